Context: an optimization exercise on an open-source flow, tuned for small area and a short achievable clock period. The choices shown serve that exercise and are no tape-out recipe.
Where RTL was checked, it was by simulation tests only, not by an equivalence proof against the original.
Runs are listed by start time; runs that overlapped did not see each other's results, and the first one shown may already differ from the original design.
Not every run is shown, and edits may drop behaviour that the tests do not exercise.
Only the layout flow was run in runs 2 to 4; the RTL was not checked for function there.
No activity file was given, so power comes from the tool's default toggle rates.

==> design.v <==
module fmt_convert (
    input  wire        clk,
    input  wire        rst,
    input  wire        in_valid,
    input  wire [3:0]  in_src,
    input  wire [3:0]  in_dst,
    input  wire [63:0] in_data,
    output reg         out_valid,
    output reg  [63:0] out_data
);
    reg        s0_valid;
    reg [3:0]  s0_src;
    reg [3:0]  s0_dst;
    reg [63:0] s0_data;
    always @(posedge clk) begin
        if (rst)
            s0_valid <= 1'b0;
        else
            s0_valid <= in_valid;
        s0_src  <= in_src;
        s0_dst  <= in_dst;
        s0_data <= in_data;
    end
    reg        src_ok;        
    reg        src_int;       
    reg        src_sign;
    reg [7:0]  src_field;     
    reg [22:0] src_mant;      
    reg [4:0]  src_mbits;
    reg [7:0]  src_bias;
    reg [7:0]  src_emax;      
    reg        src_has_inf;   
    reg        src_e4m3;      
    reg [63:0] src_ival;      
    always @* begin
        src_ok      = 1'b1;
        src_int     = 1'b0;
        src_sign    = 1'b0;
        src_field   = 8'd0;
        src_mant    = 23'd0;
        src_mbits   = 5'd0;
        src_bias    = 8'd0;
        src_emax    = 8'd0;
        src_has_inf = 1'b0;
        src_e4m3    = 1'b0;
        src_ival    = 64'd0;
        case (s0_src)
            4'd0: begin  
                src_sign = s0_data[31]; src_field = s0_data[30:23];
                src_mant = s0_data[22:0];
                src_mbits = 5'd23; src_bias = 8'd127; src_emax = 8'd255;
                src_has_inf = 1'b1;
            end
            4'd1: begin  
                src_sign = s0_data[15]; src_field = s0_data[14:7];
                src_mant = {16'd0, s0_data[6:0]};
                src_mbits = 5'd7; src_bias = 8'd127; src_emax = 8'd255;
                src_has_inf = 1'b1;
            end
            4'd2: begin  
                src_sign = s0_data[15]; src_field = {3'd0, s0_data[14:10]};
                src_mant = {13'd0, s0_data[9:0]};
                src_mbits = 5'd10; src_bias = 8'd15; src_emax = 8'd31;
                src_has_inf = 1'b1;
            end
            4'd3: begin  
                src_sign = s0_data[7]; src_field = {3'd0, s0_data[6:2]};
                src_mant = {21'd0, s0_data[1:0]};
                src_mbits = 5'd2; src_bias = 8'd15; src_emax = 8'd31;
                src_has_inf = 1'b1;
            end
            4'd4: begin  
                src_sign = s0_data[7]; src_field = {4'd0, s0_data[6:3]};
                src_mant = {20'd0, s0_data[2:0]};
                src_mbits = 5'd3; src_bias = 8'd7; src_emax = 8'd15;
                src_e4m3 = 1'b1;
            end
            4'd5: begin  
                src_sign = s0_data[5]; src_field = {5'd0, s0_data[4:2]};
                src_mant = {21'd0, s0_data[1:0]};
                src_mbits = 5'd2; src_bias = 8'd3; src_emax = 8'd7;
            end
            4'd6: begin  
                src_sign = s0_data[5]; src_field = {6'd0, s0_data[4:3]};
                src_mant = {20'd0, s0_data[2:0]};
                src_mbits = 5'd3; src_bias = 8'd1; src_emax = 8'd3;
            end
            4'd7: begin  
                src_sign = s0_data[3]; src_field = {6'd0, s0_data[2:1]};
                src_mant = {22'd0, s0_data[0]};
                src_mbits = 5'd1; src_bias = 8'd1; src_emax = 8'd3;
            end
            4'd8: begin  
                src_int = 1'b1;
                src_ival = {{60{s0_data[3]}}, s0_data[3:0]};
            end
            4'd9: begin  
                src_int = 1'b1;
                src_ival = {{56{s0_data[7]}}, s0_data[7:0]};
            end
            4'd10: begin  
                src_int = 1'b1;
                src_ival = {{32{s0_data[31]}}, s0_data[31:0]};
            end
            4'd11: begin  
                src_int = 1'b1;
                src_ival = s0_data;
            end
            default: src_ok = 1'b0;
        endcase
        if (src_int)
            src_sign = src_ival[63];
    end
    wire src_all_ones = !src_int && (src_field == src_emax);
    wire src_mant_ones = (src_mant == ((23'd1 << src_mbits) - 23'd1));
    wire src_is_nan = src_all_ones &&
                      ((src_has_inf && src_mant != 23'd0) ||
                       (src_e4m3 && src_mant_ones));
    wire src_is_inf = src_all_ones && src_has_inf && (src_mant == 23'd0);
    reg [63:0]       src_mag;
    reg signed [9:0] src_exp;
    always @* begin
        if (src_int) begin
            src_mag = src_ival[63] ? (~src_ival + 64'd1) : src_ival;
            src_exp = 10'sd0;
        end else if (src_field == 8'd0) begin
            src_mag = {41'd0, src_mant};
            src_exp = 10'sd1 - $signed({2'b00, src_bias}) - $signed({5'b00000, src_mbits});
        end else begin
            src_mag = {41'd0, src_mant} | (64'd1 << src_mbits);
            src_exp = $signed({2'b00, src_field}) - $signed({2'b00, src_bias})
                      - $signed({5'b00000, src_mbits});
        end
    end
    wire src_zero = (src_mag == 64'd0);
    reg [6:0] lz;
    integer i;
    always @* begin
        lz = 7'd64;
        for (i = 0; i < 64; i = i + 1)
            if (src_mag[i])
                lz = 7'd63 - i[6:0];
    end
    wire [63:0]       norm  = src_mag << lz[5:0];
    wire signed [9:0] e_msb = src_exp + 10'sd63 - $signed({3'b000, lz});
    reg        dst_ok;
    reg        dst_int;
    reg [6:0]  dst_width;
    reg [4:0]  dst_mbits;
    reg [7:0]  dst_bias;
    reg [31:0] dst_max;       
    reg [31:0] dst_inf;       
    reg [31:0] dst_nan;       
    always @* begin
        dst_ok    = 1'b1;
        dst_int   = 1'b0;
        dst_width = 7'd0;
        dst_mbits = 5'd0;
        dst_bias  = 8'd0;
        dst_max   = 32'd0;
        dst_inf   = 32'd0;
        dst_nan   = 32'd0;
        case (s0_dst)
            4'd0: begin
                dst_width = 7'd32; dst_mbits = 5'd23; dst_bias = 8'd127;
                dst_max = 32'h7F7F_FFFF; dst_inf = 32'h7F80_0000; dst_nan = 32'h7FC0_0000;
            end
            4'd1: begin
                dst_width = 7'd16; dst_mbits = 5'd7; dst_bias = 8'd127;
                dst_max = 32'h7F7F; dst_inf = 32'h7F80; dst_nan = 32'h7FC0;
            end
            4'd2: begin
                dst_width = 7'd16; dst_mbits = 5'd10; dst_bias = 8'd15;
                dst_max = 32'h7BFF; dst_inf = 32'h7C00; dst_nan = 32'h7E00;
            end
            4'd3: begin
                dst_width = 7'd8; dst_mbits = 5'd2; dst_bias = 8'd15;
                dst_max = 32'h7B; dst_inf = 32'h7C; dst_nan = 32'h7E;
            end
            4'd4: begin
                dst_width = 7'd8; dst_mbits = 5'd3; dst_bias = 8'd7;
                dst_max = 32'h7E; dst_inf = 32'h7E; dst_nan = 32'h7F;
            end
            4'd5: begin
                dst_width = 7'd6; dst_mbits = 5'd2; dst_bias = 8'd3;
                dst_max = 32'h1F; dst_inf = 32'h1F;
            end
            4'd6: begin
                dst_width = 7'd6; dst_mbits = 5'd3; dst_bias = 8'd1;
                dst_max = 32'h1F; dst_inf = 32'h1F;
            end
            4'd7: begin
                dst_width = 7'd4; dst_mbits = 5'd1; dst_bias = 8'd1;
                dst_max = 32'h7; dst_inf = 32'h7;
            end
            4'd8:  begin dst_int = 1'b1; dst_width = 7'd4;  end
            4'd9:  begin dst_int = 1'b1; dst_width = 7'd8;  end
            4'd10: begin dst_int = 1'b1; dst_width = 7'd32; end
            4'd11: begin dst_int = 1'b1; dst_width = 7'd64; end
            default: dst_ok = 1'b0;
        endcase
    end
    wire signed [9:0] dst_emin = 10'sd1 - $signed({2'b00, dst_bias});
    wire              dst_sub  = (e_msb < dst_emin);    
    wire signed [10:0] rsh_f = 11'sd63 - $signed({6'd0, dst_mbits})
                               + (dst_sub ? (dst_emin - e_msb) : 11'sd0);
    wire signed [10:0] rsh_i = 11'sd63 - e_msb;
    wire signed [10:0] rsh   = dst_int ? rsh_i : rsh_f;
    wire               int_big = dst_int && (e_msb >= 10'sd63);
    wire [6:0]         rsh_c = (rsh < 11'sd0)   ? 7'd0   :
                               (rsh > 11'sd127) ? 7'd127 : rsh[6:0];
    wire [127:0] shifted = {norm, 64'd0} >> rsh_c;
    wire [63:0]  kept    = shifted[127:64];
    wire         guard   = shifted[63];
    wire         sticky  = |shifted[62:0];
    wire         rnd_up  = guard && (sticky || kept[0]);
    wire [64:0]  rounded = {1'b0, kept} + {64'd0, rnd_up};
    wire signed [10:0] field_m1 = e_msb + $signed({3'b000, dst_bias}) - 11'sd1;
    wire [40:0] enc_base = dst_sub ? 41'd0 : ({30'd0, field_m1[9:0]} << dst_mbits);
    wire [40:0] enc_mag  = enc_base + {16'd0, rounded[24:0]};
    wire [31:0] enc_sat  = (enc_mag > {9'd0, dst_max}) ? dst_max : enc_mag[31:0];
    wire [63:0] dst_sign_bit = 64'd1 << (dst_width - 7'd1);
    reg [63:0] fres;
    always @* begin
        if (src_is_nan)
            fres = {32'd0, dst_nan};
        else if (src_is_inf)
            fres = {32'd0, dst_inf} | (src_sign ? dst_sign_bit : 64'd0);
        else if (src_zero)
            fres = src_sign ? dst_sign_bit : 64'd0;
        else
            fres = {32'd0, enc_sat} | (src_sign ? dst_sign_bit : 64'd0);
    end
    wire [63:0] int_hi  = (64'd1 << (dst_width - 7'd1)) - 64'd1;
    wire [64:0] int_lo  = {1'b0, int_hi} + 65'd1;
    wire [63:0] int_neg_lo = ~int_hi;    
    reg [63:0] ires;
    always @* begin
        if (src_int)
            ires = src_ival;                        
        else if (src_is_nan || src_zero)
            ires = 64'd0;
        else if (src_is_inf || int_big)
            ires = src_sign ? int_neg_lo : int_hi;
        else if (!src_sign)
            ires = (rounded > {1'b0, int_hi}) ? int_hi : rounded[63:0];
        else
            ires = (rounded > int_lo) ? int_neg_lo : (~rounded[63:0] + 64'd1);
    end
    wire [63:0] width_mask = (dst_width == 7'd64) ? {64{1'b1}} :
                             ((64'd1 << dst_width) - 64'd1);
    wire [63:0] result = (!src_ok || !dst_ok) ? 64'd0 :
                         ((dst_int ? ires : fres) & width_mask);
    always @(posedge clk) begin
        if (rst)
            out_valid <= 1'b0;
        else
            out_valid <= s0_valid;
        out_data <= result;
    end
endmodule
==> run.sh <==
#!/bin/bash
# synth_recipe.tcl (not shown) runs the flow's synth.tcl, then flattens the netlist and writes it again
# the make line also repeats each setting of config.mk as NAME=value (left out here)
make -C /OpenROAD-flow-scripts/flow DESIGN_CONFIG=/design/flow/config.mk WORK_HOME=/design/flow/orfs CLKGATE_MAP_FILE= SYNTH_SCRIPT=/design/flow/synth_recipe.tcl finish
==> config.mk <==
export PLATFORM = sky130hd
export DESIGN_NAME = fmt_convert
export DESIGN_NICKNAME = fmt_convert
export VERILOG_FILES = /design/flow/design.v
export SDC_FILE = /design/flow/constraint.sdc
export NUM_CORES = 4
export LEC_CHECK = 0
export CAP_MARGIN = 30
export CORE_MARGIN = 2
export CORE_UTILIZATION = 25
export SLEW_MARGIN = 30
==> constraint.sdc <==
create_clock -name core_clock -period 22.0 [get_ports {clk}]
set_input_delay 4.4000 -clock core_clock [delete_from_list [all_inputs] [get_ports {clk}]]
set_output_delay 4.4000 -clock core_clock [all_outputs]
set_load 0.01 [all_outputs]
==> results of run 1 <==
[cell families after synthesis]
kind of cell,after synthesis,synth area share
flops,163,0.0715
compound gates,2443,0.377
fa+ha+maj,295,0.0822
simple gates,2773,0.300
xor+xnor,245,0.0477
buf+inv,641,0.0654
mux,236,0.0565
[synth_stat cells (all sizes together), types with 76 or more instances]
master	number	area, um^2
a211oi	119	946
a21o	86	647
a21oi	513	2590
a22oi	77	583
a31oi	111	722
buf	199	1310
clkbuf	247	930
dfxtp	163	3260
ha	286	3580
inv	188	711
mux2i	175	1790
nand2	716	2710
nand3	258	1300
nand4	157	1050
nor2	711	2680
nor3	303	1550
nor4	122	886
o211ai	98	756
o21ai	474	2420
o22ai	103	663
or3	76	480
xnor2	172	1510
[final cells by class]
| type | instances | area, um^2 | area share |
|---|---|---|---|
| diodes | 5 | 12.5 | 0.000226 |
| repair buffers | 903 | 7290 | 0.132 |
| well taps | 2370 | 2970 | 0.0536 |
| clock buffers | 17 | 425 | 0.00769 |
| multi-input cells | 5993 | 40400 | 0.730 |
| inverters | 195 | 739 | 0.0134 |
| flip-flops and latches | 163 | 3280 | 0.0592 |
| clock inverters | 15 | 214 | 0.00387 |
[final timing paths]
check | startpoint | end | slack [ns] | cells after the start
worst max-delay path | s0_src[3] | out_data[8] | 0.91 | 97
worst min-delay path | s0_valid | out_valid | 0.44 | 1
worst max register to register | s0_src[3] | out_data[8] | 0.91 | 97
worst min register to register | s0_valid | out_valid | 0.44 | 1
[worst max-delay path, delay by kind of cell (launching register included)]
kind	cells	cell delay, ns
muxes	1	0.12
buffers and inverters	13	2.28
xor gates and xnor gates	1	0.12
DFF	1	0.37
AOI/OAI and AO/OA	48	10.99
adders and majority gates	8	2.49
and+or+nand+nor	26	4.55
[metal layers]
metal	global-route usage	vias to the layer above
met5	0	-
met4	0.198	8
met3	0.0963	1025
met2	0.549	4873
met1	0.495	32100
li1	-	27300
[state kept, by name, indices dropped and copies added, names as in the netlist]
signal / count
dst_bias: 2
dst_inf: 4
dst_int: 1
dst_max: 8
dst_mbits: 2
dst_nan: 6
dst_ok: 1
dst_width: 5
out_data: 64
out_valid: 1
s0_data: 64
s0_src: 4
s0_valid: 1
[stage by stage]
stage | util | TNS [ns] | hold WS (ns) | setup WS, ns | cell area (um^2)
after floorplan | - | 0 | 0.414 | 1.07 | 45600
after global placement | 0.297 | -23.12 | 0.420 | -1.03 | 53700
after detailed placement | 0.297 | -2.12 | 0.423 | -0.329 | 53800
after CTS | 0.301 | 0 | 0.442 | 0.0805 | 54500
after global routing | 0.305 | -0.0788 | 0.474 | -0.0548 | 55300
final | 0.306 | 0 | 0.443 | 0.906 | 55300
[timing repair]
item | 4_1_cts | 5_1_grt
setup buffers | 0 | 20
gates resized for setup | 6 | 112
gates cloned | 0 | 1
pin swaps | 0 | 13
setup endpoints to repair | 31 | 33
hold buffers | 0 | 0
==> summary.txt, run 1 <==
# TYPE chip_impl_metric gauge
chip_impl_metric{name="detailed_place_hpwl",unit="um"} 293000
chip_impl_metric{name="initial_core_utilization",unit=""} 0.252
chip_impl_metric{name="yosysSeqAreaShare",unit=""} 0.0715
chip_impl_metric{name="setup_viol",unit=""} 0
chip_impl_metric{name="ctsHtreeMaxLevel",unit=""} 4
chip_impl_metric{name="finalClockSkew",unit="ns"} 0.0289
chip_impl_metric{name="synth_cells",unit=""} 6796
chip_impl_metric{name="cp_data_arrival_time",unit="ns"} 21.49
chip_impl_info{name="critical_path.startpoint_type",value="register"} 1
chip_impl_metric{name="first_pass_grt_wire_length",unit="um"} 497000
chip_impl_info{name="worstSetupPathType",value="register to register"} 1
chip_impl_info{name="cts_tree",value="done"} 1
chip_impl_metric{name="layout.nets",unit=""} 7642
chip_impl_metric{name="drive_above_1_share",unit=""} 0.171
chip_impl_metric{name="ant_nets",unit=""} 0
chip_impl_info{name="cp-end-kind",value="register"} 1
chip_impl_metric{name="antenna_found_initial",unit=""} 13
chip_impl_metric{name="yosysUniqueCellTypes",unit=""} 149
chip_impl_metric{name="synthArstFlopShare",unit=""} 0
chip_impl_metric{name="syn2layout_area_growth",unit="%"} 21.2
chip_impl_info{name="top_signal_layer_used",value="met5"} 1
chip_impl_metric{name="fmax",unit="MHz"} 47.4
chip_impl_metric{name="synth.avg_cell_area",unit="um^2"} 6.71
chip_impl_metric{name="critical_path_required",unit="ns"} 22.40
chip_impl_metric{name="drt_first_iter_violations",unit=""} 11000
chip_impl_metric{name="gp_congestion",unit=""} 1.06
chip_impl_metric{name="die-width",unit="um"} 431
chip_impl_info{name="cp_common_cell",value="a21oi_1"} 1
chip_impl_metric{name="drc",unit=""} 0
chip_impl_metric{name="layout.cells.non_filler",unit=""} 9661
chip_impl_metric{name="slew-limit-headroom",unit=""} 0.198
chip_impl_metric{name="first_global_vias",unit=""} 60400
chip_impl_info{name="hold_class",value="register to register"} 1
chip_impl_metric{name="detail_route.first_pass.iterations",unit=""} 9
chip_impl_metric{name="worstMarginPinSlew",unit="ns"} 1.18
chip_impl_metric{name="length_of_routed_wiring_on_met1",unit="um"} 149000
chip_impl_metric{name="slew_viol_final",unit=""} 0
chip_impl_metric{name="placed_cells",unit=""} 9601
chip_impl_metric{name="report.final.hold_viol_count",unit=""} 0
chip_impl_metric{name="crit_path_max_fanout",unit=""} 31
chip_impl_metric{name="routed-via-count",unit=""} 65300
chip_impl_info{name="result_of_the_run",value="finished clean"} 1
chip_impl_info{name="layout.cells.most_common",value="buf_4"} 1
chip_impl_metric{name="wirelength",unit="um"} 365000
chip_impl_metric{name="max-clock-path-buffers",unit=""} 2
chip_impl_metric{name="pin_count_of_the_biggest_net_entering_global_routing",unit=""} 94
chip_impl_metric{name="insertion_delay",unit="ns"} 0.54
chip_impl_metric{name="clkSlewWorstSetupHoldPaths",unit="ns"} 0.08
chip_impl_metric{name="mappedNetlistNets",unit=""} 7165
chip_impl_metric{name="synth.ff_latch_count",unit=""} 163
chip_impl_metric{name="floorplan.die_area",unit="um^2"} 186000
chip_impl_info{name="layout.cells.most_common_list",value="buf_4, nand2_1, nor2_1, a21oi_1, o21ai_0"} 1
chip_impl_metric{name="clkSinkCount",unit=""} 163
chip_impl_metric{name="cap_violations",unit=""} 0
chip_impl_metric{name="yosys_warnings",unit=""} 1
chip_impl_metric{name="met3RoutedLength",unit="um"} 41300
chip_impl_metric{name="drt-wirelength-per-cell",unit="um"} 37.8
chip_impl_info{name="cts_root_buf",value="clkbuf_16"} 1
chip_impl_info{name="worst_path_max_delay_cell",value="a2111oi_0"} 1
chip_impl_metric{name="core",unit="um^2"} 181000
chip_impl_metric{name="synth-edff-count",unit=""} 0
chip_impl_metric{name="number_of_fill_cells",unit=""} 19700
chip_impl_metric{name="core.rowCount",unit=""} 156
chip_impl_metric{name="post_detailed_route_via_to_cell_ratio",unit=""} 6.76
chip_impl_metric{name="gr-total-overflow",unit=""} 0
chip_impl_metric{name="syn_area",unit="um^2"} 45600
chip_impl_metric{name="cp_slowest_stage_delay",unit="ns"} 0.83
chip_impl_metric{name="inserted_clock_buffers",unit=""} 17
chip_impl_metric{name="grt_util_all_layers",unit=""} 0.373
chip_impl_info{name="flip_flop_cell_with_the_highest_count_after_synthesis",value="dfxtp_1"} 1
chip_impl_metric{name="fin_crit_sh",unit=""} 0.959
chip_impl_metric{name="design.portCount",unit=""} 140
chip_impl_metric{name="dr_wl_met2",unit="um"} 150000
chip_impl_metric{name="placement.io_buffers",unit=""} 139
chip_impl_metric{name="floorplan.die.height",unit="um"} 431
chip_impl_metric{name="timing.final.crit_period",unit="ns"} 21.09
Power of run 1 is left out: the tool's default activity adds up to more than one toggle a clock period on the data nets, which glitch-free logic cannot reach.
==> run 2: changes to the inputs <==
==> design.v (replaced) <==
module fmt_convert (
    input  wire        clk,
    input  wire        rst,
    input  wire        in_valid,
    input  wire [3:0]  in_src,
    input  wire [3:0]  in_dst,
    input  wire [63:0] in_data,
    output reg         out_valid,
    output reg  [63:0] out_data
);
    reg        s0_valid;
    reg [3:0]  s0_src;
    reg [3:0]  s0_dst;
    reg [63:0] s0_data;
    always @(posedge clk) begin
        if (rst)
            s0_valid <= 1'b0;
        else
            s0_valid <= in_valid;
        s0_src  <= in_src;
        s0_dst  <= in_dst;
        s0_data <= in_data;
    end
    wire [63:0] d = s0_data;
    wire src_int = s0_src[3] & ~s0_src[2];    
    wire src_ok  = ~s0_src[3] | src_int;
    wire dst_int0 = s0_dst[3] & ~s0_dst[2];
    wire dst_ok0  = ~s0_dst[3] | dst_int0;
    reg        f_sign;
    reg [7:0]  f_e;       
    reg [22:0] f_m;       
    reg [6:0]  f_bias;
    reg        f_top;     
    reg        f_nan;
    reg        f_inf;
    always @* begin
        f_sign = 1'b0; f_e = 8'd0; f_m = 23'd0; f_bias = 7'd0;
        f_top = 1'b0; f_nan = 1'b0; f_inf = 1'b0;
        case (s0_src[2:0])
            3'd0: begin  
                f_sign = d[31]; f_e = d[30:23]; f_m = d[22:0]; f_bias = 7'd127;
                f_top = &d[30:23];
                f_nan = f_top & (|d[22:0]); f_inf = f_top & ~(|d[22:0]);
            end
            3'd1: begin  
                f_sign = d[15]; f_e = d[14:7]; f_m = {d[6:0], 16'd0}; f_bias = 7'd127;
                f_top = &d[14:7];
                f_nan = f_top & (|d[6:0]); f_inf = f_top & ~(|d[6:0]);
            end
            3'd2: begin  
                f_sign = d[15]; f_e = {3'd0, d[14:10]}; f_m = {d[9:0], 13'd0}; f_bias = 7'd15;
                f_top = &d[14:10];
                f_nan = f_top & (|d[9:0]); f_inf = f_top & ~(|d[9:0]);
            end
            3'd3: begin  
                f_sign = d[7]; f_e = {3'd0, d[6:2]}; f_m = {d[1:0], 21'd0}; f_bias = 7'd15;
                f_top = &d[6:2];
                f_nan = f_top & (|d[1:0]); f_inf = f_top & ~(|d[1:0]);
            end
            3'd4: begin  
                f_sign = d[7]; f_e = {4'd0, d[6:3]}; f_m = {d[2:0], 20'd0}; f_bias = 7'd7;
                f_nan = &d[6:0];
            end
            3'd5: begin  
                f_sign = d[5]; f_e = {5'd0, d[4:2]}; f_m = {d[1:0], 21'd0}; f_bias = 7'd3;
            end
            3'd6: begin  
                f_sign = d[5]; f_e = {6'd0, d[4:3]}; f_m = {d[2:0], 20'd0}; f_bias = 7'd1;
            end
            default: begin  
                f_sign = d[3]; f_e = {6'd0, d[2:1]}; f_m = {d[0], 22'd0}; f_bias = 7'd1;
            end
        endcase
    end
    reg [63:0] ival;
    always @* begin
        case (s0_src[1:0])
            2'd0:    ival = {{60{d[3]}}, d[3:0]};
            2'd1:    ival = {{56{d[7]}}, d[7:0]};
            2'd2:    ival = {{32{d[31]}}, d[31:0]};
            default: ival = d;
        endcase
    end
    wire        i_sign = ival[63];
    wire [63:0] i_mag  = (ival ^ {64{i_sign}}) + {63'd0, i_sign};
    wire        f_hid  = |f_e;
    wire signed [9:0] f_exp = $signed({2'b00, f_e[7:1], f_e[0] | ~f_hid})
                              - $signed({3'b000, f_bias});
    wire        a_sign = src_int ? i_sign : f_sign;
    wire        a_nan  = ~src_int & f_nan;
    wire        a_inf  = ~src_int & f_inf;
    wire [63:0] x0     = src_int ? i_mag : {f_hid, f_m, 40'd0};
    wire signed [9:0] x_exp = src_int ? 10'sd63 : f_exp;
    wire z5 = ~|x0[63:32];
    wire [63:0] x1 = z5 ? {x0[31:0], 32'd0} : x0;
    wire z4 = ~|x1[63:48];
    wire [63:0] x2 = z4 ? {x1[47:0], 16'd0} : x1;
    wire z3 = ~|x2[63:56];
    wire [63:0] x3 = z3 ? {x2[55:0], 8'd0} : x2;
    wire z2 = ~|x3[63:60];
    wire [63:0] x4 = z2 ? {x3[59:0], 4'd0} : x3;
    wire z1 = ~|x4[63:62];
    wire [63:0] x5 = z1 ? {x4[61:0], 2'd0} : x4;
    wire z0 = ~x5[63];
    wire [63:0] x6 = z0 ? {x5[62:0], 1'd0} : x5;
    wire st0 = (~z5 & (|x0[6:0]))   | (~z4 & (|x1[22:7]))  |
               (~z3 & (|x2[30:23]))  | (~z2 & (|x3[34:31])) |
               (~z1 & (|x4[36:35]))  | (~z0 & x5[37]);
    wire [25:0] n_sig  = x6[63:38];
    wire        n_zero = ~x6[63];
    wire signed [9:0] n_exp = x_exp - $signed({4'd0, z5, z4, z3, z2, z1, z0});
    wire ii0 = src_int & dst_int0;
    reg        s1_valid;
    reg [3:0]  s1_dst;
    reg        s1_ok;
    reg        s1_ii;
    reg        s1_sign;
    reg        s1_nan;
    reg        s1_inf;
    reg        s1_zero;
    reg        s1_st;
    reg signed [9:0] s1_exp;
    reg [63:0] s1_x;       
    always @(posedge clk) begin
        if (rst)
            s1_valid <= 1'b0;
        else
            s1_valid <= s0_valid;
        s1_dst  <= s0_dst;
        s1_ok   <= src_ok & dst_ok0;
        s1_ii   <= ii0;
        s1_sign <= a_sign;
        s1_nan  <= a_nan;
        s1_inf  <= a_inf;
        s1_zero <= n_zero;
        s1_st   <= st0;
        s1_exp  <= n_exp;
        s1_x    <= ii0 ? ival : {38'd0, n_sig};
    end
    wire dst_int = s1_dst[3];
    reg [4:0]  d_mb;        
    reg signed [9:0] d_emin;    
    reg signed [9:0] d_qmin;    
    reg [7:0]  d_bm1;       
    reg [8:0]  d_elim;      
    reg [5:0]  d_wm1;       
    always @* begin
        d_mb = 5'd0; d_emin = 10'sd0; d_qmin = 10'sd0; d_bm1 = 8'd0;
        d_elim = 9'd0; d_wm1 = 6'd63;
        case (s1_dst)
            4'd0: begin d_mb = 5'd23; d_emin = -10'sd126; d_qmin = -10'sd149; d_bm1 = 8'd126; d_elim = 9'd255; end
            4'd1: begin d_mb = 5'd7;  d_emin = -10'sd126; d_qmin = -10'sd133; d_bm1 = 8'd126; d_elim = 9'd255; end
            4'd2: begin d_mb = 5'd10; d_emin = -10'sd14;  d_qmin = -10'sd24;  d_bm1 = 8'd14;  d_elim = 9'd31;  end
            4'd3: begin d_mb = 5'd2;  d_emin = -10'sd14;  d_qmin = -10'sd16;  d_bm1 = 8'd14;  d_elim = 9'd31;  end
            4'd4: begin d_mb = 5'd3;  d_emin = -10'sd6;   d_qmin = -10'sd9;   d_bm1 = 8'd6;   d_elim = 9'd16;  end
            4'd5: begin d_mb = 5'd2;  d_emin = -10'sd2;   d_qmin = -10'sd4;   d_bm1 = 8'd2;   d_elim = 9'd8;   end
            4'd6: begin d_mb = 5'd3;  d_emin = 10'sd0;    d_qmin = -10'sd3;   d_bm1 = 8'd0;   d_elim = 9'd4;   end
            4'd7: begin d_mb = 5'd1;  d_emin = 10'sd0;    d_qmin = -10'sd1;   d_bm1 = 8'd0;   d_elim = 9'd4;   end
            4'd8:  d_wm1 = 6'd3;
            4'd9:  d_wm1 = 6'd7;
            4'd10: d_wm1 = 6'd31;
            default: d_wm1 = 6'd63;
        endcase
    end
    wire [25:0] n = s1_x[25:0];
    wire        sub = ~dst_int & (s1_exp < d_emin);
    wire signed [9:0] t = dst_int ? s1_exp :
                          sub     ? (s1_exp - d_qmin) : $signed({5'd0, d_mb});
    wire signed [10:0] rsh_w = 11'sd63 - t;
    wire [6:0]  rsh = (rsh_w < 11'sd0)  ? 7'd0  :
                      (rsh_w > 11'sd66) ? 7'd66 : rsh_w[6:0];
    wire [64:0] shd   = {n, 39'd0} >> rsh;
    wire [63:0] kept  = shd[64:1];
    wire        guard = shd[0];
    reg  [25:0] smask;
    integer k;
    always @* begin
        for (k = 0; k < 26; k = k + 1)
            smask[k] = (rsh > (k + 39));
    end
    wire sticky = s1_st | (|(n & smask));
    wire rnd    = guard & (sticky | kept[0]);
    wire        neg  = dst_int & s1_sign;
    wire [63:0] incd = (kept ^ {64{neg}}) + {63'd0, rnd ^ neg};
    wire        i_big = (s1_exp >= $signed({4'd0, d_wm1}));
    wire        i_top = incd[d_wm1];
    wire        i_sat = s1_inf | i_big | (~s1_sign & i_top);
    wire [63:0] i_lim = s1_sign ? (64'd1 << d_wm1) : ((64'd1 << d_wm1) - 64'd1);
    wire [63:0] ires0 = s1_ii ? s1_x :
                        (s1_nan | s1_zero) ? 64'd0 :
                        i_sat ? i_lim : incd;
    reg  [63:0] ires;
    always @* begin
        case (s1_dst[1:0])
            2'd0:    ires = {60'd0, ires0[3:0]};
            2'd1:    ires = {56'd0, ires0[7:0]};
            2'd2:    ires = {32'd0, ires0[31:0]};
            default: ires = ires0;
        endcase
    end
    wire [1:0] r_hi = {incd[d_mb + 5'd1], incd[d_mb]};
    wire [8:0] e_base = sub ? 9'd0 : (s1_exp[8:0] + {1'b0, d_bm1});
    wire [8:0] e_fld  = e_base + {7'd0, r_hi};
    wire       f_sat  = (e_fld >= d_elim) |
                        ((s1_dst[2:0] == 3'd4) & (e_fld == 9'd15) & (&incd[2:0]));
    wire       o_sign = s1_sign & ~s1_nan;
    reg [63:0] fres;
    always @* begin
        fres = 64'd0;
        case (s1_dst[2:0])
            3'd0: begin
                if (s1_nan)                fres[30:0] = 31'h7FC0_0000;
                else if (s1_inf)           fres[30:0] = 31'h7F80_0000;
                else if (s1_zero)          fres[30:0] = 31'd0;
                else if (f_sat)            fres[30:0] = 31'h7F7F_FFFF;
                else                       fres[30:0] = {e_fld[7:0], incd[22:0]};
                fres[31] = o_sign;
            end
            3'd1: begin
                if (s1_nan)                fres[14:0] = 15'h7FC0;
                else if (s1_inf)           fres[14:0] = 15'h7F80;
                else if (s1_zero)          fres[14:0] = 15'd0;
                else if (f_sat)            fres[14:0] = 15'h7F7F;
                else                       fres[14:0] = {e_fld[7:0], incd[6:0]};
                fres[15] = o_sign;
            end
            3'd2: begin
                if (s1_nan)                fres[14:0] = 15'h7E00;
                else if (s1_inf)           fres[14:0] = 15'h7C00;
                else if (s1_zero)          fres[14:0] = 15'd0;
                else if (f_sat)            fres[14:0] = 15'h7BFF;
                else                       fres[14:0] = {e_fld[4:0], incd[9:0]};
                fres[15] = o_sign;
            end
            3'd3: begin
                if (s1_nan)                fres[6:0] = 7'h7E;
                else if (s1_inf)           fres[6:0] = 7'h7C;
                else if (s1_zero)          fres[6:0] = 7'd0;
                else if (f_sat)            fres[6:0] = 7'h7B;
                else                       fres[6:0] = {e_fld[4:0], incd[1:0]};
                fres[7] = o_sign;
            end
            3'd4: begin
                if (s1_nan)                fres[6:0] = 7'h7F;
                else if (s1_inf)           fres[6:0] = 7'h7E;
                else if (s1_zero)          fres[6:0] = 7'd0;
                else if (f_sat)            fres[6:0] = 7'h7E;
                else                       fres[6:0] = {e_fld[3:0], incd[2:0]};
                fres[7] = o_sign;
            end
            3'd5: begin
                if (s1_nan)                fres[4:0] = 5'd0;
                else if (s1_inf | f_sat)   fres[4:0] = 5'h1F;
                else if (s1_zero)          fres[4:0] = 5'd0;
                else                       fres[4:0] = {e_fld[2:0], incd[1:0]};
                fres[5] = o_sign;
            end
            3'd6: begin
                if (s1_nan)                fres[4:0] = 5'd0;
                else if (s1_inf | f_sat)   fres[4:0] = 5'h1F;
                else if (s1_zero)          fres[4:0] = 5'd0;
                else                       fres[4:0] = {e_fld[1:0], incd[2:0]};
                fres[5] = o_sign;
            end
            default: begin
                if (s1_nan)                fres[2:0] = 3'd0;
                else if (s1_inf | f_sat)   fres[2:0] = 3'h7;
                else if (s1_zero)          fres[2:0] = 3'd0;
                else                       fres[2:0] = {e_fld[1:0], incd[0]};
                fres[3] = o_sign;
            end
        endcase
    end
    wire [63:0] result = ~s1_ok ? 64'd0 : (dst_int ? ires : fres);
    always @(posedge clk) begin
        if (rst)
            out_valid <= 1'b0;
        else
            out_valid <= s1_valid;
        out_data <= result;
    end
endmodule
==> run 2 against run 1 <==
Area after synthesis down 45%. Via count is 56% lower. Core utilization fell by 1.9 points. Global-route usage is 14 points lower. Non-clock buffer count is 694 lower. Critical path depth is 43 lower. Critical path type unchanged. Worst setup slack improved by 6.1 ns. Hold slack lost 0.0048 ns. Register-to-register slack improved by 6.1 ns. Critical endpoint is now out_data[4].
==> summary.txt, run 2 <==
# TYPE chip_impl_metric gauge
chip_impl_info{name="result_of_the_run",value="finished clean"} 1
chip_impl_metric{name="fmax",unit="MHz"} 66.5
chip_impl_metric{name="inserted_clock_buffers",unit=""} 30
chip_impl_metric{name="mappedNetlistNets",unit=""} 3579
chip_impl_metric{name="totalNegativeSetupSlack",unit="ns"} 0
chip_impl_metric{name="gp_congestion",unit=""} 1.05
chip_impl_info{name="rsz_0062_raised_after_global_routing",value="false"} 1
chip_impl_metric{name="syn2layout_area_growth",unit="%"} 13.7
chip_impl_info{name="layout.cells.most_common",value="nand2_1"} 1
chip_impl_metric{name="synth_cells",unit=""} 3431
chip_impl_metric{name="insertion_delay",unit="ns"} 0.59
chip_impl_metric{name="cts_post_setup_buffers_inserted",unit=""} 0
chip_impl_metric{name="pwr_density_cell",unit="nW/um^2"} 133
chip_impl_metric{name="synth-edff-count",unit=""} 0
chip_impl_metric{name="drive_above_1_share",unit=""} 0.0832
chip_impl_info{name="ys_top_cells_by_area",value="dfxtp_1, xnor2_1, nand2_1"} 1
chip_impl_metric{name="drt_first_iter_violations",unit=""} 4214
chip_impl_metric{name="floorplan.die_area",unit="um^2"} 103000
chip_impl_metric{name="detailed_place_hpwl",unit="um"} 99600
chip_impl_metric{name="post_cts_hold_buffer_count",unit=""} 0
chip_impl_metric{name="antenna_found_initial",unit=""} 1
chip_impl_metric{name="post-route-worst-setup-slack",unit="ns"} 6.96
chip_impl_metric{name="place_ws",unit="ns"} 7.48
chip_impl_metric{name="drc",unit=""} 0
chip_impl_metric{name="cp_slowest_stage_delay",unit="ns"} 0.87
chip_impl_metric{name="routed-via-count",unit=""} 28800
chip_impl_metric{name="design.portCount",unit=""} 140
chip_impl_metric{name="post_detailed_route_via_to_cell_ratio",unit=""} 6.08
chip_impl_metric{name="post_route_worst_hold_slack",unit="ns"} 0.439
chip_impl_metric{name="syn_area",unit="um^2"} 25200
chip_impl_metric{name="sequential_cell_area",unit="um^2"} 4930
chip_impl_metric{name="p_leak",unit="nW"} 10.3
chip_impl_info{name="cts_root_buf",value="clkbuf_16"} 1
chip_impl_metric{name="synth.avg_cell_area",unit="um^2"} 7.35
chip_impl_info{name="hold_class",value="register to register"} 1
chip_impl_info{name="critical_path.startpoint_type",value="register"} 1
chip_impl_metric{name="ir_drop",unit="mV"} 0.0984
chip_impl_metric{name="yosysUniqueCellTypes",unit=""} 133
chip_impl_metric{name="multi_input_area",unit="um^2"} 18800
chip_impl_metric{name="number_of_fill_cells",unit=""} 10900
chip_impl_metric{name="drt-wirelength-per-cell",unit="um"} 27.3
chip_impl_metric{name="grt_util_all_layers",unit=""} 0.238
chip_impl_metric{name="crit_path_max_fanout",unit=""} 22
chip_impl_metric{name="slew_viol_final",unit=""} 0
chip_impl_metric{name="slew-limit-headroom",unit=""} 0.279
chip_impl_metric{name="clkSinkCount",unit=""} 246
chip_impl_metric{name="post_cts_resized",unit=""} 0
chip_impl_info{name="critPathTopFamily",value="compound AO/OA/AOI/OAI gates"} 1
chip_impl_metric{name="first_pass_grt_wire_length",unit="um"} 185000
chip_impl_metric{name="wirelength",unit="um"} 129000
chip_impl_metric{name="cp_data_arrival_time",unit="ns"} 15.49
chip_impl_info{name="worstSetupPathType",value="register to register"} 1
chip_impl_metric{name="synth.top_cell.area_share",unit=""} 0.195
chip_impl_metric{name="yosysSeqAreaShare",unit=""} 0.195
chip_impl_metric{name="max-clock-path-buffers",unit=""} 3
chip_impl_metric{name="fin_crit_sh",unit=""} 0.684
chip_impl_metric{name="floorplan.die.height",unit="um"} 322
chip_impl_metric{name="clkSlewWorstSetupHoldPaths",unit="ns"} 0.06
chip_impl_metric{name="gr-total-overflow",unit=""} 0
chip_impl_metric{name="placement.io_buffers",unit=""} 139
chip_impl_metric{name="finalClockSkew",unit="ns"} 0.0171
chip_impl_metric{name="ctsHtreeMaxLevel",unit=""} 1
chip_impl_metric{name="core.rowCount",unit=""} 116
chip_impl_metric{name="timing.final.crit_period",unit="ns"} 15.04
chip_impl_metric{name="pin_count_of_the_biggest_net_entering_global_routing",unit=""} 61
chip_impl_info{name="flip_flop_cell_with_the_highest_count_after_synthesis",value="dfxtp_1"} 1
chip_impl_metric{name="first_global_vias",unit=""} 26400
chip_impl_info{name="cts_tree",value="done"} 1
chip_impl_metric{name="layout.nets",unit=""} 3564
chip_impl_metric{name="synth.ff_latch_count",unit=""} 246
chip_impl_metric{name="cap_violations",unit=""} 0
chip_impl_info{name="worst_path_max_delay_cell",value="dfxtp_1"} 1
chip_impl_metric{name="critical_path_required",unit="ns"} 22.44
chip_impl_info{name="layout.cells.most_common_list",value="nand2_1, nor2_1, a21oi_1, dfxtp_1, o21ai_0"} 1
chip_impl_metric{name="post-layout-total-power",unit="mW"} 3.81
chip_impl_metric{name="initial_core_utilization",unit=""} 0.252
chip_impl_metric{name="worstMarginPinSlew",unit="ns"} 1.07
chip_impl_info{name="synth_common_cells",value="nand2_1, nor2_1, a21oi_1, dfxtp_1, o21ai_0"} 1
chip_impl_metric{name="ant_nets",unit=""} 0
chip_impl_info{name="most_frequent_cell_after_synthesis",value="nand2_1"} 1
chip_impl_metric{name="die-width",unit="um"} 322
chip_impl_info{name="cp-end-kind",value="register"} 1
chip_impl_metric{name="synthArstFlopShare",unit=""} 0
chip_impl_info{name="synth_area_leader_cell",value="dfxtp_1"} 1
chip_impl_metric{name="setup_viol",unit=""} 0
chip_impl_metric{name="crit_buf_inv",unit=""} 4
chip_impl_metric{name="report.final.hold_viol_count",unit=""} 0
chip_impl_metric{name="detail_route.first_pass.iterations",unit=""} 8
chip_impl_metric{name="yosys_warnings",unit=""} 1
chip_impl_metric{name="core",unit="um^2"} 100000
-- run 2: cell types whose count changed after synthesis, sizes merged, moves of 80 or more --
cell	before	now
a21oi	513	253
nor3	303	88
buf	199	100
ha	286	68
nand4	157	61
nor2	711	279
a211oi	119	29
o21ai	474	224
dfxtp	163	246
inv	188	108
clkbuf	247	156
nand2	716	360
nand3	258	145
-- run 2: area by class of cell --
type | instances | area share
Antenna cell | 1 | 0.0000873
Clock buffer | 34 | 0.0274
Clock inverter | 18 | 0.00755
Inverter | 112 | 0.0147
Multi-Input combinational cell | 2817 | 0.655
Sequential cell | 246 | 0.172
Tap cell | 1298 | 0.0566
Timing Repair Buffer | 209 | 0.0668
-- run 2: worst register-to-register path, delay by kind of cell, from the launching register on --
kind | cells | cell delay [ns]
AO/OA/AOI/OAI | 21 | 5.73
XOR/XNOR | 3 | 1.03
adder cells (fa/ha/maj) | 8 | 2.42
buffers and inverters | 4 | 0.39
flip-flops | 1 | 0.87
multiplexers | 1 | 0.15
AND/OR/NAND/NOR | 17 | 4.32
-- run 2: per-layer routing --
layer,vias to the layer above,part of all wire,global-route usage
li1,12800,-,-
met1,13800,0.42,0.320
met2,1862,0.42,0.360
met3,356,0.11,0.0607
met4,0,0.046,0.0927
met5,-,0,0
-- run 2: logic make-up after synthesis --
kind of cell / Yosys count / share of synthesized area
buffers and inverters: 368 / 0.0632
and+or+nand+nor: 1290 / 0.260
AOI/OAI and AO/OA: 1100 / 0.308
adders and majority gates: 73 / 0.0377
DFF: 246 / 0.195
xor gates and xnor gates: 199 / 0.0691
muxes: 155 / 0.0670
-- run 2: final timing paths --
path	cells after the start	end	slack (ns)	start
worst max-delay path	54	out_data[4]	6.96	d_qmin[0]
worst min-delay path	1	out_data[61]	0.44	s1_x[61]
worst max register to register	54	out_data[4]	6.96	d_qmin[0]
worst min register to register	1	out_data[61]	0.44	s1_x[61]
-- run 2: where the power goes --
| part | switching [mW] | internal [mW] | total (mW) |
|---|---|---|---|
| clock network | 0.205 | 0.295 | 0.500 |
| logic | 1.93 | 0.813 | 2.74 |
| registers | 0.0801 | 0.487 | 0.567 |
| total | 2.22 | 1.59 | 3.81 |
-- run 2: metrics by stage --
stage,std cells,util,area (um^2)
2_1_floorplan,3431,-,25200
3_3_place_gp,4681,0.276,27600
3_5_place_dp,4682,0.277,27700
4_1_cts,4734,0.287,28700
5_1_grt,4734,0.287,28700
6_report,4735,0.287,28700
==> run 3: changes to the inputs <==
==> design.v (replaced) <==
module fmt_convert (
    input  wire        clk,
    input  wire        rst,
    input  wire        in_valid,
    input  wire [3:0]  in_src,
    input  wire [3:0]  in_dst,
    input  wire [63:0] in_data,
    output reg         out_valid,
    output reg  [63:0] out_data
);
    function [10:0] add10;
        input [9:0] a;
        input [9:0] b;
        input       cin;
        reg   [9:0] g, p, gg, pp;
        integer l, i, j;
        begin
            g = a & b;
            p = a ^ b;
            gg = g;
            pp = p;
            gg[0] = g[0] | (p[0] & cin);
            for (l = 0; l < 4; l = l + 1)
                for (i = 0; i < 10; i = i + 1)
                    if ((i >> l) & 1) begin
                        j = ((i >> l) << l) - 1;
                        gg[i] = gg[i] | (pp[i] & gg[j]);
                        pp[i] = pp[i] & pp[j];
                    end
            add10[0] = p[0] ^ cin;
            for (i = 1; i < 10; i = i + 1)
                add10[i] = p[i] ^ gg[i-1];
            add10[10] = gg[9];
        end
    endfunction
    function [25:0] inc25;
        input [24:0] a;
        input        cin;
        reg   [24:0] pp;
        integer l, i, j;
        begin
            pp = a;
            for (l = 0; l < 5; l = l + 1)
                for (i = 0; i < 25; i = i + 1)
                    if ((i >> l) & 1) begin
                        j = ((i >> l) << l) - 1;
                        pp[i] = pp[i] & pp[j];
                    end
            inc25[0] = a[0] ^ cin;
            for (i = 1; i < 25; i = i + 1)
                inc25[i] = a[i] ^ (cin & pp[i-1]);
            inc25[25] = cin & pp[24];
        end
    endfunction
    function [9:0] t_tab;
        input       si;      
        input [2:0] s;
        input [2:0] d;
        begin
            case ({si, s, d})
                7'd0: t_tab = 10'h3FF;
                7'd1: t_tab = 10'h3FF;
                7'd2: t_tab = 10'h38F;
                7'd3: t_tab = 10'h38F;
                7'd4: t_tab = 10'h387;
                7'd5: t_tab = 10'h383;
                7'd6: t_tab = 10'h381;
                7'd7: t_tab = 10'h381;
                7'd8: t_tab = 10'h3FF;
                7'd9: t_tab = 10'h3FF;
                7'd10: t_tab = 10'h38F;
                7'd11: t_tab = 10'h38F;
                7'd12: t_tab = 10'h387;
                7'd13: t_tab = 10'h383;
                7'd14: t_tab = 10'h381;
                7'd15: t_tab = 10'h381;
                7'd16: t_tab = 10'h06F;
                7'd17: t_tab = 10'h06F;
                7'd18: t_tab = 10'h3FF;
                7'd19: t_tab = 10'h3FF;
                7'd20: t_tab = 10'h3F7;
                7'd21: t_tab = 10'h3F3;
                7'd22: t_tab = 10'h3F1;
                7'd23: t_tab = 10'h3F1;
                7'd24: t_tab = 10'h06F;
                7'd25: t_tab = 10'h06F;
                7'd26: t_tab = 10'h3FF;
                7'd27: t_tab = 10'h3FF;
                7'd28: t_tab = 10'h3F7;
                7'd29: t_tab = 10'h3F3;
                7'd30: t_tab = 10'h3F1;
                7'd31: t_tab = 10'h3F1;
                7'd32: t_tab = 10'h077;
                7'd33: t_tab = 10'h077;
                7'd34: t_tab = 10'h007;
                7'd35: t_tab = 10'h007;
                7'd36: t_tab = 10'h3FF;
                7'd37: t_tab = 10'h3FB;
                7'd38: t_tab = 10'h3F9;
                7'd39: t_tab = 10'h3F9;
                7'd40: t_tab = 10'h07B;
                7'd41: t_tab = 10'h07B;
                7'd42: t_tab = 10'h00B;
                7'd43: t_tab = 10'h00B;
                7'd44: t_tab = 10'h003;
                7'd45: t_tab = 10'h3FF;
                7'd46: t_tab = 10'h3FD;
                7'd47: t_tab = 10'h3FD;
                7'd48: t_tab = 10'h07D;
                7'd49: t_tab = 10'h07D;
                7'd50: t_tab = 10'h00D;
                7'd51: t_tab = 10'h00D;
                7'd52: t_tab = 10'h005;
                7'd53: t_tab = 10'h001;
                7'd54: t_tab = 10'h3FF;
                7'd55: t_tab = 10'h3FF;
                7'd56: t_tab = 10'h07D;
                7'd57: t_tab = 10'h07D;
                7'd58: t_tab = 10'h00D;
                7'd59: t_tab = 10'h00D;
                7'd60: t_tab = 10'h005;
                7'd61: t_tab = 10'h001;
                7'd62: t_tab = 10'h3FF;
                7'd63: t_tab = 10'h3FF;
                default: t_tab = 10'h000;
            endcase
            if (si)
                case (d)
                    3'd0: t_tab = 10'h0BD;
                    3'd1: t_tab = 10'h0BD;
                    3'd2: t_tab = 10'h04D;
                    3'd3: t_tab = 10'h04D;
                    3'd4: t_tab = 10'h045;
                    3'd5: t_tab = 10'h041;
                    3'd6: t_tab = 10'h03F;
                    3'd7: t_tab = 10'h03F;
                endcase
        end
    endfunction
    function [9:0] r_tab;
        input       di;      
        input [2:0] s;
        input [2:0] d;
        begin
            case ({di, s, d})
                7'd0: r_tab = 10'h029;
                7'd1: r_tab = 10'h039;
                7'd2: r_tab = 10'h0A6;
                7'd3: r_tab = 10'h0AE;
                7'd4: r_tab = 10'h0B5;
                7'd5: r_tab = 10'h0BA;
                7'd6: r_tab = 10'h0BB;
                7'd7: r_tab = 10'h0BD;
                7'd8: r_tab = 10'h029;
                7'd9: r_tab = 10'h039;
                7'd10: r_tab = 10'h0A6;
                7'd11: r_tab = 10'h0AE;
                7'd12: r_tab = 10'h0B5;
                7'd13: r_tab = 10'h0BA;
                7'd14: r_tab = 10'h0BB;
                7'd15: r_tab = 10'h0BD;
                7'd16: r_tab = 10'h3B9;
                7'd17: r_tab = 10'h3C9;
                7'd18: r_tab = 10'h036;
                7'd19: r_tab = 10'h03E;
                7'd20: r_tab = 10'h045;
                7'd21: r_tab = 10'h04A;
                7'd22: r_tab = 10'h04B;
                7'd23: r_tab = 10'h04D;
                7'd24: r_tab = 10'h3B9;
                7'd25: r_tab = 10'h3C9;
                7'd26: r_tab = 10'h036;
                7'd27: r_tab = 10'h03E;
                7'd28: r_tab = 10'h045;
                7'd29: r_tab = 10'h04A;
                7'd30: r_tab = 10'h04B;
                7'd31: r_tab = 10'h04D;
                7'd32: r_tab = 10'h3B1;
                7'd33: r_tab = 10'h3C1;
                7'd34: r_tab = 10'h02E;
                7'd35: r_tab = 10'h036;
                7'd36: r_tab = 10'h03D;
                7'd37: r_tab = 10'h042;
                7'd38: r_tab = 10'h043;
                7'd39: r_tab = 10'h045;
                7'd40: r_tab = 10'h3AD;
                7'd41: r_tab = 10'h3BD;
                7'd42: r_tab = 10'h02A;
                7'd43: r_tab = 10'h032;
                7'd44: r_tab = 10'h039;
                7'd45: r_tab = 10'h03E;
                7'd46: r_tab = 10'h03F;
                7'd47: r_tab = 10'h041;
                7'd48: r_tab = 10'h3AB;
                7'd49: r_tab = 10'h3BB;
                7'd50: r_tab = 10'h028;
                7'd51: r_tab = 10'h030;
                7'd52: r_tab = 10'h037;
                7'd53: r_tab = 10'h03C;
                7'd54: r_tab = 10'h03D;
                7'd55: r_tab = 10'h03F;
                7'd56: r_tab = 10'h3AB;
                7'd57: r_tab = 10'h3BB;
                7'd58: r_tab = 10'h028;
                7'd59: r_tab = 10'h030;
                7'd60: r_tab = 10'h037;
                7'd61: r_tab = 10'h03C;
                7'd62: r_tab = 10'h03D;
                7'd63: r_tab = 10'h03F;
                7'd64: r_tab = 10'h0BE;
                7'd65: r_tab = 10'h0BE;
                7'd66: r_tab = 10'h0BE;
                7'd67: r_tab = 10'h0BE;
                7'd68: r_tab = 10'h0BE;
                7'd69: r_tab = 10'h0BE;
                7'd70: r_tab = 10'h0BE;
                7'd71: r_tab = 10'h0BE;
                7'd72: r_tab = 10'h0BE;
                7'd73: r_tab = 10'h0BE;
                7'd74: r_tab = 10'h0BE;
                7'd75: r_tab = 10'h0BE;
                7'd76: r_tab = 10'h0BE;
                7'd77: r_tab = 10'h0BE;
                7'd78: r_tab = 10'h0BE;
                7'd79: r_tab = 10'h0BE;
                7'd80: r_tab = 10'h04E;
                7'd81: r_tab = 10'h04E;
                7'd82: r_tab = 10'h04E;
                7'd83: r_tab = 10'h04E;
                7'd84: r_tab = 10'h04E;
                7'd85: r_tab = 10'h04E;
                7'd86: r_tab = 10'h04E;
                7'd87: r_tab = 10'h04E;
                7'd88: r_tab = 10'h04E;
                7'd89: r_tab = 10'h04E;
                7'd90: r_tab = 10'h04E;
                7'd91: r_tab = 10'h04E;
                7'd92: r_tab = 10'h04E;
                7'd93: r_tab = 10'h04E;
                7'd94: r_tab = 10'h04E;
                7'd95: r_tab = 10'h04E;
                7'd96: r_tab = 10'h046;
                7'd97: r_tab = 10'h046;
                7'd98: r_tab = 10'h046;
                7'd99: r_tab = 10'h046;
                7'd100: r_tab = 10'h046;
                7'd101: r_tab = 10'h046;
                7'd102: r_tab = 10'h046;
                7'd103: r_tab = 10'h046;
                7'd104: r_tab = 10'h042;
                7'd105: r_tab = 10'h042;
                7'd106: r_tab = 10'h042;
                7'd107: r_tab = 10'h042;
                7'd108: r_tab = 10'h042;
                7'd109: r_tab = 10'h042;
                7'd110: r_tab = 10'h042;
                7'd111: r_tab = 10'h042;
                7'd112: r_tab = 10'h040;
                7'd113: r_tab = 10'h040;
                7'd114: r_tab = 10'h040;
                7'd115: r_tab = 10'h040;
                7'd116: r_tab = 10'h040;
                7'd117: r_tab = 10'h040;
                7'd118: r_tab = 10'h040;
                7'd119: r_tab = 10'h040;
                7'd120: r_tab = 10'h040;
                7'd121: r_tab = 10'h040;
                7'd122: r_tab = 10'h040;
                7'd123: r_tab = 10'h040;
                7'd124: r_tab = 10'h040;
                7'd125: r_tab = 10'h040;
                7'd126: r_tab = 10'h040;
                7'd127: r_tab = 10'h040;
                default: r_tab = 10'h000;
            endcase
        end
    endfunction
    function [7:0] b_tab;
        input [2:0] s;
        input [1:0] d;
        begin
            case ({s, d})
                5'd0: b_tab = 8'd130;
                5'd1: b_tab = 8'd134;
                5'd2: b_tab = 8'd158;
                5'd3: b_tab = 8'd190;
                5'd4: b_tab = 8'd130;
                5'd5: b_tab = 8'd134;
                5'd6: b_tab = 8'd158;
                5'd7: b_tab = 8'd190;
                5'd8: b_tab = 8'd18;
                5'd9: b_tab = 8'd22;
                5'd10: b_tab = 8'd46;
                5'd11: b_tab = 8'd78;
                5'd12: b_tab = 8'd18;
                5'd13: b_tab = 8'd22;
                5'd14: b_tab = 8'd46;
                5'd15: b_tab = 8'd78;
                5'd16: b_tab = 8'd10;
                5'd17: b_tab = 8'd14;
                5'd18: b_tab = 8'd38;
                5'd19: b_tab = 8'd70;
                5'd20: b_tab = 8'd6;
                5'd21: b_tab = 8'd10;
                5'd22: b_tab = 8'd34;
                5'd23: b_tab = 8'd66;
                5'd24: b_tab = 8'd4;
                5'd25: b_tab = 8'd8;
                5'd26: b_tab = 8'd32;
                5'd27: b_tab = 8'd64;
                5'd28: b_tab = 8'd4;
                5'd29: b_tab = 8'd8;
                5'd30: b_tab = 8'd32;
                5'd31: b_tab = 8'd64;
                default: b_tab = 8'd0;
            endcase
        end
    endfunction
    reg        s0_valid;
    reg [3:0]  s0_src;
    reg [3:0]  s0_dst;
    reg [63:0] s0_data;
    always @(posedge clk) begin
        if (rst)
            s0_valid <= 1'b0;
        else
            s0_valid <= in_valid;
        s0_src  <= in_src;
        s0_dst  <= in_dst;
        s0_data <= in_data;
    end
    wire [63:0] d = s0_data;
    wire src_int = s0_src[3] & ~s0_src[2];    
    wire src_ok  = ~s0_src[3] | src_int;
    wire dst_int = s0_dst[3] & ~s0_dst[2];
    wire dst_ok  = ~s0_dst[3] | dst_int;
    reg        f_sign;
    reg [7:0]  f_e;       
    reg [22:0] f_m;       
    reg        f_nan;
    reg        f_inf;
    always @* begin
        f_sign = 1'b0; f_e = 8'd0; f_m = 23'd0;
        f_nan = 1'b0; f_inf = 1'b0;
        case (s0_src[2:0])
            3'd0: begin  
                f_sign = d[31]; f_e = d[30:23]; f_m = d[22:0];
                f_nan = (&d[30:23]) & (|d[22:0]); f_inf = (&d[30:23]) & ~(|d[22:0]);
            end
            3'd1: begin  
                f_sign = d[15]; f_e = d[14:7]; f_m = {d[6:0], 16'd0};
                f_nan = (&d[14:7]) & (|d[6:0]); f_inf = (&d[14:7]) & ~(|d[6:0]);
            end
            3'd2: begin  
                f_sign = d[15]; f_e = {3'd0, d[14:10]}; f_m = {d[9:0], 13'd0};
                f_nan = (&d[14:10]) & (|d[9:0]); f_inf = (&d[14:10]) & ~(|d[9:0]);
            end
            3'd3: begin  
                f_sign = d[7]; f_e = {3'd0, d[6:2]}; f_m = {d[1:0], 21'd0};
                f_nan = (&d[6:2]) & (|d[1:0]); f_inf = (&d[6:2]) & ~(|d[1:0]);
            end
            3'd4: begin  
                f_sign = d[7]; f_e = {4'd0, d[6:3]}; f_m = {d[2:0], 20'd0};
                f_nan = &d[6:0];
            end
            3'd5: begin  
                f_sign = d[5]; f_e = {5'd0, d[4:2]}; f_m = {d[1:0], 21'd0};
            end
            3'd6: begin  
                f_sign = d[5]; f_e = {6'd0, d[4:3]}; f_m = {d[2:0], 20'd0};
            end
            default: begin  
                f_sign = d[3]; f_e = {6'd0, d[2:1]}; f_m = {d[0], 22'd0};
            end
        endcase
    end
    reg [63:0] ival;
    always @* begin
        case (s0_src[1:0])
            2'd0:    ival = {{60{d[3]}}, d[3:0]};
            2'd1:    ival = {{56{d[7]}}, d[7:0]};
            2'd2:    ival = {{32{d[31]}}, d[31:0]};
            default: ival = d;
        endcase
    end
    wire i_sign = ival[63];
    wire        f_hid = |f_e;
    wire [23:0] f_sig = {f_hid, f_m};
    wire [7:0]  f_e1  = {f_e[7:1], f_e[0] | ~f_hid};    
    wire a_sign = src_int ? i_sign : f_sign;
    wire a_nan  = ~src_int & f_nan;
    wire a_inf  = ~src_int & f_inf;
    wire ii     = src_int & dst_int;
    wire [63:0] x0 = src_int ? ival : {f_sig, 40'd0};
    wire        p  = src_int & i_sign;    
    wire z5 = ~|(x0[63:32] ^ {32{p}});
    wire [63:0] x1 = z5 ? {x0[31:0], 32'd0} : x0;
    wire z4 = ~|(x1[63:48] ^ {16{p}});
    wire [63:0] x2 = z4 ? {x1[47:0], 16'd0} : x1;
    wire z3 = ~|(x2[63:56] ^ {8{p}});
    wire [63:0] x3 = z3 ? {x2[55:0], 8'd0} : x2;
    wire z2 = ~|(x3[63:60] ^ {4{p}});
    wire [63:0] x4 = z2 ? {x3[59:0], 4'd0} : x3;
    wire st_a = (~z5 & (|x0[6:0]))  | (~z4 & (|x1[22:7])) |
                (~z3 & (|x2[30:23])) | (~z2 & (|x3[34:31]));
    wire zero = src_int ? (~p & ~(|x4[63:60])) : ~(|f_sig);
    wire [9:0]  c1   = t_tab(src_int, s0_src[2:0], s0_dst[2:0]);
    wire [10:0] t_w  = add10({2'b00, src_int ? 8'd0 : f_e1}, c1, 1'b0);
    wire [9:0]  t_fb = t_w[9:0];
    reg [23:0] tmask;
    integer j;
    always @* begin
        for (j = 0; j < 24; j = j + 1)
            tmask[23 - j] = ($signed(c1) >= j - 1);
    end
    wire sub = ~src_int & (f_hid ? t_fb[9] : ~(|(f_sig & tmask)));
    wire        neg2 = dst_int & f_sign;
    wire [25:0] nsig = inc25({1'b1, ~f_sig}, 1'b1);
    wire [24:0] s25  = neg2 ? nsig[24:0] : {1'b0, f_sig};
    wire [10:0] r_w  = add10(r_tab(dst_int, s0_src[2:0], s0_dst[2:0]), ~{2'b00, f_e1}, 1'b1);
    wire        r_big = r_w[9] | r_w[8] | r_w[7] | (r_w[6] & (r_w[5:0] >= 6'd2));
    wire [6:0]  rsh  = r_big ? 7'd66 : r_w[6:0];
    wire [10:0] b_w  = add10({2'b00, f_e1}, ~{2'b00, b_tab(s0_src[2:0], s0_dst[1:0])}, 1'b1);
    wire        i_big = b_w[10];
    reg        s1_valid;
    reg [3:0]  s1_dst;
    reg        s1_ok;
    reg        s1_ii;
    reg        s1_sign;
    reg        s1_negi;     
    reg        s1_neg2;     
    reg        s1_nan;
    reg        s1_inf;
    reg        s1_zero;
    reg        s1_big;
    reg        s1_use2;     
    reg        s1_p;
    reg        s1_st;
    reg [9:0]  s1_t;
    reg [3:0]  s1_z;
    reg [63:0] s1_x;        
    always @(posedge clk) begin
        if (rst)
            s1_valid <= 1'b0;
        else
            s1_valid <= s0_valid;
        s1_dst  <= s0_dst;
        s1_ok   <= src_ok & dst_ok;
        s1_ii   <= ii;
        s1_sign <= a_sign;
        s1_negi <= src_int & i_sign & ~dst_int;
        s1_neg2 <= neg2;
        s1_nan  <= a_nan;
        s1_inf  <= a_inf;
        s1_zero <= zero;
        s1_big  <= i_big;
        s1_use2 <= dst_int | sub;
        s1_p    <= p;
        s1_st   <= st_a;
        s1_t    <= t_fb;
        s1_z    <= {z5, z4, z3, z2};
        s1_x    <= ii ? ival : {3'd0, s25, rsh, x4[63:35]};
    end
    wire [28:0] y4 = s1_x[28:0];           
    wire z1 = ~|(y4[28:27] ^ {2{s1_p}});
    wire [26:0] y5 = z1 ? y4[26:0] : y4[28:2];    
    wire z0 = ~(y5[26] ^ s1_p);
    wire [25:0] n  = z0 ? y5[25:0] : y5[26:1];    
    wire st_n = s1_st | (~z1 & (|y4[1:0])) | (~z0 & y5[0]);
    wire [10:0] n_w = add10(s1_t, ~{4'd0, s1_z, z1, z0}, 1'b1);
    wire [8:0]  n_fb = n_w[8:0];
    reg [23:0] ka;
    reg        ga;
    reg        sa;
    always @* begin
        case (s1_dst[2:0])
            3'd0:    begin ka = n[25:2];           ga = n[1];  sa = n[0];       end
            3'd1:    begin ka = {16'd0, n[25:18]}; ga = n[17]; sa = |n[16:0];   end
            3'd2:    begin ka = {13'd0, n[25:15]}; ga = n[14]; sa = |n[13:0];   end
            3'd3,
            3'd5:    begin ka = {21'd0, n[25:23]}; ga = n[22]; sa = |n[21:0];   end
            3'd4,
            3'd6:    begin ka = {20'd0, n[25:22]}; ga = n[21]; sa = |n[20:0];   end
            default: begin ka = {22'd0, n[25:24]}; ga = n[23]; sa = |n[22:0];   end
        endcase
    end
    wire [24:0] v25  = s1_x[60:36];
    wire [6:0]  rsh1 = s1_x[35:29];
    wire signed [65:0] sv = {v25, 41'd0};
    wire [65:0] shd = sv >>> rsh1;
    reg  [23:0] smask;
    integer k;
    always @* begin
        for (k = 0; k < 24; k = k + 1)
            smask[k] = (rsh1 > (k + 41));
    end
    wire sb = |(v25[23:0] & smask);
    wire [63:0] kk = s1_ii ? s1_x : s1_use2 ? shd[64:1] : {40'd0, ka};
    wire        gg = s1_use2 ? shd[0] : ga;
    wire        ss = s1_use2 ? sb : (sa | st_n);
    wire        rr = ~s1_ii & gg & (ss | kk[0]);
    reg        s2_valid;
    reg [3:0]  s2_dst;
    reg        s2_ok;
    reg        s2_ii;
    reg        s2_sign;
    reg        s2_negi;
    reg        s2_neg2;
    reg        s2_nan;
    reg        s2_inf;
    reg        s2_zero;
    reg        s2_big;
    reg        s2_rnd;
    reg [8:0]  s2_fb;       
    reg [63:0] s2_k;
    always @(posedge clk) begin
        if (rst)
            s2_valid <= 1'b0;
        else
            s2_valid <= s1_valid;
        s2_dst  <= s1_dst;
        s2_ok   <= s1_ok;
        s2_ii   <= s1_ii;
        s2_sign <= s1_sign;
        s2_negi <= s1_negi;
        s2_neg2 <= s1_neg2;
        s2_nan  <= s1_nan;
        s2_inf  <= s1_inf;
        s2_zero <= s1_zero;
        s2_big  <= s1_big;
        s2_rnd  <= rr;
        s2_fb   <= s1_use2 ? 9'd0 : n_fb;
        s2_k    <= kk;
    end
    wire        dint = s2_dst[3];
    wire [25:0] lo   = inc25(s2_k[24:0] ^ {25{s2_negi}}, s2_rnd ^ s2_negi);
    wire        c25  = lo[25];
    wire [63:0] incd = {s2_k[63:26] ^ {38{c25 & s2_neg2}}, s2_k[25] ^ c25, lo[24:0]};
    reg        i_top;      
    reg [63:0] i_lim;
    always @* begin
        case (s2_dst[1:0])
            2'd0:    begin i_top = incd[3];  i_lim = s2_sign ? 64'h8 : 64'h7; end
            2'd1:    begin i_top = incd[7];  i_lim = s2_sign ? 64'h80 : 64'h7F; end
            2'd2:    begin i_top = incd[31]; i_lim = s2_sign ? 64'h8000_0000 : 64'h7FFF_FFFF; end
            default: begin i_top = incd[63]; i_lim = s2_sign ? 64'h8000_0000_0000_0000 : 64'h7FFF_FFFF_FFFF_FFFF; end
        endcase
    end
    wire        i_sat = ~s2_ii & (s2_inf | s2_big | (~s2_sign & i_top));
    wire [63:0] ires0 = (s2_nan | (s2_zero & ~s2_ii)) ? 64'd0 :
                        i_sat ? i_lim : incd;
    reg  [63:0] ires;
    always @* begin
        case (s2_dst[1:0])
            2'd0:    ires = {60'd0, ires0[3:0]};
            2'd1:    ires = {56'd0, ires0[7:0]};
            2'd2:    ires = {32'd0, ires0[31:0]};
            default: ires = ires0;
        endcase
    end
    reg [1:0] r_hi;
    reg [8:0] elim;     
    always @* begin
        case (s2_dst[2:0])
            3'd0:    begin r_hi = lo[24:23]; elim = 9'd255; end
            3'd1:    begin r_hi = lo[8:7];   elim = 9'd255; end
            3'd2:    begin r_hi = lo[11:10]; elim = 9'd31;  end
            3'd3:    begin r_hi = lo[3:2];   elim = 9'd31;  end
            3'd4:    begin r_hi = lo[4:3];   elim = 9'd16;  end
            3'd5:    begin r_hi = lo[3:2];   elim = 9'd8;   end
            3'd6:    begin r_hi = lo[4:3];   elim = 9'd4;   end
            default: begin r_hi = lo[2:1];   elim = 9'd4;   end
        endcase
        r_hi[1] = r_hi[1] ^ s2_negi;
    end
    wire [10:0] fb1 = add10({1'b0, s2_fb}, 10'd1, 1'b0);
    wire [10:0] fb2 = add10({1'b0, s2_fb}, 10'd2, 1'b0);
    wire [10:0] sg0 = add10({1'b0, s2_fb}, ~{1'b0, elim}, 1'b1);
    wire [10:0] sg1 = add10({1'b0, fb1[8:0]}, ~{1'b0, elim}, 1'b1);
    wire [10:0] sg2 = add10({1'b0, fb2[8:0]}, ~{1'b0, elim}, 1'b1);
    wire        e4  = (s2_dst[2:0] == 3'd4);
    wire [8:0]  e_fld = r_hi[1] ? fb2[8:0] : r_hi[0] ? fb1[8:0] : s2_fb;
    wire        f_ge  = r_hi[1] ? sg2[10] : r_hi[0] ? sg1[10] : sg0[10];
    wire        f_15  = r_hi[1] ? (s2_fb == 9'd13) : r_hi[0] ? (s2_fb == 9'd14) : (s2_fb == 9'd15);
    wire        f_sat = f_ge | (e4 & f_15 & (&lo[2:0]));
    wire        o_sign = s2_sign & ~s2_nan;
    reg [63:0] fres;
    always @* begin
        fres = 64'd0;
        case (s2_dst[2:0])
            3'd0: begin
                if (s2_nan)                fres[30:0] = 31'h7FC0_0000;
                else if (s2_inf)           fres[30:0] = 31'h7F80_0000;
                else if (s2_zero)          fres[30:0] = 31'd0;
                else if (f_sat)            fres[30:0] = 31'h7F7F_FFFF;
                else                       fres[30:0] = {e_fld[7:0], lo[22:0]};
                fres[31] = o_sign;
            end
            3'd1: begin
                if (s2_nan)                fres[14:0] = 15'h7FC0;
                else if (s2_inf)           fres[14:0] = 15'h7F80;
                else if (s2_zero)          fres[14:0] = 15'd0;
                else if (f_sat)            fres[14:0] = 15'h7F7F;
                else                       fres[14:0] = {e_fld[7:0], lo[6:0]};
                fres[15] = o_sign;
            end
            3'd2: begin
                if (s2_nan)                fres[14:0] = 15'h7E00;
                else if (s2_inf)           fres[14:0] = 15'h7C00;
                else if (s2_zero)          fres[14:0] = 15'd0;
                else if (f_sat)            fres[14:0] = 15'h7BFF;
                else                       fres[14:0] = {e_fld[4:0], lo[9:0]};
                fres[15] = o_sign;
            end
            3'd3: begin
                if (s2_nan)                fres[6:0] = 7'h7E;
                else if (s2_inf)           fres[6:0] = 7'h7C;
                else if (s2_zero)          fres[6:0] = 7'd0;
                else if (f_sat)            fres[6:0] = 7'h7B;
                else                       fres[6:0] = {e_fld[4:0], lo[1:0]};
                fres[7] = o_sign;
            end
            3'd4: begin
                if (s2_nan)                fres[6:0] = 7'h7F;
                else if (s2_inf)           fres[6:0] = 7'h7E;
                else if (s2_zero)          fres[6:0] = 7'd0;
                else if (f_sat)            fres[6:0] = 7'h7E;
                else                       fres[6:0] = {e_fld[3:0], lo[2:0]};
                fres[7] = o_sign;
            end
            3'd5: begin
                if (s2_nan)                fres[4:0] = 5'd0;
                else if (s2_inf | f_sat)   fres[4:0] = 5'h1F;
                else if (s2_zero)          fres[4:0] = 5'd0;
                else                       fres[4:0] = {e_fld[2:0], lo[1:0]};
                fres[5] = o_sign;
            end
            3'd6: begin
                if (s2_nan)                fres[4:0] = 5'd0;
                else if (s2_inf | f_sat)   fres[4:0] = 5'h1F;
                else if (s2_zero)          fres[4:0] = 5'd0;
                else                       fres[4:0] = {e_fld[1:0], lo[2:0]};
                fres[5] = o_sign;
            end
            default: begin
                if (s2_nan)                fres[2:0] = 3'd0;
                else if (s2_inf | f_sat)   fres[2:0] = 3'h7;
                else if (s2_zero)          fres[2:0] = 3'd0;
                else                       fres[2:0] = {e_fld[1:0], lo[0]};
                fres[3] = o_sign;
            end
        endcase
    end
    wire [63:0] result = ~s2_ok ? 64'd0 : (dint ? ires : fres);
    always @(posedge clk) begin
        if (rst)
            out_valid <= 1'b0;
        else
            out_valid <= s2_valid;
        out_data <= result;
    end
endmodule
--- a/config.mk
+++ b/config.mk
@@ -5,6 +5,7 @@
 export SDC_FILE = /design/flow/constraint.sdc
 export NUM_CORES = 4
 export LEC_CHECK = 0
+export ABC_AREA = 1
 export CAP_MARGIN = 30
 export CORE_MARGIN = 2
 export CORE_UTILIZATION = 25
==> run 3 against run 2 <==
Power is 38% lower. Critical path depth down 22. Hold slack got worse by 0.11 ns. Sequential share of layout area is 8.4 points higher. Critical path type unchanged. Global-route usage decreased by 4.0 points. Final cell count up 2.7%. Still clean on timing, DRC and antenna. Die area fell by 8.8%. Largest cell class unchanged. Largest power group unchanged. Clock power grew 37%.
==> summary.txt, run 3 <==
# TYPE chip_impl_metric gauge
chip_impl_info{name="result_of_the_run",value="finished clean"} 1
chip_impl_metric{name="routed-via-count",unit=""} 25100
chip_impl_metric{name="cp_slowest_stage_delay",unit="ns"} 0.82
chip_impl_info{name="flip_flop_cell_with_the_highest_count_after_synthesis",value="dfxtp_1"} 1
chip_impl_metric{name="slew_viol_final",unit=""} 0
chip_impl_metric{name="initial_core_utilization",unit=""} 0.251
chip_impl_metric{name="post-layout-total-power",unit="mW"} 2.37
chip_impl_metric{name="yosys_warnings",unit=""} 1
chip_impl_metric{name="cts_post_setup_buffers_inserted",unit=""} 0
chip_impl_metric{name="antenna_found_initial",unit=""} 4
chip_impl_metric{name="insertion_delay",unit="ns"} 0.58
chip_impl_info{name="cp-endpoint",value="s1_x[4]"} 1
chip_impl_metric{name="sequentialPowerShare",unit=""} 0.324
chip_impl_metric{name="synth.avg_cell_area",unit="um^2"} 6.31
chip_impl_metric{name="clkSlewWorstSetupHoldPaths",unit="ns"} 0.06
chip_impl_metric{name="cellInternalPower",unit="mW"} 1.39
chip_impl_metric{name="hold_path_depth",unit=""} 0
chip_impl_metric{name="r2r_setup_slack",unit="ns"} 14.01
chip_impl_metric{name="synth.top_cell.area_share",unit=""} 0.295
chip_impl_metric{name="yosysUniqueCellTypes",unit=""} 61
chip_impl_metric{name="die-width",unit="um"} 307
chip_impl_metric{name="timing.reg2reg.worst_path_depth",unit=""} 32
chip_impl_metric{name="synth_cells",unit=""} 3639
chip_impl_metric{name="synth_simple_gate_area_share",unit=""} 0.313
chip_impl_metric{name="synth-adder-area-share",unit=""} 0.0465
chip_impl_metric{name="totalNegativeSetupSlack",unit="ns"} 0
chip_impl_metric{name="drt_first_iter_violations",unit=""} 2970
chip_impl_metric{name="setup_viol",unit=""} 0
chip_impl_metric{name="floorplan.die_area",unit="um^2"} 94300
chip_impl_metric{name="pwr-share-comb",unit=""} 0.387
chip_impl_info{name="synth_common_cells",value="nand2_1, o21ai_0, inv_1, dfxtp_1, nor2_1"} 1
chip_impl_info{name="most_frequent_cell_after_synthesis",value="nand2_1"} 1
chip_impl_metric{name="layout.nets",unit=""} 3804
chip_impl_metric{name="placement.io_buffers",unit=""} 139
chip_impl_metric{name="worstMarginPinSlew",unit="ns"} 0.989
chip_impl_metric{name="inserted_clock_buffers",unit=""} 41
chip_impl_metric{name="synthArstFlopShare",unit=""} 0
chip_impl_metric{name="max-clock-path-buffers",unit=""} 3
chip_impl_metric{name="antenna_cells",unit=""} 0
chip_impl_metric{name="ant_nets",unit=""} 0
chip_impl_metric{name="finalClockSkew",unit="ns"} 0.0294
chip_impl_info{name="hold_class",value="register to register"} 1
chip_impl_info{name="critPathTopFamily",value="simple AND/OR/NAND/NOR gates"} 1
chip_impl_metric{name="post_detailed_route_via_to_cell_ratio",unit=""} 5.17
chip_impl_metric{name="report.final.hold_viol_count",unit=""} 0
chip_impl_metric{name="power.clock.fraction",unit=""} 0.289
chip_impl_metric{name="first_pass_grt_wire_length",unit="um"} 144000
chip_impl_info{name="rsz_0062_raised_after_global_routing",value="false"} 1
chip_impl_info{name="worstSetupPathType",value="register to register"} 1
chip_impl_metric{name="core",unit="um^2"} 91400
chip_impl_metric{name="number_of_fill_cells",unit=""} 10300
chip_impl_metric{name="crit_buf_inv",unit=""} 6
chip_impl_metric{name="syn2layout_area_growth",unit="%"} 15.3
chip_impl_metric{name="synth-edff-count",unit=""} 0
chip_impl_metric{name="fin_crit_sh",unit=""} 0.363
chip_impl_metric{name="ctsHtreeMaxLevel",unit=""} 2
chip_impl_metric{name="clkSinkCount",unit=""} 339
chip_impl_metric{name="gr-total-overflow",unit=""} 0
chip_impl_metric{name="floorplan.die.height",unit="um"} 307
chip_impl_info{name="cp-end-kind",value="register"} 1
chip_impl_info{name="setup.worst_path.start",value="s0_src[1]"} 1
chip_impl_metric{name="yosysSeqAreaShare",unit=""} 0.295
chip_impl_metric{name="wirelength",unit="um"} 96000
chip_impl_info{name="layout.cells.most_common",value="nand2_1"} 1
chip_impl_metric{name="drive_above_1_share",unit=""} 0.0470
chip_impl_metric{name="netSwitchingPower",unit="mW"} 0.982
chip_impl_metric{name="fmax",unit="MHz"} 125
chip_impl_metric{name="cap_violations",unit=""} 0
chip_impl_info{name="cts_root_buf",value="clkbuf_16"} 1
chip_impl_info{name="cts_tree",value="done"} 1
chip_impl_metric{name="p_leak",unit="nW"} 11.9
chip_impl_metric{name="post_cts_resized",unit=""} 0
chip_impl_info{name="ys_top_cells_by_area",value="dfxtp_1, nand2_1, o21ai_0"} 1
chip_impl_info{name="worst_path_max_delay_cell",value="inv_2"} 1
chip_impl_metric{name="detailed_place_hpwl",unit="um"} 75500
chip_impl_metric{name="post_cts_hold_buffer_count",unit=""} 0
chip_impl_info{name="synth_comb_area_leader",value="simple AND/OR/NAND/NOR gates"} 1
chip_impl_metric{name="crit_path_max_fanout",unit=""} 80
chip_impl_metric{name="synth-compound-area-share",unit=""} 0.203
chip_impl_metric{name="cp_data_arrival_time",unit="ns"} 8.42
chip_impl_info{name="cp_common_cell",value="nand2_1"} 1
chip_impl_info{name="r2r-start",value="s0_src[1]"} 1
chip_impl_metric{name="mappedNetlistNets",unit=""} 3794
chip_impl_metric{name="critical_path_required",unit="ns"} 22.43
chip_impl_info{name="critical_path.startpoint_type",value="register"} 1
chip_impl_metric{name="critical_path_cell_count",unit=""} 32
chip_impl_metric{name="post_route_worst_hold_slack",unit="ns"} 0.325
chip_impl_metric{name="pwr_density_cell",unit="nW/um^2"} 89.5
chip_impl_metric{name="timing.final.crit_period",unit="ns"} 7.99
chip_impl_metric{name="synth.mux.area_fraction",unit=""} 0.0148
chip_impl_metric{name="detail_route.first_pass.iterations",unit=""} 6
chip_impl_metric{name="gp_congestion",unit=""} 1.05
chip_impl_metric{name="design.portCount",unit=""} 140
chip_impl_info{name="critical_path.reg2reg.endpoint",value="s1_x[4]"} 1
chip_impl_metric{name="drt-wirelength-per-cell",unit="um"} 19.7
chip_impl_metric{name="grt_util_all_layers",unit=""} 0.197
chip_impl_metric{name="ir_drop",unit="mV"} 0.0463
chip_impl_metric{name="core.rowCount",unit=""} 111
chip_impl_info{name="layout.cells.most_common_list",value="nand2_1, o21ai_0, inv_1, dfxtp_1, nor2_1"} 1
chip_impl_metric{name="pin_count_of_the_biggest_net_entering_global_routing",unit=""} 81
chip_impl_metric{name="first_global_vias",unit=""} 23200
chip_impl_metric{name="slew-limit-headroom",unit=""} 0.341
chip_impl_metric{name="syn_area",unit="um^2"} 23000
chip_impl_metric{name="synth.ff_latch_count",unit=""} 339
chip_impl_metric{name="p_sw_frac",unit=""} 0.414
chip_impl_info{name="synth_area_leader_cell",value="dfxtp_1"} 1
chip_impl_metric{name="drc",unit=""} 0
chip_impl_metric{name="synthXorXnorAreaFrac",unit=""} 0.0267
run 3: metrics by stage:
| stage | worst slack, ns | cell area [um^2] | cells | utilization |
|---|---|---|---|---|
| 2_1_floorplan | 16.77 | 23000 | 3639 | - |
| 3_3_place_gp | 14.29 | 25100 | 4792 | 0.275 |
| 3_5_place_dp | 14.27 | 25100 | 4792 | 0.275 |
| 4_1_cts | 14.24 | 26500 | 4863 | 0.290 |
| 5_1_grt | 13.21 | 26500 | 4863 | 0.290 |
| 6_report | 14.01 | 26500 | 4863 | 0.290 |
run 3: worst min-delay path by stage:
stage,startpoint,slack (ns),to
after floorplan,s1_big,0.31,s2_big
after global placement,s1_sign,0.31,s2_sign
after detailed placement,s1_sign,0.31,s2_sign
after CTS,s1_sign,0.33,s2_sign
after global routing,s1_sign,0.33,s2_sign
final,s1_sign,0.32,s2_sign
run 3: cell families (layout without fill, tap and decap cells):
| family | count (synthesis) | in the layout |
|---|---|---|
| xor+xnor | 70 | 70 |
| flops | 339 | 339 |
| fa+ha+maj | 80 | 80 |
| compound gates | 832 | 832 |
| simple gates | 1712 | 1712 |
| mux | 34 | 34 |
| buf+inv | 572 | 610 |
run 3: power by group through the flow:
stage          clock network, mW  registers [mW]  logic [mW]
4_1_cts                    0.705           0.765       0.895
2_1_floorplan                  0           0.745       0.608
3_3_place_gp                   0           0.778       0.895
6_report                   0.686           0.767       0.918
5_1_grt                    0.727           0.774        1.01
3_5_place_dp                   0           0.779       0.891
run 3: area by class of cell:
cell class	instances	area, um^2	share of cell area
Multi-Input combinational cell	2728	13900	0.525
Sequential cell	339	6790	0.256
Timing Repair Buffer	159	1540	0.0582
Tap cell	1186	1480	0.0560
Inverter	380	1430	0.0541
Clock buffer	51	1080	0.0409
Clock inverter	20	263	0.00992
run 3: per-layer routing:
layer / part of all wire / track usage / vias to the layer above
li1: - / - / 12000
met1: 0.44 / 0.274 / 11500
met2: 0.42 / 0.303 / 1352
met3: 0.086 / 0.0243 / 248
met4: 0.052 / 0.0945 / 0
met5: 0 / 0 / -
==> run 4: changes to the inputs <==
--- a/config.mk
+++ b/config.mk
@@ -8,5 +8,5 @@
 export ABC_AREA = 1
 export CAP_MARGIN = 30
 export CORE_MARGIN = 2
-export CORE_UTILIZATION = 25
+export CORE_UTILIZATION = 55
 export SLEW_MARGIN = 30
==> run 4 against run 3 <==
Wire length is 1.6% lower. Hold slack better by 0.0038 ns. Count of clock-buffer cells in the layout is 5 lower. Sequential share of layout area is 0.83 points higher. Area after synthesis stayed put. Design area is 3.1% lower. Core utilization is 34 points higher. Power is 0.81% higher. Synthesized cell count stayed put. Global-route usage is 23 points higher. Largest power group unchanged. Highest routed layer is now met5.
==> summary.txt, run 4 <==
# TYPE chip_impl_metric gauge
chip_impl_metric{name="hold_path_depth",unit=""} 0
chip_impl_metric{name="cp_data_arrival_time",unit="ns"} 8.64
chip_impl_metric{name="placement.io_buffers",unit=""} 139
chip_impl_metric{name="synthArstFlopShare",unit=""} 0
chip_impl_metric{name="die-width",unit="um"} 208
chip_impl_metric{name="clkSlewWorstSetupHoldPaths",unit="ns"} 0.06
chip_impl_metric{name="antenna_found_initial",unit=""} 3
chip_impl_metric{name="slew-limit-headroom",unit=""} 0.301
chip_impl_info{name="flip_flop_cell_with_the_highest_count_after_synthesis",value="dfxtp_1"} 1
chip_impl_metric{name="cts_post_setup_buffers_inserted",unit=""} 0
chip_impl_metric{name="syn_area",unit="um^2"} 23000
chip_impl_metric{name="finalClockSkew",unit="ns"} 0.0226
chip_impl_info{name="synth_comb_area_leader",value="simple AND/OR/NAND/NOR gates"} 1
chip_impl_metric{name="drc",unit=""} 0
chip_impl_metric{name="p_leak",unit="nW"} 11.9
chip_impl_info{name="cts_root_buf",value="clkbuf_16"} 1
chip_impl_metric{name="first_global_vias",unit=""} 24400
chip_impl_info{name="most_frequent_cell_after_synthesis",value="nand2_1"} 1
chip_impl_metric{name="synth.avg_cell_area",unit="um^2"} 6.31
chip_impl_metric{name="drt_first_iter_violations",unit=""} 3974
chip_impl_metric{name="max-clock-path-buffers",unit=""} 3
chip_impl_metric{name="totalNegativeSetupSlack",unit="ns"} 0
chip_impl_info{name="rsz_0062_raised_after_global_routing",value="false"} 1
chip_impl_metric{name="initial_core_utilization",unit=""} 0.560
chip_impl_info{name="cp_common_cell",value="nand2_1"} 1
chip_impl_metric{name="cp_slowest_stage_delay",unit="ns"} 0.84
chip_impl_metric{name="synth.ff_latch_count",unit=""} 339
chip_impl_metric{name="synth.top_cell.area_share",unit=""} 0.295
chip_impl_metric{name="gr-usage-met1",unit=""} 0.503
chip_impl_metric{name="core.rowCount",unit=""} 74
chip_impl_metric{name="post-route-worst-setup-slack",unit="ns"} 13.88
chip_impl_metric{name="synth-edff-count",unit=""} 0
chip_impl_info{name="cp-end-kind",value="register"} 1
chip_impl_metric{name="syn2layout_area_growth",unit="%"} 11.7
chip_impl_metric{name="place_ws",unit="ns"} 14.21
chip_impl_metric{name="inserted_clock_buffers",unit=""} 38
chip_impl_metric{name="design.portCount",unit=""} 140
chip_impl_metric{name="yosys_warnings",unit=""} 1
chip_impl_metric{name="ir_drop",unit="mV"} 0.0661
chip_impl_metric{name="detailed_place_hpwl",unit="um"} 72800
chip_impl_metric{name="first_pass_grt_wire_length",unit="um"} 142000
chip_impl_metric{name="ctsHtreeMaxLevel",unit=""} 2
chip_impl_info{name="critical_path.startpoint_type",value="register"} 1
chip_impl_metric{name="synth_cells",unit=""} 3639
chip_impl_metric{name="drt-wirelength-per-cell",unit="um"} 22.5
chip_impl_metric{name="floorplan.die.height",unit="um"} 208
chip_impl_metric{name="layout.nets",unit=""} 3804
chip_impl_metric{name="ant_nets",unit=""} 0
chip_impl_metric{name="post_cts_hold_buffer_count",unit=""} 0
chip_impl_metric{name="report.final.hold_viol_count",unit=""} 0
chip_impl_metric{name="core",unit="um^2"} 41000
chip_impl_metric{name="antenna_cells",unit=""} 0
chip_impl_metric{name="drive_above_1_share",unit=""} 0.0476
chip_impl_metric{name="cap_violations",unit=""} 0
chip_impl_info{name="ys_top_cells_by_area",value="dfxtp_1, nand2_1, o21ai_0"} 1
chip_impl_metric{name="yosysSeqAreaShare",unit=""} 0.295
chip_impl_info{name="cts_tree",value="done"} 1
chip_impl_metric{name="worstMarginPinSlew",unit="ns"} 1.04
chip_impl_metric{name="insertion_delay",unit="ns"} 0.59
chip_impl_metric{name="synth.mux.area_fraction",unit=""} 0.0148
chip_impl_metric{name="gp_congestion",unit=""} 1.19
chip_impl_metric{name="setup_viol",unit=""} 0
chip_impl_metric{name="pwr_density_cell",unit="nW/um^2"} 93.1
chip_impl_metric{name="synthXorXnorAreaFrac",unit=""} 0.0267
chip_impl_metric{name="detail_route.first_pass.iterations",unit=""} 7
chip_impl_metric{name="synth-compound-area-share",unit=""} 0.203
chip_impl_metric{name="gr-total-overflow",unit=""} 0
chip_impl_metric{name="synth_simple_gate_area_share",unit=""} 0.313
chip_impl_info{name="layout.cells.most_common",value="nand2_1"} 1
chip_impl_info{name="synth_area_leader_cell",value="dfxtp_1"} 1
chip_impl_metric{name="slew_viol_final",unit=""} 0
chip_impl_metric{name="grt_use_met2",unit=""} 0.662
chip_impl_info{name="layout.cells.most_common_list",value="nand2_1, o21ai_0, inv_1, dfxtp_1, nor2_1"} 1
chip_impl_metric{name="clkSinkCount",unit=""} 339
chip_impl_info{name="grt_busiest_layer",value="met2"} 1
chip_impl_info{name="worst_path_max_delay_cell",value="inv_2"} 1
chip_impl_metric{name="floorplan.die_area",unit="um^2"} 43400
chip_impl_info{name="worstSetupPathType",value="register to register"} 1
chip_impl_metric{name="timing.final.crit_period",unit="ns"} 8.12
chip_impl_metric{name="crit_path_max_fanout",unit=""} 80
chip_impl_metric{name="post_detailed_route_via_to_cell_ratio",unit=""} 6.29
chip_impl_metric{name="routed-via-count",unit=""} 26500
chip_impl_metric{name="mappedNetlistNets",unit=""} 3794
chip_impl_metric{name="postLayoutCoreUtil",unit=""} 0.626
chip_impl_metric{name="post_cts_resized",unit=""} 0
chip_impl_metric{name="fmax",unit="MHz"} 123
chip_impl_metric{name="timing.reg2reg.worst_path_depth",unit=""} 33
chip_impl_metric{name="pin_count_of_the_biggest_net_entering_global_routing",unit=""} 81
chip_impl_metric{name="synth-adder-area-share",unit=""} 0.0465
chip_impl_metric{name="wirelength",unit="um"} 94500
chip_impl_metric{name="gr-usage-met3",unit=""} 0.0993
chip_impl_info{name="hold_class",value="register to register"} 1
chip_impl_metric{name="grt_util_all_layers",unit=""} 0.423
chip_impl_info{name="result_of_the_run",value="finished clean"} 1
chip_impl_metric{name="fin_crit_sh",unit=""} 0.369
chip_impl_metric{name="yosysUniqueCellTypes",unit=""} 61
chip_impl_metric{name="critical_path_required",unit="ns"} 22.52
chip_impl_info{name="synth_common_cells",value="nand2_1, o21ai_0, inv_1, dfxtp_1, nor2_1"} 1
-- run 4: cell types whose count changed in the layout (fill, tap and decap cells not counted), moves of 3 or more --
cell	change
buf_4	+3
clkbuf_1	-7
clkinv_4	-3
clkbuf_8	+5
clkbuf_16	-3
inv_6	+3
-- run 4: kinds of logic after synthesis --
logic type               after synthesis
AO/OA/AOI/OAI                        832
AND/OR/NAND/NOR                     1712
multiplexers                          34
flip-flops                           339
adder cells (fa/ha/maj)               80
buffers and inverters                572
XOR/XNOR                              70
-- run 4: metal layers --
layer / up-vias / share of wire
met5: - / 0.00014
met4: 2 / 0.094
met3: 533 / 0.11
met2: 1990 / 0.43
met1: 11900 / 0.37
li1: 12000 / -
-- run 4: layout make-up --
class / instances / area (um^2)
Fill cell: 3882 / 15400
Multi-Input combinational cell: 2728 / 13900
Sequential cell: 339 / 6790
Timing Repair Buffer: 162 / 1560
Inverter: 380 / 1430
Clock buffer: 46 / 1050
Tap cell: 532 / 666
Clock inverter: 20 / 275
-- run 4: report_power, final --
group | leakage, nW | internal, mW | switching, mW
Combinational | 8.44 | 0.286 | 0.659
Clock | 0.655 | 0.403 | 0.279
Sequential | 2.81 | 0.694 | 0.0683
Total | 11.9 | 1.38 | 1.01
-- run 4: path summary, 6_finish.rpt --
kind                                 from       to  slack, ns
worst max-delay path            s0_src[1]  s1_zero      13.88
worst min-delay path              s1_sign  s2_sign       0.33
worst max register to register  s0_src[1]  s1_zero      13.88
worst min register to register    s1_sign  s2_sign       0.33
-- run 4: worst max-delay path: cells and delay by family (launching register included) --
family | cells | cell delay (ns)
flops | 1 | 0.32
compound gates | 3 | 0.63
simple gates | 23 | 4.51
buf+inv | 7 | 2.52
-- run 4: through the flow --
stage          power [mW]  area (um^2)  hold WS [ns]  std cells
6_report             2.39        25700         0.328       4207
5_1_grt              2.50        25700         0.330       4207
4_1_cts              2.34        25700         0.327       4207
3_5_place_dp         1.66        24300         0.313       4141
3_3_place_gp         1.65        24300         0.313       4141
2_1_floorplan        1.35        23000         0.310       3639
==> run 5: changes to the inputs <==
--- a/design.v
+++ b/design.v
@@ -276,43 +276,44 @@
         end
     endfunction
     function [7:0] b_tab;
+        input       di;
         input [2:0] s;
         input [1:0] d;
         begin
-            case ({s, d})
-                5'd0: b_tab = 8'd130;
-                5'd1: b_tab = 8'd134;
-                5'd2: b_tab = 8'd158;
-                5'd3: b_tab = 8'd190;
-                5'd4: b_tab = 8'd130;
-                5'd5: b_tab = 8'd134;
-                5'd6: b_tab = 8'd158;
-                5'd7: b_tab = 8'd190;
-                5'd8: b_tab = 8'd18;
-                5'd9: b_tab = 8'd22;
-                5'd10: b_tab = 8'd46;
-                5'd11: b_tab = 8'd78;
-                5'd12: b_tab = 8'd18;
-                5'd13: b_tab = 8'd22;
-                5'd14: b_tab = 8'd46;
-                5'd15: b_tab = 8'd78;
-                5'd16: b_tab = 8'd10;
-                5'd17: b_tab = 8'd14;
-                5'd18: b_tab = 8'd38;
-                5'd19: b_tab = 8'd70;
-                5'd20: b_tab = 8'd6;
-                5'd21: b_tab = 8'd10;
-                5'd22: b_tab = 8'd34;
-                5'd23: b_tab = 8'd66;
-                5'd24: b_tab = 8'd4;
-                5'd25: b_tab = 8'd8;
-                5'd26: b_tab = 8'd32;
-                5'd27: b_tab = 8'd64;
-                5'd28: b_tab = 8'd4;
-                5'd29: b_tab = 8'd8;
-                5'd30: b_tab = 8'd32;
-                5'd31: b_tab = 8'd64;
-                default: b_tab = 8'd0;
+            case ({di, s, d})
+                6'd32: b_tab = 8'd130;
+                6'd33: b_tab = 8'd134;
+                6'd34: b_tab = 8'd158;
+                6'd35: b_tab = 8'd190;
+                6'd36: b_tab = 8'd130;
+                6'd37: b_tab = 8'd134;
+                6'd38: b_tab = 8'd158;
+                6'd39: b_tab = 8'd190;
+                6'd40: b_tab = 8'd18;
+                6'd41: b_tab = 8'd22;
+                6'd42: b_tab = 8'd46;
+                6'd43: b_tab = 8'd78;
+                6'd44: b_tab = 8'd18;
+                6'd45: b_tab = 8'd22;
+                6'd46: b_tab = 8'd46;
+                6'd47: b_tab = 8'd78;
+                6'd48: b_tab = 8'd10;
+                6'd49: b_tab = 8'd14;
+                6'd50: b_tab = 8'd38;
+                6'd51: b_tab = 8'd70;
+                6'd52: b_tab = 8'd6;
+                6'd53: b_tab = 8'd10;
+                6'd54: b_tab = 8'd34;
+                6'd55: b_tab = 8'd66;
+                6'd56: b_tab = 8'd4;
+                6'd57: b_tab = 8'd8;
+                6'd58: b_tab = 8'd32;
+                6'd59: b_tab = 8'd64;
+                6'd60: b_tab = 8'd4;
+                6'd61: b_tab = 8'd8;
+                6'd62: b_tab = 8'd32;
+                6'd63: b_tab = 8'd64;
+                default: b_tab = 8'd255;
             endcase
         end
     endfunction
@@ -320,6 +321,15 @@
     reg [3:0]  s0_src;
     reg [3:0]  s0_dst;
     reg [63:0] s0_data;
+    reg [63:0] in_ext;
+    always @* begin
+        case (in_src)
+            4'd8:    in_ext = {{60{in_data[3]}}, in_data[3:0]};
+            4'd9:    in_ext = {{56{in_data[7]}}, in_data[7:0]};
+            4'd10:   in_ext = {{32{in_data[31]}}, in_data[31:0]};
+            default: in_ext = in_data;
+        endcase
+    end
     always @(posedge clk) begin
         if (rst)
             s0_valid <= 1'b0;
@@ -327,7 +337,7 @@
             s0_valid <= in_valid;
         s0_src  <= in_src;
         s0_dst  <= in_dst;
-        s0_data <= in_data;
+        s0_data <= in_ext;
     end
     wire [63:0] d = s0_data;
     wire src_int = s0_src[3] & ~s0_src[2];    
@@ -374,15 +384,7 @@
             end
         endcase
     end
-    reg [63:0] ival;
-    always @* begin
-        case (s0_src[1:0])
-            2'd0:    ival = {{60{d[3]}}, d[3:0]};
-            2'd1:    ival = {{56{d[7]}}, d[7:0]};
-            2'd2:    ival = {{32{d[31]}}, d[31:0]};
-            default: ival = d;
-        endcase
-    end
+    wire [63:0] ival = d;
     wire i_sign = ival[63];
     wire        f_hid = |f_e;
     wire [23:0] f_sig = {f_hid, f_m};
@@ -393,13 +395,37 @@
     wire ii     = src_int & dst_int;
     wire [63:0] x0 = src_int ? ival : {f_sig, 40'd0};
     wire        p  = src_int & i_sign;    
-    wire z5 = ~|(x0[63:32] ^ {32{p}});
+    wire [63:0] xq = x0 ^ {64{p}};
+    wire [15:0] q4;
+    genvar gq;
+    generate
+        for (gq = 0; gq < 16; gq = gq + 1) begin : g_q4
+            assign q4[gq] = ~|xq[4*gq+3:4*gq];
+        end
+    endgenerate
+    wire [7:0] q8p;
+    wire [3:0] q16p;
+    wire [1:0] q32p;
+    generate
+        for (gq = 0; gq < 8; gq = gq + 1) begin : g_q8
+            assign q8p[gq] = q4[2*gq+1] & q4[2*gq];
+        end
+        for (gq = 0; gq < 4; gq = gq + 1) begin : g_q16
+            assign q16p[gq] = q8p[2*gq+1] & q8p[2*gq];
+        end
+        for (gq = 0; gq < 2; gq = gq + 1) begin : g_q32
+            assign q32p[gq] = q16p[2*gq+1] & q16p[2*gq];
+        end
+    endgenerate
+    wire z5 = q32p[1];
+    wire z4 = z5 ? q16p[1] : q16p[3];
+    wire [2:0] a3 = {~z5, ~z4, 1'b1};             
+    wire z3 = q8p[a3];
+    wire [3:0] a2 = {~z5, ~z4, ~z3, 1'b1};        
+    wire z2 = q4[a2];
     wire [63:0] x1 = z5 ? {x0[31:0], 32'd0} : x0;
-    wire z4 = ~|(x1[63:48] ^ {16{p}});
     wire [63:0] x2 = z4 ? {x1[47:0], 16'd0} : x1;
-    wire z3 = ~|(x2[63:56] ^ {8{p}});
     wire [63:0] x3 = z3 ? {x2[55:0], 8'd0} : x2;
-    wire z2 = ~|(x3[63:60] ^ {4{p}});
     wire [63:0] x4 = z2 ? {x3[59:0], 4'd0} : x3;
     wire st_a = (~z5 & (|x0[6:0]))  | (~z4 & (|x1[22:7])) |
                 (~z3 & (|x2[30:23])) | (~z2 & (|x3[34:31]));
@@ -420,7 +446,7 @@
     wire [10:0] r_w  = add10(r_tab(dst_int, s0_src[2:0], s0_dst[2:0]), ~{2'b00, f_e1}, 1'b1);
     wire        r_big = r_w[9] | r_w[8] | r_w[7] | (r_w[6] & (r_w[5:0] >= 6'd2));
     wire [6:0]  rsh  = r_big ? 7'd66 : r_w[6:0];
-    wire [10:0] b_w  = add10({2'b00, f_e1}, ~{2'b00, b_tab(s0_src[2:0], s0_dst[1:0])}, 1'b1);
+    wire [10:0] b_w  = add10({2'b00, f_e1}, ~{2'b00, b_tab(dst_int, s0_src[2:0], s0_dst[1:0])}, 1'b1);
     wire        i_big = b_w[10];
     reg        s1_valid;
     reg [3:0]  s1_dst;
--- a/config.mk
+++ b/config.mk
@@ -6,7 +6,7 @@
 export NUM_CORES = 4
 export LEC_CHECK = 0
 export ABC_AREA = 1
-export CAP_MARGIN = 30
+export CAP_MARGIN = 50
 export CORE_MARGIN = 2
-export CORE_UTILIZATION = 55
-export SLEW_MARGIN = 30
+export CORE_UTILIZATION = 40
+export SLEW_MARGIN = 80
==> run 5 against run 4 <==
Still clean. Clock power is 2% lower. Area after synthesis is 0.61% lower. Sequential power is 0.9% lower. Worst setup slack better by 2.3 ns. Die area is 36% higher. Critical path type is now register to output port.
==> summary.txt, run 5 <==
# TYPE chip_impl_metric gauge
chip_impl_info{name="critical_path.startpoint_type",value="register"} 1
chip_impl_metric{name="critical_path_required",unit="ns"} 17.60
chip_impl_info{name="flip_flop_cell_with_the_highest_count_after_synthesis",value="dfxtp_1"} 1
chip_impl_metric{name="max-clock-path-buffers",unit=""} 3
chip_impl_metric{name="hold_path_depth",unit=""} 0
chip_impl_info{name="critical_path.reg2reg.endpoint",value="s1_zero"} 1
chip_impl_info{name="worstSetupPathType",value="register to output port"} 1
chip_impl_info{name="layout.cells.most_common_list",value="nand2_1, inv_1, dfxtp_1, o21ai_0, nor2_1"} 1
chip_impl_metric{name="gr-usage-met1",unit=""} 0.394
chip_impl_metric{name="ant_nets",unit=""} 0
chip_impl_metric{name="totalNegativeSetupSlack",unit="ns"} 0
chip_impl_info{name="worst_path_max_delay_cell",value="clkdlybuf4s50_1"} 1
chip_impl_metric{name="floorplan.die_area",unit="um^2"} 59000
chip_impl_metric{name="synth.ff_latch_count",unit=""} 332
chip_impl_metric{name="clkSinkCount",unit=""} 332
chip_impl_metric{name="core.rowCount",unit=""} 87
chip_impl_metric{name="detailed_place_hpwl",unit="um"} 72700
chip_impl_metric{name="post_cts_hold_buffer_count",unit=""} 0
chip_impl_metric{name="drt_first_iter_violations",unit=""} 2927
chip_impl_metric{name="yosysUniqueCellTypes",unit=""} 73
chip_impl_metric{name="mappedNetlistNets",unit=""} 3739
chip_impl_metric{name="post_route_worst_hold_slack",unit="ns"} 0.322
chip_impl_metric{name="antenna_found_initial",unit=""} 0
chip_impl_metric{name="core",unit="um^2"} 56400
chip_impl_info{name="cp-end-kind",value="output port"} 1
chip_impl_metric{name="drt-wirelength-per-cell",unit="um"} 20.5
chip_impl_metric{name="first_global_vias",unit=""} 22900
chip_impl_metric{name="layout.cells.non_filler",unit=""} 4462
chip_impl_metric{name="gr-usage-met3",unit=""} 0.0421
chip_impl_metric{name="cp_data_arrival_time",unit="ns"} 1.45
chip_impl_metric{name="number_of_fill_cells",unit=""} 5895
chip_impl_metric{name="r2r_setup_slack",unit="ns"} 17.26
chip_impl_metric{name="grt_util_all_layers",unit=""} 0.302
chip_impl_metric{name="ctsHtreeMaxLevel",unit=""} 2
chip_impl_metric{name="cp_slowest_stage_delay",unit="ns"} 0.56
chip_impl_metric{name="cts_post_setup_buffers_inserted",unit=""} 0
chip_impl_metric{name="finalClockSkew",unit="ns"} 0.0226
chip_impl_info{name="setup.worst_path.start",value="out_data[38]"} 1
chip_impl_metric{name="yosysSeqAreaShare",unit=""} 0.291
chip_impl_metric{name="setup_viol",unit=""} 0
chip_impl_metric{name="gp_congestion",unit=""} 1.03
chip_impl_metric{name="crit_buf_inv",unit=""} 1
chip_impl_metric{name="place_ws",unit="ns"} 15.60
chip_impl_metric{name="fin_crit_sh",unit=""} 0.266
chip_impl_metric{name="wirelength",unit="um"} 91500
chip_impl_info{name="most_frequent_cell_after_synthesis",value="nand2_1"} 1
chip_impl_metric{name="worstMarginPinSlew",unit="ns"} 0.343
chip_impl_metric{name="clkSlewWorstSetupHoldPaths",unit="ns"} 0.06
chip_impl_info{name="worst_hold_startpoint",value="s1_negi"} 1
chip_impl_metric{name="grt_use_met2",unit=""} 0.470
chip_impl_metric{name="insertion_delay",unit="ns"} 0.58
chip_impl_metric{name="synth_cells",unit=""} 3586
chip_impl_metric{name="post-route-worst-setup-slack",unit="ns"} 16.15
chip_impl_metric{name="synth.top_cell.area_share",unit=""} 0.291
chip_impl_info{name="r2r-start",value="s0_src[2]"} 1
chip_impl_metric{name="timing.final.crit_period",unit="ns"} 5.85
chip_impl_metric{name="initial_core_utilization",unit=""} 0.405
chip_impl_metric{name="placement.io_buffers",unit=""} 139
chip_impl_metric{name="antenna_cells",unit=""} 0
chip_impl_metric{name="post_detailed_route_via_to_cell_ratio",unit=""} 5.63
chip_impl_info{name="result_of_the_run",value="finished clean"} 1
chip_impl_info{name="cts_root_buf",value="clkbuf_16"} 1
chip_impl_metric{name="inserted_clock_buffers",unit=""} 39
chip_impl_info{name="cts_tree",value="done"} 1
chip_impl_metric{name="p_leak",unit="nW"} 12.3
chip_impl_metric{name="cap_violations",unit=""} 0
chip_impl_metric{name="synth-edff-count",unit=""} 0
chip_impl_info{name="grt_busiest_layer",value="met2"} 1
chip_impl_metric{name="syn2layout_area_growth",unit="%"} 23.5
chip_impl_metric{name="floorplan.die.height",unit="um"} 243
chip_impl_info{name="synth_area_leader_cell",value="dfxtp_1"} 1
chip_impl_metric{name="final_cell_area",unit="um^2"} 28200
chip_impl_metric{name="placed_cells",unit=""} 4382
chip_impl_metric{name="die-width",unit="um"} 243
chip_impl_metric{name="routed-via-count",unit=""} 25100
chip_impl_metric{name="layout.nets",unit=""} 3828
chip_impl_metric{name="slew_viol_final",unit=""} 0
chip_impl_metric{name="gr-total-overflow",unit=""} 0
chip_impl_info{name="layout.cells.most_common",value="nand2_1"} 1
chip_impl_info{name="worstHoldEndpoint",value="s2_negi"} 1
chip_impl_metric{name="slew-limit-headroom",unit=""} 0.771
chip_impl_metric{name="synthArstFlopShare",unit=""} 0
chip_impl_metric{name="first_pass_grt_wire_length",unit="um"} 138000
chip_impl_metric{name="pwr_density_cell",unit="nW/um^2"} 88.8
chip_impl_metric{name="detail_route.first_pass.iterations",unit=""} 6
chip_impl_metric{name="detailed_place.area",unit="um^2"} 26400
chip_impl_info{name="critPathTopFamily",value="buffers and inverters"} 1
chip_impl_info{name="cp_cell_sequence",value="clkdlybuf4s50_1"} 1
chip_impl_metric{name="postLayoutCoreUtil",unit=""} 0.500
chip_impl_metric{name="crit_path_max_fanout",unit=""} 1
chip_impl_metric{name="synth.avg_cell_area",unit="um^2"} 6.37
chip_impl_metric{name="ir_drop",unit="mV"} 0.0546
chip_impl_metric{name="post-layout-total-power",unit="mW"} 2.50
chip_impl_metric{name="syn_area",unit="um^2"} 22800
chip_impl_metric{name="post_cts_resized",unit=""} 0
chip_impl_info{name="ys_top_cells_by_area",value="dfxtp_1, nand2_1, o21ai_0"} 1
chip_impl_metric{name="fmax",unit="MHz"} 171
chip_impl_metric{name="drive_above_1_share",unit=""} 0.146
chip_impl_metric{name="design.portCount",unit=""} 140
chip_impl_metric{name="pin_count_of_the_biggest_net_entering_global_routing",unit=""} 61
chip_impl_metric{name="timing.reg2reg.worst_path_depth",unit=""} 28
chip_impl_info{name="synth_common_cells",value="nand2_1, o21ai_0, inv_1, dfxtp_1, nor2_1"} 1
chip_impl_metric{name="drc",unit=""} 0
chip_impl_info{name="hold_class",value="register to register"} 1
chip_impl_metric{name="yosys_warnings",unit=""} 1
chip_impl_metric{name="report.final.hold_viol_count",unit=""} 0
chip_impl_info{name="rsz_0062_raised_after_global_routing",value="false"} 1
run 5: changes by cell type after synthesis, sizes merged, moves of 11 or more:
| cell | before | now |
|---|---|---|
| o21ai | 478 | 506 |
| nor4 | 19 | 6 |
| inv | 366 | 377 |
| a21oi | 176 | 192 |
| o22ai | 40 | 57 |
| nand2 | 1069 | 1017 |
| o211ai | 22 | 35 |
| xnor2 | 29 | 11 |
| nor2 | 306 | 291 |
| nand4 | 60 | 46 |
run 5: where the power goes:
part | switching (mW) | total [mW] | internal (mW)
registers | 0.0743 | 0.755 | 0.681
logic | 0.715 | 1.08 | 0.364
clock network | 0.265 | 0.668 | 0.402
run 5: cell type report:
| type | count | area (um^2) | area share |
|---|---|---|---|
| multi-input cells | 2676 | 15200 | 0.540 |
| flip-flops and latches | 332 | 6720 | 0.238 |
| repair buffers | 242 | 2450 | 0.0869 |
| inverters | 384 | 1520 | 0.0538 |
| clock buffers | 57 | 1150 | 0.0410 |
| well taps | 756 | 946 | 0.0336 |
| clock inverters | 15 | 184 | 0.00652 |
run 5: routing by layer:
| metal | share of wire | routed length (um) | vias up |
|---|---|---|---|
| li1 | - | - | 12100 |
| met1 | 0.41 | 37800 | 11400 |
| met2 | 0.43 | 39600 | 1287 |
| met3 | 0.078 | 7100 | 311 |
| met4 | 0.076 | 7000 | 0 |
| met5 | 0 | 0 | - |
run 5: logic make-up (layout without fill, tap and decap cells):
group / count (synthesis) / in the layout / synth area share
xor gates and xnor gates: 45 / 45 / 0.0176
AOI/OAI and AO/OA: 916 / 916 / 0.228
muxes: 33 / 33 / 0.0145
DFF: 332 / 332 / 0.291
buffers and inverters: 578 / 698 / 0.105
and+or+nand+nor: 1604 / 1604 / 0.298
adders and majority gates: 78 / 78 / 0.0457
run 5: worst max path at each step:
stage                         endpoint  cells after the start
final                     out_data[38]                      1
after global routing       s0_data[60]                      8
after CTS                 out_data[61]                      1
after detailed placement   s0_data[60]                      8
after global placement     s0_data[62]                      8
after floorplan            s0_data[31]                      7
==> run 6: changes to the inputs <==
--- a/design.v
+++ b/design.v
@@ -448,6 +448,21 @@
     wire [6:0]  rsh  = r_big ? 7'd66 : r_w[6:0];
     wire [10:0] b_w  = add10({2'b00, f_e1}, ~{2'b00, b_tab(dst_int, s0_src[2:0], s0_dst[1:0])}, 1'b1);
     wire        i_big = b_w[10];
+    wire z1 = ~|(x4[63:62] ^ {2{p}});
+    wire [63:0] x5 = z1 ? {x4[61:0], 2'd0} : x4;
+    wire z0 = ~(x5[63] ^ p);
+    wire [25:0] n  = z0 ? x5[62:37] : x5[63:38];   
+    wire st_n = st_a | (~z1 & (|x4[36:35])) | (~z0 & x5[37]);
+    wire signed [65:0] sv = {s25, 41'd0};
+    wire [65:0] shd = sv >>> rsh;
+    reg  [23:0] smask;
+    integer k;
+    always @* begin
+        for (k = 0; k < 24; k = k + 1)
+            smask[k] = (rsh > (k + 41));
+    end
+    wire sb   = |(s25[23:0] & smask);
+    wire use2 = dst_int | sub;
     reg        s1_valid;
     reg [3:0]  s1_dst;
     reg        s1_ok;
@@ -460,10 +475,10 @@
     reg        s1_zero;
     reg        s1_big;
     reg        s1_use2;     
-    reg        s1_p;
-    reg        s1_st;
+    reg        s1_g;        
+    reg        s1_st;       
     reg [9:0]  s1_t;
-    reg [3:0]  s1_z;
+    reg [5:0]  s1_lz;
     reg [63:0] s1_x;        
     always @(posedge clk) begin
         if (rst)
@@ -480,84 +495,39 @@
         s1_inf  <= a_inf;
         s1_zero <= zero;
         s1_big  <= i_big;
-        s1_use2 <= dst_int | sub;
-        s1_p    <= p;
-        s1_st   <= st_a;
+        s1_use2 <= use2;
+        s1_g    <= shd[0];
+        s1_st   <= use2 ? sb : st_n;
         s1_t    <= t_fb;
-        s1_z    <= {z5, z4, z3, z2};
-        s1_x    <= ii ? ival : {3'd0, s25, rsh, x4[63:35]};
+        s1_lz   <= {z5, z4, z3, z2, z1, z0};
+        s1_x    <= ii ? ival : use2 ? shd[64:1] : {38'd0, n};
     end
-    wire [28:0] y4 = s1_x[28:0];           
-    wire z1 = ~|(y4[28:27] ^ {2{s1_p}});
-    wire [26:0] y5 = z1 ? y4[26:0] : y4[28:2];    
-    wire z0 = ~(y5[26] ^ s1_p);
-    wire [25:0] n  = z0 ? y5[25:0] : y5[26:1];    
-    wire st_n = s1_st | (~z1 & (|y4[1:0])) | (~z0 & y5[0]);
-    wire [10:0] n_w = add10(s1_t, ~{4'd0, s1_z, z1, z0}, 1'b1);
-    wire [8:0]  n_fb = n_w[8:0];
+    wire [25:0] nn = s1_x[25:0];
     reg [23:0] ka;
     reg        ga;
     reg        sa;
     always @* begin
         case (s1_dst[2:0])
-            3'd0:    begin ka = n[25:2];           ga = n[1];  sa = n[0];       end
-            3'd1:    begin ka = {16'd0, n[25:18]}; ga = n[17]; sa = |n[16:0];   end
-            3'd2:    begin ka = {13'd0, n[25:15]}; ga = n[14]; sa = |n[13:0];   end
+            3'd0:    begin ka = nn[25:2];           ga = nn[1];  sa = nn[0];       end
+            3'd1:    begin ka = {16'd0, nn[25:18]}; ga = nn[17]; sa = |nn[16:0];   end
+            3'd2:    begin ka = {13'd0, nn[25:15]}; ga = nn[14]; sa = |nn[13:0];   end
             3'd3,
-            3'd5:    begin ka = {21'd0, n[25:23]}; ga = n[22]; sa = |n[21:0];   end
+            3'd5:    begin ka = {21'd0, nn[25:23]}; ga = nn[22]; sa = |nn[21:0];   end
             3'd4,
-            3'd6:    begin ka = {20'd0, n[25:22]}; ga = n[21]; sa = |n[20:0];   end
-            default: begin ka = {22'd0, n[25:24]}; ga = n[23]; sa = |n[22:0];   end
+            3'd6:    begin ka = {20'd0, nn[25:22]}; ga = nn[21]; sa = |nn[20:0];   end
+            default: begin ka = {22'd0, nn[25:24]}; ga = nn[23]; sa = |nn[22:0];   end
         endcase
     end
-    wire [24:0] v25  = s1_x[60:36];
-    wire [6:0]  rsh1 = s1_x[35:29];
-    wire signed [65:0] sv = {v25, 41'd0};
-    wire [65:0] shd = sv >>> rsh1;
-    reg  [23:0] smask;
-    integer k;
-    always @* begin
-        for (k = 0; k < 24; k = k + 1)
-            smask[k] = (rsh1 > (k + 41));
-    end
-    wire sb = |(v25[23:0] & smask);
-    wire [63:0] kk = s1_ii ? s1_x : s1_use2 ? shd[64:1] : {40'd0, ka};
-    wire        gg = s1_use2 ? shd[0] : ga;
-    wire        ss = s1_use2 ? sb : (sa | st_n);
-    wire        rr = ~s1_ii & gg & (ss | kk[0]);
-    reg        s2_valid;
-    reg [3:0]  s2_dst;
-    reg        s2_ok;
-    reg        s2_ii;
-    reg        s2_sign;
-    reg        s2_negi;
-    reg        s2_neg2;
-    reg        s2_nan;
-    reg        s2_inf;
-    reg        s2_zero;
-    reg        s2_big;
-    reg        s2_rnd;
-    reg [8:0]  s2_fb;       
-    reg [63:0] s2_k;
-    always @(posedge clk) begin
-        if (rst)
-            s2_valid <= 1'b0;
-        else
-            s2_valid <= s1_valid;
-        s2_dst  <= s1_dst;
-        s2_ok   <= s1_ok;
-        s2_ii   <= s1_ii;
-        s2_sign <= s1_sign;
-        s2_negi <= s1_negi;
-        s2_neg2 <= s1_neg2;
-        s2_nan  <= s1_nan;
-        s2_inf  <= s1_inf;
-        s2_zero <= s1_zero;
-        s2_big  <= s1_big;
-        s2_rnd  <= rr;
-        s2_fb   <= s1_use2 ? 9'd0 : n_fb;
-        s2_k    <= kk;
-    end
+    wire [10:0] n_w  = add10(s1_t, ~{4'd0, s1_lz}, 1'b1);
+    wire [63:0] s2_k   = (s1_ii | s1_use2) ? s1_x : {40'd0, ka};
+    wire        gg     = s1_use2 ? s1_g : ga;
+    wire        ss     = s1_st | (~s1_use2 & sa);
+    wire        s2_rnd = ~s1_ii & gg & (ss | s2_k[0]);
+    wire [8:0]  s2_fb  = s1_use2 ? 9'd0 : n_w[8:0];
+    wire [3:0]  s2_dst = s1_dst;
+    wire        s2_ok = s1_ok, s2_ii = s1_ii, s2_sign = s1_sign, s2_negi = s1_negi,
+                s2_neg2 = s1_neg2, s2_nan = s1_nan, s2_inf = s1_inf, s2_zero = s1_zero,
+                s2_big = s1_big, s2_valid = s1_valid;
     wire        dint = s2_dst[3];
     wire [25:0] lo   = inc25(s2_k[24:0] ^ {25{s2_negi}}, s2_rnd ^ s2_negi);
     wire        c25  = lo[25];
==> run 6 against run 5 <==
Still clean on timing, DRC and antenna. Worst setup slack got worse by 0.50 ns. Power fell by 13%. Wire length up 3.6%. Final cell count shrank 1.3%. Global-route usage grew 3.9 points. Clock skew up 0.0088 ns.
==> summary.txt, run 6 <==
# TYPE chip_impl_metric gauge
chip_impl_metric{name="detailed_place_hpwl",unit="um"} 76400
chip_impl_metric{name="synth.top_cell.area_share",unit=""} 0.233
chip_impl_metric{name="cp_data_arrival_time",unit="ns"} 6.82
chip_impl_metric{name="antenna_cells",unit=""} 0
chip_impl_metric{name="final_cell_area",unit="um^2"} 26100
chip_impl_metric{name="grt_util_all_layers",unit=""} 0.341
chip_impl_metric{name="yosys_warnings",unit=""} 1
chip_impl_metric{name="slew_viol_final",unit=""} 0
chip_impl_metric{name="gp_congestion",unit=""} 1.08
chip_impl_metric{name="initial_core_utilization",unit=""} 0.403
chip_impl_metric{name="floorplan.die_area",unit="um^2"} 54600
chip_impl_metric{name="critical_path_required",unit="ns"} 22.46
chip_impl_metric{name="inserted_clock_buffers",unit=""} 27
chip_impl_metric{name="mappedNetlistNets",unit=""} 3764
chip_impl_info{name="synth_area_leader_cell",value="dfxtp_1"} 1
chip_impl_metric{name="routed-via-count",unit=""} 25000
chip_impl_info{name="ys_top_cells_by_area",value="dfxtp_1, nand2_1, o21ai_0"} 1
chip_impl_metric{name="synth_cells",unit=""} 3612
chip_impl_metric{name="syn2layout_area_growth",unit="%"} 23.6
chip_impl_metric{name="placed_cells",unit=""} 4349
chip_impl_info{name="cp-end-kind",value="register"} 1
chip_impl_metric{name="drt-wirelength-per-cell",unit="um"} 21.5
chip_impl_metric{name="gr-total-overflow",unit=""} 0
chip_impl_metric{name="layout.nets",unit=""} 3848
chip_impl_metric{name="core",unit="um^2"} 52300
chip_impl_metric{name="ir_drop",unit="mV"} 0.0469
chip_impl_metric{name="crit_path_max_fanout",unit=""} 26
chip_impl_metric{name="max-clock-path-buffers",unit=""} 3
chip_impl_metric{name="antenna_found_initial",unit=""} 0
chip_impl_metric{name="synth.avg_cell_area",unit="um^2"} 5.84
chip_impl_metric{name="insertion_delay",unit="ns"} 0.60
chip_impl_metric{name="p_leak",unit="nW"} 11.8
chip_impl_metric{name="report.final.hold_viol_count",unit=""} 0
chip_impl_info{name="cts_tree",value="done"} 1
chip_impl_metric{name="ant_nets",unit=""} 0
chip_impl_metric{name="post_route_worst_hold_slack",unit="ns"} 0.397
chip_impl_metric{name="placement.io_buffers",unit=""} 139
chip_impl_metric{name="worstMarginPinSlew",unit="ns"} 0.315
chip_impl_info{name="layout.cells.most_common_list",value="nand2_1, nand3_1, inv_1, o21ai_0, nor2_1"} 1
chip_impl_info{name="cts_root_buf",value="clkbuf_16"} 1
chip_impl_metric{name="post_cts_resized",unit=""} 0
chip_impl_metric{name="pwr_density_cell",unit="nW/um^2"} 83.1
chip_impl_metric{name="die-width",unit="um"} 234
chip_impl_metric{name="fmax",unit="MHz"} 157
chip_impl_metric{name="first_global_vias",unit=""} 22900
chip_impl_metric{name="post-route-worst-setup-slack",unit="ns"} 15.65
chip_impl_metric{name="postLayoutCoreUtil",unit=""} 0.498
chip_impl_info{name="critical_path.startpoint_type",value="primary input"} 1
chip_impl_metric{name="layout.cells.non_filler",unit=""} 4405
chip_impl_metric{name="wirelength",unit="um"} 94800
chip_impl_metric{name="post_cts_hold_buffer_count",unit=""} 0
chip_impl_metric{name="synthArstFlopShare",unit=""} 0
chip_impl_info{name="synth_common_cells",value="nand2_1, o21ai_0, nand3_1, inv_1, nor2_1"} 1
chip_impl_metric{name="ctsHtreeMaxLevel",unit=""} 1
chip_impl_metric{name="cts_post_setup_buffers_inserted",unit=""} 0
chip_impl_metric{name="setup_viol",unit=""} 0
chip_impl_metric{name="first_pass_grt_wire_length",unit="um"} 141000
chip_impl_info{name="flip_flop_cell_with_the_highest_count_after_synthesis",value="dfxtp_1"} 1
chip_impl_metric{name="fin_crit_sh",unit=""} 0.289
chip_impl_metric{name="cap_violations",unit=""} 0
chip_impl_metric{name="drc",unit=""} 0
chip_impl_metric{name="detail_route.first_pass.iterations",unit=""} 6
chip_impl_metric{name="syn_area",unit="um^2"} 21100
chip_impl_metric{name="pin_count_of_the_biggest_net_entering_global_routing",unit=""} 42
chip_impl_metric{name="slew-limit-headroom",unit=""} 0.788
chip_impl_info{name="rsz_0062_raised_after_global_routing",value="false"} 1
chip_impl_metric{name="yosysUniqueCellTypes",unit=""} 70
chip_impl_metric{name="finalClockSkew",unit="ns"} 0.0314
chip_impl_metric{name="clkSinkCount",unit=""} 246
chip_impl_metric{name="synth.ff_latch_count",unit=""} 246
chip_impl_metric{name="post-layout-total-power",unit="mW"} 2.17
chip_impl_info{name="result_of_the_run",value="finished clean"} 1
chip_impl_info{name="layout.cells.most_common",value="nand2_1"} 1
chip_impl_metric{name="clkSlewWorstSetupHoldPaths",unit="ns"} 0.06
chip_impl_metric{name="totalNegativeSetupSlack",unit="ns"} 0
chip_impl_metric{name="drive_above_1_share",unit=""} 0.145
chip_impl_metric{name="timing.final.crit_period",unit="ns"} 6.35
chip_impl_metric{name="post_detailed_route_via_to_cell_ratio",unit=""} 5.68
chip_impl_info{name="most_frequent_cell_after_synthesis",value="nand2_1"} 1
chip_impl_metric{name="core.rowCount",unit=""} 84
chip_impl_metric{name="detailed_place.area",unit="um^2"} 24900
chip_impl_metric{name="synth-edff-count",unit=""} 0
chip_impl_metric{name="yosysSeqAreaShare",unit=""} 0.233
chip_impl_metric{name="drt_first_iter_violations",unit=""} 2985
chip_impl_info{name="hold_class",value="register to register"} 1
chip_impl_metric{name="place_ws",unit="ns"} 15.02
chip_impl_info{name="worstSetupPathType",value="primary input to register"} 1
chip_impl_metric{name="design.portCount",unit=""} 140
chip_impl_metric{name="floorplan.die.height",unit="um"} 234
## run 6: changes by cell type in the layout (fill, tap and decap cells not counted), sizes merged, moves of 28 or more
cell   previous run  this run
mux2i            33         5
xnor2            11        43
o21ai           506       391
nand3           192       350
dfxtp           332       246
nand2          1017      1204
inv             376       342
## run 6: power breakdown
part / total [mW] / switching (mW) / internal [mW]
logic: 1.13 / 0.766 / 0.362
registers: 0.574 / 0.0635 / 0.511
clock network: 0.463 / 0.197 / 0.266
## run 6: path summary, 6_finish.rpt
path	slack [ns]	cells past startpoint	from	to
max	15.65	12	in_src[2]	s0_data[38]
min	0.40	0	s0_dst[3]	s1_dst[3]
min reg2reg	0.40	0	s0_dst[3]	s1_dst[3]
max reg2reg	15.65	37	s0_src[2]	s1_x[14]
## run 6: cells by family after synthesis
group           share of synthesized area
flops                               0.233
mux                               0.00237
compound gates                      0.190
xor+xnor                           0.0378
fa+ha+maj                          0.0489
buf+inv                             0.101
simple gates                        0.386
## run 6: routing by layer
layer	part of all wire	vias up	routed length [um]	GRT usage
li1	-	12000	-	-
met1	0.42	11400	39700	0.460
met2	0.42	1356	40000	0.515
met3	0.093	255	8820	0.0549
met4	0.067	0	6320	0.189
met5	0	-	0	0
## run 6: cell type report
cell class	instances	area, um^2
Fill cell	5517	26300
Multi-Input combinational cell	2837	15600
Sequential cell	246	5000
Timing Repair Buffer	237	2340
Inverter	347	1390
Tap cell	688	861
Clock buffer	39	761
Clock inverter	11	139
## run 6: critical path, stage by stage
cell and delay (ns):
clkdlybuf4s50_1 0.61, inv_1 0.16, nand2_4 0.23, inv_1 0.13, nand3_1 0.08, nand2_1 0.13, a41oi_4 0.21, buf_2 0.21
buf_2 0.19, buf_2 0.19, buf_4 0.16, o21ai_0 0.10
==> run 7: changes to the inputs <==
--- a/design.v
+++ b/design.v
@@ -321,15 +321,6 @@
     reg [3:0]  s0_src;
     reg [3:0]  s0_dst;
     reg [63:0] s0_data;
-    reg [63:0] in_ext;
-    always @* begin
-        case (in_src)
-            4'd8:    in_ext = {{60{in_data[3]}}, in_data[3:0]};
-            4'd9:    in_ext = {{56{in_data[7]}}, in_data[7:0]};
-            4'd10:   in_ext = {{32{in_data[31]}}, in_data[31:0]};
-            default: in_ext = in_data;
-        endcase
-    end
     always @(posedge clk) begin
         if (rst)
             s0_valid <= 1'b0;
@@ -337,7 +328,7 @@
             s0_valid <= in_valid;
         s0_src  <= in_src;
         s0_dst  <= in_dst;
-        s0_data <= in_ext;
+        s0_data <= in_data;
     end
     wire [63:0] d = s0_data;
     wire src_int = s0_src[3] & ~s0_src[2];    
@@ -384,7 +375,15 @@
             end
         endcase
     end
-    wire [63:0] ival = d;
+    reg [63:0] ival;
+    always @* begin
+        case (s0_src[1:0])
+            2'd0:    ival = {{60{d[3]}}, d[3:0]};
+            2'd1:    ival = {{56{d[7]}}, d[7:0]};
+            2'd2:    ival = {{32{d[31]}}, d[31:0]};
+            default: ival = d;
+        endcase
+    end
     wire i_sign = ival[63];
     wire        f_hid = |f_e;
     wire [23:0] f_sig = {f_hid, f_m};
@@ -448,21 +447,6 @@
     wire [6:0]  rsh  = r_big ? 7'd66 : r_w[6:0];
     wire [10:0] b_w  = add10({2'b00, f_e1}, ~{2'b00, b_tab(dst_int, s0_src[2:0], s0_dst[1:0])}, 1'b1);
     wire        i_big = b_w[10];
-    wire z1 = ~|(x4[63:62] ^ {2{p}});
-    wire [63:0] x5 = z1 ? {x4[61:0], 2'd0} : x4;
-    wire z0 = ~(x5[63] ^ p);
-    wire [25:0] n  = z0 ? x5[62:37] : x5[63:38];   
-    wire st_n = st_a | (~z1 & (|x4[36:35])) | (~z0 & x5[37]);
-    wire signed [65:0] sv = {s25, 41'd0};
-    wire [65:0] shd = sv >>> rsh;
-    reg  [23:0] smask;
-    integer k;
-    always @* begin
-        for (k = 0; k < 24; k = k + 1)
-            smask[k] = (rsh > (k + 41));
-    end
-    wire sb   = |(s25[23:0] & smask);
-    wire use2 = dst_int | sub;
     reg        s1_valid;
     reg [3:0]  s1_dst;
     reg        s1_ok;
@@ -475,10 +459,10 @@
     reg        s1_zero;
     reg        s1_big;
     reg        s1_use2;     
-    reg        s1_g;        
-    reg        s1_st;       
+    reg        s1_p;
+    reg        s1_st;
     reg [9:0]  s1_t;
-    reg [5:0]  s1_lz;
+    reg [3:0]  s1_z;
     reg [63:0] s1_x;        
     always @(posedge clk) begin
         if (rst)
@@ -495,39 +479,84 @@
         s1_inf  <= a_inf;
         s1_zero <= zero;
         s1_big  <= i_big;
-        s1_use2 <= use2;
-        s1_g    <= shd[0];
-        s1_st   <= use2 ? sb : st_n;
+        s1_use2 <= dst_int | sub;
+        s1_p    <= p;
+        s1_st   <= st_a;
         s1_t    <= t_fb;
-        s1_lz   <= {z5, z4, z3, z2, z1, z0};
-        s1_x    <= ii ? ival : use2 ? shd[64:1] : {38'd0, n};
+        s1_z    <= {z5, z4, z3, z2};
+        s1_x    <= ii ? ival : {3'd0, s25, rsh, x4[63:35]};
     end
-    wire [25:0] nn = s1_x[25:0];
+    wire [28:0] y4 = s1_x[28:0];           
+    wire z1 = ~|(y4[28:27] ^ {2{s1_p}});
+    wire [26:0] y5 = z1 ? y4[26:0] : y4[28:2];    
+    wire z0 = ~(y5[26] ^ s1_p);
+    wire [25:0] n  = z0 ? y5[25:0] : y5[26:1];    
+    wire st_n = s1_st | (~z1 & (|y4[1:0])) | (~z0 & y5[0]);
+    wire [10:0] n_w = add10(s1_t, ~{4'd0, s1_z, z1, z0}, 1'b1);
+    wire [8:0]  n_fb = n_w[8:0];
     reg [23:0] ka;
     reg        ga;
     reg        sa;
     always @* begin
         case (s1_dst[2:0])
-            3'd0:    begin ka = nn[25:2];           ga = nn[1];  sa = nn[0];       end
-            3'd1:    begin ka = {16'd0, nn[25:18]}; ga = nn[17]; sa = |nn[16:0];   end
-            3'd2:    begin ka = {13'd0, nn[25:15]}; ga = nn[14]; sa = |nn[13:0];   end
+            3'd0:    begin ka = n[25:2];           ga = n[1];  sa = n[0];       end
+            3'd1:    begin ka = {16'd0, n[25:18]}; ga = n[17]; sa = |n[16:0];   end
+            3'd2:    begin ka = {13'd0, n[25:15]}; ga = n[14]; sa = |n[13:0];   end
             3'd3,
-            3'd5:    begin ka = {21'd0, nn[25:23]}; ga = nn[22]; sa = |nn[21:0];   end
+            3'd5:    begin ka = {21'd0, n[25:23]}; ga = n[22]; sa = |n[21:0];   end
             3'd4,
-            3'd6:    begin ka = {20'd0, nn[25:22]}; ga = nn[21]; sa = |nn[20:0];   end
-            default: begin ka = {22'd0, nn[25:24]}; ga = nn[23]; sa = |nn[22:0];   end
+            3'd6:    begin ka = {20'd0, n[25:22]}; ga = n[21]; sa = |n[20:0];   end
+            default: begin ka = {22'd0, n[25:24]}; ga = n[23]; sa = |n[22:0];   end
         endcase
     end
-    wire [10:0] n_w  = add10(s1_t, ~{4'd0, s1_lz}, 1'b1);
-    wire [63:0] s2_k   = (s1_ii | s1_use2) ? s1_x : {40'd0, ka};
-    wire        gg     = s1_use2 ? s1_g : ga;
-    wire        ss     = s1_st | (~s1_use2 & sa);
-    wire        s2_rnd = ~s1_ii & gg & (ss | s2_k[0]);
-    wire [8:0]  s2_fb  = s1_use2 ? 9'd0 : n_w[8:0];
-    wire [3:0]  s2_dst = s1_dst;
-    wire        s2_ok = s1_ok, s2_ii = s1_ii, s2_sign = s1_sign, s2_negi = s1_negi,
-                s2_neg2 = s1_neg2, s2_nan = s1_nan, s2_inf = s1_inf, s2_zero = s1_zero,
-                s2_big = s1_big, s2_valid = s1_valid;
+    wire [24:0] v25  = s1_x[60:36];
+    wire [6:0]  rsh1 = s1_x[35:29];
+    wire signed [65:0] sv = {v25, 41'd0};
+    wire [65:0] shd = sv >>> rsh1;
+    reg  [23:0] smask;
+    integer k;
+    always @* begin
+        for (k = 0; k < 24; k = k + 1)
+            smask[k] = (rsh1 > (k + 41));
+    end
+    wire sb = |(v25[23:0] & smask);
+    wire [63:0] kk = s1_ii ? s1_x : s1_use2 ? shd[64:1] : {40'd0, ka};
+    wire        gg = s1_use2 ? shd[0] : ga;
+    wire        ss = s1_use2 ? sb : (sa | st_n);
+    wire        rr = ~s1_ii & gg & (ss | kk[0]);
+    reg        s2_valid;
+    reg [3:0]  s2_dst;
+    reg        s2_ok;
+    reg        s2_ii;
+    reg        s2_sign;
+    reg        s2_negi;
+    reg        s2_neg2;
+    reg        s2_nan;
+    reg        s2_inf;
+    reg        s2_zero;
+    reg        s2_big;
+    reg        s2_rnd;
+    reg [8:0]  s2_fb;       
+    reg [63:0] s2_k;
+    always @(posedge clk) begin
+        if (rst)
+            s2_valid <= 1'b0;
+        else
+            s2_valid <= s1_valid;
+        s2_dst  <= s1_dst;
+        s2_ok   <= s1_ok;
+        s2_ii   <= s1_ii;
+        s2_sign <= s1_sign;
+        s2_negi <= s1_negi;
+        s2_neg2 <= s1_neg2;
+        s2_nan  <= s1_nan;
+        s2_inf  <= s1_inf;
+        s2_zero <= s1_zero;
+        s2_big  <= s1_big;
+        s2_rnd  <= rr;
+        s2_fb   <= s1_use2 ? 9'd0 : n_fb;
+        s2_k    <= kk;
+    end
     wire        dint = s2_dst[3];
     wire [25:0] lo   = inc25(s2_k[24:0] ^ {25{s2_negi}}, s2_rnd ^ s2_negi);
     wire        c25  = lo[25];
--- a/config.mk
+++ b/config.mk
@@ -6,7 +6,7 @@
 export NUM_CORES = 4
 export LEC_CHECK = 0
 export ABC_AREA = 1
-export CAP_MARGIN = 50
+export CAP_MARGIN = 35
 export CORE_MARGIN = 2
 export CORE_UTILIZATION = 40
-export SLEW_MARGIN = 80
+export SLEW_MARGIN = 45
==> run 7 against run 6 <==
Global-route usage shrank 3.8 points. First-iteration DRC count shrank 15%. Design area shrank 2.8%. Sequential power grew about 30%. Synthesized cell count shrank 1.5%. Count of clock-buffer cells in the layout grew 11. Register-to-register slack gained 0.27 ns. Fmax grew 4.4%. Combinational power shrank 18%. Worst setup slack gained 0.27 ns. Non-clock buffer count shrank 69. Critical path type is now register to register.
==> summary.txt, run 7 <==
# TYPE chip_impl_metric gauge
chip_impl_metric{name="placement.io_buffers",unit=""} 139
chip_impl_metric{name="core.rowCount",unit=""} 86
chip_impl_info{name="cts_tree",value="done"} 1
chip_impl_metric{name="wirelength",unit="um"} 88500
chip_impl_metric{name="synth.top_cell.area_share",unit=""} 0.299
chip_impl_metric{name="antenna_found_initial",unit=""} 1
chip_impl_metric{name="insertion_delay",unit="ns"} 0.56
chip_impl_metric{name="detail_route.first_pass.iterations",unit=""} 8
chip_impl_metric{name="initial_core_utilization",unit=""} 0.404
chip_impl_metric{name="pwr_density_cell",unit="nW/um^2"} 91.7
chip_impl_metric{name="antenna_cells",unit=""} 0
chip_impl_info{name="layout.cells.most_common_list",value="nand2_1, o21ai_0, inv_1, dfxtp_1, nor2_1"} 1
chip_impl_metric{name="syn_area",unit="um^2"} 22200
chip_impl_info{name="flip_flop_cell_with_the_highest_count_after_synthesis",value="dfxtp_1"} 1
chip_impl_metric{name="floorplan.die.height",unit="um"} 240
chip_impl_metric{name="max-clock-path-buffers",unit=""} 3
chip_impl_info{name="layout.cells.most_common",value="nand2_1"} 1
chip_impl_metric{name="post_detailed_route_via_to_cell_ratio",unit=""} 5.56
chip_impl_metric{name="mappedNetlistNets",unit=""} 3711
chip_impl_metric{name="gp_congestion",unit=""} 1.05
chip_impl_metric{name="cts_post_setup_buffers_inserted",unit=""} 0
chip_impl_metric{name="finalClockSkew",unit="ns"} 0.0304
chip_impl_metric{name="cp_data_arrival_time",unit="ns"} 6.50
chip_impl_info{name="critical_path.startpoint_type",value="register"} 1
chip_impl_metric{name="drt-wirelength-per-cell",unit="um"} 20.3
chip_impl_info{name="synth_area_leader_cell",value="dfxtp_1"} 1
chip_impl_metric{name="gr-total-overflow",unit=""} 0
chip_impl_metric{name="crit_path_max_fanout",unit=""} 48
chip_impl_metric{name="synth_cells",unit=""} 3558
chip_impl_metric{name="post_cts_hold_buffer_count",unit=""} 0
chip_impl_metric{name="slew_viol_final",unit=""} 0
chip_impl_metric{name="yosysUniqueCellTypes",unit=""} 56
chip_impl_info{name="most_frequent_cell_after_synthesis",value="nand2_1"} 1
chip_impl_metric{name="drive_above_1_share",unit=""} 0.0426
chip_impl_metric{name="ir_drop",unit="mV"} 0.0602
chip_impl_info{name="rsz_0062_raised_after_global_routing",value="false"} 1
chip_impl_metric{name="report.final.hold_viol_count",unit=""} 0
chip_impl_metric{name="critical_path_required",unit="ns"} 22.41
chip_impl_metric{name="p_leak",unit="nW"} 11.5
chip_impl_metric{name="placed_cells",unit=""} 4297
chip_impl_metric{name="yosysSeqAreaShare",unit=""} 0.299
chip_impl_info{name="ys_top_cells_by_area",value="dfxtp_1, nand2_1, o21ai_0"} 1
chip_impl_metric{name="layout.nets",unit=""} 3742
chip_impl_info{name="result_of_the_run",value="finished clean"} 1
chip_impl_metric{name="post_cts_resized",unit=""} 0
chip_impl_metric{name="drc",unit=""} 0
chip_impl_metric{name="synth.ff_latch_count",unit=""} 332
chip_impl_metric{name="floorplan.die_area",unit="um^2"} 57500
chip_impl_metric{name="die-width",unit="um"} 240
chip_impl_metric{name="clkSinkCount",unit=""} 332
chip_impl_metric{name="routed-via-count",unit=""} 24300
chip_impl_info{name="hold_class",value="register to register"} 1
chip_impl_metric{name="final_cell_area",unit="um^2"} 25400
chip_impl_metric{name="clkSlewWorstSetupHoldPaths",unit="ns"} 0.06
chip_impl_metric{name="setup_viol",unit=""} 0
chip_impl_metric{name="totalNegativeSetupSlack",unit="ns"} 0
chip_impl_metric{name="fmax",unit="MHz"} 164
chip_impl_metric{name="worstMarginPinSlew",unit="ns"} 0.860
chip_impl_metric{name="synthArstFlopShare",unit=""} 0
chip_impl_metric{name="ctsHtreeMaxLevel",unit=""} 2
chip_impl_metric{name="inserted_clock_buffers",unit=""} 38
chip_impl_info{name="cp-end-kind",value="register"} 1
chip_impl_metric{name="slew-limit-headroom",unit=""} 0.412
chip_impl_metric{name="layout.cells.non_filler",unit=""} 4364
chip_impl_metric{name="first_pass_grt_wire_length",unit="um"} 133000
chip_impl_metric{name="detailed_place.area",unit="um^2"} 24000
chip_impl_metric{name="synth.avg_cell_area",unit="um^2"} 6.25
chip_impl_metric{name="ant_nets",unit=""} 0
chip_impl_metric{name="syn2layout_area_growth",unit="%"} 14.0
chip_impl_metric{name="yosys_warnings",unit=""} 1
chip_impl_metric{name="synth-edff-count",unit=""} 0
chip_impl_info{name="cts_root_buf",value="clkbuf_16"} 1
chip_impl_metric{name="first_global_vias",unit=""} 22300
chip_impl_info{name="synth_common_cells",value="nand2_1, o21ai_0, inv_1, dfxtp_1, nor2_1"} 1
chip_impl_metric{name="detailed_place_hpwl",unit="um"} 69700
chip_impl_metric{name="grt_util_all_layers",unit=""} 0.303
chip_impl_metric{name="design.portCount",unit=""} 140
chip_impl_metric{name="drt_first_iter_violations",unit=""} 2552
chip_impl_metric{name="core",unit="um^2"} 55000
chip_impl_info{name="worstSetupPathType",value="register to register"} 1
chip_impl_metric{name="cap_violations",unit=""} 0
chip_impl_metric{name="pin_count_of_the_biggest_net_entering_global_routing",unit=""} 77
chip_impl_metric{name="timing.final.crit_period",unit="ns"} 6.09
chip_impl_metric{name="fin_crit_sh",unit=""} 0.277
## run 7: final timing paths
check                  to       from  slack (ns)  cells after the start
hold / removal     s2_inf     s1_inf        0.32                      0
hold reg to reg    s2_inf     s1_inf        0.32                      0
setup / recovery  s1_x[5]  s0_src[1]       15.91                     26
setup reg to reg  s1_x[5]  s0_src[1]       15.91                     26
## run 7: routing by layer
| layer | vias to the layer above | routed length (um) | GRT usage |
|---|---|---|---|
| met5 | - | 0 | 0 |
| met3 | 268 | 6460 | 0.0358 |
| met4 | 0 | 5540 | 0.168 |
| li1 | 11800 | - | - |
| met2 | 1143 | 38600 | 0.478 |
| met1 | 11100 | 37900 | 0.402 |
## run 7: area by class of cell
cell class | instances | area (um^2)
sequential | 332 | 6650
timing repair buffer | 168 | 1610
fill | 5933 | 29600
clock inverter | 17 | 221
clock buffer | 50 | 1080
inverter | 368 | 1380
tap | 748 | 936
multi-input combinational | 2681 | 13500
## run 7: power breakdown
part,switching (mW),internal [mW],total [mW]
clock network,0.262,0.395,0.657
registers,0.0649,0.680,0.744
logic,0.639,0.286,0.925
total,0.966,1.36,2.33
## run 7: metrics by stage
| step | hold WS, ns | power [mW] | utilization | setup WS, ns |
|---|---|---|---|---|
| 6_report | 0.323 | 2.33 | 0.461 | 15.91 |
| 5_1_grt | 0.334 | 2.47 | 0.461 | 15.36 |
| 4_1_cts | 0.323 | 2.32 | 0.461 | 15.85 |
| 3_5_place_dp | 0.312 | 1.66 | 0.437 | 15.88 |
| 3_3_place_gp | 0.312 | 1.66 | 0.437 | 15.95 |
| 2_1_floorplan | 0.310 | 1.35 | - | 16.74 |
## run 7: kinds of logic after synthesis
logic type | count (synthesis) | share of synthesized area
muxes | 36 | 0.0162
adders and majority gates | 78 | 0.0469
and+or+nand+nor | 1672 | 0.308
buffers and inverters | 545 | 0.0973
AOI/OAI and AO/OA | 842 | 0.212
xor gates and xnor gates | 53 | 0.0212
DFF | 332 | 0.299
## run 7: critical path, stage by stage, from the launching register on
cell and delay (ns):
dfxtp_1 0.82, inv_1 0.28, buf_4 0.28, nor2_1 0.20
nand2_1 0.15, clkinv_1 0.08, nor2_2 0.03, buf_4 0.23
nand2_1 0.19, nand2_1 0.43, nor2_1 0.22, nand3_1 0.09
o21ai_1 0.12, nand3_1 0.16, nor2_4 0.21, nand2_2 0.25
buf_4 0.37, nor2_1 0.14, nand2_1 0.16, nand2_4 0.37
nand2_1 0.09, nand3_1 0.13, nand3_2 0.14, nand2_2 0.44
nand2_1 0.12, o211ai_1 0.11, o21ai_1 0.08
==> run 8: changes to the inputs <==
--- a/config.mk
+++ b/config.mk
@@ -6,7 +6,7 @@
 export NUM_CORES = 4
 export LEC_CHECK = 0
 export ABC_AREA = 1
-export CAP_MARGIN = 35
+export CAP_MARGIN = 40
 export CORE_MARGIN = 2
 export CORE_UTILIZATION = 40
-export SLEW_MARGIN = 45
+export SLEW_MARGIN = 60
==> run 8 against run 7 <==
Hold slack got worse by 0.021 ns. Die area unchanged. Via count increased by 0.14%.
==> summary.txt, run 8 <==
# TYPE chip_impl_metric gauge
chip_impl_metric{name="yosysUniqueCellTypes",unit=""} 56
chip_impl_metric{name="crit_path_max_fanout",unit=""} 1
chip_impl_info{name="cp_cell_sequence",value="clkdlybuf4s50_1"} 1
chip_impl_metric{name="design.portCount",unit=""} 140
chip_impl_info{name="worst_path_max_delay_cell",value="clkdlybuf4s50_1"} 1
chip_impl_info{name="synth_area_leader_cell",value="dfxtp_1"} 1
chip_impl_info{name="synth_common_cells",value="nand2_1, o21ai_0, inv_1, dfxtp_1, nor2_1"} 1
chip_impl_metric{name="report.final.hold_viol_count",unit=""} 0
chip_impl_metric{name="layout.nets",unit=""} 3742
chip_impl_metric{name="first_pass_grt_wire_length",unit="um"} 133000
chip_impl_metric{name="pin_count_of_the_biggest_net_entering_global_routing",unit=""} 77
chip_impl_metric{name="cp_slowest_stage_delay",unit="ns"} 0.55
chip_impl_metric{name="cp_data_arrival_time",unit="ns"} 1.45
chip_impl_metric{name="mappedNetlistNets",unit=""} 3711
chip_impl_info{name="most_frequent_cell_after_synthesis",value="nand2_1"} 1
chip_impl_metric{name="cap_violations",unit=""} 0
chip_impl_metric{name="ir_drop",unit="mV"} 0.0542
chip_impl_metric{name="wirelength",unit="um"} 88600
chip_impl_metric{name="cts_post_setup_buffers_inserted",unit=""} 0
chip_impl_metric{name="antenna_cells",unit=""} 0
chip_impl_metric{name="synth.top_cell.area_share",unit=""} 0.299
chip_impl_metric{name="critical_path_required",unit="ns"} 17.60
chip_impl_metric{name="inserted_clock_buffers",unit=""} 37
chip_impl_metric{name="detail_route.first_pass.iterations",unit=""} 6
chip_impl_metric{name="ctsHtreeMaxLevel",unit=""} 2
chip_impl_metric{name="post-layout-total-power",unit="mW"} 2.31
chip_impl_info{name="layout.cells.most_common_list",value="nand2_1, o21ai_0, inv_1, dfxtp_1, nor2_1"} 1
chip_impl_metric{name="number_of_fill_cells",unit=""} 5909
chip_impl_info{name="critical_path.reg2reg.endpoint",value="s1_zero"} 1
chip_impl_metric{name="floorplan.die.height",unit="um"} 240
chip_impl_metric{name="floorplan.die_area",unit="um^2"} 57500
chip_impl_metric{name="first_global_vias",unit=""} 22300
chip_impl_metric{name="crit_buf_inv",unit=""} 1
chip_impl_metric{name="multi_input_area",unit="um^2"} 13500
chip_impl_info{name="r2r-start",value="s0_src[1]"} 1
chip_impl_metric{name="max-clock-path-buffers",unit=""} 3
chip_impl_metric{name="worstMarginPinSlew",unit="ns"} 0.602
chip_impl_metric{name="initial_core_utilization",unit=""} 0.404
chip_impl_info{name="cts_root_buf",value="clkbuf_16"} 1
chip_impl_metric{name="clkSinkCount",unit=""} 332
chip_impl_metric{name="p_leak",unit="nW"} 11.5
chip_impl_metric{name="setup_viol",unit=""} 0
chip_impl_metric{name="antenna_found_initial",unit=""} 1
chip_impl_metric{name="detailed_place.area",unit="um^2"} 24100
chip_impl_metric{name="sequential_cell_area",unit="um^2"} 6660
chip_impl_metric{name="yosys_warnings",unit=""} 1
chip_impl_metric{name="layout.cells.non_filler",unit=""} 4365
chip_impl_metric{name="grt_util_all_layers",unit=""} 0.303
chip_impl_metric{name="finalClockSkew",unit="ns"} 0.0259
chip_impl_info{name="result_of_the_run",value="finished clean"} 1
chip_impl_metric{name="drc",unit=""} 0
chip_impl_metric{name="clkSlewWorstSetupHoldPaths",unit="ns"} 0.07
chip_impl_info{name="ys_top_cells_by_area",value="dfxtp_1, nand2_1, o21ai_0"} 1
chip_impl_metric{name="slew_viol_final",unit=""} 0
chip_impl_metric{name="synth.avg_cell_area",unit="um^2"} 6.25
chip_impl_metric{name="post_detailed_route_via_to_cell_ratio",unit=""} 5.57
chip_impl_metric{name="pwr_density_cell",unit="nW/um^2"} 90.8
chip_impl_metric{name="gp_congestion",unit=""} 1.05
chip_impl_info{name="layout.cells.most_common",value="nand2_1"} 1
chip_impl_info{name="flip_flop_cell_with_the_highest_count_after_synthesis",value="dfxtp_1"} 1
chip_impl_info{name="worst_hold_startpoint",value="s1_inf"} 1
chip_impl_info{name="worstSetupPathType",value="register to output port"} 1
chip_impl_metric{name="insertion_delay",unit="ns"} 0.58
chip_impl_info{name="rsz_0062_raised_after_global_routing",value="false"} 1
chip_impl_metric{name="fmax",unit="MHz"} 171
chip_impl_metric{name="timing.final.crit_period",unit="ns"} 5.85
chip_impl_info{name="worstHoldEndpoint",value="s2_inf"} 1
chip_impl_info{name="cp-end-kind",value="output port"} 1
chip_impl_info{name="cts_tree",value="done"} 1
chip_impl_info{name="hold_class",value="register to register"} 1
chip_impl_metric{name="syn_area",unit="um^2"} 22200
chip_impl_metric{name="syn2layout_area_growth",unit="%"} 14.3
chip_impl_info{name="critPathTopFamily",value="buffers and inverters"} 1
chip_impl_metric{name="timing.reg2reg.worst_path_depth",unit=""} 23
chip_impl_metric{name="drt_first_iter_violations",unit=""} 2553
chip_impl_metric{name="yosysSeqAreaShare",unit=""} 0.299
chip_impl_metric{name="post_cts_resized",unit=""} 0
chip_impl_metric{name="drt-wirelength-per-cell",unit="um"} 20.3
chip_impl_metric{name="totalNegativeSetupSlack",unit="ns"} 0
chip_impl_metric{name="ant_nets",unit=""} 0
chip_impl_metric{name="synthArstFlopShare",unit=""} 0
chip_impl_metric{name="placement.io_buffers",unit=""} 139
chip_impl_metric{name="synth.ff_latch_count",unit=""} 332
chip_impl_metric{name="postLayoutCoreUtil",unit=""} 0.462
chip_impl_metric{name="r2r_setup_slack",unit="ns"} 16.47
chip_impl_metric{name="synth_cells",unit=""} 3558
chip_impl_metric{name="post_cts_hold_buffer_count",unit=""} 0
chip_impl_metric{name="hold_path_depth",unit=""} 0
chip_impl_metric{name="synth-edff-count",unit=""} 0
chip_impl_metric{name="fin_crit_sh",unit=""} 0.266
chip_impl_metric{name="placed_cells",unit=""} 4297
chip_impl_info{name="critical_path.startpoint_type",value="register"} 1
chip_impl_metric{name="die-width",unit="um"} 240
chip_impl_metric{name="final_cell_area",unit="um^2"} 25400
chip_impl_metric{name="core.rowCount",unit=""} 86
chip_impl_metric{name="core",unit="um^2"} 55000
chip_impl_metric{name="routed-via-count",unit=""} 24300
chip_impl_metric{name="detailed_place_hpwl",unit="um"} 69800
chip_impl_metric{name="gr-total-overflow",unit=""} 0
chip_impl_metric{name="slew-limit-headroom",unit=""} 0.597
chip_impl_metric{name="drive_above_1_share",unit=""} 0.0492
[run 8: logic make-up after synthesis]
logic type / Yosys count / share of synthesized area
and+or+nand+nor: 1672 / 0.308
DFF: 332 / 0.299
adders and majority gates: 78 / 0.0469
buffers and inverters: 545 / 0.0973
xor gates and xnor gates: 53 / 0.0212
AOI/OAI and AO/OA: 842 / 0.212
muxes: 36 / 0.0162
[run 8: per-layer routing]
| layer | part of all wire | wire (um) | vias to the layer above | global-route usage |
|---|---|---|---|---|
| met3 | 0.074 | 6530 | 293 | 0.0354 |
| met1 | 0.43 | 37800 | 11100 | 0.399 |
| met5 | 0.000090 | 8 | - | 0 |
| met2 | 0.44 | 38600 | 1140 | 0.481 |
| met4 | 0.064 | 5700 | 2 | 0.171 |
| li1 | - | - | 11800 | - |
[run 8: final cells by class]
| cell class | instances | area share |
|---|---|---|
| Sequential cell | 332 | 0.262 |
| Clock buffer | 51 | 0.0425 |
| Timing Repair Buffer | 169 | 0.0644 |
| Inverter | 368 | 0.0546 |
| Multi-Input combinational cell | 2681 | 0.533 |
| Tap cell | 748 | 0.0368 |
| Clock inverter | 16 | 0.00655 |
[run 8: where the power goes]
group	internal [mW]	switching, mW	leakage [nW]
combinational	0.288	0.641	8.15
clock	0.370	0.264	0.598
sequential	0.680	0.0654	2.75
total	1.34	0.970	11.5
[run 8: per-stage QoR]
step / setup WS [ns] / hold slack, ns
after floorplan: 16.74 / 0.310
after global placement: 15.95 / 0.312
after detailed placement: 15.91 / 0.312
after CTS: 16.09 / 0.311
after global routing: 15.98 / 0.332
final: 16.15 / 0.302
[run 8: how the worst max path moves through the flow]
stage	from	slack [ns]	cells after the start	endpoint
3_3_place_gp	s0_src[1]	15.95	28	s1_zero
6_report	out_data[60]	16.15	1	out_data[60]
5_1_grt	s0_src[1]	15.98	28	s1_zero
4_1_cts	out_data[61]	16.09	1	out_data[61]
2_1_floorplan	in_dst[0]	16.74	6	register
3_5_place_dp	in_dst[1]	15.91	7	register
==> run 9: changes to the inputs <==
--- a/design.v
+++ b/design.v
@@ -584,28 +584,40 @@
         endcase
     end
     reg [1:0] r_hi;
-    reg [8:0] elim;     
     always @* begin
         case (s2_dst[2:0])
-            3'd0:    begin r_hi = lo[24:23]; elim = 9'd255; end
-            3'd1:    begin r_hi = lo[8:7];   elim = 9'd255; end
-            3'd2:    begin r_hi = lo[11:10]; elim = 9'd31;  end
-            3'd3:    begin r_hi = lo[3:2];   elim = 9'd31;  end
-            3'd4:    begin r_hi = lo[4:3];   elim = 9'd16;  end
-            3'd5:    begin r_hi = lo[3:2];   elim = 9'd8;   end
-            3'd6:    begin r_hi = lo[4:3];   elim = 9'd4;   end
-            default: begin r_hi = lo[2:1];   elim = 9'd4;   end
+            3'd0:    begin r_hi = lo[24:23]; end
+            3'd1:    begin r_hi = lo[8:7];   end
+            3'd2:    begin r_hi = lo[11:10]; end
+            3'd3:    begin r_hi = lo[3:2];   end
+            3'd4:    begin r_hi = lo[4:3];   end
+            3'd5:    begin r_hi = lo[3:2];   end
+            3'd6:    begin r_hi = lo[4:3];   end
+            default: begin r_hi = lo[2:1];   end
         endcase
         r_hi[1] = r_hi[1] ^ s2_negi;
     end
     wire [10:0] fb1 = add10({1'b0, s2_fb}, 10'd1, 1'b0);
     wire [10:0] fb2 = add10({1'b0, s2_fb}, 10'd2, 1'b0);
-    wire [10:0] sg0 = add10({1'b0, s2_fb}, ~{1'b0, elim}, 1'b1);
-    wire [10:0] sg1 = add10({1'b0, fb1[8:0]}, ~{1'b0, elim}, 1'b1);
-    wire [10:0] sg2 = add10({1'b0, fb2[8:0]}, ~{1'b0, elim}, 1'b1);
+    function ge_lim;
+        input [2:0] dd;
+        input [8:0] e;
+        begin
+            case (dd)
+                3'd0, 3'd1: ge_lim = e[8] | (&e[7:0]);        
+                3'd2, 3'd3: ge_lim = (|e[8:5]) | (&e[4:0]);   
+                3'd4:       ge_lim = |e[8:4];                 
+                3'd5:       ge_lim = |e[8:3];                 
+                default:    ge_lim = |e[8:2];                 
+            endcase
+        end
+    endfunction
+    wire        sg0 = ge_lim(s2_dst[2:0], s2_fb);
+    wire        sg1 = ge_lim(s2_dst[2:0], fb1[8:0]);
+    wire        sg2 = ge_lim(s2_dst[2:0], fb2[8:0]);
     wire        e4  = (s2_dst[2:0] == 3'd4);
     wire [8:0]  e_fld = r_hi[1] ? fb2[8:0] : r_hi[0] ? fb1[8:0] : s2_fb;
-    wire        f_ge  = r_hi[1] ? sg2[10] : r_hi[0] ? sg1[10] : sg0[10];
+    wire        f_ge  = r_hi[1] ? sg2 : r_hi[0] ? sg1 : sg0;
     wire        f_15  = r_hi[1] ? (s2_fb == 9'd13) : r_hi[0] ? (s2_fb == 9'd14) : (s2_fb == 9'd15);
     wire        f_sat = f_ge | (e4 & f_15 & (&lo[2:0]));
     wire        o_sign = s2_sign & ~s2_nan;
==> flow/run.sh (new file) <==
#!/bin/bash
# The standard layout (standard.sh, unchanged synthesis and steps),
# except that the port buffers are sky130_fd_sc_hd__buf_2 cells instead of
# the buffer_ports default (a clkdlybuf4s50_1 delay cell). Every input and
# output port is still buffered.
set -o pipefail
export BUFFER_PORTS_ARGS="-buffer_cell sky130_fd_sc_hd__buf_2"
echo "export BUFFER_PORTS_ARGS = -buffer_cell sky130_fd_sc_hd__buf_2" >> config.mk
cp standard.sh standard.sh.txt
bash standard.sh > standard.log 2>&1
status=$?
echo "standard.sh exit $status" >> standard.log
exit $status
==> standard.sh (new file) <==
#!/bin/bash
# synth_recipe.tcl (not shown) runs the flow's synth.tcl, then flattens the netlist and writes it again
# the make line also repeats each setting of config.mk as NAME=value (left out here)
make -C /OpenROAD-flow-scripts/flow DESIGN_CONFIG=/design/flow/config.mk WORK_HOME=/design/flow/orfs CLKGATE_MAP_FILE= SYNTH_SCRIPT=/design/flow/synth_recipe.tcl "${@:-finish}"
--- a/config.mk
+++ b/config.mk
@@ -8,5 +8,6 @@
 export ABC_AREA = 1
 export CAP_MARGIN = 40
 export CORE_MARGIN = 2
-export CORE_UTILIZATION = 40
+export CORE_UTILIZATION = 75
 export SLEW_MARGIN = 60
+export BUFFER_PORTS_ARGS = -buffer_cell sky130_fd_sc_hd__buf_2
removed: run.sh
==> run 9 against run 8 <==
Sequential power about the same. Largest power group unchanged. Via count increased by 11%. Critical path type unchanged. Still clean. Sequential cell count unchanged.
==> summary.txt, run 9 <==
# TYPE chip_impl_metric gauge
chip_impl_info{name="result_of_the_run",value="finished clean"} 1
chip_impl_info{name="synth_common_cells",value="nand2_1, o21ai_0, inv_1, dfxtp_1, nor2_1"} 1
chip_impl_metric{name="pwr_density_cell",unit="nW/um^2"} 92.3
chip_impl_info{name="rsz_0062_raised_after_global_routing",value="false"} 1
chip_impl_metric{name="crit_path_max_fanout",unit=""} 1
chip_impl_metric{name="ant_nets",unit=""} 0
chip_impl_metric{name="pin_count_of_the_biggest_net_entering_global_routing",unit=""} 72
chip_impl_metric{name="slew-limit-headroom",unit=""} 0.527
chip_impl_metric{name="critical_path_required",unit="ns"} 17.60
chip_impl_metric{name="synth_simple_gate_area_share",unit=""} 0.312
chip_impl_metric{name="r2r_setup_slack",unit="ns"} 16.84
chip_impl_metric{name="detailed_place_hpwl",unit="um"} 60900
chip_impl_metric{name="layout.cells.non_filler",unit=""} 3989
chip_impl_metric{name="synth-edff-count",unit=""} 0
chip_impl_metric{name="gr-total-overflow",unit=""} 0
chip_impl_metric{name="slew_viol_final",unit=""} 0
chip_impl_info{name="cts_tree",value="done"} 1
chip_impl_metric{name="crit_buf_inv",unit=""} 1
chip_impl_info{name="layout.cells.most_common",value="nand2_1"} 1
chip_impl_metric{name="synth_cells",unit=""} 3558
chip_impl_metric{name="placed_cells",unit=""} 3925
chip_impl_metric{name="post-layout-total-power",unit="mW"} 2.23
chip_impl_info{name="layout.cells.most_common_list",value="nand2_1, o21ai_0, inv_1, dfxtp_1, nor2_1"} 1
chip_impl_metric{name="cts_post_setup_buffers_inserted",unit=""} 0
chip_impl_info{name="critical_path.startpoint_type",value="register"} 1
chip_impl_info{name="ys_top_cells_by_area",value="dfxtp_1, nand2_1, o21ai_0"} 1
chip_impl_metric{name="synthArstFlopShare",unit=""} 0
chip_impl_metric{name="wirelength",unit="um"} 83400
chip_impl_metric{name="placement.io_buffers",unit=""} 139
chip_impl_metric{name="max-clock-path-buffers",unit=""} 3
chip_impl_metric{name="synth.ff_latch_count",unit=""} 332
chip_impl_metric{name="number_of_fill_cells",unit=""} 2078
chip_impl_metric{name="post_cts_resized",unit=""} 0
chip_impl_metric{name="synth.mux.area_fraction",unit=""} 0.0131
chip_impl_metric{name="drive_above_1_share",unit=""} 0.0948
chip_impl_metric{name="ctsHtreeMaxLevel",unit=""} 2
chip_impl_metric{name="cp_data_arrival_time",unit="ns"} 1.00
chip_impl_metric{name="p_leak",unit="nW"} 11.4
chip_impl_metric{name="final_cell_area",unit="um^2"} 24100
chip_impl_metric{name="drt_first_iter_violations",unit=""} 6059
chip_impl_metric{name="synth-adder-area-share",unit=""} 0.0363
chip_impl_metric{name="clkSlewWorstSetupHoldPaths",unit="ns"} 0.06
chip_impl_metric{name="core",unit="um^2"} 29400
chip_impl_info{name="cts_root_buf",value="clkbuf_16"} 1
chip_impl_info{name="synth_comb_area_leader",value="simple AND/OR/NAND/NOR gates"} 1
chip_impl_metric{name="grt_use_met2",unit=""} 0.775
chip_impl_metric{name="yosysUniqueCellTypes",unit=""} 60
chip_impl_metric{name="place_ws",unit="ns"} 16.31
chip_impl_info{name="grt_busiest_layer",value="met2"} 1
chip_impl_metric{name="report.final.hold_viol_count",unit=""} 0
chip_impl_metric{name="post-route-worst-setup-slack",unit="ns"} 16.60
chip_impl_info{name="synth_area_leader_cell",value="dfxtp_1"} 1
chip_impl_metric{name="worstMarginPinSlew",unit="ns"} 0.702
chip_impl_metric{name="core.rowCount",unit=""} 63
chip_impl_metric{name="sequential_cell_area",unit="um^2"} 6650
chip_impl_metric{name="synth.top_cell.area_share",unit=""} 0.299
chip_impl_metric{name="insertion_delay",unit="ns"} 0.53
chip_impl_metric{name="post_cts_hold_buffer_count",unit=""} 0
chip_impl_metric{name="initial_core_utilization",unit=""} 0.756
chip_impl_metric{name="first_global_vias",unit=""} 24000
chip_impl_metric{name="cp_slowest_stage_delay",unit="ns"} 0.32
chip_impl_metric{name="timing.final.crit_period",unit="ns"} 5.40
chip_impl_metric{name="gp_congestion",unit=""} 1.23
chip_impl_metric{name="ir_drop",unit="mV"} 0.0712
chip_impl_info{name="cp_cell_sequence",value="buf_2"} 1
chip_impl_metric{name="antenna_found_initial",unit=""} 10
chip_impl_metric{name="floorplan.die_area",unit="um^2"} 31000
chip_impl_metric{name="die-width",unit="um"} 176
chip_impl_info{name="critPathTopFamily",value="flip-flops"} 1
chip_impl_metric{name="inserted_clock_buffers",unit=""} 34
chip_impl_metric{name="post_detailed_route_via_to_cell_ratio",unit=""} 6.75
chip_impl_metric{name="finalClockSkew",unit="ns"} 0.0132
chip_impl_metric{name="floorplan.die.height",unit="um"} 176
chip_impl_metric{name="totalNegativeSetupSlack",unit="ns"} 0
chip_impl_metric{name="gr-usage-met3",unit=""} 0.198
chip_impl_metric{name="drt-wirelength-per-cell",unit="um"} 20.9
chip_impl_info{name="flip_flop_cell_with_the_highest_count_after_synthesis",value="dfxtp_1"} 1
chip_impl_metric{name="synthXorXnorAreaFrac",unit=""} 0.0209
chip_impl_info{name="worst_path_max_delay_cell",value="dfxtp_1"} 1
chip_impl_metric{name="yosysSeqAreaShare",unit=""} 0.299
chip_impl_metric{name="mappedNetlistNets",unit=""} 3692
chip_impl_metric{name="cap_violations",unit=""} 0
chip_impl_metric{name="clkSinkCount",unit=""} 332
chip_impl_metric{name="design.portCount",unit=""} 140
chip_impl_metric{name="syn2layout_area_growth",unit="%"} 8.47
chip_impl_metric{name="fmax",unit="MHz"} 185
chip_impl_metric{name="fin_crit_sh",unit=""} 0.245
chip_impl_metric{name="multi_input_area",unit="um^2"} 13500
chip_impl_metric{name="synth.avg_cell_area",unit="um^2"} 6.25
chip_impl_info{name="cp-end-kind",value="output port"} 1
chip_impl_metric{name="routed-via-count",unit=""} 26900
chip_impl_metric{name="grt_util_all_layers",unit=""} 0.521
chip_impl_metric{name="drc",unit=""} 0
chip_impl_metric{name="synth-compound-area-share",unit=""} 0.218
chip_impl_info{name="most_frequent_cell_after_synthesis",value="nand2_1"} 1
chip_impl_metric{name="layout.nets",unit=""} 3705
chip_impl_info{name="hold_class",value="register to register"} 1
chip_impl_metric{name="syn_area",unit="um^2"} 22200
chip_impl_metric{name="gr-usage-met1",unit=""} 0.589
chip_impl_metric{name="detailed_place.area",unit="um^2"} 22800
chip_impl_info{name="worstSetupPathType",value="register to output port"} 1
chip_impl_metric{name="first_pass_grt_wire_length",unit="um"} 128000
chip_impl_metric{name="setup_viol",unit=""} 0
chip_impl_metric{name="detail_route.first_pass.iterations",unit=""} 17
chip_impl_metric{name="yosys_warnings",unit=""} 1
==> run 9: changes by cell type after synthesis, sizes merged, moves of 10 or more <==
cell,delta
o22ai,+16
nor2,-12
nand2,-19
ha,-19
nand3,+24
a21oi,+10
==> run 9: layer usage <==
layer	vias up	part of all wire
li1	11800	-
met1	11600	0.33
met2	2634	0.40
met3	903	0.15
met4	8	0.11
met5	-	0.00067
==> run 9: path summary, 6_finish.rpt <==
kind | start | end | depth (start not counted)
worst max-delay path | out_data[59] | out_data[59] | 1
worst max register to register | s0_src[1] | s1_zero | 26
worst min register to register | s1_nan | s2_nan | 0
worst min-delay path | s1_nan | s2_nan | 0
==> run 9: worst register-to-register path, delay by kind of cell, from the launching register on <==
family	cells	cell delay (ns)
flops	1	0.34
compound gates	1	0.23
buf+inv	5	1.93
simple gates	20	2.61
==> run 9: cells by family (layout without fill, tap and decap cells) <==
family / count (synthesis) / count (layout)
AND/OR/NAND/NOR: 1670 / 1670
adder cells (fa/ha/maj): 59 / 59
buffers and inverters: 556 / 594
multiplexers: 29 / 29
other: 0 / 3
XOR/XNOR: 53 / 53
AO/OA/AOI/OAI: 859 / 859
flip-flops: 332 / 332
==> run 9: final cells by class <==
class / instances / area share
multi-input combinational: 2670 / 0.560
antenna: 3 / 0.000311
tap: 390 / 0.0202
clock inverter: 14 / 0.00664
sequential: 332 / 0.276
inverter: 367 / 0.0577
timing repair buffer: 166 / 0.0372
clock buffer: 47 / 0.0420
==> run 9: stage by stage <==
| stage | hold WS (ns) | util |
|---|---|---|
| 6_report | 0.333 | 0.820 |
| 5_1_grt | 0.331 | 0.820 |
| 4_1_cts | 0.330 | 0.816 |
| 3_5_place_dp | 0.314 | 0.776 |
| 3_3_place_gp | 0.315 | 0.773 |
| 2_1_floorplan | 0.310 | - |
==> run 9: power breakdown <==
group / internal [mW] / switching [mW]
Combinational: 0.255 / 0.625
Clock: 0.359 / 0.242
Sequential: 0.675 / 0.0687
Total: 1.29 / 0.936
==> run 10: changes to the inputs <==
--- a/config.mk
+++ b/config.mk
@@ -8,6 +8,6 @@
 export ABC_AREA = 1
 export CAP_MARGIN = 40
 export CORE_MARGIN = 2
-export CORE_UTILIZATION = 75
+export CORE_UTILIZATION = 60
 export SLEW_MARGIN = 60
 export BUFFER_PORTS_ARGS = -buffer_cell sky130_fd_sc_hd__buf_2
==> run 10 against run 9 <==
Still clean. Combinational power decreased by 0.5%. Sequential cell count unchanged. Critical path depth unchanged. Hold slack lost 0.0035 ns. Count of clock-buffer cells in the layout fell by 1. Final cell count grew 1.8%. Sequential power rose by 0.5%. Design area is 0.11% higher. Register-to-register slack got worse by 0.23 ns. Largest cell class unchanged. Highest routed layer is now met4.
==> summary.txt, run 10 <==
# TYPE chip_impl_metric gauge
chip_impl_info{name="result_of_the_run",value="finished clean"} 1
chip_impl_metric{name="syn2layout_area_growth",unit="%"} 8.60
chip_impl_info{name="worstSetupPathType",value="register to output port"} 1
chip_impl_metric{name="timing.final.crit_period",unit="ns"} 5.43
chip_impl_metric{name="wirelength",unit="um"} 87600
chip_impl_metric{name="setup_viol",unit=""} 0
chip_impl_metric{name="fin_crit_sh",unit=""} 0.247
chip_impl_metric{name="crit_buf_inv",unit=""} 1
chip_impl_metric{name="report.final.hold_viol_count",unit=""} 0
chip_impl_metric{name="synth-edff-count",unit=""} 0
chip_impl_info{name="flip_flop_cell_with_the_highest_count_after_synthesis",value="dfxtp_1"} 1
chip_impl_metric{name="clkSlewWorstSetupHoldPaths",unit="ns"} 0.06
chip_impl_metric{name="mappedNetlistNets",unit=""} 3692
chip_impl_metric{name="drc",unit=""} 0
chip_impl_metric{name="first_pass_grt_wire_length",unit="um"} 133000
chip_impl_metric{name="syn_area",unit="um^2"} 22200
chip_impl_info{name="ys_top_cells_by_area",value="dfxtp_1, nand2_1, o21ai_0"} 1
chip_impl_metric{name="antenna_found_initial",unit=""} 1
chip_impl_metric{name="post_detailed_route_via_to_cell_ratio",unit=""} 6.34
chip_impl_info{name="most_frequent_cell_after_synthesis",value="nand2_1"} 1
chip_impl_metric{name="placement.io_buffers",unit=""} 139
chip_impl_metric{name="slew-limit-headroom",unit=""} 0.575
chip_impl_info{name="worst_path_max_delay_cell",value="dfxtp_1"} 1
chip_impl_metric{name="cp_slowest_stage_delay",unit="ns"} 0.32
chip_impl_metric{name="final_cell_area",unit="um^2"} 24100
chip_impl_metric{name="p_sw_frac",unit=""} 0.428
chip_impl_metric{name="synth_cells",unit=""} 3558
chip_impl_metric{name="p_leak",unit="nW"} 11.3
chip_impl_metric{name="ctsHtreeMaxLevel",unit=""} 2
chip_impl_metric{name="routed-via-count",unit=""} 25700
chip_impl_metric{name="cap_violations",unit=""} 0
chip_impl_metric{name="cts_post_setup_buffers_inserted",unit=""} 0
chip_impl_info{name="critPathTopFamily",value="flip-flops"} 1
chip_impl_metric{name="power.clock.fraction",unit=""} 0.268
chip_impl_metric{name="cellInternalPower",unit="mW"} 1.27
chip_impl_info{name="rsz_0062_raised_after_global_routing",value="false"} 1
chip_impl_metric{name="grt_util_all_layers",unit=""} 0.444
chip_impl_metric{name="critical_path_required",unit="ns"} 17.60
chip_impl_info{name="layout.cells.most_common_list",value="nand2_1, o21ai_0, inv_1, dfxtp_1, nor2_1"} 1
chip_impl_metric{name="worstMarginPinSlew",unit="ns"} 0.638
chip_impl_metric{name="synth.top_cell.area_share",unit=""} 0.299
chip_impl_metric{name="clkSinkCount",unit=""} 332
chip_impl_metric{name="synth.ff_latch_count",unit=""} 332
chip_impl_info{name="synth_area_leader_cell",value="dfxtp_1"} 1
chip_impl_metric{name="insertion_delay",unit="ns"} 0.58
chip_impl_metric{name="fmax",unit="MHz"} 184
chip_impl_info{name="cp-end-kind",value="output port"} 1
chip_impl_metric{name="drt-wirelength-per-cell",unit="um"} 21.6
chip_impl_metric{name="finalClockSkew",unit="ns"} 0.0321
chip_impl_metric{name="gp_congestion",unit=""} 1.13
chip_impl_info{name="critical_path.startpoint_type",value="register"} 1
chip_impl_metric{name="yosysSeqAreaShare",unit=""} 0.299
chip_impl_metric{name="pwr_density_cell",unit="nW/um^2"} 92.0
chip_impl_metric{name="drive_above_1_share",unit=""} 0.0930
chip_impl_info{name="cts_root_buf",value="clkbuf_16"} 1
chip_impl_metric{name="post_route_worst_hold_slack",unit="ns"} 0.329
chip_impl_metric{name="detailed_place.area",unit="um^2"} 22900
chip_impl_metric{name="core",unit="um^2"} 36500
chip_impl_metric{name="ant_nets",unit=""} 0
chip_impl_metric{name="sequentialPowerShare",unit=""} 0.337
chip_impl_metric{name="yosys_warnings",unit=""} 1
chip_impl_metric{name="cp_data_arrival_time",unit="ns"} 1.03
chip_impl_metric{name="post_cts_resized",unit=""} 0
chip_impl_metric{name="netSwitchingPower",unit="mW"} 0.950
chip_impl_metric{name="die-width",unit="um"} 196
chip_impl_metric{name="design.portCount",unit=""} 140
chip_impl_metric{name="synth.avg_cell_area",unit="um^2"} 6.25
chip_impl_metric{name="floorplan.die_area",unit="um^2"} 38600
chip_impl_info{name="layout.cells.most_common",value="nand2_1"} 1
chip_impl_metric{name="first_global_vias",unit=""} 23600
chip_impl_metric{name="detailed_place_hpwl",unit="um"} 67200
chip_impl_metric{name="gr-total-overflow",unit=""} 0
chip_impl_metric{name="crit_path_max_fanout",unit=""} 1
chip_impl_metric{name="layout.cells.non_filler",unit=""} 4061
chip_impl_metric{name="inserted_clock_buffers",unit=""} 35
chip_impl_metric{name="post_cts_hold_buffer_count",unit=""} 0
chip_impl_metric{name="detail_route.first_pass.iterations",unit=""} 9
chip_impl_metric{name="initial_core_utilization",unit=""} 0.609
chip_impl_metric{name="ir_drop",unit="mV"} 0.0756
chip_impl_metric{name="pwr-share-comb",unit=""} 0.395
chip_impl_info{name="cts_tree",value="done"} 1
chip_impl_info{name="cp_cell_sequence",value="buf_2"} 1
chip_impl_metric{name="slew_viol_final",unit=""} 0
chip_impl_metric{name="core.rowCount",unit=""} 70
chip_impl_info{name="synth_common_cells",value="nand2_1, o21ai_0, inv_1, dfxtp_1, nor2_1"} 1
chip_impl_metric{name="placed_cells",unit=""} 4000
chip_impl_metric{name="layout.nets",unit=""} 3703
chip_impl_metric{name="max-clock-path-buffers",unit=""} 3
chip_impl_metric{name="pin_count_of_the_biggest_net_entering_global_routing",unit=""} 72
chip_impl_metric{name="totalNegativeSetupSlack",unit="ns"} 0
chip_impl_metric{name="drt_first_iter_violations",unit=""} 3895
chip_impl_metric{name="yosysUniqueCellTypes",unit=""} 60
chip_impl_metric{name="floorplan.die.height",unit="um"} 196
chip_impl_metric{name="synthArstFlopShare",unit=""} 0
chip_impl_info{name="hold_class",value="register to register"} 1
-- run 10: changes by cell type in the layout (fill, tap and decap cells not counted), moves of 3 or more --
cell and change:
o21ai_1 +3, buf_4 -4, clkinv_2 -6, clkinv_4 +3
-- run 10: layout make-up --
type | instances | area [um^2]
multi-input combinational | 2670 | 13500
fill | 3362 | 12400
clock inverter | 14 | 161
tap | 468 | 586
timing repair buffer | 163 | 888
antenna | 1 | 2.50
inverter | 367 | 1390
sequential | 332 | 6650
clock buffer | 46 | 988
-- run 10: power groups by stage --
stage	clock network, mW	logic, mW	registers [mW]
after global placement	0	0.812	0.752
after CTS	0.597	0.834	0.743
after detailed placement	0	0.829	0.756
after floorplan	0	0.591	0.722
final	0.596	0.877	0.748
after global routing	0.622	0.950	0.751
-- run 10: through the flow --
step	util	total power [mW]	setup slack (ns)
4_1_cts	0.660	2.17	16.55
5_1_grt	0.661	2.32	16.42
3_3_place_gp	0.625	1.56	16.41
3_5_place_dp	0.628	1.58	16.36
2_1_floorplan	-	1.31	16.74
6_report	0.661	2.22	16.57
-- run 10: path summary, 6_finish.rpt --
check	start	to	slack, ns	depth (start not counted)
setup / recovery	out_data[12]	out_data[12]	16.57	1
hold / removal	s1_sign	s2_sign	0.33	0
setup reg to reg	s0_src[1]	s1_zero	16.61	22
hold reg to reg	s1_sign	s2_sign	0.33	0
-- run 10: logic make-up after synthesis --
logic type,share of synthesized area
compound gates,0.218
xor+xnor,0.0209
fa+ha+maj,0.0363
buf+inv,0.101
flops,0.299
mux,0.0131
simple gates,0.312
-- run 10: metal layers --
metal  GRT usage  share of wire
met2       0.684           0.42
met5           0              0
met1       0.535           0.36
met4       0.373          0.098
met3      0.0895           0.12
==> run 11: changes to the inputs <==
--- a/design.v
+++ b/design.v
@@ -428,7 +428,7 @@
     wire [63:0] x4 = z2 ? {x3[59:0], 4'd0} : x3;
     wire st_a = (~z5 & (|x0[6:0]))  | (~z4 & (|x1[22:7])) |
                 (~z3 & (|x2[30:23])) | (~z2 & (|x3[34:31]));
-    wire zero = src_int ? (~p & ~(|x4[63:60])) : ~(|f_sig);
+    wire zero = src_int ? (~p & q32p[1] & q32p[0]) : ~(|f_sig);
     wire [9:0]  c1   = t_tab(src_int, s0_src[2:0], s0_dst[2:0]);
     wire [10:0] t_w  = add10({2'b00, src_int ? 8'd0 : f_e1}, c1, 1'b0);
     wire [9:0]  t_fb = t_w[9:0];
==> run 11 against run 10 <==
Critical endpoint is now out_data[2]. Register-to-register slack improved by 0.27 ns. Largest power group unchanged. Design area rose by 0.36%. Hold slack got worse by 0.0015 ns.
==> summary.txt, run 11 <==
# TYPE chip_impl_metric gauge
chip_impl_metric{name="floorplan.die.height",unit="um"} 197
chip_impl_metric{name="placed_cells",unit=""} 4061
chip_impl_metric{name="routed-via-count",unit=""} 26000
chip_impl_metric{name="max-clock-path-buffers",unit=""} 3
chip_impl_metric{name="fin_crit_sh",unit=""} 0.250
chip_impl_info{name="critical_path.startpoint_type",value="register"} 1
chip_impl_metric{name="layout.cells.non_filler",unit=""} 4122
chip_impl_metric{name="ir_drop",unit="mV"} 0.0709
chip_impl_info{name="worst_path_max_delay_cell",value="dfxtp_1"} 1
chip_impl_metric{name="drt_first_iter_violations",unit=""} 3821
chip_impl_metric{name="cts_post_setup_buffers_inserted",unit=""} 0
chip_impl_metric{name="cp_slowest_stage_delay",unit="ns"} 0.38
chip_impl_metric{name="yosysUniqueCellTypes",unit=""} 57
chip_impl_metric{name="totalNegativeSetupSlack",unit="ns"} 0
chip_impl_metric{name="post_detailed_route_via_to_cell_ratio",unit=""} 6.30
chip_impl_metric{name="mappedNetlistNets",unit=""} 3746
chip_impl_metric{name="placement.io_buffers",unit=""} 139
chip_impl_metric{name="post_cts_hold_buffer_count",unit=""} 0
chip_impl_metric{name="core.rowCount",unit=""} 70
chip_impl_metric{name="post_cts_resized",unit=""} 0
chip_impl_metric{name="antenna_found_initial",unit=""} 2
chip_impl_info{name="ys_top_cells_by_area",value="dfxtp_1, nand2_1, o21ai_0"} 1
chip_impl_metric{name="cap_violations",unit=""} 0
chip_impl_info{name="synth_area_leader_cell",value="dfxtp_1"} 1
chip_impl_info{name="cts_root_buf",value="clkbuf_16"} 1
chip_impl_metric{name="grt_util_all_layers",unit=""} 0.442
chip_impl_info{name="r2r-start",value="s0_src[0]"} 1
chip_impl_metric{name="synth.top_cell.area_share",unit=""} 0.299
chip_impl_metric{name="yosys_warnings",unit=""} 1
chip_impl_metric{name="crit_buf_inv",unit=""} 1
chip_impl_metric{name="first_global_vias",unit=""} 23500
chip_impl_metric{name="p_sw_frac",unit=""} 0.423
chip_impl_metric{name="layout.nets",unit=""} 3766
chip_impl_metric{name="postLayoutCoreUtil",unit=""} 0.663
chip_impl_metric{name="timing.final.crit_period",unit="ns"} 5.49
chip_impl_metric{name="first_pass_grt_wire_length",unit="um"} 132000
chip_impl_metric{name="hold_path_depth",unit=""} 0
chip_impl_info{name="critPathTopFamily",value="flip-flops"} 1
chip_impl_metric{name="gr-total-overflow",unit=""} 0
chip_impl_metric{name="synthArstFlopShare",unit=""} 0
chip_impl_metric{name="post-route-worst-setup-slack",unit="ns"} 16.51
chip_impl_info{name="hold_class",value="register to register"} 1
chip_impl_info{name="result_of_the_run",value="finished clean"} 1
chip_impl_metric{name="fmax",unit="MHz"} 182
chip_impl_metric{name="cellInternalPower",unit="mW"} 1.28
chip_impl_metric{name="yosysSeqAreaShare",unit=""} 0.299
chip_impl_metric{name="post-layout-total-power",unit="mW"} 2.23
chip_impl_metric{name="core",unit="um^2"} 36500
chip_impl_info{name="synth_common_cells",value="nand2_1, o21ai_0, inv_1, dfxtp_1, nor2_1"} 1
chip_impl_metric{name="pin_count_of_the_biggest_net_entering_global_routing",unit=""} 80
chip_impl_metric{name="p_leak",unit="nW"} 11.6
chip_impl_info{name="cp_cell_sequence",value="buf_2"} 1
chip_impl_metric{name="design.portCount",unit=""} 140
chip_impl_metric{name="setup_viol",unit=""} 0
chip_impl_metric{name="syn2layout_area_growth",unit="%"} 8.93
chip_impl_info{name="rsz_0062_raised_after_global_routing",value="false"} 1
chip_impl_metric{name="insertion_delay",unit="ns"} 0.57
chip_impl_metric{name="r2r_setup_slack",unit="ns"} 16.88
chip_impl_info{name="setup.worst_path.start",value="out_data[2]"} 1
chip_impl_metric{name="detailed_place_hpwl",unit="um"} 66400
chip_impl_metric{name="sequentialPowerShare",unit=""} 0.329
chip_impl_metric{name="clkSlewWorstSetupHoldPaths",unit="ns"} 0.06
chip_impl_metric{name="timing.reg2reg.worst_path_depth",unit=""} 25
chip_impl_metric{name="worstMarginPinSlew",unit="ns"} 0.672
chip_impl_metric{name="number_of_fill_cells",unit=""} 3374
chip_impl_metric{name="synth.ff_latch_count",unit=""} 332
chip_impl_metric{name="cp_data_arrival_time",unit="ns"} 1.09
chip_impl_metric{name="synth.avg_cell_area",unit="um^2"} 6.16
chip_impl_info{name="cp-end-kind",value="output port"} 1
chip_impl_info{name="worstSetupPathType",value="register to output port"} 1
chip_impl_metric{name="power.clock.fraction",unit=""} 0.274
chip_impl_metric{name="pwr-share-comb",unit=""} 0.397
chip_impl_info{name="cts_tree",value="done"} 1
chip_impl_metric{name="drive_above_1_share",unit=""} 0.0876
chip_impl_metric{name="ant_nets",unit=""} 0
chip_impl_metric{name="slew-limit-headroom",unit=""} 0.548
chip_impl_metric{name="synth-edff-count",unit=""} 0
chip_impl_metric{name="crit_path_max_fanout",unit=""} 1
chip_impl_metric{name="floorplan.die_area",unit="um^2"} 38600
chip_impl_metric{name="finalClockSkew",unit="ns"} 0.0229
chip_impl_metric{name="die-width",unit="um"} 197
chip_impl_metric{name="syn_area",unit="um^2"} 22200
chip_impl_info{name="cp-endpoint",value="out_data[2]"} 1
chip_impl_metric{name="netSwitchingPower",unit="mW"} 0.943
chip_impl_info{name="critical_path.reg2reg.endpoint",value="s1_x[24]"} 1
chip_impl_metric{name="slew_viol_final",unit=""} 0
chip_impl_info{name="most_frequent_cell_after_synthesis",value="nand2_1"} 1
chip_impl_metric{name="report.final.hold_viol_count",unit=""} 0
chip_impl_metric{name="synth_cells",unit=""} 3611
chip_impl_metric{name="inserted_clock_buffers",unit=""} 36
chip_impl_metric{name="detail_route.first_pass.iterations",unit=""} 8
chip_impl_metric{name="drc",unit=""} 0
chip_impl_metric{name="place_ws",unit="ns"} 16.37
chip_impl_info{name="flip_flop_cell_with_the_highest_count_after_synthesis",value="dfxtp_1"} 1
chip_impl_metric{name="critical_path_required",unit="ns"} 17.60
chip_impl_metric{name="gp_congestion",unit=""} 1.21
chip_impl_metric{name="initial_core_utilization",unit=""} 0.609
chip_impl_metric{name="clkSinkCount",unit=""} 332
chip_impl_metric{name="pwr_density_cell",unit="nW/um^2"} 92.0
chip_impl_info{name="layout.cells.most_common",value="nand2_1"} 1
chip_impl_metric{name="critical_path_cell_count",unit=""} 1
chip_impl_metric{name="wirelength",unit="um"} 87000
chip_impl_metric{name="drt-wirelength-per-cell",unit="um"} 21.1
chip_impl_info{name="layout.cells.most_common_list",value="nand2_1, o21ai_0, inv_1, dfxtp_1, nor2_1"} 1
chip_impl_metric{name="ctsHtreeMaxLevel",unit=""} 2
-- run 11: cell types whose count changed after synthesis, moves of 8 or more --
cell,previous run,this run
nand3_1,196,223
o21ai_1,50,20
inv_1,338,359
o22ai_1,52,67
o21ai_0,426,402
nand2_1,1047,1124
a21oi_1,181,189
o211ai_1,34,21
-- run 11: per-stage QoR --
stage	hold slack, ns	instance area (um^2)
CTS	0.327	24200
global placement	0.312	22900
floorplan	0.310	22200
finish	0.328	24200
global route	0.328	24200
detailed placement	0.313	23000
-- run 11: power by group through the flow --
stage | clock, mW | combinational, mW | sequential (mW)
CTS | 0.612 | 0.840 | 0.729
finish | 0.611 | 0.885 | 0.732
global placement | 0 | 0.819 | 0.738
floorplan | 0 | 0.590 | 0.723
global route | 0.637 | 0.962 | 0.738
detailed placement | 0 | 0.833 | 0.741
-- run 11: kinds of logic (layout without fill, tap and decap cells) --
kind of cell / count (synthesis) / after routing / synth area share
compound gates: 798 / 798 / 0.200
xor+xnor: 53 / 53 / 0.0209
fa+ha+maj: 60 / 60 / 0.0368
buf+inv: 565 / 607 / 0.101
flops: 332 / 332 / 0.299
mux: 33 / 33 / 0.0149
other cells: 0 / 1 / 0
simple gates: 1770 / 1770 / 0.327
-- run 11: layout make-up --
class / instances / area [um^2] / area share
antenna: 1 / 2.50 / 0.000103
clock buffer: 43 / 988 / 0.0408
multi-input combinational: 2714 / 13400 / 0.555
inverter: 380 / 1440 / 0.0594
sequential: 332 / 6650 / 0.275
tap: 468 / 586 / 0.0242
timing repair buffer: 167 / 917 / 0.0379
clock inverter: 17 / 189 / 0.00780
-- run 11: worst min path at each step --
stage	from	endpoint	slack [ns]
floorplan	s1_big	s2_big	0.31
global placement	s1_big	s2_big	0.31
detailed placement	s1_negi	s2_negi	0.31
CTS	s1_negi	s2_negi	0.33
global route	s1_negi	s2_negi	0.33
finish	s1_negi	s2_negi	0.33
-- run 11: metal layers --
layer	share of wire	vias up	global-route usage
met1	0.37	11700	0.542
met2	0.43	1953	0.693
met5	0.00015	-	0
met3	0.12	439	0.0974
met4	0.080	2	0.310
li1	-	11900	-

[static timing again, ports no longer ideal]
The flow's constraints put no driver on any port. The routed layouts listed below were extracted and timed again, unchanged, in two steps.
Step 1 sets driving cells, clkbuf_16 on the clock port and buf_2 on the other inputs (assumed; they add their load-dependent delay and slew).
Step 2 times the ports against the registers' clock, not the clock port: input delays grow and output delays shrink by t, the midpoint of the rising clock arrivals with the driver on.
Slacks: ideal ports / drivers / drivers and shift; pairs: ideal ports / drivers.
| run | t, ns | slack for setup (ns) | worst setup path after step 2 | clock arrival spread, ns |
|---|---|---|---|---|
| run 1 | 0.593 | 0.906 / 0.906 / 0.906 | register to register | 0.031 / 0.032 |
| run 2 | 0.643 | 6.956 / 6.956 / 6.956 | register to register | 0.018 / 0.019 |
| run 3 | 0.630 | 14.013 / 14.013 / 14.013 | register to register | 0.030 / 0.030 |
| run 4 | 0.639 | 13.884 / 13.884 / 13.884 | register to register | 0.024 / 0.024 |
| run 5 | 0.630 | 16.146 / 16.083 / 15.576 | input to register | 0.024 / 0.024 |
| run 6 | 0.648 | 15.646 / 15.648 / 15.010 | input to register | 0.033 / 0.032 |
| run 7 | 0.611 | 15.913 / 15.913 / 15.913 | register to register | 0.031 / 0.031 |
| run 8 | 0.631 | 16.148 / 16.087 / 15.940 | input to register | 0.027 / 0.027 |
| run 9 | 0.583 | 16.601 / 16.544 / 16.109 | input to register | 0.015 / 0.015 |
| run 10 | 0.617 | 16.573 / 16.517 / 16.323 | input to register | 0.032 / 0.032 |
| run 11 | 0.623 | 16.508 / 16.447 / 16.357 | input to register | 0.025 / 0.024 |
After both steps every run listed still meets setup and hold. The setup slack of run 6, which loses most, moves by +0.002 ns with the drivers and by -0.636 ns with both steps.
